From an optimization exercise on the open Yosys and OpenROAD flow, aimed at small area and a short achievable clock period; shortcuts taken in it are not production practice.
At most, simulation tests tie the RTL to the original design; equivalence was not proved.
Runs are listed by start time; runs that overlapped did not see each other's results, and the first one shown may already differ from the original design.
The series may have gaps, and a smaller design here may also do less where the tests do not look.
Only the layout flow was run in run 2; the RTL was not checked for function there.

`flow/config.mk`:
```
export PLATFORM = sky130hd
export DESIGN_NAME = sb64_xunit
export DESIGN_NICKNAME = sb64_xunit
export VERILOG_FILES = /design/flow/design.v
export SDC_FILE = /design/flow/constraint.sdc
export NUM_CORES = 4
export LEC_CHECK = 0
export CAP_MARGIN = 20
export CORE_MARGIN = 2
export CORE_UTILIZATION = 30
export PLACE_DENSITY = 0.45
export SETUP_SLACK_MARGIN = 3
export SLEW_MARGIN = 20
```
`flow/constraint.sdc`:
```
create_clock -name core_clock -period 40.0 [get_ports {clk}]
set_input_delay 8.0000 -clock core_clock [delete_from_list [all_inputs] [get_ports {clk}]]
set_output_delay 8.0000 -clock core_clock [all_outputs]
set_load 0.01 [all_outputs]
```
`flow/design.v`:
```
module sb64_aux (
    input  wire [4:0]  op,
    input  wire [31:0] a,
    input  wire [31:0] b,
    input  wire [31:0] c,
    input  wire [31:0] d,
    input  wire [23:0] opnd,
    input  wire [2:0]  crcsel,
    input  wire [31:0] crcpoly,
    output reg  [31:0] result
);
    localparam OP_CRCB = 5'd0, OP_CRCH = 5'd1, OP_CRCW = 5'd2, OP_PAR = 5'd3,
               OP_BREV = 5'd4, OP_CKD = 5'd5, OP_EXTU = 5'd6, OP_EXTS = 5'd7,
               OP_INS = 5'd8, OP_CLZ = 5'd9, OP_BPERM = 5'd10;
    wire [1:0] poly_sel = crcsel[1:0];
    wire       msbf     = crcsel[2];
    wire       w16      = (poly_sel == 2'd2);
    reg  [31:0] poly;
    always @(*) begin
        case (poly_sel)
            2'd0:    poly = 32'h1EDC6F41;
            2'd1:    poly = 32'h04C11DB7;
            2'd2:    poly = 32'h00001021;
            default: poly = crcpoly;
        endcase
    end
    function [31:0] rev32(input [31:0] x);
        integer i;
        begin
            for (i = 0; i < 32; i = i + 1) rev32[i] = x[31-i];
        end
    endfunction
    function [15:0] rev16(input [15:0] x);
        integer i;
        begin
            for (i = 0; i < 16; i = i + 1) rev16[i] = x[15-i];
        end
    endfunction
    wire [31:0] rpoly = w16 ? {16'd0, rev16(poly[15:0])} : rev32(poly);
    function [31:0] crc_byte(input [31:0] cin, input [7:0] data, input [31:0] p,
                             input [31:0] rp, input is16, input msb_first);
        integer i;
        reg [31:0] cr;
        reg        t;
        begin
            cr = cin;
            for (i = 0; i < 8; i = i + 1) begin
                if (!msb_first) begin
                    t  = cr[0] ^ data[i];
                    cr = cr >> 1;
                    if (t) cr = cr ^ rp;
                end else begin
                    t  = (is16 ? cr[15] : cr[31]) ^ data[7-i];
                    cr = cr << 1;
                    if (is16) cr[31:16] = 16'd0;
                    if (t) cr = cr ^ p;
                end
            end
            crc_byte = cr;
        end
    endfunction
    wire [31:0] crc_in = w16 ? {16'd0, a[15:0]} : a;
    wire [31:0] crc1 = crc_byte(crc_in, b[7:0],   poly, rpoly, w16, msbf);
    wire [31:0] crc2 = crc_byte(crc1,   b[15:8],  poly, rpoly, w16, msbf);
    wire [31:0] crc3 = crc_byte(crc2,   b[23:16], poly, rpoly, w16, msbf);
    wire [31:0] crc4 = crc_byte(crc3,   b[31:24], poly, rpoly, w16, msbf);
    reg [31:0] brev;
    integer k;
    always @(*) begin
        case (opnd[1:0])
            2'd0: for (k = 0; k < 32; k = k + 1) brev[k] = a[(k & ~7) + 7 - (k & 7)];
            2'd1: for (k = 0; k < 32; k = k + 1) brev[k] = a[(k & ~15) + 15 - (k & 15)];
            2'd2: brev = rev32(a);
            default: brev = a;    
        endcase
    end
    reg [31:0] ckd;
    reg [4:0]  dig;
    reg [4:0]  sum;
    always @(*) begin
        sum = 5'd0;
        if (b >= 32'h30 && b <= 32'h39) dig = b[4:0] - 5'h10;
        else if (b <= 32'd9)            dig = b[4:0];
        else                            dig = 5'd10;
        if (a > 32'd9 || dig == 5'd10) begin
            ckd = 32'hFFFFFFFF;
        end else begin
            if (opnd[0]) begin
                dig = dig * 2;
                if (dig > 9) dig = dig - 9;
            end
            sum = {1'b0, a[3:0]} + dig;
            ckd = (sum >= 5'd10) ? {27'd0, sum - 5'd10} : {27'd0, sum};
        end
    end
    wire [5:0]  ext_w   = (c > 32'd32) ? 6'd32 : c[5:0];
    wire        ext_nil = (c == 32'd0) || (b >= 32'd32);
    wire [31:0] ext_m   = (ext_w == 6'd32) ? 32'hFFFFFFFF : ((32'd1 << ext_w) - 32'd1);
    wire [31:0] ext_f   = (a >> b[4:0]) & ext_m;
    wire [5:0]  ext_top = ext_w - 6'd1;
    wire        ext_sgn = ext_f[ext_top[4:0]];
    wire [31:0] extu    = ext_nil ? 32'd0 : ext_f;
    wire [31:0] exts    = ext_nil ? 32'd0 : (ext_sgn ? (ext_f | ~ext_m) : ext_f);
    wire [5:0]  ins_w   = (d > 32'd32) ? 6'd32 : d[5:0];
    wire        ins_nil = (d == 32'd0) || (c >= 32'd32);
    wire [31:0] ins_m0  = (ins_w == 6'd32) ? 32'hFFFFFFFF : ((32'd1 << ins_w) - 32'd1);
    wire [31:0] ins_m   = ins_m0 << c[4:0];
    wire [31:0] ins     = ins_nil ? a : ((a & ~ins_m) | ((b << c[4:0]) & ins_m));
    reg [5:0] clz;
    integer j;
    always @(*) begin
        clz = 6'd32;
        for (j = 0; j < 32; j = j + 1)
            if (a[j]) clz = 6'd31 - j[5:0];
    end
    reg [31:0] bperm;
    reg [3:0]  s;
    integer n;
    always @(*) begin
        for (n = 0; n < 4; n = n + 1) begin
            s = opnd[4*n +: 4];
            if (s < 4'd4)      bperm[8*n +: 8] = a[8*s[1:0] +: 8];
            else if (s < 4'd8) bperm[8*n +: 8] = {8{a[8*s[1:0] + 7]}};
            else               bperm[8*n +: 8] = 8'h00;
        end
    end
    always @(*) begin
        case (op)
            OP_CRCB:  result = crc1;
            OP_CRCH:  result = crc2;
            OP_CRCW:  result = crc4;
            OP_PAR:   result = {31'd0, ^a};
            OP_BREV:  result = brev;
            OP_CKD:   result = ckd;
            OP_EXTU:  result = extu;
            OP_EXTS:  result = exts;
            OP_INS:   result = ins;
            OP_CLZ:   result = {26'd0, clz};
            OP_BPERM: result = bperm;
            default:  result = 32'd0;
        endcase
    end
endmodule
module sb64_mul (
    input  wire        clk,
    input  wire        rst,
    input  wire        start,       
    input  wire        is_signed,   
    input  wire        is_mulv,
    input  wire [31:0] a,
    input  wire [31:0] b,
    input  wire        wr_lo,       
    input  wire        wr_hi,       
    input  wire [31:0] wr_data,
    output reg  [31:0] mlo,
    output reg  [31:0] mhi,
    output reg         mulv_ovf     
);
    reg        s1_v, s1_mulv;
    reg [32:0] s1_a, s1_b;
    reg        s2_v, s2_mulv, s3_v, s3_mulv;
    reg [63:0] s2_p, s3_p;
    wire signed [65:0] prod = $signed(s1_a) * $signed(s1_b);
    wire [63:0]        p64  = prod[63:0];
    always @(posedge clk) begin
        if (rst) begin
            s1_v <= 1'b0; s2_v <= 1'b0; s3_v <= 1'b0;
            s1_mulv <= 1'b0; s2_mulv <= 1'b0; s3_mulv <= 1'b0;
            mlo <= 32'd0; mhi <= 32'd0; mulv_ovf <= 1'b0;
        end else begin
            s1_v    <= start;
            s1_mulv <= start & is_mulv;
            s1_a    <= {is_signed & a[31], a};
            s1_b    <= {is_signed & b[31], b};
            s2_v    <= s1_v;
            s2_mulv <= s1_mulv;
            s2_p    <= p64;
            s3_v    <= s2_v;
            s3_mulv <= s2_mulv;
            s3_p    <= s2_p;
            if (s3_v) begin
                mlo <= s3_p[31:0];
                mhi <= s3_p[63:32];
            end else begin
                if (wr_lo) mlo <= wr_data;
                if (wr_hi) mhi <= wr_data;
            end
            mulv_ovf <= s3_v & s3_mulv & ~((&s3_p[63:31]) | ~(|s3_p[63:31]));
        end
    end
endmodule
module sb64_div (
    input  wire        clk,
    input  wire        rst,
    input  wire        start,       
    input  wire [1:0]  kind,        
    input  wire [31:0] a,
    input  wire [31:0] b,
    output reg         busy,        
    output wire        valid,       
    output reg  [31:0] result,
    output reg         dz,          
    output reg         ovf          
);
    localparam ST_PREP = 2'd0, ST_ITER = 2'd1, ST_FIN = 2'd2, ST_WAIT = 2'd3;
    reg [1:0]  state;
    reg [1:0]  k;
    reg [31:0] ra, rb;
    reg [5:0]  elapsed;    
    reg [5:0]  lat;        
    reg [5:0]  iters;
    reg [31:0] rem, dsr, quo;
    wire sgn = (k == 2'd0) || (k == 2'd2);
    wire [31:0] ua = (sgn && ra[31]) ? (32'd0 - ra) : ra;
    wire [31:0] ub = (sgn && rb[31]) ? (32'd0 - rb) : rb;
    function [5:0] log2f(input [31:0] x);    
        integer i;
        begin
            log2f = 6'd0;
            for (i = 0; i < 32; i = i + 1)
                if (x[i]) log2f = i[5:0];
        end
    endfunction
    wire [5:0] q = (ub == 32'd0 || ua < ub) ? 6'd0 : (log2f(ua) - log2f(ub) + 6'd1);
    wire [5:0] l = 6'd12 + 6'd3 * ((q + 6'd3) >> 2);
    assign valid = busy && (state == ST_WAIT) && (elapsed == lat);
    always @(posedge clk) begin
        if (rst) begin
            busy <= 1'b0;
            state <= ST_PREP;
        end else if (!busy) begin
            if (start) begin
                busy    <= 1'b1;
                state   <= ST_PREP;
                k       <= kind;
                ra      <= a;
                rb      <= b;
                elapsed <= 6'd1;
            end
        end else begin
            elapsed <= elapsed + 6'd1;
            case (state)
                ST_PREP: begin
                    lat   <= l;
                    iters <= q;
                    rem   <= ua;
                    quo   <= 32'd0;
                    dsr   <= (q == 6'd0) ? 32'd0 : (ub << (q - 6'd1));
                    state <= ST_ITER;
                end
                ST_ITER: begin
                    if (iters == 6'd0) begin
                        state <= ST_FIN;
                    end else begin
                        if (rem >= dsr) begin
                            rem <= rem - dsr;
                            quo <= {quo[30:0], 1'b1};
                        end else begin
                            quo <= {quo[30:0], 1'b0};
                        end
                        dsr   <= dsr >> 1;
                        iters <= iters - 6'd1;
                    end
                end
                ST_FIN: begin
                    dz  <= (rb == 32'd0);
                    ovf <= (k == 2'd0) && (ra == 32'h80000000) && (rb == 32'hFFFFFFFF);
                    if (rb == 32'd0)
                        result <= (k[1] == 1'b0) ? 32'hFFFFFFFF : ra;
                    else case (k)
                        2'd0: result <= (ra[31] ^ rb[31]) ? (32'd0 - quo) : quo;
                        2'd1: result <= quo;
                        2'd2: result <= ra[31] ? (32'd0 - rem) : rem;
                        default: result <= rem;
                    endcase
                    state <= ST_WAIT;
                end
                default: begin
                    if (elapsed == lat) begin
                        busy  <= 1'b0;
                        state <= ST_PREP;
                    end
                end
            endcase
        end
    end
endmodule
module sb64_xunit (
    input  wire        clk,
    input  wire        rst,         
    input  wire        in_valid,
    input  wire [4:0]  in_op,
    input  wire [31:0] in_a,
    input  wire [31:0] in_b,
    input  wire [31:0] in_c,
    input  wire [31:0] in_d,
    input  wire [23:0] in_opnd,
    input  wire        wr_en,
    input  wire [1:0]  wr_sel,      
    input  wire [31:0] wr_data,
    output reg         res1_valid,
    output reg  [31:0] res1_data,
    output reg         res2_valid,
    output reg  [31:0] res2_data,
    output wire [31:0] mlo,
    output wire [31:0] mhi,
    output wire        mulv_ovf,
    output wire        div_busy,
    output wire        div_valid,
    output wire [31:0] div_res,
    output wire        div_dz,
    output wire        div_ovf
);
    localparam OP_CRCH = 5'd1, OP_CRCW = 5'd2, OP_BPERM = 5'd10,
               OP_MUL = 5'd11, OP_MULU = 5'd12, OP_MULV = 5'd13,
               OP_DIV = 5'd14, OP_REMU = 5'd17;
    reg [2:0]  crcsel;
    reg [31:0] crcpoly;
    always @(posedge clk) begin
        if (rst) begin
            crcsel  <= 3'd0;
            crcpoly <= 32'd0;
        end else if (wr_en) begin
            if (wr_sel == 2'd2) crcsel  <= wr_data[2:0];
            if (wr_sel == 2'd3) crcpoly <= wr_data;
        end
    end
    wire [31:0] aux_result;
    sb64_aux u_aux (
        .op(in_op), .a(in_a), .b(in_b), .c(in_c), .d(in_d), .opnd(in_opnd),
        .crcsel(crcsel), .crcpoly(crcpoly), .result(aux_result)
    );
    wire is_aux  = in_valid && (in_op <= OP_BPERM);
    wire is_late = (in_op == OP_CRCH) || (in_op == OP_CRCW);
    reg         late_v;
    reg  [31:0] late_d;
    always @(posedge clk) begin
        if (rst) begin
            res1_valid <= 1'b0;
            res2_valid <= 1'b0;
            late_v     <= 1'b0;
        end else begin
            res1_valid <= is_aux && !is_late;
            late_v     <= is_aux && is_late;
            res2_valid <= late_v;
        end
        res1_data <= aux_result;
        late_d    <= aux_result;
        res2_data <= late_d;
    end
    wire is_mul = in_valid && (in_op >= OP_MUL) && (in_op <= OP_MULV);
    sb64_mul u_mul (
        .clk(clk), .rst(rst), .start(is_mul),
        .is_signed(in_op != OP_MULU), .is_mulv(in_op == OP_MULV),
        .a(in_a), .b(in_b),
        .wr_lo(wr_en && wr_sel == 2'd0), .wr_hi(wr_en && wr_sel == 2'd1), .wr_data(wr_data),
        .mlo(mlo), .mhi(mhi), .mulv_ovf(mulv_ovf)
    );
    wire is_div = in_valid && (in_op >= OP_DIV) && (in_op <= OP_REMU);
    wire [4:0] div_kind = in_op - OP_DIV;
    sb64_div u_div (
        .clk(clk), .rst(rst), .start(is_div), .kind(div_kind[1:0]),
        .a(in_a), .b(in_b),
        .busy(div_busy), .valid(div_valid), .result(div_res), .dz(div_dz), .ovf(div_ovf)
    );
endmodule
```
`flow/run.sh`:
```
#!/bin/bash
# synth_recipe.tcl (not shown) runs the flow's synth.tcl, then flattens the netlist and writes it again
# the make line also repeats each setting of config.mk as NAME=value (left out here)
make -C /OpenROAD-flow-scripts/flow DESIGN_CONFIG=/design/flow/config.mk WORK_HOME=/design/flow/orfs CLKGATE_MAP_FILE= SYNTH_SCRIPT=/design/flow/synth_recipe.tcl finish
```
==> results of run 1 <==
[worst register-to-register path, delay by kind of cell, from the launching register on]
kind            cells  cell delay, ns
compound gates     37           11.60
simple gates       30            9.69
buf+inv             9            3.06
xor+xnor           12            3.00
mux                 5            1.80
flops               1            0.47
fa+ha+maj           1            0.46
[kinds of logic after synthesis]
family | Yosys count | share of synthesized area, %
AOI/OAI and AO/OA | 2590 | 13.7
xor gates and xnor gates | 2064 | 15.4
adders and majority gates | 1477 | 22.7
buffers and inverters | 2378 | 7.57
DFF | 584 | 13.3
muxes | 506 | 5.30
and+or+nand+nor | 5945 | 22.0
[final cells by class]
| cell class | count | area, µm² | share of cell area (%) |
|---|---|---|---|
| diodes | 75 | 188 | 0.142 |
| clock buffers | 99 | 2060 | 1.55 |
| clock inverters | 33 | 379 | 0.286 |
| inverters | 1217 | 4590 | 3.46 |
| multi-input cells | 12600 | 95300 | 71.9 |
| flip-flops and latches | 584 | 15800 | 11.9 |
| well taps | 5242 | 6560 | 4.95 |
| repair buffers | 920 | 7760 | 5.85 |
[routing by layer]
metal	GRT usage, %	share of wire (%)	vias up
met1	40.0	40	58300
met3	7.61	11	1587
li1	-	-	51000
met2	44.9	42	6869
met4	19.4	7.4	40
met5	0	0.050	-
[what timing repair did]
| action | 4_1_cts | 5_1_grt |
|---|---|---|
| cloned | 0 | 0 |
| endpoints found under the setup margin | 32 | 32 |
| pin swaps | 0 | 11 |
| gates resized for setup | 10 | 72 |
| endpoints found under the hold margin | 0 | 0 |
| setup buffers | 2 | 20 |
[synthesized netlist by cell type, drive strengths merged (58+ instances only)]
library cell	n	area, µm²
nor3	321	1700
clkbuf	934	3510
nor4	108	707
fa	1129	22600
ha	348	4350
o21ai	647	3250
nand2	1842	6910
a31oi	86	544
xnor2	1620	14200
a21oi	897	4530
buf	227	922
or3	174	1090
edfxtp	408	12300
o22ai	85	532
xor2	427	3750
mux4	89	2000
inv	1207	4530
o21bai	62	465
nand4	97	607
dfxtp	176	3520
nand2b	115	719
mux2	65	743
and3	70	438
o211ai	58	474
and2	390	2440
a211oi	112	893
o31ai	75	601
nor2	2433	9130
mux2i	352	3560
nand3	190	956
[state kept, by name, indices dropped and copies added, names as in the netlist, 2 cells and up]
signal,flops
u_div.lat,6
u_div.rem,32
u_mul.s2_p,64
u_div.state,2
u_div.quo,32
res2_data,32
u_div.result,32
u_mul.mhi,32
u_mul.s3_p,64
u_div.ra,32
u_div.elapsed,6
u_div.dsr,32
u_mul.s1_b,33
u_div.iters,6
u_mul.mlo,32
u_div.rb,32
u_div.k,2
crcsel,3
u_mul.s1_a,33
late_d,32
crcpoly,32
[metrics by stage]
step	util, %	cells	hold slack [ns]	cell area, µm²
final	33.6	20800	0.347	133000
after detailed placement	32.7	20500	0.338	129000
after CTS	33.4	20700	0.351	132000
after floorplan	-	15500	0.382	119000
after global routing	33.5	20700	0.353	132000
after global placement	32.7	20500	0.336	129000
[path summary, 6_finish.rpt]
path	cells after the start	to	slack [ns]	from
worst min register to register	0	res2_data[10]	0.35	late_d[10]
worst max register to register	94	late_d[0]	9.75	crcsel[0]
worst min-delay path	0	res2_data[10]	0.35	late_d[10]
worst max-delay path	91	late_d[0]	3.70	in_a[14]
==> impl_metrics.json, run 1 <==
{
  "path_class": "primary input to flip-flop",
  "postRouteAntennaNets": 0,
  "placementRows": 231,
  "nets": 17000,
  "slowest_stage": "clkdlybuf4s50_1",
  "cts.reportedPaths.clkPinSlew_ns": 0.06,
  "layout_common_cells": "nor2_1, nand2_1, xnor2_1",
  "synthCells": 15500,
  "numCtsBuffers": 72,
  "drt_iter0_markers": 15400,
  "cpPeakStageDelay_ns": 0.65,
  "synth_flop_cell": "edfxtp_1",
  "finalWorstSetupSlack_ns": 3.70,
  "post_drt_wl_per_cell_um": 30.3,
  "cts_hold_buffers": 0,
  "htreeDepth": 3,
  "slew_viol_final": 0,
  "grt_pass1_wl_um": 878000,
  "core_region_area_mm2": 0.395,
  "clk_latency_ns": 0.75,
  "fin_crit_sh_pct": 90.8,
  "cp_max_fo": 30,
  "wirelength_um": 629000,
  "crit_arrival_ns": 36.88,
  "hold_viol": 0,
  "die_x_um": 634,
  "portBuffers": 353,
  "pre_cts_ws_ns": 1.51,
  "endpoint_kind": "flip-flop",
  "syn_avg_cell_area_um2": 7.65,
  "setup_tns_ns": 0,
  "maxCapViolations": 0,
  "syn_area_mm2": 0.119,
  "max_freq_mhz": 27.5,
  "finalSetupViolations": 0,
  "synth-async-reset-ratio_pct": 0,
  "gp_congestion": 1.06,
  "areaGrowthSynthToFinish_pct": 11.5,
  "grt_overflow": 0,
  "status": "no timing/DRC/antenna violations",
  "hpwl_um": 468000,
  "cpMostUsedCell": "xor2_1",
  "drive_gt1_share_pct": 7.60,
  "period_needed_ns": 36.30,
  "ys_types": 124,
  "final_common_cell": "nor2_1",
  "vias_per_cell": 5.67,
  "grt_pass1_vias": 111000,
  "ys_seq_area_share_pct": 13.3,
  "drc": 0,
  "worst_slew_pin_slew_ns": 1.37,
  "ctsLongestPathBuffers": 3,
  "synth_edf_count": 408,
  "rsz0062_at_grt": "false",
  "root_buffer": "clkbuf_16",
  "grt_usage_pct": 30.6,
  "num_vias": 118000,
  "drt_pre_antenna_iters": 6,
  "cp.buffers_inverters": 8,
  "num-fill-cells": 42200,
  "relSlewSlack_pct": 7.88,
  "syn-num-nets": 17200,
  "yosys_warnings": 4,
  "dieArea_mm2": 0.401,
  "die_h_um": 634,
  "hp-class": "flip-flop to flip-flop",
  "cts_tree": "done",
  "ys_ff_latch": 584,
  "start_util_pct": 30.1,
  "finalClockSkew_ns": 0.0592,
  "clock_sinks": 584,
  "grt_max_degree": 128,
  "cp.required_ns": 40.58,
  "antenna_found_initial": 118,
  "cp-start-kind": "primary input",
  "path_delay_family": "compound AO/OA/AOI/OAI gates",
  "ios": 362
}
Power of run 1 is left out: the tool's default activity adds up to more than one toggle a clock period on the data nets, which glitch-free logic cannot reach.
==> inputs of run 2 (changes only) <==
==> flow/design.v (replaced) <==
module sb64_aux (
    input  wire        clk,
    input  wire        rst,
    input  wire        in_valid,
    input  wire [4:0]  op,
    input  wire [31:0] a,
    input  wire [31:0] b,
    input  wire [31:0] c,
    input  wire [31:0] d,
    input  wire [23:0] opnd,
    input  wire        wr_en,
    input  wire [1:0]  wr_sel,
    input  wire [31:0] wr_data,
    output reg         res1_valid,
    output wire [31:0] res1_data,
    output reg         res2_valid,
    output reg  [31:0] res2_data
);
    reg  [2:0]  crcsel;
    reg  [31:0] crcpoly_r;          
    always @(posedge clk) begin
        if (rst) begin
            crcsel    <= 3'd0;
            crcpoly_r <= 32'd0;
        end else if (wr_en) begin
            if (wr_sel == 2'd2) crcsel <= wr_data[2:0];
            if (wr_sel == 2'd3) crcpoly_r <= rev32(wr_data);
        end
    end
    wire msbf = crcsel[2];
    wire w16  = (crcsel[1:0] == 2'd2);
    reg  [31:0] rp;
    always @(*) begin
        case (crcsel[1:0])
            2'd0:    rp = 32'h82F63B78;
            2'd1:    rp = 32'hEDB88320;
            2'd2:    rp = 32'h00008408;
            default: rp = crcpoly_r;
        endcase
    end
    function [31:0] rev32(input [31:0] x);
        integer i;
        begin
            for (i = 0; i < 32; i = i + 1) rev32[i] = x[31-i];
        end
    endfunction
    function [7:0] inv8(input [31:0] r);       
        integer k, m;
        begin
            inv8 = 8'd1;
            for (k = 1; k < 8; k = k + 1)
                for (m = 1; m <= k; m = m + 1)
                    inv8[k] = inv8[k] ^ (r[m-1] & inv8[k-m]);
        end
    endfunction
    function [7:0] tbits(input [7:0] u, input [7:0] e);    
        integer k, j;
        begin
            tbits = 8'd0;
            for (k = 0; k < 8; k = k + 1)
                for (j = 0; j <= k; j = j + 1)
                    tbits[k] = tbits[k] ^ (u[k-j] & e[j]);
        end
    endfunction
    function [31:0] fold(input [7:0] t, input [31:0] r);   
        integer j;
        begin
            fold = 32'd0;
            for (j = 0; j < 8; j = j + 1)
                fold = fold ^ ({32{t[j]}} & (r >> (7 - j)));
        end
    endfunction
    function [31:0] crc8(input [31:0] s, input [7:0] u, input [31:0] r);
        begin
            crc8 = (s >> 8) ^ fold(tbits(u, s[7:0]), r);
        end
    endfunction
    function [31:0] reflw(input [31:0] x, input is16);
        integer i;
        begin
            for (i = 0; i < 32; i = i + 1) reflw[i] = x[31-i];
            if (is16) begin
                reflw[31:16] = 16'd0;
                for (i = 0; i < 16; i = i + 1) reflw[i] = x[15-i];
            end
        end
    endfunction
    wire [7:0] u = inv8(rp);
    wire o_crcb = (op == 5'd0), o_crch = (op == 5'd1), o_crcw = (op == 5'd2);
    wire o_par  = (op == 5'd3), o_brev = (op == 5'd4), o_ckd  = (op == 5'd5);
    wire o_extu = (op == 5'd6), o_exts = (op == 5'd7), o_ins  = (op == 5'd8);
    wire o_clz  = (op == 5'd9), o_bperm = (op == 5'd10);
    wire o_crc  = o_crcb | o_crch | o_crcw;
    wire [1:0] rmode = o_brev ? opnd[1:0] : (msbf ? (w16 ? 2'd1 : 2'd2) : 2'd3);
    reg  [31:0] rv;
    integer k;
    always @(*) begin
        case (rmode)
            2'd0: for (k = 0; k < 32; k = k + 1) rv[k] = a[(k & ~7) + 7 - (k & 7)];
            2'd1: for (k = 0; k < 32; k = k + 1) rv[k] = a[(k & ~15) + 15 - (k & 15)];
            2'd2: for (k = 0; k < 32; k = k + 1) rv[k] = a[31 - k];
            default: rv = a;
        endcase
    end
    reg [31:0] bref;
    always @(*) begin
        for (k = 0; k < 32; k = k + 1)
            bref[k] = msbf ? b[(k & ~7) + 7 - (k & 7)] : b[k];
    end
    wire [31:0] dmask = o_crcw ? 32'hFFFFFFFF : (o_crch ? 32'h0000FFFF : 32'h000000FF);
    wire [31:0] cin   = rv & (w16 ? 32'h0000FFFF : 32'hFFFFFFFF);
    wire [31:0] z     = cin ^ (bref & dmask);
    wire [7:0]  t0    = tbits(u, z[7:0]);
    reg [31:0] ckd;
    reg [4:0]  dig, sum;
    always @(*) begin
        sum = 5'd0;
        if (b >= 32'h30 && b <= 32'h39) dig = b[4:0] - 5'h10;
        else if (b <= 32'd9)            dig = b[4:0];
        else                            dig = 5'd10;
        if (a > 32'd9 || dig == 5'd10) begin
            ckd = 32'hFFFFFFFF;
        end else begin
            if (opnd[0]) begin
                dig = dig * 2;
                if (dig > 9) dig = dig - 9;
            end
            sum = {1'b0, a[3:0]} + dig;
            ckd = (sum >= 5'd10) ? {27'd0, sum - 5'd10} : {27'd0, sum};
        end
    end
    function [31:0] th(input [6:0] n);         
        integer i;
        begin
            for (i = 0; i < 32; i = i + 1) th[i] = (i < n);
        end
    endfunction
    wire [31:0] fpos  = o_ins ? c : b;
    wire [31:0] fwid  = o_ins ? d : c;
    wire        wbig  = (|fwid[31:6]) | (fwid[5] & (|fwid[4:0]));
    wire [5:0]  fw    = wbig ? 6'd32 : fwid[5:0];
    wire        fnil  = (fwid == 32'd0) | (|fpos[31:5]);
    wire [4:0]  p5    = fpos[4:0];
    wire [6:0]  fs    = {2'b00, p5} + {1'b0, fw};
    wire [31:0] th_s  = th(fs);
    wire [31:0] th_p  = th({2'b00, p5});
    wire [31:0] th_w  = th({1'b0, fw});
    wire [31:0] fmask = th_s & ~th_p;                         
    wire [31:0] emask = th_w & rev32(~th_p);                  
    wire [31:0] stop  = th_s & ~{(fs > 7'd32), th_s[31:1]};   
    wire        esgn  = |(a & stop);
    wire [31:0] r_in  = o_ins ? {b[0], b[31:1]} : a;
    wire [4:0]  r_amt = o_ins ? ~p5 : p5;
    wire [63:0] rr    = {r_in, r_in} >> r_amt;
    wire [31:0] rot   = rr[31:0];
    wire [31:0] extu  = fnil ? 32'd0 : (rot & emask);
    wire [31:0] exts  = fnil ? 32'd0 : ((rot & emask) | ({32{esgn}} & ~th_w));
    wire [31:0] ins   = fnil ? a : ((a & ~fmask) | (rot & fmask));
    reg [5:0] clz;
    integer j;
    always @(*) begin
        clz = 6'd32;
        for (j = 0; j < 32; j = j + 1)
            if (a[j]) clz = 6'd31 - j[5:0];
    end
    reg [31:0] bperm;
    reg [3:0]  s;
    integer n;
    always @(*) begin
        for (n = 0; n < 4; n = n + 1) begin
            s = opnd[4*n +: 4];
            if (s < 4'd4)      bperm[8*n +: 8] = a[8*s[1:0] +: 8];
            else if (s < 4'd8) bperm[8*n +: 8] = {8{a[8*s[1:0] + 7]}};
            else               bperm[8*n +: 8] = 8'h00;
        end
    end
    wire [31:0] y1 = ({32{o_crc}}   & {8'd0, z[31:8]})
                   | ({32{o_par}}   & {31'd0, ^a})
                   | ({32{o_brev}}  & rv)
                   | ({32{o_ckd}}   & ckd)
                   | ({32{o_extu}}  & extu)
                   | ({32{o_exts}}  & exts)
                   | ({32{o_ins}}   & ins)
                   | ({32{o_clz}}   & {26'd0, clz})
                   | ({32{o_bperm}} & bperm);
    reg  [31:0] s1_y;
    reg  [7:0]  s1_t;
    reg         s1_refl, s1_w16, s1_h, s2_v;
    reg  [31:0] rp_d1;
    reg  [7:0]  u_d1;
    reg         msbf_d1, w16_d1;
    always @(posedge clk) begin
        s1_y    <= y1;
        s1_t    <= o_crc ? t0 : 8'd0;
        s1_refl <= o_crcb & msbf;
        s1_w16  <= w16;
        s1_h    <= o_crch;
        rp_d1   <= rp;
        u_d1    <= u;
        msbf_d1 <= msbf;
        w16_d1  <= w16;
        if (rst) begin
            res1_valid <= 1'b0;
            s2_v       <= 1'b0;
            res2_valid <= 1'b0;
        end else begin
            res1_valid <= in_valid & (op <= 5'd10) & ~o_crch & ~o_crcw;
            s2_v       <= in_valid & (o_crch | o_crcw);
            res2_valid <= s2_v;
        end
    end
    wire [31:0] c1 = s1_y ^ fold(s1_t, rp_d1);
    assign res1_data = s1_refl ? reflw(c1, s1_w16) : c1;
    wire [31:0] c2 = crc8(c1, u_d1, rp_d1);
    wire [31:0] c3 = crc8(c2, u_d1, rp_d1);
    wire [31:0] c4 = crc8(c3, u_d1, rp_d1);
    wire [31:0] cf = s1_h ? c2 : c4;
    always @(posedge clk)
        res2_data <= msbf_d1 ? reflw(cf, w16_d1) : cf;
endmodule
module sb64_mul (
    input  wire        clk,
    input  wire        rst,
    input  wire        start,       
    input  wire        is_signed,   
    input  wire        is_mulv,
    input  wire [31:0] a,
    input  wire [31:0] b,
    input  wire        wr_lo,       
    input  wire        wr_hi,       
    input  wire [31:0] wr_data,
    output reg  [32:0] s1_a,        
    output reg  [32:0] s1_b,
    output reg  [31:0] mlo,
    output reg  [31:0] mhi,
    output reg         mulv_ovf     
);
    reg        s1_v, s1_mulv, s2_v, s2_mulv, s3_v, s3_mulv;
    reg [32:0] s2_a, s2_b, s3_a, s3_b;
    always @(posedge clk) begin
        s1_a <= {is_signed & a[31], a};
        s1_b <= {is_signed & b[31], b};
        s2_a <= s1_a;
        s2_b <= s1_b;
        s3_a <= s2_a;
        s3_b <= s2_b;
        if (rst) begin
            s1_v <= 1'b0; s2_v <= 1'b0; s3_v <= 1'b0;
            s1_mulv <= 1'b0; s2_mulv <= 1'b0; s3_mulv <= 1'b0;
        end else begin
            s1_v <= start;
            s1_mulv <= start & is_mulv;
            s2_v <= s1_v;
            s2_mulv <= s1_mulv;
            s3_v <= s2_v;
            s3_mulv <= s2_mulv;
        end
    end
    wire [34:0] a35 = {s3_a[32], s3_a[32], s3_a};
    wire [34:0] bx  = {s3_b[32], s3_b, 1'b0};
    wire [63:0] row [0:16];
    wire [16:0] negs;
    genvar i;
    generate
        for (i = 0; i < 17; i = i + 1) begin : g_pp
            wire [2:0]  tr   = bx[2*i+2:2*i];
            wire        neg  = tr[2];
            wire        one  = tr[1] ^ tr[0];
            wire        two  = (tr == 3'b100) | (tr == 3'b011);
            wire [34:0] mag  = ({35{one}} & a35) | ({35{two}} & {a35[33:0], 1'b0});
            wire [34:0] pp   = mag ^ {35{neg}};
            wire [34:0] rw   = {~pp[34], pp[33:0]};
            assign negs[i] = neg;
            if (2*i + 35 <= 64) begin : g_full
                if (i == 0) begin : g0
                    assign row[i] = {29'd0, rw};
                end else begin : gn
                    assign row[i] = {{(64-2*i-35){1'b0}}, rw, {(2*i){1'b0}}};
                end
            end else begin : g_cut
                assign row[i] = {rw[63-2*i:0], {(2*i){1'b0}}};
            end
        end
    endgenerate
    wire [63:0] negv;
    generate
        for (i = 0; i < 32; i = i + 1) begin : g_neg
            if (i < 17) begin : g_n
                assign negv[2*i] = negs[i];
            end else begin : g_z
                assign negv[2*i] = 1'b0;
            end
            assign negv[2*i+1] = 1'b0;
        end
    endgenerate
    wire [63:0] p = row[0] + row[1] + row[2] + row[3] + row[4] + row[5] + row[6] + row[7]
                  + row[8] + row[9] + row[10] + row[11] + row[12] + row[13] + row[14]
                  + row[15] + row[16] + negv + 64'hAAAAAAAC00000000;
    always @(posedge clk) begin
        if (rst) begin
            mlo <= 32'd0; mhi <= 32'd0; mulv_ovf <= 1'b0;
        end else begin
            if (s3_v) begin
                mlo <= p[31:0];
                mhi <= p[63:32];
            end else begin
                if (wr_lo) mlo <= wr_data;
                if (wr_hi) mhi <= wr_data;
            end
            mulv_ovf <= s3_mulv & ~((&p[63:31]) | ~(|p[63:31]));
        end
    end
endmodule
module sb64_div (
    input  wire        clk,
    input  wire        rst,
    input  wire        start,       
    input  wire [1:0]  kind,        
    input  wire [31:0] a1,          
    input  wire [31:0] b1,
    output reg         busy,        
    output reg         valid,       
    output wire [31:0] result,
    output reg         dz,          
    output reg         ovf          
);
    reg        st1, st2, loop, fin;
    reg [1:0]  k;
    reg        sa, sq;              
    reg [31:0] Q, R, B;
    reg [5:0]  p, g4;
    wire sgn   = ~k[0];
    wire a_neg = sgn & a1[31];
    wire b_neg = sgn & b1[31];
    wire [31:0] n_in  = st1 ? a1 : (k[1] ? R : Q);
    wire        n_en  = st1 ? a_neg : (k[1] ? sa : sq);
    wire [31:0] n_out = (n_in ^ {32{n_en}}) + {31'd0, n_en};
    wire [31:0] rs    = {R[30:0], Q[31]};
    wire [31:0] s_x   = st1 ? 32'd0 : (st2 ? Q : rs);
    wire [31:0] s_y   = st1 ? b1 : B;
    wire [32:0] s_d   = {1'b0, s_x} - {1'b0, s_y};
    wire        s_ge  = ~s_d[32];
    function [4:0] log2f(input [31:0] x);    
        integer i;
        begin
            log2f = 5'd0;
            for (i = 0; i < 32; i = i + 1)
                if (x[i]) log2f = i[4:0];
        end
    endfunction
    wire [4:0] la = log2f(Q);
    wire [4:0] lb = log2f(B);
    wire [5:0] q  = ((|B) && s_ge) ? ({1'b0, la} - {1'b0, lb} + 6'd1) : 6'd0;
    wire [5:0] q3 = q + 6'd3;
    wire skip = (p > g4);
    wire last = skip ? (p == 6'd4) : (p == 6'd1);
    assign result = B;
    always @(posedge clk) begin
        if (rst) begin
            busy <= 1'b0; valid <= 1'b0;
            st1 <= 1'b0; st2 <= 1'b0; loop <= 1'b0; fin <= 1'b0;
        end else begin
            st1   <= start & ~busy;
            st2   <= st1;
            loop  <= st2 | (loop & ~last);
            fin   <= loop & last;
            valid <= fin;
            if (start & ~busy) busy <= 1'b1;
            else if (valid)    busy <= 1'b0;
        end
        if (start & ~busy) k <= kind;
        if (st1) begin
            B   <= b_neg ? s_d[31:0] : b1;
            Q   <= n_out;
            R   <= 32'd0;
            sa  <= a_neg;
            sq  <= a_neg ^ b_neg;
            dz  <= (b1 == 32'd0);
            ovf <= (k == 2'd0) && (a1 == 32'h80000000) && (b1 == 32'hFFFFFFFF);
        end
        if (st2) begin
            g4 <= {q3[5:2], 2'b00};
            p  <= 6'd32;
        end
        if (loop) begin
            if (skip) begin
                R <= {R[27:0], Q[31:28]};
                Q <= {Q[27:0], 4'd0};
                p <= p - 6'd4;
            end else begin
                R <= s_ge ? s_d[31:0] : rs;
                Q <= {Q[30:0], s_ge};
                p <= p - 6'd1;
            end
        end
        if (fin)
            B <= (~k[1] & dz) ? 32'hFFFFFFFF : n_out;
    end
endmodule
module sb64_xunit (
    input  wire        clk,
    input  wire        rst,         
    input  wire        in_valid,
    input  wire [4:0]  in_op,
    input  wire [31:0] in_a,
    input  wire [31:0] in_b,
    input  wire [31:0] in_c,
    input  wire [31:0] in_d,
    input  wire [23:0] in_opnd,
    input  wire        wr_en,
    input  wire [1:0]  wr_sel,      
    input  wire [31:0] wr_data,
    output wire        res1_valid,
    output wire [31:0] res1_data,
    output wire        res2_valid,
    output wire [31:0] res2_data,
    output wire [31:0] mlo,
    output wire [31:0] mhi,
    output wire        mulv_ovf,
    output wire        div_busy,
    output wire        div_valid,
    output wire [31:0] div_res,
    output wire        div_dz,
    output wire        div_ovf
);
    localparam OP_MUL = 5'd11, OP_MULU = 5'd12, OP_MULV = 5'd13,
               OP_DIV = 5'd14, OP_REMU = 5'd17;
    sb64_aux u_aux (
        .clk(clk), .rst(rst), .in_valid(in_valid), .op(in_op),
        .a(in_a), .b(in_b), .c(in_c), .d(in_d), .opnd(in_opnd),
        .wr_en(wr_en), .wr_sel(wr_sel), .wr_data(wr_data),
        .res1_valid(res1_valid), .res1_data(res1_data),
        .res2_valid(res2_valid), .res2_data(res2_data)
    );
    wire        is_mul = in_valid && (in_op >= OP_MUL) && (in_op <= OP_MULV);
    wire [32:0] s1_a, s1_b;
    sb64_mul u_mul (
        .clk(clk), .rst(rst), .start(is_mul),
        .is_signed(in_op != OP_MULU), .is_mulv(in_op == OP_MULV),
        .a(in_a), .b(in_b),
        .wr_lo(wr_en && wr_sel == 2'd0), .wr_hi(wr_en && wr_sel == 2'd1), .wr_data(wr_data),
        .s1_a(s1_a), .s1_b(s1_b),
        .mlo(mlo), .mhi(mhi), .mulv_ovf(mulv_ovf)
    );
    wire is_div = in_valid && (in_op >= OP_DIV) && (in_op <= OP_REMU);
    wire [4:0] div_kind = in_op - OP_DIV;
    sb64_div u_div (
        .clk(clk), .rst(rst), .start(is_div), .kind(div_kind[1:0]),
        .a1(s1_a[31:0]), .b1(s1_b[31:0]),
        .busy(div_busy), .valid(div_valid), .result(div_res), .dz(div_dz), .ovf(div_ovf)
    );
endmodule
==> impl_metrics.json, run 2 <==
{
  "status": "no timing/DRC/antenna violations",
  "synthTopCellsByCount": "nand2_1, xnor2_1, nor2_1",
  "wl_met3_um": 28400,
  "clock_sinks": 539,
  "layout_common_cells": "nand2_1, xnor2_1, nor2_1",
  "ys_seq_area_share_pct": 15.9,
  "grt_usage_pct": 27.6,
  "grt_max_degree": 82,
  "ys_types": 89,
  "start_util_pct": 30.1,
  "ctsLongestPathBuffers": 3,
  "r2r-start": "u_mul.s3_b[1]",
  "die_h_um": 503,
  "rsz0062_at_grt": "false",
  "post_drt_wl_per_cell_um": 28.3,
  "nets": 10300,
  "synth-async-reset-ratio_pct": 0,
  "dr.max_layer_used": "met5",
  "antenna_found_initial": 19,
  "yosysTopAreaCell": "xnor2_1",
  "post-route-util_pct": 33.8,
  "startpoint": "in_op[0]",
  "final_common_cell": "nand2_1",
  "crit_path_end": "u_aux.s1_y[2]",
  "numCtsBuffers": 70,
  "grt_overflow": 0,
  "setup_tns_ns": 0,
  "rrSetupSlack_ns": 24.61,
  "cts_tree": "done",
  "cts_hold_buffers": 0,
  "ys_top_cells_by_area": "xnor2_1, fa_1, dfxtp_1",
  "ios": 362,
  "grt_pass1_vias": 69700,
  "cp.required_ns": 40.54,
  "period_needed_ns": 15.45,
  "crit_arrival_ns": 15.99,
  "yosysTopAreaCellShare_pct": 15.1,
  "cts.reportedPaths.clkPinSlew_ns": 0.06,
  "holdWs_ns": 0.323,
  "yosys_warnings": 3,
  "max_freq_mhz": 64.7,
  "areaGrowthSynthToFinish_pct": 12.3,
  "finalWorstSetupSlack_ns": 24.55,
  "hp-class": "flip-flop to flip-flop",
  "postRouteAntennaNets": 0,
  "relSlewSlack_pct": 18.5,
  "worst_slew_pin_slew_ns": 1.22,
  "maxCapViolations": 0,
  "grt_pass1_wl_um": 511000,
  "syn-num-nets": 10400,
  "r2r_end": "u_mul.mulv_ovf",
  "finalClockSkew_ns": 0.0617,
  "hold_viol": 0,
  "drt_iter0_markers": 6794,
  "vias_per_cell": 5.53,
  "placementRows": 183,
  "drt_pre_antenna_iters": 7,
  "pre_cts_ws_ns": 24.11,
  "synthCells": 9366,
  "fin_crit_sh_pct": 38.6,
  "dieArea_mm2": 0.253,
  "cp-start-kind": "primary input",
  "portBuffers": 353,
  "reg2reg_depth": 52,
  "endpoint_kind": "flip-flop",
  "die_x_um": 503,
  "ctsResizeCount": 0,
  "wl_met1_um": 145000,
  "htreeDepth": 3,
  "finalSetupViolations": 0,
  "hpwl_um": 252000,
  "ys_ff_latch": 539,
  "core_region_area_mm2": 0.248,
  "synth_edf_count": 112,
  "syn_area_mm2": 0.0748,
  "yosysMostFrequentCell": "nand2_1",
  "post_cts_buffers": 0,
  "path_class": "primary input to flip-flop",
  "slew_viol_final": 0,
  "num_vias": 69900,
  "cp_max_fo": 65,
  "synth_flop_cell": "dfxtp_1",
  "dr_wl_met2_um": 159000,
  "drive_gt1_share_pct": 6.26,
  "root_buffer": "clkbuf_16",
  "syn_avg_cell_area_um2": 7.99,
  "gp_congestion": 0.954,
  "clk_latency_ns": 0.71,
  "wirelength_um": 358000,
  "drc": 0
}
## run 2: area by class of cell
type	count	area, µm²
Antenna cell	8	20.0
Clock buffer	91	2000
Clock inverter	39	497
Fill cell	26200	164000
Inverter	564	2120
Multi-Input combinational cell	7454	57800
Sequential cell	539	11900
Tap cell	3330	4170
Timing Repair Buffer	612	5480
## run 2: routing by layer
layer / up-vias / global-route usage, %
met5: - / 0
met4: 14 / 17.1
met3: 775 / 5.35
met2: 3384 / 43.2
met1: 34600 / 35.0
li1: 31100 / -
## run 2: how the worst min path moves through the flow
| stage | startpoint | endpoint | slack, ns | depth (start not counted) |
|---|---|---|---|---|
| 2_1_floorplan | u_mul.s1_a[32] | u_mul.s2_a[32] | 0.31 | 0 |
| 3_3_place_gp | u_mul.s2_b[17] | u_mul.s3_b[17] | 0.31 | 0 |
| 3_5_place_dp | u_mul.s2_b[31] | u_mul.s3_b[31] | 0.31 | 0 |
| 4_1_cts | u_mul.s2_b[0] | u_mul.s3_b[0] | 0.31 | 0 |
| 5_1_grt | u_mul.s2_b[19] | u_mul.s3_b[19] | 0.31 | 0 |
| 6_report | u_mul.s2_b[0] | u_mul.s3_b[0] | 0.32 | 0 |
## run 2: cell families after synthesis
| group | after synthesis | synth area share, % |
|---|---|---|
| DFF | 539 | 15.9 |
| xor gates and xnor gates | 1686 | 21.4 |
| AOI/OAI and AO/OA | 1705 | 15.0 |
| and+or+nand+nor | 2831 | 16.1 |
| buffers and inverters | 1373 | 7.09 |
| muxes | 411 | 6.15 |
| adders and majority gates | 821 | 18.3 |
## run 2: worst max-delay path: stages
cell	delay [ns]
clkdlybuf4s50_1	0.40
buf_4	0.23
nor2_1	0.58
nand3_2	0.12
buf_4	0.39
a21oi_1	0.63
clkinv_1	0.46
ha_1	0.34
fa_1	0.44
a21o_1	0.20
a21oi_1	0.21
nor2b_1	0.08
nor3_1	0.17
a21oi_1	0.09
or3_1	0.50
nor2_1	0.73
a22oi_1	0.16
nor2_1	0.14
a31oi_1	0.05
o2111ai_1	0.20
buf_4	0.28
and2_1	0.76
a21oi_1	0.39
o2111ai_1	0.34
## run 2: metrics by stage
| stage | instance area (µm²) | std cells |
|---|---|---|
| 3_3_place_gp | 81500 | 12500 |
| 4_1_cts | 84000 | 12600 |
| 5_1_grt | 84000 | 12600 |
| 2_1_floorplan | 74800 | 9366 |
| 6_report | 84000 | 12600 |
| 3_5_place_dp | 81500 | 12500 |
Power of run 2 is left out for the same reason.
## Run 3: large edit since run 2, in outline
flow/design.v: 452 -> 2336 lines; modules unchanged: 0
  sb64_aux: edited, 220 -> 233 lines
  sb64_mul: edited, 93 -> 1963 lines, shown in part
  sb64_div: edited, 86 -> 89 lines
  sb64_xunit: edited, 53 -> 51 lines
==> module sb64_aux, changes in run 3 <==
@@ -70,6 +70,14 @@
                 fold = fold ^ ({32{t[j]}} & (r >> (7 - j)));
         end
     endfunction
+    function [31:0] foldh(input [3:0] t, input [31:0] r);   
+        integer j;
+        begin
+            foldh = 32'd0;
+            for (j = 0; j < 4; j = j + 1)
+                foldh = foldh ^ ({32{t[j]}} & (r >> (3 - j)));
+        end
+    endfunction
     function [31:0] crc8(input [31:0] s, input [7:0] u, input [31:0] r);
         begin
             crc8 = (s >> 8) ^ fold(tbits(u, s[7:0]), r);
@@ -91,7 +99,7 @@
     wire o_extu = (op == 5'd6), o_exts = (op == 5'd7), o_ins  = (op == 5'd8);
     wire o_clz  = (op == 5'd9), o_bperm = (op == 5'd10);
     wire o_crc  = o_crcb | o_crch | o_crcw;
-    wire [1:0] rmode = o_brev ? opnd[1:0] : (msbf ? (w16 ? 2'd1 : 2'd2) : 2'd3);
+    wire [1:0] rmode = op[2] ? opnd[1:0] : (msbf ? (w16 ? 2'd1 : 2'd2) : 2'd3);
     reg  [31:0] rv;
     integer k;
     always @(*) begin
@@ -107,10 +115,11 @@
         for (k = 0; k < 32; k = k + 1)
             bref[k] = msbf ? b[(k & ~7) + 7 - (k & 7)] : b[k];
     end
-    wire [31:0] dmask = o_crcw ? 32'hFFFFFFFF : (o_crch ? 32'h0000FFFF : 32'h000000FF);
+    wire [31:0] dmask = op[1] ? 32'hFFFFFFFF : (op[0] ? 32'h0000FFFF : 32'h000000FF);
     wire [31:0] cin   = rv & (w16 ? 32'h0000FFFF : 32'hFFFFFFFF);
     wire [31:0] z     = cin ^ (bref & dmask);
     wire [7:0]  t0    = tbits(u, z[7:0]);
+    wire [31:0] zlo   = (z >> 8) ^ fold({4'd0, t0[3:0]}, rp);
     reg [31:0] ckd;
     reg [4:0]  dig, sum;
     always @(*) begin
@@ -135,27 +144,27 @@
             for (i = 0; i < 32; i = i + 1) th[i] = (i < n);
         end
     endfunction
-    wire [31:0] fpos  = o_ins ? c : b;
-    wire [31:0] fwid  = o_ins ? d : c;
-    wire        wbig  = (|fwid[31:6]) | (fwid[5] & (|fwid[4:0]));
-    wire [5:0]  fw    = wbig ? 6'd32 : fwid[5:0];
-    wire        fnil  = (fwid == 32'd0) | (|fpos[31:5]);
-    wire [4:0]  p5    = fpos[4:0];
-    wire [6:0]  fs    = {2'b00, p5} + {1'b0, fw};
-    wire [31:0] th_s  = th(fs);
-    wire [31:0] th_p  = th({2'b00, p5});
-    wire [31:0] th_w  = th({1'b0, fw});
-    wire [31:0] fmask = th_s & ~th_p;                         
-    wire [31:0] emask = th_w & rev32(~th_p);                  
-    wire [31:0] stop  = th_s & ~{(fs > 7'd32), th_s[31:1]};   
-    wire        esgn  = |(a & stop);
-    wire [31:0] r_in  = o_ins ? {b[0], b[31:1]} : a;
-    wire [4:0]  r_amt = o_ins ? ~p5 : p5;
+    wire        e_big = (|c[31:6]) | (c[5] & (|c[4:0]));
+    wire [5:0]  e_w   = e_big ? 6'd32 : c[5:0];
+    wire        e_nil = (c == 32'd0) | (|b[31:5]);
+    wire [31:0] e_thw = th({1'b0, e_w});
+    wire [31:0] e_thp = th({2'b00, b[4:0]});
+    wire [31:0] e_in  = rev32(~e_thp);                         
+    wire [31:0] emask = e_thw & e_in;
+    wire [31:0] e_top = e_thw & ~{1'b0, e_thw[31:1]} & e_in;   
+    wire        i_big = (|d[31:6]) | (d[5] & (|d[4:0]));
+    wire [5:0]  i_w   = i_big ? 6'd32 : d[5:0];
+    wire        i_nil = (d == 32'd0) | (|c[31:5]);
+    wire [6:0]  i_s   = {2'b00, c[4:0]} + {1'b0, i_w};
+    wire [31:0] fmask = th(i_s) & ~th({2'b00, c[4:0]});        
+    wire [31:0] r_in  = op[3] ? {b[0], b[31:1]} : a;
+    wire [4:0]  r_amt = op[3] ? ~c[4:0] : b[4:0];
     wire [63:0] rr    = {r_in, r_in} >> r_amt;
     wire [31:0] rot   = rr[31:0];
-    wire [31:0] extu  = fnil ? 32'd0 : (rot & emask);
-    wire [31:0] exts  = fnil ? 32'd0 : ((rot & emask) | ({32{esgn}} & ~th_w));
-    wire [31:0] ins   = fnil ? a : ((a & ~fmask) | (rot & fmask));
+    wire [31:0] efld  = e_nil ? 32'd0 : (rot & emask);
+    wire [31:0] etop  = rot & e_top;
+    wire [3:0]  esg4  = {|etop[31:24], |etop[23:16], |etop[15:8], |etop[7:0]};
+    wire [31:0] ins   = i_nil ? a : ((a & ~fmask) | (rot & fmask));
     reg [5:0] clz;
     integer j;
     always @(*) begin
@@ -174,24 +183,27 @@
             else               bperm[8*n +: 8] = 8'h00;
         end
     end
-    wire [31:0] y1 = ({32{o_crc}}   & {8'd0, z[31:8]})
+    wire [31:0] y1 = ({32{o_crc}}   & zlo)
                    | ({32{o_par}}   & {31'd0, ^a})
                    | ({32{o_brev}}  & rv)
                    | ({32{o_ckd}}   & ckd)
-                   | ({32{o_extu}}  & extu)
-                   | ({32{o_exts}}  & exts)
+                   | ({32{o_extu | o_exts}} & efld)
                    | ({32{o_ins}}   & ins)
                    | ({32{o_clz}}   & {26'd0, clz})
                    | ({32{o_bperm}} & bperm);
     reg  [31:0] s1_y;
-    reg  [7:0]  s1_t;
+    reg  [3:0]  s1_t;
+    reg  [3:0]  s1_sg;              
+    reg  [5:0]  s1_w;               
     reg         s1_refl, s1_w16, s1_h, s2_v;
     reg  [31:0] rp_d1;
     reg  [7:0]  u_d1;
     reg         msbf_d1, w16_d1;
     always @(posedge clk) begin
         s1_y    <= y1;
-        s1_t    <= o_crc ? t0 : 8'd0;
+        s1_t    <= o_crc ? t0[7:4] : 4'd0;
+        s1_sg   <= (o_exts & ~e_nil) ? esg4 : 4'd0;
+        s1_w    <= e_w;
         s1_refl <= o_crcb & msbf;
         s1_w16  <= w16;
         s1_h    <= o_crch;
@@ -209,8 +221,9 @@
             res2_valid <= s2_v;
         end
     end
-    wire [31:0] c1 = s1_y ^ fold(s1_t, rp_d1);
-    assign res1_data = s1_refl ? reflw(c1, s1_w16) : c1;
+    wire [31:0] c1   = s1_y ^ foldh(s1_t, rp_d1);
+    wire [31:0] fill = {32{|s1_sg}} & ~th({1'b0, s1_w});
+    assign res1_data = (s1_refl ? reflw(c1, s1_w16) : c1) | fill;
     wire [31:0] c2 = crc8(c1, u_d1, rp_d1);
     wire [31:0] c3 = crc8(c2, u_d1, rp_d1);
     wire [31:0] c4 = crc8(c3, u_d1, rp_d1);
==> module sb64_mul, changes in run 3, first 55 of 2007 lines <==
@@ -9,85 +9,1955 @@
     input  wire        wr_lo,       
     input  wire        wr_hi,       
     input  wire [31:0] wr_data,
-    output reg  [32:0] s1_a,        
-    output reg  [32:0] s1_b,
     output reg  [31:0] mlo,
     output reg  [31:0] mhi,
     output reg         mulv_ovf     
 );
+    wire [34:0] bx = {is_signed & b[31], is_signed & b[31], b, 1'b0};
+    wire [16:0] d_one, d_two, d_neg;
+    genvar i;
+    generate
+        for (i = 0; i < 17; i = i + 1) begin : g_rec
+            wire [2:0] tr = bx[2*i+2:2*i];
+            assign d_neg[i] = tr[2];
+            assign d_one[i] = tr[1] ^ tr[0];
+            assign d_two[i] = (tr == 3'b100) | (tr == 3'b011);
+        end
+    endgenerate
     reg        s1_v, s1_mulv, s2_v, s2_mulv, s3_v, s3_mulv;
-    reg [32:0] s2_a, s2_b, s3_a, s3_b;
+    reg [32:0] s1_a;
+    reg [16:0] s1_one, s1_two, s1_neg;
+    reg [63:0] s2_p, s3_p;
+    wire [63:0] p;              
     always @(posedge clk) begin
-        s1_a <= {is_signed & a[31], a};
-        s1_b <= {is_signed & b[31], b};
-        s2_a <= s1_a;
-        s2_b <= s1_b;
-        s3_a <= s2_a;
-        s3_b <= s2_b;
+        s1_a   <= {is_signed & a[31], a};
+        s1_one <= d_one;
+        s1_two <= d_two;
+        s1_neg <= d_neg;
+        s2_p   <= p;
+        s3_p   <= s2_p;
         if (rst) begin
             s1_v <= 1'b0; s2_v <= 1'b0; s3_v <= 1'b0;
             s1_mulv <= 1'b0; s2_mulv <= 1'b0; s3_mulv <= 1'b0;
         end else begin
-            s1_v <= start;
+            s1_v    <= start;
             s1_mulv <= start & is_mulv;
-            s2_v <= s1_v;
+            s2_v    <= s1_v;
             s2_mulv <= s1_mulv;
-            s3_v <= s2_v;
+            s3_v    <= s2_v;
             s3_mulv <= s2_mulv;
         end
     end
==> module sb64_div, changes in run 3 <==
@@ -3,8 +3,8 @@
     input  wire        rst,
     input  wire        start,       
     input  wire [1:0]  kind,        
-    input  wire [31:0] a1,          
-    input  wire [31:0] b1,
+    input  wire [31:0] a,
+    input  wire [31:0] b,
     output reg         busy,        
     output reg         valid,       
     output wire [31:0] result,
@@ -17,15 +17,14 @@
     reg [31:0] Q, R, B;
     reg [5:0]  p, g4;
     wire sgn   = ~k[0];
-    wire a_neg = sgn & a1[31];
-    wire b_neg = sgn & b1[31];
-    wire [31:0] n_in  = st1 ? a1 : (k[1] ? R : Q);
+    wire a_neg = sgn & Q[31];
+    wire b_neg = sgn & B[31];
+    wire [31:0] n_in  = (~st1 & k[1]) ? R : Q;
     wire        n_en  = st1 ? a_neg : (k[1] ? sa : sq);
     wire [31:0] n_out = (n_in ^ {32{n_en}}) + {31'd0, n_en};
     wire [31:0] rs    = {R[30:0], Q[31]};
     wire [31:0] s_x   = st1 ? 32'd0 : (st2 ? Q : rs);
-    wire [31:0] s_y   = st1 ? b1 : B;
-    wire [32:0] s_d   = {1'b0, s_x} - {1'b0, s_y};
+    wire [32:0] s_d   = {1'b0, s_x} - {1'b0, B};
     wire        s_ge  = ~s_d[32];
     function [4:0] log2f(input [31:0] x);    
         integer i;
@@ -55,15 +54,19 @@
             if (start & ~busy) busy <= 1'b1;
             else if (valid)    busy <= 1'b0;
         end
-        if (start & ~busy) k <= kind;
+        if (start & ~busy) begin
+            k <= kind;
+            Q <= a;
+            B <= b;
+        end
         if (st1) begin
-            B   <= b_neg ? s_d[31:0] : b1;
+            B   <= b_neg ? s_d[31:0] : B;
             Q   <= n_out;
             R   <= 32'd0;
             sa  <= a_neg;
             sq  <= a_neg ^ b_neg;
-            dz  <= (b1 == 32'd0);
-            ovf <= (k == 2'd0) && (a1 == 32'h80000000) && (b1 == 32'hFFFFFFFF);
+            dz  <= (B == 32'd0);
+            ovf <= (k == 2'd0) && (Q == 32'h80000000) && (B == 32'hFFFFFFFF);
         end
         if (st2) begin
             g4 <= {q3[5:2], 2'b00};
==> module sb64_xunit, changes in run 3 <==
@@ -34,20 +34,18 @@
         .res2_valid(res2_valid), .res2_data(res2_data)
     );
     wire        is_mul = in_valid && (in_op >= OP_MUL) && (in_op <= OP_MULV);
-    wire [32:0] s1_a, s1_b;
     sb64_mul u_mul (
         .clk(clk), .rst(rst), .start(is_mul),
         .is_signed(in_op != OP_MULU), .is_mulv(in_op == OP_MULV),
         .a(in_a), .b(in_b),
         .wr_lo(wr_en && wr_sel == 2'd0), .wr_hi(wr_en && wr_sel == 2'd1), .wr_data(wr_data),
-        .s1_a(s1_a), .s1_b(s1_b),
         .mlo(mlo), .mhi(mhi), .mulv_ovf(mulv_ovf)
     );
     wire is_div = in_valid && (in_op >= OP_DIV) && (in_op <= OP_REMU);
     wire [4:0] div_kind = in_op - OP_DIV;
     sb64_div u_div (
         .clk(clk), .rst(rst), .start(is_div), .kind(div_kind[1:0]),
-        .a1(s1_a[31:0]), .b1(s1_b[31:0]),
+        .a(in_a), .b(in_b),
         .busy(div_busy), .valid(div_valid), .result(div_res), .dz(div_dz), .ovf(div_ovf)
     );
 endmodule
--- a/flow/config.mk
+++ b/flow/config.mk
@@ -7,7 +7,6 @@
 export LEC_CHECK = 0
 export CAP_MARGIN = 20
 export CORE_MARGIN = 2
-export CORE_UTILIZATION = 30
-export PLACE_DENSITY = 0.45
-export SETUP_SLACK_MARGIN = 3
+export CORE_UTILIZATION = 55
+export PLACE_DENSITY = 0.62
 export SLEW_MARGIN = 20
==> impl_metrics.json, run 3 <==
{
  "die_x_um": 368,
  "layout_common_cells": "nand2_1, xnor2_1, nor2_1",
  "slowest_stage": "clkdlybuf4s50_1",
  "use_met1_pct": 55.4,
  "core_region_area_mm2": 0.131,
  "path_cells": "clkdlybuf4s50_1 -> inv_1 -> nand3_1 -> nor3_1 -> nand2_1 -> ha_1 -> o211ai_1 -> nand2_1 -> o21ai_0 -> ha_1 -> inv_1 -> fa_1 -> xor2_1 -> ha_1 -> a21boi_0 -> o21ai_0 -> xnor2_1 -> o21ai_0 -> o211ai_1 -> a2111oi_0 -> o21ai_0",
  "post_drt_wl_per_cell_um": 28.0,
  "placementRows": 133,
  "grt_pass1_vias": 66200,
  "synthCells": 8873,
  "path_delay_family": "compound AO/OA/AOI/OAI gates",
  "yosysTopAreaCell": "fa_1",
  "antenna_found_initial": 17,
  "post_cts_buffers": 0,
  "hp-start": "u_mul.s2_p[38]",
  "grt_busiest_layer": "met2",
  "hpwl_um": 202000,
  "hold-path-endpoint": "u_mul.s3_p[38]",
  "cp_max_fo": 7,
  "synth_flop_cell": "dfxtp_1",
  "endpoint_kind": "flip-flop",
  "synthTopCellsByCount": "nand2_1, xnor2_1, nor2_1",
  "relSlewSlack_pct": 15.9,
  "ctsResizeCount": 0,
  "clock_sinks": 558,
  "syn_avg_cell_area_um2": 8.21,
  "drt_pre_antenna_iters": 7,
  "cpPeakStageDelay_ns": 0.85,
  "grt_usage_pct": 42.8,
  "cp.required_ns": 40.52,
  "wirelength_um": 296000,
  "hold_viol": 0,
  "ios": 362,
  "holdPathStages": 0,
  "syn_area_mm2": 0.0729,
  "synth_edf_count": 112,
  "postRouteAntennaNets": 0,
  "cts.reportedPaths.clkPinSlew_ns": 0.07,
  "cp.buffers_inverters": 3,
  "ctsLongestPathBuffers": 3,
  "ys_seq_area_share_pct": 16.9,
  "top_regs": "u_mul.s2_p: 64 flops, u_mul.s3_p: 64 flops, u_mul.s1_a: 33 flops",
  "die_h_um": 368,
  "met2_usage_pct": 64.8,
  "drc": 0,
  "setup_tns_ns": 0,
  "maxCapViolations": 0,
  "yosys_warnings": 3,
  "drive_gt1_share_pct": 6.11,
  "root_buffer": "clkbuf_16",
  "crit_arrival_ns": 13.99,
  "holdWs_ns": 0.320,
  "ys_types": 95,
  "path_class": "primary input to flip-flop",
  "num-fill-cells": 11800,
  "portBuffers": 353,
  "worst_slew_pin_slew_ns": 1.26,
  "period_needed_ns": 13.47,
  "cpMostUsedCell": "o21ai_0",
  "grt_overflow": 0,
  "numCtsBuffers": 60,
  "gp_congestion": 1.01,
  "start_util_pct": 55.4,
  "finalClockSkew_ns": 0.0713,
  "clk_latency_ns": 0.72,
  "slew_viol_final": 0,
  "drt_iter0_markers": 8783,
  "ys_ff_latch": 558,
  "met3_usage_pct": 12.0,
  "ys_top_cells_by_area": "fa_1, dfxtp_1, xnor2_1",
  "final_common_cell": "nand2_1",
  "fin_crit_sh_pct": 33.7,
  "syn-num-nets": 9818,
  "areaGrowthSynthToFinish_pct": 9.38,
  "finalSetupViolations": 0,
  "cts_hold_buffers": 0,
  "yosysMostFrequentCell": "nand2_1",
  "yosysTopAreaCellShare_pct": 13.9,
  "num_vias": 67600,
  "vias_per_cell": 6.39,
  "rsz0062_at_grt": "false",
  "synth-async-reset-ratio_pct": 0,
  "cts_tree": "done",
  "max_freq_mhz": 74.2,
  "r2r-start": "u_aux.rp_d1[5]",
  "dieArea_mm2": 0.135,
  "status": "no timing/DRC/antenna violations",
  "rrSetupSlack_ns": 30.24,
  "r2r_end": "u_aux.res2_data[9]",
  "grt_max_degree": 99,
  "cp-start-kind": "primary input",
  "hp-class": "flip-flop to flip-flop",
  "htreeDepth": 2,
  "grt_pass1_wl_um": 435000,
  "reg2reg_depth": 26,
  "nets": 9694
}
[run 3: layout make-up]
| class | instances | area [µm²] | share of cell area (%) |
|---|---|---|---|
| Inverter | 715 | 2680 | 3.37 |
| Tap cell | 1755 | 2200 | 2.75 |
| Antenna cell | 16 | 40.0 | 0.0502 |
| Clock buffer | 84 | 1760 | 2.21 |
| Sequential cell | 558 | 12300 | 15.5 |
| Timing Repair Buffer | 594 | 5340 | 6.69 |
| Clock inverter | 28 | 299 | 0.375 |
| Multi-Input combinational cell | 6820 | 55100 | 69.1 |
[run 3: metal layers]
| layer | vias to the layer above | wire [µm] |
|---|---|---|
| met4 | 8 | 17700 |
| met1 | 32600 | 112000 |
| met3 | 1166 | 37500 |
| li1 | 29100 | - |
| met2 | 4777 | 128000 |
| met5 | - | 44 |
[run 3: cell families (layout without fill, tap and decap cells)]
logic type	count (synthesis)	count (layout)	share of synthesized area, %
adder cells (fa/ha/maj)	750	750	18.1
buffers and inverters	1495	1421	7.83
AND/OR/NAND/NOR	2444	2444	14.0
XOR/XNOR	1651	1651	21.7
multiplexers	486	486	7.80
AO/OA/AOI/OAI	1489	1489	13.7
other	0	16	0
flip-flops	558	558	16.9
[run 3: worst max path at each step]
| stage | from | to | slack, ns | depth (start not counted) |
|---|---|---|---|---|
| 2_1_floorplan | in_b[29] | u_aux.s1_y[1] | 27.84 | 22 |
| 3_3_place_gp | in_b[21] | u_aux.s1_y[1] | 26.29 | 22 |
| 3_5_place_dp | in_b[21] | u_aux.s1_y[1] | 26.15 | 21 |
| 4_1_cts | in_b[21] | u_aux.s1_y[1] | 26.84 | 21 |
| 5_1_grt | in_b[21] | u_aux.s1_y[1] | 26.12 | 21 |
| 6_report | in_b[16] | u_aux.s1_y[1] | 26.53 | 21 |
[run 3: stage by stage]
stage	cells	worst slack, ns	instance area [µm²]	util [%]
2_1_floorplan	8873	27.84	72900	-
3_3_place_gp	10400	26.29	77600	59.0
3_5_place_dp	10400	26.15	77600	59.0
4_1_cts	10600	26.84	79700	60.6
5_1_grt	10600	26.12	79700	60.6
6_report	10600	26.53	79700	60.6
Power of run 3 is left out for the same reason.
==> inputs of run 4 (changes only) <==
--- a/flow/design.v
+++ b/flow/design.v
@@ -99,15 +99,14 @@
     wire o_extu = (op == 5'd6), o_exts = (op == 5'd7), o_ins  = (op == 5'd8);
     wire o_clz  = (op == 5'd9), o_bperm = (op == 5'd10);
     wire o_crc  = o_crcb | o_crch | o_crcw;
-    wire [1:0] rmode = op[2] ? opnd[1:0] : (msbf ? (w16 ? 2'd1 : 2'd2) : 2'd3);
-    reg  [31:0] rv;
+    reg  [31:0] brev;
     integer k;
     always @(*) begin
-        case (rmode)
-            2'd0: for (k = 0; k < 32; k = k + 1) rv[k] = a[(k & ~7) + 7 - (k & 7)];
-            2'd1: for (k = 0; k < 32; k = k + 1) rv[k] = a[(k & ~15) + 15 - (k & 15)];
-            2'd2: for (k = 0; k < 32; k = k + 1) rv[k] = a[31 - k];
-            default: rv = a;
+        case (opnd[1:0])
+            2'd0: for (k = 0; k < 32; k = k + 1) brev[k] = a[(k & ~7) + 7 - (k & 7)];
+            2'd1: for (k = 0; k < 32; k = k + 1) brev[k] = a[(k & ~15) + 15 - (k & 15)];
+            2'd2: for (k = 0; k < 32; k = k + 1) brev[k] = a[31 - k];
+            default: brev = a;    
         endcase
     end
     reg [31:0] bref;
@@ -116,28 +115,205 @@
             bref[k] = msbf ? b[(k & ~7) + 7 - (k & 7)] : b[k];
     end
     wire [31:0] dmask = op[1] ? 32'hFFFFFFFF : (op[0] ? 32'h0000FFFF : 32'h000000FF);
-    wire [31:0] cin   = rv & (w16 ? 32'h0000FFFF : 32'hFFFFFFFF);
+    wire [31:0] cin   = msbf ? reflw(a, w16) : (a & (w16 ? 32'h0000FFFF : 32'hFFFFFFFF));
     wire [31:0] z     = cin ^ (bref & dmask);
     wire [7:0]  t0    = tbits(u, z[7:0]);
-    wire [31:0] zlo   = (z >> 8) ^ fold({4'd0, t0[3:0]}, rp);
-    reg [31:0] ckd;
-    reg [4:0]  dig, sum;
-    always @(*) begin
-        sum = 5'd0;
-        if (b >= 32'h30 && b <= 32'h39) dig = b[4:0] - 5'h10;
-        else if (b <= 32'd9)            dig = b[4:0];
-        else                            dig = 5'd10;
-        if (a > 32'd9 || dig == 5'd10) begin
-            ckd = 32'hFFFFFFFF;
-        end else begin
-            if (opnd[0]) begin
-                dig = dig * 2;
-                if (dig > 9) dig = dig - 9;
-            end
-            sum = {1'b0, a[3:0]} + dig;
-            ckd = (sum >= 5'd10) ? {27'd0, sum - 5'd10} : {27'd0, sum};
+    wire [31:0] m0    = fold(tbits(u, 8'd1) & 8'h0F, rp);
+    wire [31:0] m1    = fold(tbits(u, 8'd2) & 8'h0F, rp);
+    wire [31:0] m2    = fold(tbits(u, 8'd4) & 8'h0F, rp);
+    wire [31:0] m3    = fold(tbits(u, 8'd8) & 8'h0F, rp);
+    wire [31:0] zlo   = (z >> 8) ^ ({32{z[0]}} & m0) ^ ({32{z[1]}} & m1)
+                                 ^ ({32{z[2]}} & m2) ^ ({32{z[3]}} & m3);
+    function [3:0] ckd_tab(input dbl, input [3:0] acc, input [3:0] dg);
+        begin
+            case ({dbl, acc, dg})
+                9'b0_0000_0001: ckd_tab = 4'd1;
+                9'b0_0000_0010: ckd_tab = 4'd2;
+                9'b0_0000_0011: ckd_tab = 4'd3;
+                9'b0_0000_0100: ckd_tab = 4'd4;
+                9'b0_0000_0101: ckd_tab = 4'd5;
+                9'b0_0000_0110: ckd_tab = 4'd6;
+                9'b0_0000_0111: ckd_tab = 4'd7;
+                9'b0_0000_1000: ckd_tab = 4'd8;
+                9'b0_0000_1001: ckd_tab = 4'd9;
+                9'b0_0001_0000: ckd_tab = 4'd1;
+                9'b0_0001_0001: ckd_tab = 4'd2;
+                9'b0_0001_0010: ckd_tab = 4'd3;
+                9'b0_0001_0011: ckd_tab = 4'd4;
+                9'b0_0001_0100: ckd_tab = 4'd5;
+                9'b0_0001_0101: ckd_tab = 4'd6;
+                9'b0_0001_0110: ckd_tab = 4'd7;
+                9'b0_0001_0111: ckd_tab = 4'd8;
+                9'b0_0001_1000: ckd_tab = 4'd9;
+                9'b0_0010_0000: ckd_tab = 4'd2;
+                9'b0_0010_0001: ckd_tab = 4'd3;
+                9'b0_0010_0010: ckd_tab = 4'd4;
+                9'b0_0010_0011: ckd_tab = 4'd5;
+                9'b0_0010_0100: ckd_tab = 4'd6;
+                9'b0_0010_0101: ckd_tab = 4'd7;
+                9'b0_0010_0110: ckd_tab = 4'd8;
+                9'b0_0010_0111: ckd_tab = 4'd9;
+                9'b0_0010_1001: ckd_tab = 4'd1;
+                9'b0_0011_0000: ckd_tab = 4'd3;
+                9'b0_0011_0001: ckd_tab = 4'd4;
+                9'b0_0011_0010: ckd_tab = 4'd5;
+                9'b0_0011_0011: ckd_tab = 4'd6;
+                9'b0_0011_0100: ckd_tab = 4'd7;
+                9'b0_0011_0101: ckd_tab = 4'd8;
+                9'b0_0011_0110: ckd_tab = 4'd9;
+                9'b0_0011_1000: ckd_tab = 4'd1;
+                9'b0_0011_1001: ckd_tab = 4'd2;
+                9'b0_0100_0000: ckd_tab = 4'd4;
+                9'b0_0100_0001: ckd_tab = 4'd5;
+                9'b0_0100_0010: ckd_tab = 4'd6;
+                9'b0_0100_0011: ckd_tab = 4'd7;
+                9'b0_0100_0100: ckd_tab = 4'd8;
+                9'b0_0100_0101: ckd_tab = 4'd9;
+                9'b0_0100_0111: ckd_tab = 4'd1;
+                9'b0_0100_1000: ckd_tab = 4'd2;
+                9'b0_0100_1001: ckd_tab = 4'd3;
+                9'b0_0101_0000: ckd_tab = 4'd5;
+                9'b0_0101_0001: ckd_tab = 4'd6;
+                9'b0_0101_0010: ckd_tab = 4'd7;
+                9'b0_0101_0011: ckd_tab = 4'd8;
+                9'b0_0101_0100: ckd_tab = 4'd9;
+                9'b0_0101_0110: ckd_tab = 4'd1;
+                9'b0_0101_0111: ckd_tab = 4'd2;
+                9'b0_0101_1000: ckd_tab = 4'd3;
+                9'b0_0101_1001: ckd_tab = 4'd4;
+                9'b0_0110_0000: ckd_tab = 4'd6;
+                9'b0_0110_0001: ckd_tab = 4'd7;
+                9'b0_0110_0010: ckd_tab = 4'd8;
+                9'b0_0110_0011: ckd_tab = 4'd9;
+                9'b0_0110_0101: ckd_tab = 4'd1;
+                9'b0_0110_0110: ckd_tab = 4'd2;
+                9'b0_0110_0111: ckd_tab = 4'd3;
+                9'b0_0110_1000: ckd_tab = 4'd4;
+                9'b0_0110_1001: ckd_tab = 4'd5;
+                9'b0_0111_0000: ckd_tab = 4'd7;
+                9'b0_0111_0001: ckd_tab = 4'd8;
+                9'b0_0111_0010: ckd_tab = 4'd9;
+                9'b0_0111_0100: ckd_tab = 4'd1;
+                9'b0_0111_0101: ckd_tab = 4'd2;
+                9'b0_0111_0110: ckd_tab = 4'd3;
+                9'b0_0111_0111: ckd_tab = 4'd4;
+                9'b0_0111_1000: ckd_tab = 4'd5;
+                9'b0_0111_1001: ckd_tab = 4'd6;
+                9'b0_1000_0000: ckd_tab = 4'd8;
+                9'b0_1000_0001: ckd_tab = 4'd9;
+                9'b0_1000_0011: ckd_tab = 4'd1;
+                9'b0_1000_0100: ckd_tab = 4'd2;
+                9'b0_1000_0101: ckd_tab = 4'd3;
+                9'b0_1000_0110: ckd_tab = 4'd4;
+                9'b0_1000_0111: ckd_tab = 4'd5;
+                9'b0_1000_1000: ckd_tab = 4'd6;
+                9'b0_1000_1001: ckd_tab = 4'd7;
+                9'b0_1001_0000: ckd_tab = 4'd9;
+                9'b0_1001_0010: ckd_tab = 4'd1;
+                9'b0_1001_0011: ckd_tab = 4'd2;
+                9'b0_1001_0100: ckd_tab = 4'd3;
+                9'b0_1001_0101: ckd_tab = 4'd4;
+                9'b0_1001_0110: ckd_tab = 4'd5;
+                9'b0_1001_0111: ckd_tab = 4'd6;
+                9'b0_1001_1000: ckd_tab = 4'd7;
+                9'b0_1001_1001: ckd_tab = 4'd8;
+                9'b1_0000_0001: ckd_tab = 4'd2;
+                9'b1_0000_0010: ckd_tab = 4'd4;
+                9'b1_0000_0011: ckd_tab = 4'd6;
+                9'b1_0000_0100: ckd_tab = 4'd8;
+                9'b1_0000_0101: ckd_tab = 4'd1;
+                9'b1_0000_0110: ckd_tab = 4'd3;
+                9'b1_0000_0111: ckd_tab = 4'd5;
+                9'b1_0000_1000: ckd_tab = 4'd7;
+                9'b1_0000_1001: ckd_tab = 4'd9;
+                9'b1_0001_0000: ckd_tab = 4'd1;
+                9'b1_0001_0001: ckd_tab = 4'd3;
+                9'b1_0001_0010: ckd_tab = 4'd5;
+                9'b1_0001_0011: ckd_tab = 4'd7;
+                9'b1_0001_0100: ckd_tab = 4'd9;
+                9'b1_0001_0101: ckd_tab = 4'd2;
+                9'b1_0001_0110: ckd_tab = 4'd4;
+                9'b1_0001_0111: ckd_tab = 4'd6;
+                9'b1_0001_1000: ckd_tab = 4'd8;
+                9'b1_0010_0000: ckd_tab = 4'd2;
+                9'b1_0010_0001: ckd_tab = 4'd4;
+                9'b1_0010_0010: ckd_tab = 4'd6;
+                9'b1_0010_0011: ckd_tab = 4'd8;
+                9'b1_0010_0101: ckd_tab = 4'd3;
+                9'b1_0010_0110: ckd_tab = 4'd5;
+                9'b1_0010_0111: ckd_tab = 4'd7;
+                9'b1_0010_1000: ckd_tab = 4'd9;
+                9'b1_0010_1001: ckd_tab = 4'd1;
+                9'b1_0011_0000: ckd_tab = 4'd3;
+                9'b1_0011_0001: ckd_tab = 4'd5;
+                9'b1_0011_0010: ckd_tab = 4'd7;
+                9'b1_0011_0011: ckd_tab = 4'd9;
+                9'b1_0011_0100: ckd_tab = 4'd1;
+                9'b1_0011_0101: ckd_tab = 4'd4;
+                9'b1_0011_0110: ckd_tab = 4'd6;
+                9'b1_0011_0111: ckd_tab = 4'd8;
+                9'b1_0011_1001: ckd_tab = 4'd2;
+                9'b1_0100_0000: ckd_tab = 4'd4;
+                9'b1_0100_0001: ckd_tab = 4'd6;
+                9'b1_0100_0010: ckd_tab = 4'd8;
+                9'b1_0100_0100: ckd_tab = 4'd2;
+                9'b1_0100_0101: ckd_tab = 4'd5;
+                9'b1_0100_0110: ckd_tab = 4'd7;
+                9'b1_0100_0111: ckd_tab = 4'd9;
+                9'b1_0100_1000: ckd_tab = 4'd1;
+                9'b1_0100_1001: ckd_tab = 4'd3;
+                9'b1_0101_0000: ckd_tab = 4'd5;
+                9'b1_0101_0001: ckd_tab = 4'd7;
+                9'b1_0101_0010: ckd_tab = 4'd9;
+                9'b1_0101_0011: ckd_tab = 4'd1;
+                9'b1_0101_0100: ckd_tab = 4'd3;
+                9'b1_0101_0101: ckd_tab = 4'd6;
+                9'b1_0101_0110: ckd_tab = 4'd8;
+                9'b1_0101_1000: ckd_tab = 4'd2;
+                9'b1_0101_1001: ckd_tab = 4'd4;
+                9'b1_0110_0000: ckd_tab = 4'd6;
+                9'b1_0110_0001: ckd_tab = 4'd8;
+                9'b1_0110_0011: ckd_tab = 4'd2;
+                9'b1_0110_0100: ckd_tab = 4'd4;
+                9'b1_0110_0101: ckd_tab = 4'd7;
+                9'b1_0110_0110: ckd_tab = 4'd9;
+                9'b1_0110_0111: ckd_tab = 4'd1;
+                9'b1_0110_1000: ckd_tab = 4'd3;
+                9'b1_0110_1001: ckd_tab = 4'd5;
+                9'b1_0111_0000: ckd_tab = 4'd7;
+                9'b1_0111_0001: ckd_tab = 4'd9;
+                9'b1_0111_0010: ckd_tab = 4'd1;
+                9'b1_0111_0011: ckd_tab = 4'd3;
+                9'b1_0111_0100: ckd_tab = 4'd5;
+                9'b1_0111_0101: ckd_tab = 4'd8;
+                9'b1_0111_0111: ckd_tab = 4'd2;
+                9'b1_0111_1000: ckd_tab = 4'd4;
+                9'b1_0111_1001: ckd_tab = 4'd6;
+                9'b1_1000_0000: ckd_tab = 4'd8;
+                9'b1_1000_0010: ckd_tab = 4'd2;
+                9'b1_1000_0011: ckd_tab = 4'd4;
+                9'b1_1000_0100: ckd_tab = 4'd6;
+                9'b1_1000_0101: ckd_tab = 4'd9;
+                9'b1_1000_0110: ckd_tab = 4'd1;
+                9'b1_1000_0111: ckd_tab = 4'd3;
+                9'b1_1000_1000: ckd_tab = 4'd5;
+                9'b1_1000_1001: ckd_tab = 4'd7;
+                9'b1_1001_0000: ckd_tab = 4'd9;
+                9'b1_1001_0001: ckd_tab = 4'd1;
+                9'b1_1001_0010: ckd_tab = 4'd3;
+                9'b1_1001_0011: ckd_tab = 4'd5;
+                9'b1_1001_0100: ckd_tab = 4'd7;
+                9'b1_1001_0110: ckd_tab = 4'd2;
+                9'b1_1001_0111: ckd_tab = 4'd4;
+                9'b1_1001_1000: ckd_tab = 4'd6;
+                9'b1_1001_1001: ckd_tab = 4'd8;
+                default: ckd_tab = 4'd0;
+            endcase
         end
-    end
+    endfunction
+    wire        ckd_ok = ~(|a[31:4]) & (a[3:0] <= 4'd9)
+                       & ~(|b[31:6]) & (b[5] == b[4]) & (b[3:0] <= 4'd9);
+    wire [31:0] ckd    = ckd_ok ? {28'd0, ckd_tab(opnd[0], a[3:0], b[3:0])} : 32'hFFFFFFFF;
     function [31:0] th(input [6:0] n);         
         integer i;
         begin
@@ -147,16 +323,15 @@
     wire        e_big = (|c[31:6]) | (c[5] & (|c[4:0]));
     wire [5:0]  e_w   = e_big ? 6'd32 : c[5:0];
     wire        e_nil = (c == 32'd0) | (|b[31:5]);
-    wire [31:0] e_thw = th({1'b0, e_w});
+    wire [31:0] e_thw = e_big ? 32'hFFFFFFFF : th({1'b0, c[5:0]});
     wire [31:0] e_thp = th({2'b00, b[4:0]});
     wire [31:0] e_in  = rev32(~e_thp);                         
     wire [31:0] emask = e_thw & e_in;
     wire [31:0] e_top = e_thw & ~{1'b0, e_thw[31:1]} & e_in;   
     wire        i_big = (|d[31:6]) | (d[5] & (|d[4:0]));
-    wire [5:0]  i_w   = i_big ? 6'd32 : d[5:0];
     wire        i_nil = (d == 32'd0) | (|c[31:5]);
-    wire [6:0]  i_s   = {2'b00, c[4:0]} + {1'b0, i_w};
-    wire [31:0] fmask = th(i_s) & ~th({2'b00, c[4:0]});        
+    wire [6:0]  i_s   = {2'b00, c[4:0]} + {1'b0, d[5:0]};       
+    wire [31:0] fmask = (i_big ? 32'hFFFFFFFF : th(i_s)) & ~th({2'b00, c[4:0]});   
     wire [31:0] r_in  = op[3] ? {b[0], b[31:1]} : a;
     wire [4:0]  r_amt = op[3] ? ~c[4:0] : b[4:0];
     wire [63:0] rr    = {r_in, r_in} >> r_amt;
@@ -185,29 +360,31 @@
     end
     wire [31:0] y1 = ({32{o_crc}}   & zlo)
                    | ({32{o_par}}   & {31'd0, ^a})
-                   | ({32{o_brev}}  & rv)
+                   | ({32{o_brev}}  & brev)
                    | ({32{o_ckd}}   & ckd)
                    | ({32{o_extu | o_exts}} & efld)
                    | ({32{o_ins}}   & ins)
                    | ({32{o_clz}}   & {26'd0, clz})
                    | ({32{o_bperm}} & bperm);
     reg  [31:0] s1_y;
-    reg  [3:0]  s1_t;
+    reg  [3:0]  s1_t, s1_tm;       
     reg  [3:0]  s1_sg;              
     reg  [5:0]  s1_w;               
     reg         s1_refl, s1_w16, s1_h, s2_v;
-    reg  [31:0] rp_d1;
+    reg  [31:0] rp_d1, rp_e1;      
     reg  [7:0]  u_d1;
     reg         msbf_d1, w16_d1;
     always @(posedge clk) begin
         s1_y    <= y1;
         s1_t    <= o_crc ? t0[7:4] : 4'd0;
+        s1_tm   <= t0[7:4];
         s1_sg   <= (o_exts & ~e_nil) ? esg4 : 4'd0;
         s1_w    <= e_w;
         s1_refl <= o_crcb & msbf;
         s1_w16  <= w16;
         s1_h    <= o_crch;
         rp_d1   <= rp;
+        rp_e1   <= rp;
         u_d1    <= u;
         msbf_d1 <= msbf;
         w16_d1  <= w16;
@@ -221,9 +398,10 @@
             res2_valid <= s2_v;
         end
     end
-    wire [31:0] c1   = s1_y ^ foldh(s1_t, rp_d1);
+    wire [31:0] c1e  = s1_y ^ foldh(s1_t, rp_e1);
     wire [31:0] fill = {32{|s1_sg}} & ~th({1'b0, s1_w});
-    assign res1_data = (s1_refl ? reflw(c1, s1_w16) : c1) | fill;
+    assign res1_data = (s1_refl ? reflw(c1e, s1_w16) : c1e) | fill;
+    wire [31:0] c1   = s1_y ^ foldh(s1_tm, rp_d1);
     wire [31:0] c2 = crc8(c1, u_d1, rp_d1);
     wire [31:0] c3 = crc8(c2, u_d1, rp_d1);
     wire [31:0] c4 = crc8(c3, u_d1, rp_d1);
==> flow/flow/run.sh (new file) <==
#!/bin/bash
set -euo pipefail
here="$(cd "$(dirname "$0")/.." && pwd)"
cd "$here"
bash standard.sh synth > log_synth.txt 2>&1
export SETUP_SLACK_MARGIN=29.5
export BUFFER_PORTS_ARGS="-buffer_cell sky130_fd_sc_hd__buf_2"
bash standard.sh > log_layout.txt 2>&1
==> flow/standard.sh (new file) <==
#!/bin/bash
# synth_recipe.tcl (not shown) runs the flow's synth.tcl, then flattens the netlist and writes it again
# the make line also repeats each setting of config.mk as NAME=value (left out here)
make -C /OpenROAD-flow-scripts/flow DESIGN_CONFIG=/design/flow/config.mk WORK_HOME=/design/flow/orfs CLKGATE_MAP_FILE= SYNTH_SCRIPT=/design/flow/synth_recipe.tcl "${@:-finish}"
removed: flow/run.sh
==> impl_metrics.json, run 4 <==
{
  "status": "no timing/DRC/antenna violations",
  "hold_viol": 0,
  "synth-async-reset-ratio_pct": 0,
  "finalSetupViolations": 0,
  "placementRows": 136,
  "yosysMostFrequentCell": "nand2_1",
  "postRouteAntennaNets": 0,
  "cts.reportedPaths.clkPinSlew_ns": 0.06,
  "clock_sinks": 562,
  "drive_gt1_share_pct": 13.5,
  "max_freq_mhz": 93.9,
  "gp_congestion": 0.997,
  "final_common_cell": "nand2_1",
  "die_h_um": 377,
  "setup_tns_ns": 0,
  "drc": 0,
  "fin_crit_sh_pct": 26.6,
  "yosys_warnings": 3,
  "slowest_stage": "a2111oi_4",
  "cp_max_fo": 11,
  "crit_arrival_ns": 11.14,
  "core_region_area_mm2": 0.138,
  "cts_hold_buffers": 0,
  "maxCapViolations": 0,
  "place_area_mm2": 0.0790,
  "dieArea_mm2": 0.142,
  "ys_types": 92,
  "syn-num-nets": 10400,
  "synthCells": 9441,
  "areaGrowthSynthToFinish_pct": 11.9,
  "slew_viol_final": 0,
  "yosysTopAreaCell": "fa_1",
  "grt_overflow": 0,
  "period_needed_ns": 10.65,
  "post_drt_wl_per_cell_um": 28.4,
  "post-route-util_pct": 62.1,
  "grt_usage_pct": 43.5,
  "cp.buffers_inverters": 3,
  "start_util_pct": 55.5,
  "synth_edf_count": 112,
  "syn_avg_cell_area_um2": 8.11,
  "rsz0062_at_grt": "true",
  "path_cells": "buf_2 -> clkinv_4 -> ha_2 -> inv_1 -> o311ai_0 -> o21ai_0 -> nor2_1 -> a21oi_1 -> o21ai_0 -> o21ai_0 -> a21oi_1 -> a2111oi_4 -> o221ai_1",
  "layout_common_cells": "nand2_1, xnor2_1, xor2_1",
  "synth_flop_cell": "dfxtp_1",
  "cpMostUsedCell": "o21ai_0",
  "ctsLongestPathBuffers": 3,
  "cp.required_ns": 40.49,
  "synthTopCellsByCount": "nand2_1, xnor2_1, xor2_1",
  "htreeDepth": 3,
  "antenna_found_initial": 34,
  "hpwl_um": 205000,
  "syn_area_mm2": 0.0765,
  "cp-start-kind": "primary input",
  "relSlewSlack_pct": 19.6,
  "wirelength_um": 320000,
  "grt_max_degree": 102,
  "grt_pass1_vias": 71000,
  "nets": 10300,
  "path_delay_family": "compound AO/OA/AOI/OAI gates",
  "ys_top_cells_by_area": "fa_1, xnor2_1, dfxtp_1",
  "yosysTopAreaCellShare_pct": 13.2,
  "top_regs": "u_mul.s2_p: 64 flops, u_mul.s3_p: 64 flops, u_mul.s1_a: 33 flops",
  "hp-class": "flip-flop to flip-flop",
  "worst_slew_pin_slew_ns": 1.21,
  "cpPeakStageDelay_ns": 0.46,
  "drt_pre_antenna_iters": 10,
  "portBuffers": 353,
  "vias_per_cell": 6.47,
  "ys_seq_area_share_pct": 16.2,
  "drt_iter0_markers": 8791,
  "grt_pass1_wl_um": 463000,
  "path_class": "primary input to flip-flop",
  "die_x_um": 377,
  "num_vias": 73000,
  "numCtsBuffers": 67,
  "clk_latency_ns": 0.69,
  "finalClockSkew_ns": 0.0334,
  "ys_ff_latch": 562,
  "ios": 362,
  "stdcell_area_mm2": 0.0856,
  "endpoint_kind": "flip-flop",
  "cts_tree": "done",
  "root_buffer": "clkbuf_16"
}
==> run 4: cell count changes after synthesis, sizes merged, moves of 30 or more <==
cell / previous run / this run
nor3: 138 / 94
nand2: 1225 / 1452
xnor2: 979 / 1107
xor2: 581 / 693
a21oi: 301 / 397
mux4: 62 / 94
a211oi: 89 / 59
nor2: 736 / 607
o21ai: 257 / 333
clkbuf: 632 / 691
==> run 4: worst paths after layout <==
kind	startpoint	end	slack, ns	depth (start not counted)
worst min-delay path	u_mul.s2_p[7]	u_mul.s3_p[7]	0.32	0
worst max register to register	u_aux.s1_tm[3]	u_aux.res2_data[8]	30.60	28
worst max-delay path	in_b[2]	u_aux.s1_y[3]	29.35	13
worst min register to register	u_mul.s2_p[7]	u_mul.s3_p[7]	0.32	0
==> run 4: what timing repair did <==
action                     in CTS  in global routing
setup endpoints to repair      68                 55
gates resized for setup       222                235
pin swaps                      33                 94
cloned                         22                 20
setup buffers                  60                107
==> run 4: final cells by class <==
type	count	area, µm²
multi-input combinational	7324	59400
fill	12100	52200
sequential	562	12500
timing repair buffer	759	6430
inverter	694	2680
tap	1794	2240
clock buffer	84	1850
clock inverter	39	438
antenna	18	45.0
==> run 4: kinds of logic (layout without fill, tap and decap cells) <==
family	after synthesis	in the layout	share of synthesized area [%]
xor+xnor	1869	1869	22.7
other cells	0	18	0
simple gates	2529	2529	13.8
flops	562	562	16.2
compound gates	1667	1669	14.2
buf+inv	1557	1576	7.79
mux	512	512	8.27
fa+ha+maj	745	745	17.1
==> run 4: per-layer routing <==
layer	track usage [%]	up-vias	wire, µm
met1	53.3	35000	115000
li1	-	31100	-
met5	0.720	-	335
met4	29.1	31	26500
met3	11.9	1572	39900
met2	66.6	5211	139000
==> run 4: through the flow <==
step	instances	setup WS, ns	hold WS [ns]
after floorplan	9441	29.51	0.310
after global placement	10900	27.72	0.311
after detailed placement	10900	27.68	0.312
after CTS	11100	29.44	0.315
after global routing	11300	29.37	0.329
final	11300	29.35	0.315
Power of run 4 is left out for the same reason.
==> inputs of run 5 (changes only) <==
--- a/flow/design.v
+++ b/flow/design.v
@@ -311,13 +311,34 @@
             endcase
         end
     endfunction
-    wire        ckd_ok = ~(|a[31:4]) & (a[3:0] <= 4'd9)
-                       & ~(|b[31:6]) & (b[5] == b[4]) & (b[3:0] <= 4'd9);
+    wire        ckd_ok = ~(|a[31:4]) & ~(a[3] & (a[2] | a[1]))             
+                       & ~(|b[31:6]) & ~(b[5] ^ b[4]) & ~(b[3] & (b[2] | b[1]));   
     wire [31:0] ckd    = ckd_ok ? {28'd0, ckd_tab(opnd[0], a[3:0], b[3:0])} : 32'hFFFFFFFF;
     function [31:0] th(input [6:0] n);         
         integer i;
+        reg [3:0] gh, eh;
+        reg [7:0] gl;
         begin
-            for (i = 0; i < 32; i = i + 1) th[i] = (i < n);
+            gh = {1'b0, n[4] & n[3], n[4], n[4] | n[3]};
+            eh = {n[4] & n[3], n[4] & ~n[3], ~n[4] & n[3], ~n[4] & ~n[3]};
+            gl = {1'b0, n[2] & n[1] & n[0], n[2] & n[1], n[2] & (n[1] | n[0]), n[2],
+                  n[2] | (n[1] & n[0]), n[2] | n[1], n[2] | n[1] | n[0]};
+            for (i = 0; i < 32; i = i + 1)
+                th[i] = gh[i >> 3] | (eh[i >> 3] & gl[i & 7]);
+            if (n[6] | n[5]) th = 32'hFFFFFFFF;
+        end
+    endfunction
+    function [6:0] add56(input [4:0] x, input [5:0] y);    
+        reg [5:0] g, p;
+        reg [6:0] cy;
+        integer i;
+        begin
+            g  = {1'b0, x} & y;
+            p  = {1'b0, x} ^ y;
+            cy[0] = 1'b0;
+            for (i = 0; i < 6; i = i + 1)
+                cy[i+1] = g[i] | (p[i] & cy[i]);
+            add56 = {cy[6], p ^ cy[5:0]};
         end
     endfunction
     wire        e_big = (|c[31:6]) | (c[5] & (|c[4:0]));
@@ -330,7 +351,7 @@
     wire [31:0] e_top = e_thw & ~{1'b0, e_thw[31:1]} & e_in;   
     wire        i_big = (|d[31:6]) | (d[5] & (|d[4:0]));
     wire        i_nil = (d == 32'd0) | (|c[31:5]);
-    wire [6:0]  i_s   = {2'b00, c[4:0]} + {1'b0, d[5:0]};       
+    wire [6:0]  i_s   = add56(c[4:0], d[5:0]);                 
     wire [31:0] fmask = (i_big ? 32'hFFFFFFFF : th(i_s)) & ~th({2'b00, c[4:0]});   
     wire [31:0] r_in  = op[3] ? {b[0], b[31:1]} : a;
     wire [4:0]  r_amt = op[3] ? ~c[4:0] : b[4:0];
@@ -341,21 +362,35 @@
     wire [3:0]  esg4  = {|etop[31:24], |etop[23:16], |etop[15:8], |etop[7:0]};
     wire [31:0] ins   = i_nil ? a : ((a & ~fmask) | (rot & fmask));
     reg [5:0] clz;
+    reg [7:0] nz, first;
+    reg [1:0] lzn [0:7];
+    reg [1:0] lzs;
+    reg [2:0] nzs;
     integer j;
     always @(*) begin
-        clz = 6'd32;
-        for (j = 0; j < 32; j = j + 1)
-            if (a[j]) clz = 6'd31 - j[5:0];
+        for (j = 0; j < 8; j = j + 1) begin
+            nz[j]  = |a[4*j +: 4];
+            lzn[j] = a[4*j+3] ? 2'd0 : (a[4*j+2] ? 2'd1 : (a[4*j+1] ? 2'd2 : 2'd3));
+        end
+        for (j = 0; j < 8; j = j + 1)
+            first[j] = nz[j] & ~(|(nz >> (j + 1)));
+        lzs = 2'd0;
+        nzs = 3'd0;
+        for (j = 0; j < 8; j = j + 1) begin
+            lzs = lzs | ({2{first[j]}} & lzn[j]);
+            nzs = nzs | ({3{first[j]}} & (3'd7 - j[2:0]));
+        end
+        clz = (|nz) ? {1'b0, nzs, lzs} : 6'd32;
     end
     reg [31:0] bperm;
     reg [3:0]  s;
+    reg [7:0]  byt;
     integer n;
     always @(*) begin
         for (n = 0; n < 4; n = n + 1) begin
-            s = opnd[4*n +: 4];
-            if (s < 4'd4)      bperm[8*n +: 8] = a[8*s[1:0] +: 8];
-            else if (s < 4'd8) bperm[8*n +: 8] = {8{a[8*s[1:0] + 7]}};
-            else               bperm[8*n +: 8] = 8'h00;
+            s   = opnd[4*n +: 4];
+            byt = a[8*s[1:0] +: 8];
+            bperm[8*n +: 8] = s[3] ? 8'h00 : (s[2] ? {8{byt[7]}} : byt);
         end
     end
     wire [31:0] y1 = ({32{o_crc}}   & zlo)
@@ -367,7 +402,7 @@
                    | ({32{o_clz}}   & {26'd0, clz})
                    | ({32{o_bperm}} & bperm);
     reg  [31:0] s1_y;
-    reg  [3:0]  s1_t, s1_tm;       
+    reg  [3:0]  s1_t;
     reg  [3:0]  s1_sg;              
     reg  [5:0]  s1_w;               
     reg         s1_refl, s1_w16, s1_h, s2_v;
@@ -377,7 +412,6 @@
     always @(posedge clk) begin
         s1_y    <= y1;
         s1_t    <= o_crc ? t0[7:4] : 4'd0;
-        s1_tm   <= t0[7:4];
         s1_sg   <= (o_exts & ~e_nil) ? esg4 : 4'd0;
         s1_w    <= e_w;
         s1_refl <= o_crcb & msbf;
@@ -401,7 +435,7 @@
     wire [31:0] c1e  = s1_y ^ foldh(s1_t, rp_e1);
     wire [31:0] fill = {32{|s1_sg}} & ~th({1'b0, s1_w});
     assign res1_data = (s1_refl ? reflw(c1e, s1_w16) : c1e) | fill;
-    wire [31:0] c1   = s1_y ^ foldh(s1_tm, rp_d1);
+    wire [31:0] c1   = c1e;
     wire [31:0] c2 = crc8(c1, u_d1, rp_d1);
     wire [31:0] c3 = crc8(c2, u_d1, rp_d1);
     wire [31:0] c4 = crc8(c3, u_d1, rp_d1);
==> impl_metrics.json, run 5 <==
{
  "cts_tree": "done",
  "holdPathStages": 0,
  "layout_common_cells": "nand2_1, xnor2_1, inv_1",
  "nets": 10000,
  "grt_pass1_wl_um": 458000,
  "clk_latency_ns": 0.70,
  "dr_wl_met2_um": 136000,
  "r2r-start": "u_aux.s1_t[0]",
  "worst_slew_pin_slew_ns": 1.21,
  "synthCells": 9161,
  "rrSetupSlack_ns": 29.77,
  "wl_met1_um": 115000,
  "top_regs": "u_mul.s2_p: 64 flops, u_mul.s3_p: 64 flops, u_mul.s1_a: 33 flops",
  "wirelength_um": 315000,
  "rsz0062_at_grt": "true",
  "ys_seq_area_share_pct": 16.4,
  "relSlewSlack_pct": 19.4,
  "cts.reportedPaths.clkPinSlew_ns": 0.06,
  "ctsLongestPathBuffers": 3,
  "postRouteAntennaNets": 0,
  "ys_top_cells_by_area": "fa_1, xnor2_1, dfxtp_1",
  "drt_iter0_markers": 8997,
  "final_common_cell": "nand2_1",
  "synth-xor-area-share_pct": 21.7,
  "post_drt_wl_per_cell_um": 28.7,
  "endpoint_kind": "flip-flop",
  "synth_edf_count": 112,
  "crit_arrival_ns": 11.22,
  "fin_crit_sh_pct": 26.6,
  "hp-class": "flip-flop to flip-flop",
  "synth_compound_area_share_pct": 14.8,
  "multi_input_area_mm2": 0.0584,
  "drc": 0,
  "status": "no timing/DRC/antenna violations",
  "hold-path-endpoint": "u_mul.s3_p[25]",
  "gp_congestion": 0.978,
  "path_class": "primary input to flip-flop",
  "ys_ff_latch": 558,
  "yosysMostFrequentCell": "nand2_1",
  "portBuffers": 353,
  "synth_comb_area_leader": "XOR/XNOR gates",
  "numCtsBuffers": 66,
  "syn-num-nets": 10100,
  "synth-simple-area-share_pct": 13.2,
  "max_freq_mhz": 93.9,
  "yosys_warnings": 4,
  "syn_area_mm2": 0.0750,
  "cp_max_fo": 21,
  "start_util_pct": 55.4,
  "cp.required_ns": 40.57,
  "die_x_um": 373,
  "slew_viol_final": 0,
  "period_needed_ns": 10.65,
  "r2r_end": "u_aux.res2_data[14]",
  "synth-async-reset-ratio_pct": 0,
  "syn_avg_cell_area_um2": 8.19,
  "die_h_um": 373,
  "reg2reg_depth": 30,
  "yosysTopAreaCellShare_pct": 13.6,
  "clock_sinks": 558,
  "dieArea_mm2": 0.139,
  "grt_max_degree": 104,
  "synthTopCellsByCount": "nand2_1, xnor2_1, inv_1",
  "cp-start-kind": "primary input",
  "num_vias": 71100,
  "hpwl_um": 203000,
  "antenna_found_initial": 27,
  "grt_pass1_vias": 70200,
  "ios": 362,
  "maxCapViolations": 0,
  "areaGrowthSynthToFinish_pct": 11.6,
  "htreeDepth": 3,
  "hold_viol": 0,
  "drt_pre_antenna_iters": 9,
  "muxShareOfSynthArea_pct": 8.53,
  "cts_hold_buffers": 0,
  "root_buffer": "clkbuf_16",
  "seq_area_mm2": 0.0124,
  "wl_met3_um": 40200,
  "finalClockSkew_ns": 0.0914,
  "setup_tns_ns": 0,
  "grt_usage_pct": 43.6,
  "finalSetupViolations": 0,
  "synth_flop_cell": "dfxtp_1",
  "dr.max_layer_used": "met5",
  "ys_types": 93,
  "synthAdderAreaFrac_pct": 17.4,
  "num-fill-cells": 12000,
  "drive_gt1_share_pct": 14.2,
  "yosysTopAreaCell": "fa_1",
  "grt_overflow": 0,
  "vias_per_cell": 6.49,
  "placementRows": 135,
  "core_region_area_mm2": 0.135,
  "hp-start": "u_mul.s2_p[25]"
}
## run 5: cell count changes after synthesis, moves of 18 or more
cell	before	now
xor2_1	693	578
xnor3_1	61	85
xnor2_1	1100	1031
nand2_1	1450	1371
buf_1	134	106
nor2b_1	52	33
a21oi_1	397	340
a221oi_1	9	27
inv_1	687	730
## run 5: repair_timing
item | 4_1_cts | 5_1_grt
endpoints found under the setup margin | 68 | 68
gates resized for setup | 241 | 193
setup buffers | 100 | 64
pin swaps | 60 | 81
cloned | 15 | 5
## run 5: layer usage
metal | global-route usage [%] | up-vias
met4 | 27.8 | 20
met5 | 0.0686 | -
li1 | - | 30300
met3 | 12.0 | 1475
met2 | 66.6 | 5160
met1 | 54.4 | 34200
## run 5: kinds of logic after synthesis
group                    Yosys count
AND/OR/NAND/NOR                 2404
buffers and inverters           1570
adder cells (fa/ha/maj)          738
flip-flops                       558
AO/OA/AOI/OAI                   1666
multiplexers                     516
XOR/XNOR                        1709
## run 5: layout make-up
type,instances,share of cell area [%]
Antenna cell,10,0.0299
Clock buffer,89,2.19
Clock inverter,29,0.523
Inverter,734,3.31
Multi-Input combinational cell,7037,69.8
Sequential cell,558,14.8
Tap cell,1781,2.66
Timing Repair Buffer,719,6.70
## run 5: worst max-delay path by stage
stage | start | to | cells after the start
2_1_floorplan | in_c[0] | u_aux.s1_y[1] | 16
3_3_place_gp | in_op[3] | u_aux.s1_sg[0] | 15
3_5_place_dp | in_op[3] | u_aux.s1_sg[0] | 15
4_1_cts | in_c[0] | u_aux.s1_y[1] | 16
5_1_grt | u_aux.s1_t[0] | res1_data[11] | 11
6_report | in_c[1] | u_aux.s1_y[1] | 15
## run 5: stage by stage
step / util (%) / std cells / area, µm² / hold WS [ns] / worst slack (ns)
after floorplan: - / 9161 / 75300 / 0.310 / 28.99
after global placement: 57.3 / 10600 / 77600 / 0.310 / 27.63
after detailed placement: 57.3 / 10600 / 77600 / 0.312 / 27.64
after CTS: 60.7 / 10900 / 82200 / 0.323 / 29.40
after global routing: 61.8 / 11000 / 83700 / 0.325 / 29.31
final: 61.8 / 11000 / 83700 / 0.324 / 29.35
## run 5: worst max-delay path, cell delays in order
cell	delay (ns)
buf_2	0.11
buf_12	0.16
fa_2	0.40
inv_2	0.06
fa_2	0.18
fa_2	0.19
inv_2	0.04
fa_2	0.60
nor2_4	0.07
and2_4	0.19
a211oi_4	0.36
nor2_2	0.07
a21oi_2	0.12
o22ai_1	0.10
or4b_4	0.53
Power of run 5 is left out for the same reason.
==> inputs of run 6 (changes only) <==
--- a/flow/design.v
+++ b/flow/design.v
@@ -406,7 +406,7 @@
     reg  [3:0]  s1_sg;              
     reg  [5:0]  s1_w;               
     reg         s1_refl, s1_w16, s1_h, s2_v;
-    reg  [31:0] rp_d1, rp_e1;      
+    reg  [31:0] rp_d1;
     reg  [7:0]  u_d1;
     reg         msbf_d1, w16_d1;
     always @(posedge clk) begin
@@ -418,7 +418,6 @@
         s1_w16  <= w16;
         s1_h    <= o_crch;
         rp_d1   <= rp;
-        rp_e1   <= rp;
         u_d1    <= u;
         msbf_d1 <= msbf;
         w16_d1  <= w16;
@@ -432,7 +431,7 @@
             res2_valid <= s2_v;
         end
     end
-    wire [31:0] c1e  = s1_y ^ foldh(s1_t, rp_e1);
+    wire [31:0] c1e  = s1_y ^ foldh(s1_t, rp_d1);
     wire [31:0] fill = {32{|s1_sg}} & ~th({1'b0, s1_w});
     assign res1_data = (s1_refl ? reflw(c1e, s1_w16) : c1e) | fill;
     wire [31:0] c1   = c1e;
@@ -458,27 +457,13 @@
     output reg  [31:0] mhi,
     output reg         mulv_ovf     
 );
-    wire [34:0] bx = {is_signed & b[31], is_signed & b[31], b, 1'b0};
-    wire [16:0] d_one, d_two, d_neg;
-    genvar i;
-    generate
-        for (i = 0; i < 17; i = i + 1) begin : g_rec
-            wire [2:0] tr = bx[2*i+2:2*i];
-            assign d_neg[i] = tr[2];
-            assign d_one[i] = tr[1] ^ tr[0];
-            assign d_two[i] = (tr == 3'b100) | (tr == 3'b011);
-        end
-    endgenerate
     reg        s1_v, s1_mulv, s2_v, s2_mulv, s3_v, s3_mulv;
-    reg [32:0] s1_a;
-    reg [16:0] s1_one, s1_two, s1_neg;
+    reg [32:0] s1_a, s1_b;
     reg [63:0] s2_p, s3_p;
     wire [63:0] p;              
     always @(posedge clk) begin
         s1_a   <= {is_signed & a[31], a};
-        s1_one <= d_one;
-        s1_two <= d_two;
-        s1_neg <= d_neg;
+        s1_b   <= {is_signed & b[31], b};
         s2_p   <= p;
         s3_p   <= s2_p;
         if (rst) begin
@@ -493,6 +478,17 @@
             s3_mulv <= s2_mulv;
         end
     end
+    wire [34:0] bx = {s1_b[32], s1_b, 1'b0};
+    wire [16:0] s1_one, s1_two, s1_neg;
+    genvar i;
+    generate
+        for (i = 0; i < 17; i = i + 1) begin : g_rec
+            wire [2:0] tr = bx[2*i+2:2*i];
+            assign s1_neg[i] = tr[2];
+            assign s1_one[i] = tr[1] ^ tr[0];
+            assign s1_two[i] = (tr == 3'b100) | (tr == 3'b011);
+        end
+    endgenerate
     wire [34:0] a35 = {s1_a[32], s1_a[32], s1_a};
     wire [16:0] negs = s1_neg;
     generate
@@ -2427,19 +2423,65 @@
     wire sgn   = ~k[0];
     wire a_neg = sgn & Q[31];
     wire b_neg = sgn & B[31];
+    function [32:0] bk33(input [32:0] x, input [32:0] y, input ci);
+        reg [32:0] g, p, h;
+        integer l, i;
+        begin
+            h = x ^ y;
+            g = x & y;
+            p = h;
+            g[0] = g[0] | (p[0] & ci);
+            for (l = 1; l < 33; l = l * 2)
+                for (i = 2 * l - 1; i < 33; i = i + 2 * l) begin
+                    g[i] = g[i] | (p[i] & g[i-l]);
+                    p[i] = p[i] & p[i-l];
+                end
+            for (l = 16; l >= 1; l = l / 2)
+                for (i = 3 * l - 1; i < 33; i = i + 2 * l) begin
+                    g[i] = g[i] | (p[i] & g[i-l]);
+                    p[i] = p[i] & p[i-l];
+                end
+            bk33 = h ^ {g[31:0], ci};
+        end
+    endfunction
+    function [31:0] inc32(input [31:0] x, input ci);
+        reg [31:0] p;
+        integer l, i;
+        begin
+            p = x;
+            for (l = 1; l < 32; l = l * 2)
+                for (i = 2 * l - 1; i < 32; i = i + 2 * l)
+                    p[i] = p[i] & p[i-l];
+            for (l = 16; l >= 1; l = l / 2)
+                for (i = 3 * l - 1; i < 32; i = i + 2 * l)
+                    p[i] = p[i] & p[i-l];
+            inc32 = x ^ ({p[30:0], 1'b1} & {32{ci}});
+        end
+    endfunction
     wire [31:0] n_in  = (~st1 & k[1]) ? R : Q;
     wire        n_en  = st1 ? a_neg : (k[1] ? sa : sq);
-    wire [31:0] n_out = (n_in ^ {32{n_en}}) + {31'd0, n_en};
+    wire [31:0] n_out = inc32(n_in ^ {32{n_en}}, n_en);
     wire [31:0] rs    = {R[30:0], Q[31]};
     wire [31:0] s_x   = st1 ? 32'd0 : (st2 ? Q : rs);
-    wire [32:0] s_d   = {1'b0, s_x} - {1'b0, B};
+    wire [32:0] s_d   = bk33({1'b0, s_x}, ~{1'b0, B}, 1'b1);
     wire        s_ge  = ~s_d[32];
     function [4:0] log2f(input [31:0] x);    
-        integer i;
+        integer j;
+        reg [7:0] nz, top;
+        reg [1:0] ln, lz;
+        reg [2:0] nk;
         begin
-            log2f = 5'd0;
-            for (i = 0; i < 32; i = i + 1)
-                if (x[i]) log2f = i[4:0];
+            lz = 2'd0;
+            nk = 3'd0;
+            for (j = 0; j < 8; j = j + 1)
+                nz[j] = |x[4*j +: 4];
+            for (j = 0; j < 8; j = j + 1) begin
+                top[j] = nz[j] & ~(|(nz >> (j + 1)));
+                ln = x[4*j+3] ? 2'd3 : (x[4*j+2] ? 2'd2 : (x[4*j+1] ? 2'd1 : 2'd0));
+                lz = lz | ({2{top[j]}} & ln);
+                nk = nk | ({3{top[j]}} & j[2:0]);
+            end
+            log2f = {nk, lz};
         end
     endfunction
     wire [4:0] la = log2f(Q);
==> impl_metrics.json, run 6 <==
{
  "status": "no timing/DRC/antenna violations",
  "cp_max_fo": 12,
  "yosysMostFrequentCell": "nand2_1",
  "synth_edf_count": 112,
  "cts_hold_buffers": 0,
  "root_buffer": "clkbuf_16",
  "place_area_mm2": 0.0773,
  "yosysTopAreaCell": "xnor2_1",
  "layout_common_cells": "nand2_1, xnor2_1, inv_1",
  "ys_types": 88,
  "max_freq_mhz": 94.2,
  "ys_seq_area_share_pct": 16.0,
  "yosys_warnings": 4,
  "fin_cells": 10800,
  "clk_latency_ns": 0.71,
  "worst_slew_pin_slew_ns": 1.13,
  "period_needed_ns": 10.61,
  "hpwl_um": 207000,
  "hp-class": "flip-flop to flip-flop",
  "numCtsBuffers": 60,
  "ys_top_cells_by_area": "xnor2_1, fa_1, dfxtp_1",
  "drt_iter0_markers": 9355,
  "rsz0062_at_grt": "true",
  "synthCells": 9000,
  "core_region_area_mm2": 0.135,
  "path_class": "flip-flop to output pin",
  "wirelength_um": 306000,
  "areaGrowthSynthToFinish_pct": 11.4,
  "grt_pass1_vias": 66700,
  "maxCapViolations": 0,
  "num_vias": 69800,
  "portBuffers": 353,
  "slew_viol_final": 0,
  "stdcell_area_mm2": 0.0832,
  "syn_avg_cell_area_um2": 8.30,
  "dp.cells": 10500,
  "endpoint_kind": "output pin",
  "dieArea_mm2": 0.139,
  "setup_tns_ns": 0,
  "vias_per_cell": 6.46,
  "synth_flop_cell": "dfxtp_1",
  "nets": 9900,
  "postRouteAntennaNets": 0,
  "die_h_um": 372,
  "drt_pre_antenna_iters": 9,
  "cts.reportedPaths.clkPinSlew_ns": 0.06,
  "htreeDepth": 2,
  "gp_congestion": 1.01,
  "grt_usage_pct": 42.8,
  "grt_max_degree": 103,
  "cts_tree": "done",
  "grt_pass1_wl_um": 443000,
  "top_regs": "u_mul.s2_p: 64 flops, u_mul.s3_p: 64 flops",
  "ctsLongestPathBuffers": 3,
  "cp.required_ns": 32.00,
  "drive_gt1_share_pct": 14.3,
  "finalSetupViolations": 0,
  "grt_overflow": 0,
  "final_common_cell": "nand2_1",
  "antenna_found_initial": 33,
  "pre_cts_ws_ns": 27.81,
  "fin_crit_sh_pct": 26.5,
  "cp-start-kind": "flip-flop",
  "num-fill-cells": 11900,
  "crit_arrival_ns": 2.61,
  "relSlewSlack_pct": 24.4,
  "ios": 362,
  "seq_area_mm2": 0.0121,
  "drc": 0,
  "finalClockSkew_ns": 0.0534,
  "placementRows": 135,
  "yosysTopAreaCellShare_pct": 14.7,
  "post_drt_wl_per_cell_um": 28.4,
  "syn-num-nets": 9948,
  "ys_ff_latch": 541,
  "finalWorstSetupSlack_ns": 29.39,
  "die_x_um": 372,
  "syn_area_mm2": 0.0747,
  "clock_sinks": 541,
  "multi_input_area_mm2": 0.0582,
  "hold_viol": 0,
  "synth-async-reset-ratio_pct": 0,
  "synthTopCellsByCount": "nand2_1, xnor2_1, inv_1",
  "start_util_pct": 55.3
}
-- run 6: cell types whose count changed after synthesis, sizes merged, moves of 18 or more --
cell	delta
nor3	-23
o21ai	-24
nand2	-90
clkbuf	-50
buf	+30
a21oi	+20
or2	+18
xor2	-303
xnor2	+224
a22oi	-31
o22a	+28
-- run 6: cell type report --
| cell class | count | area share [%] |
|---|---|---|
| Timing Repair inverter | 1 | 0.00602 |
| Antenna cell | 14 | 0.0421 |
| Timing Repair Buffer | 704 | 6.77 |
| Clock buffer | 83 | 2.13 |
| Sequential cell | 541 | 14.5 |
| Multi-Input combinational cell | 6902 | 70.0 |
| Inverter | 742 | 3.39 |
| Tap cell | 1781 | 2.68 |
| Clock inverter | 28 | 0.490 |
-- run 6: layer usage --
layer,global-route usage [%],up-vias,routed length (µm)
met1,56.2,34000,117000
li1,-,30000,-
met4,23.0,24,19500
met2,63.4,4719,130000
met3,12.5,1079,39600
met5,0,-,143
-- run 6: stage by stage --
step / util [%] / hold slack (ns)
CTS: 60.6 / 0.319
global placement: 57.1 / 0.311
global route: 61.5 / 0.323
finish: 61.5 / 0.320
floorplan: - / 0.310
detailed placement: 57.2 / 0.312
-- run 6: cells by family (layout without fill, tap and decap cells) --
group	after synthesis	in the layout	synth area share (%)
AO/OA/AOI/OAI	1676	1677	15.0
XOR/XNOR	1647	1647	21.5
adder cells (fa/ha/maj)	754	754	17.9
buffers and inverters	1558	1558	8.01
flip-flops	541	541	16.0
multiplexers	539	539	8.90
other	0	14	0
AND/OR/NAND/NOR	2285	2285	12.7
-- run 6: worst paths after layout --
kind / endpoint / from / slack, ns / depth (start not counted)
max reg2reg: u_mul.s2_p[63] / u_mul.s1_b[15] / 29.89 / 32
min: u_mul.s3_p[27] / u_mul.s2_p[27] / 0.32 / 0
max: res1_data[2] / u_aux.s1_t[0] / 29.39 / 7
min reg2reg: u_mul.s3_p[27] / u_mul.s2_p[27] / 0.32 / 0
-- run 6: repair_timing --
item,4_1_cts,5_1_grt
pin swaps,48,41
resized for setup,284,147
endpoints found under the setup margin,69,68
setup buffers,87,46
hold endpoints to repair,0,0
cloned,19,7
-- run 6: critical path: stages, from the launching register on --
cell and delay [ns]:
dfxtp_4 0.39, buf_12 0.16, buf_4 0.14, nand2_1 0.05
xnor3_2 0.46, xnor2_4 0.21, a221o_1 0.36, buf_2 0.15
Power of run 6 is left out for the same reason.
==> inputs of run 7 (changes only) <==
--- a/flow/design.v
+++ b/flow/design.v
@@ -99,16 +99,7 @@
     wire o_extu = (op == 5'd6), o_exts = (op == 5'd7), o_ins  = (op == 5'd8);
     wire o_clz  = (op == 5'd9), o_bperm = (op == 5'd10);
     wire o_crc  = o_crcb | o_crch | o_crcw;
-    reg  [31:0] brev;
     integer k;
-    always @(*) begin
-        case (opnd[1:0])
-            2'd0: for (k = 0; k < 32; k = k + 1) brev[k] = a[(k & ~7) + 7 - (k & 7)];
-            2'd1: for (k = 0; k < 32; k = k + 1) brev[k] = a[(k & ~15) + 15 - (k & 15)];
-            2'd2: for (k = 0; k < 32; k = k + 1) brev[k] = a[31 - k];
-            default: brev = a;    
-        endcase
-    end
     reg [31:0] bref;
     always @(*) begin
         for (k = 0; k < 32; k = k + 1)
@@ -118,12 +109,7 @@
     wire [31:0] cin   = msbf ? reflw(a, w16) : (a & (w16 ? 32'h0000FFFF : 32'hFFFFFFFF));
     wire [31:0] z     = cin ^ (bref & dmask);
     wire [7:0]  t0    = tbits(u, z[7:0]);
-    wire [31:0] m0    = fold(tbits(u, 8'd1) & 8'h0F, rp);
-    wire [31:0] m1    = fold(tbits(u, 8'd2) & 8'h0F, rp);
-    wire [31:0] m2    = fold(tbits(u, 8'd4) & 8'h0F, rp);
-    wire [31:0] m3    = fold(tbits(u, 8'd8) & 8'h0F, rp);
-    wire [31:0] zlo   = (z >> 8) ^ ({32{z[0]}} & m0) ^ ({32{z[1]}} & m1)
-                                 ^ ({32{z[2]}} & m2) ^ ({32{z[3]}} & m3);
+    wire [31:0] zlo   = (z >> 8) ^ fold({4'd0, t0[3:0]}, rp);
     function [3:0] ckd_tab(input dbl, input [3:0] acc, input [3:0] dg);
         begin
             case ({dbl, acc, dg})
@@ -382,15 +368,23 @@
         end
         clz = (|nz) ? {1'b0, nzs, lzs} : 6'd32;
     end
-    reg [31:0] bperm;
+    reg [31:0] bperm, brev;
     reg [3:0]  s;
+    reg [1:0]  bs;
     reg [7:0]  byt;
     integer n;
     always @(*) begin
         for (n = 0; n < 4; n = n + 1) begin
             s   = opnd[4*n +: 4];
-            byt = a[8*s[1:0] +: 8];
+            case (opnd[1:0])
+                2'd1:    bs = n[1:0] ^ 2'd1;
+                2'd2:    bs = 2'd3 - n[1:0];
+                default: bs = n[1:0];
+            endcase
+            byt = a[8*(op[3] ? s[1:0] : bs) +: 8];
             bperm[8*n +: 8] = s[3] ? 8'h00 : (s[2] ? {8{byt[7]}} : byt);
+            for (k = 0; k < 8; k = k + 1)
+                brev[8*n + k] = (opnd[1:0] == 2'd3) ? byt[k] : byt[7 - k];
         end
     end
     wire [31:0] y1 = ({32{o_crc}}   & zlo)
@@ -2490,7 +2484,7 @@
     wire [5:0] q3 = q + 6'd3;
     wire skip = (p > g4);
     wire last = skip ? (p == 6'd4) : (p == 6'd1);
-    assign result = B;
+    assign result = Q;
     always @(posedge clk) begin
         if (rst) begin
             busy <= 1'b0; valid <= 1'b0;
@@ -2534,7 +2528,7 @@
             end
         end
         if (fin)
-            B <= (~k[1] & dz) ? 32'hFFFFFFFF : n_out;
+            Q <= (~k[1] & dz) ? 32'hFFFFFFFF : n_out;
     end
 endmodule
 module sb64_xunit (
==> impl_metrics.json, run 7 <==
{
  "cts.reportedPaths.clkPinSlew_ns": 0.06,
  "hpwl_um": 201000,
  "num_vias": 68900,
  "ys_seq_area_share_pct": 16.5,
  "antenna_found_initial": 17,
  "drt_iter0_markers": 9078,
  "syn_avg_cell_area_um2": 8.16,
  "hp-class": "flip-flop to flip-flop",
  "areaGrowthSynthToFinish_pct": 13.8,
  "yosysTopAreaCellShare_pct": 15.3,
  "clock_sinks": 541,
  "r2r-start": "u_mul.s1_b[13]",
  "status": "no timing/DRC/antenna violations",
  "wirelength_um": 304000,
  "start_util_pct": 55.3,
  "synthCells": 8887,
  "finalSetupViolations": 0,
  "cp-start-kind": "primary input",
  "rsz0062_at_grt": "true",
  "post_drt_wl_per_cell_um": 28.2,
  "cts_hold_buffers": 0,
  "postRouteAntennaNets": 0,
  "synth_edf_count": 112,
  "crit_arrival_ns": 11.29,
  "cp.required_ns": 40.53,
  "yosysTopAreaCell": "xnor2_1",
  "ios": 362,
  "nets": 9904,
  "die_x_um": 367,
  "numCtsBuffers": 66,
  "grt_pass1_wl_um": 441000,
  "r2r_end": "u_mul.s2_p[63]",
  "grt_pass1_vias": 66800,
  "maxCapViolations": 0,
  "vias_per_cell": 6.39,
  "drt_pre_antenna_iters": 7,
  "max_freq_mhz": 92.9,
  "root_buffer": "clkbuf_16",
  "htreeDepth": 3,
  "die_h_um": 367,
  "rrSetupSlack_ns": 29.81,
  "gp_congestion": 1.01,
  "cp_max_fo": 13,
  "worst_slew_pin_slew_ns": 1.07,
  "ys_ff_latch": 541,
  "syn-num-nets": 9835,
  "endpoint_kind": "flip-flop",
  "ys_top_cells_by_area": "xnor2_1, fa_1, dfxtp_1",
  "synth_flop_cell": "dfxtp_1",
  "ys_types": 83,
  "setup_tns_ns": 0,
  "yosys_warnings": 4,
  "relSlewSlack_pct": 27.8,
  "path_class": "primary input to flip-flop",
  "synth-async-reset-ratio_pct": 0,
  "drc": 0,
  "clk_latency_ns": 0.68,
  "drive_gt1_share_pct": 15.0,
  "syn_area_mm2": 0.0725,
  "fin_crit_sh_pct": 26.9,
  "hp-start": "u_mul.s2_p[13]",
  "portBuffers": 353,
  "layout_common_cells": "nand2_1, xnor2_1, inv_1",
  "hold_viol": 0,
  "top_regs": "u_mul.s2_p: 64 flops, u_mul.s3_p: 64 flops",
  "finalClockSkew_ns": 0.0465,
  "holdPathStages": 0,
  "slew_viol_final": 0,
  "yosysMostFrequentCell": "xnor2_1",
  "synthTopCellsByCount": "xnor2_1, nand2_1, inv_1",
  "cts_tree": "done",
  "ctsLongestPathBuffers": 3,
  "hold-path-endpoint": "u_mul.s3_p[13]",
  "grt_max_degree": 105,
  "placementRows": 133,
  "core_region_area_mm2": 0.131,
  "period_needed_ns": 10.76,
  "grt_usage_pct": 43.5,
  "final_common_cell": "nand2_1",
  "grt_overflow": 0,
  "dieArea_mm2": 0.135,
  "reg2reg_depth": 36
}
## run 7: changes by cell type after synthesis, sizes merged, moves of 19 or more
cell / delta
mux4: -62
nor2: +60
a21oi: +51
clkbuf: -43
mux2i: +40
xor2: -33
nand2: -29
o22a: -28
inv: -27
a21o: -19
## run 7: worst max-delay path by stage
| stage | startpoint | end | slack [ns] | cells after the start |
|---|---|---|---|---|
| 6_report | in_c[3] | u_aux.s1_y[0] | 29.24 | 12 |
| 5_1_grt | u_aux.s1_t[3] | res1_data[3] | 29.22 | 11 |
| 4_1_cts | in_c[0] | u_aux.s1_y[0] | 29.16 | 16 |
| 3_5_place_dp | in_c[0] | u_aux.s1_y[0] | 26.65 | 16 |
| 3_3_place_gp | in_c[0] | u_aux.s1_y[0] | 26.58 | 16 |
| 2_1_floorplan | in_c[0] | u_aux.s1_y[0] | 29.10 | 14 |
## run 7: cells by family after synthesis
kind of cell / synth area share, %
compound gates: 15.0
xor+xnor: 21.4
simple gates: 13.2
flops: 16.5
buf+inv: 7.81
fa+ha+maj: 18.4
mux: 7.78
## run 7: cell type report
cell class                 instances  area, µm²
antenna                           12       30.0
tap                             1755       2200
inverter                         714       2730
multi-input combinational       6859      56700
clock inverter                    28        338
timing repair buffer             774       6520
clock buffer                      91       1910
sequential                       541      12000
fill                           11500      48600
## run 7: worst max-delay path: stages
cell       delay (ns)
buf_2            0.41
inv_1            0.33
fa_2             0.45
inv_2            0.06
fa_2             0.45
nor4_4           0.21
nand2_2          0.13
o311ai_4         0.36
mux2i_1          0.24
nor2_1           0.09
a2111oi_4        0.42
o21ai_1          0.13
## run 7: metrics by stage
stage          hold slack (ns)  util [%]  cells  setup slack, ns  area, µm²
6_report                 0.300      62.9  10800            29.24      82500
5_1_grt                  0.323      62.9  10800            29.22      82500
4_1_cts                  0.307      61.7  10700            29.16      80900
3_3_place_gp             0.311      57.6  10400            26.58      75500
2_1_floorplan            0.310         -   8887            29.10      72600
3_5_place_dp             0.312      57.6  10400            26.65      75500
## run 7: what timing repair did
item,in CTS,in global routing
setup endpoints to repair,69,68
gates resized for setup,352,228
pin swaps,72,82
cloned,24,6
setup buffers,104,58
## run 7: metal layers
| metal | track usage, % | up-vias | wire [µm] |
|---|---|---|---|
| met2 | 66.8 | 4699 | 133000 |
| met5 | 0 | - | 86 |
| met4 | 28.0 | 12 | 23200 |
| li1 | - | 29600 | - |
| met3 | 11.4 | 1273 | 35300 |
| met1 | 54.2 | 33300 | 112000 |
Power of run 7 is left out for the same reason.
==> inputs of run 8 (changes only) <==
--- a/flow/design.v
+++ b/flow/design.v
@@ -109,7 +109,12 @@
     wire [31:0] cin   = msbf ? reflw(a, w16) : (a & (w16 ? 32'h0000FFFF : 32'hFFFFFFFF));
     wire [31:0] z     = cin ^ (bref & dmask);
     wire [7:0]  t0    = tbits(u, z[7:0]);
-    wire [31:0] zlo   = (z >> 8) ^ fold({4'd0, t0[3:0]}, rp);
+    wire [31:0] m0    = fold(tbits(u, 8'd1) & 8'h0F, rp);
+    wire [31:0] m1    = fold(tbits(u, 8'd2) & 8'h0F, rp);
+    wire [31:0] m2    = fold(tbits(u, 8'd4) & 8'h0F, rp);
+    wire [31:0] m3    = fold(tbits(u, 8'd8) & 8'h0F, rp);
+    wire [31:0] zlo   = (z >> 8) ^ ({32{z[0]}} & m0) ^ ({32{z[1]}} & m1)
+                                 ^ ({32{z[2]}} & m2) ^ ({32{z[3]}} & m3);
     function [3:0] ckd_tab(input dbl, input [3:0] acc, input [3:0] dg);
         begin
             case ({dbl, acc, dg})
==> impl_metrics.json, run 8 <==
{
  "gp_congestion": 0.995,
  "grt_usage_pct": 44.5,
  "post-route-util_pct": 63.0,
  "path_class": "primary input to flip-flop",
  "die_h_um": 371,
  "final_common_cell": "nand2_1",
  "root_buffer": "clkbuf_16",
  "period_needed_ns": 10.91,
  "drive_gt1_share_pct": 14.9,
  "hpwl_um": 206000,
  "portBuffers": 353,
  "ys_seq_area_share_pct": 16.2,
  "die_x_um": 371,
  "start_util_pct": 55.4,
  "crit_arrival_ns": 11.39,
  "finalSetupViolations": 0,
  "rrSetupSlack_ns": 29.88,
  "htreeDepth": 3,
  "grt_max_degree": 102,
  "dieArea_mm2": 0.137,
  "yosysTopAreaCellShare_pct": 15.0,
  "syn-num-nets": 10000,
  "hold_viol": 0,
  "worst_slew_pin_slew_ns": 1.20,
  "yosysTopAreaCell": "xnor2_1",
  "holdWs_ns": 0.316,
  "areaGrowthSynthToFinish_pct": 13.6,
  "rsz0062_at_grt": "true",
  "drt_pre_antenna_iters": 7,
  "clock_sinks": 541,
  "cts_hold_buffers": 0,
  "vias_per_cell": 6.51,
  "synth-async-reset-ratio_pct": 0,
  "maxCapViolations": 0,
  "cp-start-kind": "primary input",
  "antenna_found_initial": 30,
  "ctsLongestPathBuffers": 3,
  "grt_pass1_vias": 69000,
  "syn_avg_cell_area_um2": 8.14,
  "max_freq_mhz": 91.7,
  "numCtsBuffers": 66,
  "cts_tree": "done",
  "finalWorstSetupSlack_ns": 29.09,
  "yosys_warnings": 4,
  "postRouteAntennaNets": 0,
  "synthCells": 9094,
  "synth_flop_cell": "dfxtp_1",
  "grt_pass1_wl_um": 456000,
  "grt_overflow": 0,
  "core_region_area_mm2": 0.133,
  "synthTopCellsByCount": "nand2_1, xnor2_1, inv_1",
  "ios": 362,
  "syn_area_mm2": 0.0740,
  "synth_edf_count": 112,
  "hp-class": "flip-flop to flip-flop",
  "wirelength_um": 320000,
  "layout_common_cells": "nand2_1, xnor2_1, inv_1",
  "ys_top_cells_by_area": "xnor2_1, fa_1, dfxtp_1",
  "cp_max_fo": 3,
  "setup_tns_ns": 0,
  "yosysMostFrequentCell": "nand2_1",
  "finalClockSkew_ns": 0.0524,
  "pre_cts_ws_ns": 27.22,
  "cp.required_ns": 40.48,
  "nets": 10100,
  "cts.reportedPaths.clkPinSlew_ns": 0.06,
  "fin_crit_sh_pct": 27.3,
  "top_regs": "u_mul.s2_p: 64 flops, u_mul.s3_p: 64 flops",
  "endpoint_kind": "flip-flop",
  "clk_latency_ns": 0.69,
  "drc": 0,
  "num_vias": 71400,
  "relSlewSlack_pct": 19.2,
  "post_drt_wl_per_cell_um": 29.1,
  "slew_viol_final": 0,
  "drt_iter0_markers": 9787,
  "status": "no timing/DRC/antenna violations",
  "ys_ff_latch": 541,
  "ys_types": 89,
  "placementRows": 134
}
run 8: changes by cell type in the layout (fill, tap and decap cells not counted), sizes merged, moves of 12 or more:
cell / before / now
a221o: 8 / 29
inv: 709 / 687
nand3: 73 / 91
buf: 745 / 733
xor2: 243 / 299
a21oi: 413 / 371
nor2: 669 / 618
nand2: 1255 / 1374
run 8: worst max-delay path: stages:
cell and delay, ns:
buf_12 0.10, buf_12 0.11, ha_4 0.15, fa_2 0.33
inv_2 0.06, fa_2 0.19, fa_2 0.19, inv_2 0.04
fa_2 0.35, or3_4 0.36, or3_4 0.35, or2_4 0.26
o211ai_1 0.45, mux2i_1 0.29, o221ai_2 0.16
run 8: repair_timing:
item | in CTS | in global routing
gates resized for setup | 376 | 242
endpoints found under the setup margin | 124 | 68
setup buffers | 118 | 83
pin swaps | 93 | 92
endpoints found under the hold margin | 0 | 0
cloned | 24 | 10
run 8: layout make-up:
type / instances / area, µm²
tap: 1768 / 2210
fill: 11700 / 49400
sequential: 541 / 12100
timing repair inverter: 1 / 7.51
multi-input combinational: 7061 / 58300
antenna: 11 / 27.5
timing repair buffer: 777 / 6480
clock inverter: 39 / 493
inverter: 698 / 2680
clock buffer: 81 / 1770
run 8: routing by layer:
metal	GRT usage (%)	up-vias	wire length, µm
met2	67.2	5333	137000
met3	13.1	1500	42800
met5	0.140	-	176
met1	55.1	34300	115000
met4	29.4	26	25400
li1	-	30300	-
run 8: worst paths after layout:
path                                     start              to  depth (start not counted)
worst max-delay path                   in_c[0]   u_aux.s1_y[0]                         15
worst max register to register   u_mul.s1_b[7]  u_mul.s2_p[63]                         31
worst min-delay path            u_mul.s2_p[14]  u_mul.s3_p[14]                          0
worst min register to register  u_mul.s2_p[14]  u_mul.s3_p[14]                          0
run 8: cell families (layout without fill, tap and decap cells):
| family | Yosys count | count (layout) | share of synthesized area [%] |
|---|---|---|---|
| xor+xnor | 1668 | 1668 | 21.7 |
| flops | 541 | 541 | 16.2 |
| mux | 524 | 524 | 7.73 |
| simple gates | 2432 | 2432 | 13.7 |
| fa+ha+maj | 754 | 754 | 18.0 |
| buf+inv | 1492 | 1596 | 7.67 |
| other cells | 0 | 11 | 0 |
| compound gates | 1683 | 1683 | 15.1 |
run 8: metrics by stage:
step	std cells	cell area, µm²
after floorplan	9094	74200
after global placement	10600	76700
after detailed placement	10600	76700
after CTS	10900	82100
after global routing	11000	84100
final	11000	84100
Power of run 8 is left out for the same reason.
==> inputs of run 9 (changes only) <==
--- a/flow/design.v
+++ b/flow/design.v
@@ -99,7 +99,16 @@
     wire o_extu = (op == 5'd6), o_exts = (op == 5'd7), o_ins  = (op == 5'd8);
     wire o_clz  = (op == 5'd9), o_bperm = (op == 5'd10);
     wire o_crc  = o_crcb | o_crch | o_crcw;
+    reg  [31:0] brev;
     integer k;
+    always @(*) begin
+        case (opnd[1:0])
+            2'd0: for (k = 0; k < 32; k = k + 1) brev[k] = a[(k & ~7) + 7 - (k & 7)];
+            2'd1: for (k = 0; k < 32; k = k + 1) brev[k] = a[(k & ~15) + 15 - (k & 15)];
+            2'd2: for (k = 0; k < 32; k = k + 1) brev[k] = a[31 - k];
+            default: brev = a;    
+        endcase
+    end
     reg [31:0] bref;
     always @(*) begin
         for (k = 0; k < 32; k = k + 1)
@@ -373,23 +382,15 @@
         end
         clz = (|nz) ? {1'b0, nzs, lzs} : 6'd32;
     end
-    reg [31:0] bperm, brev;
+    reg [31:0] bperm;
     reg [3:0]  s;
-    reg [1:0]  bs;
     reg [7:0]  byt;
     integer n;
     always @(*) begin
         for (n = 0; n < 4; n = n + 1) begin
             s   = opnd[4*n +: 4];
-            case (opnd[1:0])
-                2'd1:    bs = n[1:0] ^ 2'd1;
-                2'd2:    bs = 2'd3 - n[1:0];
-                default: bs = n[1:0];
-            endcase
-            byt = a[8*(op[3] ? s[1:0] : bs) +: 8];
+            byt = a[8*s[1:0] +: 8];
             bperm[8*n +: 8] = s[3] ? 8'h00 : (s[2] ? {8{byt[7]}} : byt);
-            for (k = 0; k < 8; k = k + 1)
-                brev[8*n + k] = (opnd[1:0] == 2'd3) ? byt[k] : byt[7 - k];
         end
     end
     wire [31:0] y1 = ({32{o_crc}}   & zlo)
==> impl_metrics.json, run 9 <==
{
  "path_class": "flip-flop to output pin",
  "htreeDepth": 3,
  "multi_input_area_mm2": 0.0582,
  "cts.reportedPaths.clkPinSlew_ns": 0.06,
  "path_delay_family": "XOR/XNOR gates",
  "grt_pass1_vias": 67100,
  "setup_tns_ns": 0,
  "syn_avg_cell_area_um2": 8.23,
  "synth_edf_count": 112,
  "cp.required_ns": 32.00,
  "hp-class": "flip-flop to flip-flop",
  "die_x_um": 371,
  "clk_latency_ns": 0.68,
  "period_needed_ns": 10.85,
  "path_cells": "clkbuf_16 -> buf_4 -> buf_4 -> nand2_1 -> xnor2_2 -> xnor2_2 -> nor2_1 -> a221o_1 -> buf_2",
  "synthCells": 8994,
  "cpPeakStageDelay_ns": 0.54,
  "grt_usage_pct": 43.7,
  "finalWorstSetupSlack_ns": 29.15,
  "ys_types": 87,
  "relSlewSlack_pct": 21.8,
  "clock_sinks": 541,
  "post_drt_wl_per_cell_um": 28.9,
  "final_common_cell": "nand2_1",
  "cp-start-kind": "flip-flop",
  "ys_top_cells_by_area": "xnor2_1, fa_1, dfxtp_1",
  "yosysTopAreaCellShare_pct": 15.3,
  "hpwl_um": 202000,
  "num-fill-cells": 11700,
  "cp_max_fo": 6,
  "num_vias": 70800,
  "max_freq_mhz": 92.2,
  "vias_per_cell": 6.51,
  "top_regs": "u_mul.s2_p: 64 flops, u_mul.s3_p: 64 flops",
  "grt_overflow": 0,
  "fin_crit_sh_pct": 27.1,
  "stdcell_area_mm2": 0.0841,
  "start_util_pct": 55.5,
  "maxCapViolations": 0,
  "pre_cts_ws_ns": 27.32,
  "areaGrowthSynthToFinish_pct": 13.6,
  "drt_iter0_markers": 10400,
  "synthTopCellsByCount": "nand2_1, xnor2_1, inv_1",
  "holdWs_ns": 0.318,
  "hold_viol": 0,
  "syn_area_mm2": 0.0740,
  "status": "no timing/DRC/antenna violations",
  "drive_gt1_share_pct": 15.7,
  "placementRows": 134,
  "drc": 0,
  "synth-async-reset-ratio_pct": 0,
  "yosysMostFrequentCell": "nand2_1",
  "die_h_um": 371,
  "ys_ff_latch": 541,
  "wirelength_um": 315000,
  "cts_tree": "done",
  "root_buffer": "clkbuf_16",
  "synth_flop_cell": "dfxtp_1",
  "rsz0062_at_grt": "true",
  "ys_seq_area_share_pct": 16.1,
  "finalClockSkew_ns": 0.0484,
  "cts_hold_buffers": 0,
  "gp_congestion": 1.01,
  "nets": 9988,
  "postRouteAntennaNets": 0,
  "grt_max_degree": 109,
  "finalSetupViolations": 0,
  "grt_pass1_wl_um": 447000,
  "core_region_area_mm2": 0.133,
  "dieArea_mm2": 0.138,
  "ios": 362,
  "yosysTopAreaCell": "xnor2_1",
  "ctsLongestPathBuffers": 3,
  "antenna_found_initial": 26,
  "cp.buffers_inverters": 4,
  "layout_common_cells": "nand2_1, xnor2_1, inv_1",
  "worst_slew_pin_slew_ns": 1.16,
  "place_area_mm2": 0.0767,
  "syn-num-nets": 9942,
  "yosys_warnings": 4,
  "drt_pre_antenna_iters": 7,
  "numCtsBuffers": 67,
  "endpoint_kind": "output pin",
  "slowest_stage": "xnor2_2",
  "seq_area_mm2": 0.0121,
  "portBuffers": 353,
  "crit_arrival_ns": 2.85,
  "slew_viol_final": 0
}
-- run 9: timing repair --
| item | CTS | global route |
|---|---|---|
| cloned | 23 | 10 |
| setup endpoints to repair | 69 | 70 |
| endpoints found under the hold margin | 0 | 0 |
| pin swaps | 63 | 119 |
| resized for setup | 320 | 295 |
| setup buffers | 120 | 78 |
-- run 9: layout make-up --
type | count | area share, %
Sequential cell | 541 | 14.4
Tap cell | 1768 | 2.63
Multi-Input combinational cell | 6931 | 69.2
Clock inverter | 36 | 0.479
Timing Repair Buffer | 777 | 7.71
Clock buffer | 85 | 2.25
Inverter | 722 | 3.27
Antenna cell | 13 | 0.0387
-- run 9: cells by family after synthesis --
group | count (synthesis) | share of synthesized area (%)
adder cells (fa/ha/maj) | 754 | 18.0
multiplexers | 529 | 8.82
flip-flops | 541 | 16.1
AO/OA/AOI/OAI | 1588 | 14.2
AND/OR/NAND/NOR | 2382 | 13.6
XOR/XNOR | 1677 | 21.4
buffers and inverters | 1523 | 7.86
-- run 9: path summary, 6_finish.rpt --
path / startpoint / endpoint / slack, ns / cells past startpoint
worst max register to register: u_mul.s1_b[17] / u_mul.s2_p[63] / 29.67 / 35
worst max-delay path: u_aux.s1_t[1] / res1_data[21] / 29.15 / 9
worst min-delay path: u_mul.s2_p[32] / u_mul.s3_p[32] / 0.32 / 0
worst min register to register: u_mul.s2_p[32] / u_mul.s3_p[32] / 0.32 / 0
-- run 9: through the flow --
step           utilization, %  std cells
2_1_floorplan               -       8994
3_3_place_gp             57.5      10500
3_5_place_dp             57.5      10500
4_1_cts                  61.4      10800
5_1_grt                  63.0      10900
6_report                 63.0      10900
-- run 9: per-layer routing --
layer	part of all wire (%)	wire [µm]	track usage [%]	up-vias
met5	0.043	135	0	-
met4	7.3	22900	25.5	20
met3	13	41400	12.5	1358
met2	43	134000	65.3	5430
met1	37	116000	56.1	34000
li1	-	-	-	30000
Power of run 9 is left out for the same reason.
==> inputs of run 10 (changes only) <==
--- a/flow/design.v
+++ b/flow/design.v
@@ -99,16 +99,7 @@
     wire o_extu = (op == 5'd6), o_exts = (op == 5'd7), o_ins  = (op == 5'd8);
     wire o_clz  = (op == 5'd9), o_bperm = (op == 5'd10);
     wire o_crc  = o_crcb | o_crch | o_crcw;
-    reg  [31:0] brev;
     integer k;
-    always @(*) begin
-        case (opnd[1:0])
-            2'd0: for (k = 0; k < 32; k = k + 1) brev[k] = a[(k & ~7) + 7 - (k & 7)];
-            2'd1: for (k = 0; k < 32; k = k + 1) brev[k] = a[(k & ~15) + 15 - (k & 15)];
-            2'd2: for (k = 0; k < 32; k = k + 1) brev[k] = a[31 - k];
-            default: brev = a;    
-        endcase
-    end
     reg [31:0] bref;
     always @(*) begin
         for (k = 0; k < 32; k = k + 1)
@@ -328,17 +319,146 @@
             if (n[6] | n[5]) th = 32'hFFFFFFFF;
         end
     endfunction
-    function [6:0] add56(input [4:0] x, input [5:0] y);    
-        reg [5:0] g, p;
-        reg [6:0] cy;
-        integer i;
+    function [7:0] ins_lo(input [2:0] pl, input [2:0] wl);
+        begin
+            case ({pl, wl})
+                6'b000_000: ins_lo = 8'b00000000;
+                6'b000_001: ins_lo = 8'b00000001;
+                6'b000_010: ins_lo = 8'b00000011;
+                6'b000_011: ins_lo = 8'b00000111;
+                6'b000_100: ins_lo = 8'b00001111;
+                6'b000_101: ins_lo = 8'b00011111;
+                6'b000_110: ins_lo = 8'b00111111;
+                6'b000_111: ins_lo = 8'b01111111;
+                6'b001_000: ins_lo = 8'b00000001;
+                6'b001_001: ins_lo = 8'b00000011;
+                6'b001_010: ins_lo = 8'b00000111;
+                6'b001_011: ins_lo = 8'b00001111;
+                6'b001_100: ins_lo = 8'b00011111;
+                6'b001_101: ins_lo = 8'b00111111;
+                6'b001_110: ins_lo = 8'b01111111;
+                6'b001_111: ins_lo = 8'b10000000;
+                6'b010_000: ins_lo = 8'b00000011;
+                6'b010_001: ins_lo = 8'b00000111;
+                6'b010_010: ins_lo = 8'b00001111;
+                6'b010_011: ins_lo = 8'b00011111;
+                6'b010_100: ins_lo = 8'b00111111;
+                6'b010_101: ins_lo = 8'b01111111;
+                6'b010_110: ins_lo = 8'b10000000;
+                6'b010_111: ins_lo = 8'b10000001;
+                6'b011_000: ins_lo = 8'b00000111;
+                6'b011_001: ins_lo = 8'b00001111;
+                6'b011_010: ins_lo = 8'b00011111;
+                6'b011_011: ins_lo = 8'b00111111;
+                6'b011_100: ins_lo = 8'b01111111;
+                6'b011_101: ins_lo = 8'b10000000;
+                6'b011_110: ins_lo = 8'b10000001;
+                6'b011_111: ins_lo = 8'b10000011;
+                6'b100_000: ins_lo = 8'b00001111;
+                6'b100_001: ins_lo = 8'b00011111;
+                6'b100_010: ins_lo = 8'b00111111;
+                6'b100_011: ins_lo = 8'b01111111;
+                6'b100_100: ins_lo = 8'b10000000;
+                6'b100_101: ins_lo = 8'b10000001;
+                6'b100_110: ins_lo = 8'b10000011;
+                6'b100_111: ins_lo = 8'b10000111;
+                6'b101_000: ins_lo = 8'b00011111;
+                6'b101_001: ins_lo = 8'b00111111;
+                6'b101_010: ins_lo = 8'b01111111;
+                6'b101_011: ins_lo = 8'b10000000;
+                6'b101_100: ins_lo = 8'b10000001;
+                6'b101_101: ins_lo = 8'b10000011;
+                6'b101_110: ins_lo = 8'b10000111;
+                6'b101_111: ins_lo = 8'b10001111;
+                6'b110_000: ins_lo = 8'b00111111;
+                6'b110_001: ins_lo = 8'b01111111;
+                6'b110_010: ins_lo = 8'b10000000;
+                6'b110_011: ins_lo = 8'b10000001;
+                6'b110_100: ins_lo = 8'b10000011;
+                6'b110_101: ins_lo = 8'b10000111;
+                6'b110_110: ins_lo = 8'b10001111;
+                6'b110_111: ins_lo = 8'b10011111;
+                6'b111_000: ins_lo = 8'b01111111;
+                6'b111_001: ins_lo = 8'b10000000;
+                6'b111_010: ins_lo = 8'b10000001;
+                6'b111_011: ins_lo = 8'b10000011;
+                6'b111_100: ins_lo = 8'b10000111;
+                6'b111_101: ins_lo = 8'b10001111;
+                6'b111_110: ins_lo = 8'b10011111;
+                6'b111_111: ins_lo = 8'b10111111;
+                default: ins_lo = 8'd0;
+            endcase
+        end
+    endfunction
+    function [7:0] ins_hi(input [1:0] ph, input [2:0] wh, input cy);
         begin
-            g  = {1'b0, x} & y;
-            p  = {1'b0, x} ^ y;
-            cy[0] = 1'b0;
-            for (i = 0; i < 6; i = i + 1)
-                cy[i+1] = g[i] | (p[i] & cy[i]);
-            add56 = {cy[6], p ^ cy[5:0]};
+            case ({ph, wh, cy})
+                6'b00_000_0: ins_hi = 8'b00010000;
+                6'b00_000_1: ins_hi = 8'b00100001;
+                6'b00_001_0: ins_hi = 8'b00100001;
+                6'b00_001_1: ins_hi = 8'b01000011;
+                6'b00_010_0: ins_hi = 8'b01000011;
+                6'b00_010_1: ins_hi = 8'b10000111;
+                6'b00_011_0: ins_hi = 8'b10000111;
+                6'b00_011_1: ins_hi = 8'b00001111;
+                6'b00_100_0: ins_hi = 8'b00001111;
+                6'b00_100_1: ins_hi = 8'b00001111;
+                6'b00_101_0: ins_hi = 8'b00001111;
+                6'b00_101_1: ins_hi = 8'b00001111;
+                6'b00_110_0: ins_hi = 8'b00001111;
+                6'b00_110_1: ins_hi = 8'b00001111;
+                6'b00_111_0: ins_hi = 8'b00001111;
+                6'b00_111_1: ins_hi = 8'b00001111;
+                6'b01_000_0: ins_hi = 8'b00100001;
+                6'b01_000_1: ins_hi = 8'b01000011;
+                6'b01_001_0: ins_hi = 8'b01000011;
+                6'b01_001_1: ins_hi = 8'b10000111;
+                6'b01_010_0: ins_hi = 8'b10000111;
+                6'b01_010_1: ins_hi = 8'b00001111;
+                6'b01_011_0: ins_hi = 8'b00001111;
+                6'b01_011_1: ins_hi = 8'b00001111;
+                6'b01_100_0: ins_hi = 8'b00001111;
+                6'b01_100_1: ins_hi = 8'b00001111;
+                6'b01_101_0: ins_hi = 8'b00001111;
+                6'b01_101_1: ins_hi = 8'b00001111;
+                6'b01_110_0: ins_hi = 8'b00001111;
+                6'b01_110_1: ins_hi = 8'b00001111;
+                6'b01_111_0: ins_hi = 8'b00001111;
+                6'b01_111_1: ins_hi = 8'b00001111;
+                6'b10_000_0: ins_hi = 8'b01000011;
+                6'b10_000_1: ins_hi = 8'b10000111;
+                6'b10_001_0: ins_hi = 8'b10000111;
+                6'b10_001_1: ins_hi = 8'b00001111;
+                6'b10_010_0: ins_hi = 8'b00001111;
+                6'b10_010_1: ins_hi = 8'b00001111;
+                6'b10_011_0: ins_hi = 8'b00001111;
+                6'b10_011_1: ins_hi = 8'b00001111;
+                6'b10_100_0: ins_hi = 8'b00001111;
+                6'b10_100_1: ins_hi = 8'b00001111;
+                6'b10_101_0: ins_hi = 8'b00001111;
+                6'b10_101_1: ins_hi = 8'b00001111;
+                6'b10_110_0: ins_hi = 8'b00001111;
+                6'b10_110_1: ins_hi = 8'b00001111;
+                6'b10_111_0: ins_hi = 8'b00001111;
+                6'b10_111_1: ins_hi = 8'b00001111;
+                6'b11_000_0: ins_hi = 8'b10000111;
+                6'b11_000_1: ins_hi = 8'b00001111;
+                6'b11_001_0: ins_hi = 8'b00001111;
+                6'b11_001_1: ins_hi = 8'b00001111;
+                6'b11_010_0: ins_hi = 8'b00001111;
+                6'b11_010_1: ins_hi = 8'b00001111;
+                6'b11_011_0: ins_hi = 8'b00001111;
+                6'b11_011_1: ins_hi = 8'b00001111;
+                6'b11_100_0: ins_hi = 8'b00001111;
+                6'b11_100_1: ins_hi = 8'b00001111;
+                6'b11_101_0: ins_hi = 8'b00001111;
+                6'b11_101_1: ins_hi = 8'b00001111;
+                6'b11_110_0: ins_hi = 8'b00001111;
+                6'b11_110_1: ins_hi = 8'b00001111;
+                6'b11_111_0: ins_hi = 8'b00001111;
+                6'b11_111_1: ins_hi = 8'b00001111;
+                default: ins_hi = 8'd0;
+            endcase
         end
     endfunction
     wire        e_big = (|c[31:6]) | (c[5] & (|c[4:0]));
@@ -351,8 +471,15 @@
     wire [31:0] e_top = e_thw & ~{1'b0, e_thw[31:1]} & e_in;   
     wire        i_big = (|d[31:6]) | (d[5] & (|d[4:0]));
     wire        i_nil = (d == 32'd0) | (|c[31:5]);
-    wire [6:0]  i_s   = add56(c[4:0], d[5:0]);                 
-    wire [31:0] fmask = (i_big ? 32'hFFFFFFFF : th(i_s)) & ~th({2'b00, c[4:0]});   
+    wire [7:0]  i_lo  = ins_lo(c[2:0], d[2:0]);
+    wire [7:0]  i_hi0 = ins_hi(c[4:3], d[5:3], 1'b0);
+    wire [7:0]  i_hi1 = ins_hi(c[4:3], d[5:3], 1'b1);
+    wire [7:0]  i_hi  = i_lo[7] ? i_hi1 : i_hi0;
+    reg  [31:0] i_ths;                                         
+    always @(*)
+        for (k = 0; k < 32; k = k + 1)
+            i_ths[k] = i_hi[k >> 3] | (i_hi[4 + (k >> 3)] & ((k & 7) < 7 ? i_lo[k & 7] : 1'b0));
+    wire [31:0] fmask = (i_big ? 32'hFFFFFFFF : i_ths) & ~th({2'b00, c[4:0]});   
     wire [31:0] r_in  = op[3] ? {b[0], b[31:1]} : a;
     wire [4:0]  r_amt = op[3] ? ~c[4:0] : b[4:0];
     wire [63:0] rr    = {r_in, r_in} >> r_amt;
@@ -382,15 +509,23 @@
         end
         clz = (|nz) ? {1'b0, nzs, lzs} : 6'd32;
     end
-    reg [31:0] bperm;
+    reg [31:0] bperm, brev;
     reg [3:0]  s;
+    reg [1:0]  bs;
     reg [7:0]  byt;
     integer n;
     always @(*) begin
         for (n = 0; n < 4; n = n + 1) begin
             s   = opnd[4*n +: 4];
-            byt = a[8*s[1:0] +: 8];
+            case (opnd[1:0])
+                2'd1:    bs = n[1:0] ^ 2'd1;
+                2'd2:    bs = 2'd3 - n[1:0];
+                default: bs = n[1:0];
+            endcase
+            byt = a[8*(op[3] ? s[1:0] : bs) +: 8];
             bperm[8*n +: 8] = s[3] ? 8'h00 : (s[2] ? {8{byt[7]}} : byt);
+            for (k = 0; k < 8; k = k + 1)
+                brev[8*n + k] = (opnd[1:0] == 2'd3) ? byt[k] : byt[7 - k];
         end
     end
     wire [31:0] y1 = ({32{o_crc}}   & zlo)
==> impl_metrics.json, run 10 <==
{
  "hp-class": "flip-flop to flip-flop",
  "die_h_um": 373,
  "cts.reportedPaths.clkPinSlew_ns": 0.06,
  "place_area_mm2": 0.0777,
  "hold_viol": 0,
  "syn-num-nets": 10300,
  "layout_common_cells": "nand2_1, xnor2_1, inv_1",
  "worst_slew_pin_slew_ns": 1.15,
  "syn_avg_cell_area_um2": 8.05,
  "dieArea_mm2": 0.139,
  "numCtsBuffers": 66,
  "wirelength_um": 319000,
  "final_common_cell": "nand2_1",
  "ys_top_cells_by_area": "xnor2_1, fa_1, dfxtp_1",
  "cts_tree": "done",
  "yosysTopAreaCellShare_pct": 14.9,
  "postRouteAntennaNets": 0,
  "slew_viol_final": 0,
  "grt_max_degree": 106,
  "ys_seq_area_share_pct": 15.9,
  "placementRows": 135,
  "max_freq_mhz": 93.0,
  "finalSetupViolations": 0,
  "vias_per_cell": 6.46,
  "grt_overflow": 0,
  "portBuffers": 353,
  "path_delay_family": "buffers and inverters",
  "cpMostUsedCell": "buf_4",
  "grt_usage_pct": 43.6,
  "drt_pre_antenna_iters": 8,
  "htreeDepth": 3,
  "synth_edf_count": 112,
  "ios": 362,
  "endpoint_kind": "output pin",
  "nets": 10300,
  "stdcell_area_mm2": 0.0851,
  "drc": 0,
  "cp.required_ns": 32.00,
  "antenna_found_initial": 32,
  "drive_gt1_share_pct": 14.7,
  "yosysMostFrequentCell": "nand2_1",
  "clk_latency_ns": 0.70,
  "clock_sinks": 541,
  "multi_input_area_mm2": 0.0591,
  "synthTopCellsByCount": "nand2_1, xnor2_1, inv_1",
  "grt_pass1_wl_um": 458000,
  "cp.buffers_inverters": 4,
  "drt_iter0_markers": 9277,
  "rsz0062_at_grt": "true",
  "synth_flop_cell": "dfxtp_1",
  "post-route-util_pct": 62.9,
  "cp_max_fo": 10,
  "finalClockSkew_ns": 0.0729,
  "cpPeakStageDelay_ns": 0.40,
  "hpwl_um": 206000,
  "seq_area_mm2": 0.0121,
  "gp_congestion": 1.04,
  "ys_ff_latch": 541,
  "synth-async-reset-ratio_pct": 0,
  "ctsLongestPathBuffers": 3,
  "maxCapViolations": 0,
  "status": "no timing/DRC/antenna violations",
  "yosysTopAreaCell": "xnor2_1",
  "top_regs": "u_mul.s2_p: 64 flops, u_mul.s3_p: 64 flops",
  "slowest_stage": "xor2_2",
  "grt_pass1_vias": 69400,
  "areaGrowthSynthToFinish_pct": 13.6,
  "syn_area_mm2": 0.0749,
  "yosys_warnings": 4,
  "path_class": "flip-flop to output pin",
  "start_util_pct": 55.4,
  "ys_types": 91,
  "relSlewSlack_pct": 23.4,
  "path_cells": "buf_12 -> buf_4 -> nand2_1 -> xor2_2 -> xnor2_2 -> buf_4 -> nor2_1 -> a21oi_1 -> o21ai_1 -> buf_2",
  "core_region_area_mm2": 0.135,
  "synthCells": 9309,
  "fin_crit_sh_pct": 26.9,
  "setup_tns_ns": 0,
  "post_drt_wl_per_cell_um": 28.4,
  "num_vias": 72400,
  "period_needed_ns": 10.76,
  "root_buffer": "clkbuf_16",
  "crit_arrival_ns": 2.76,
  "die_x_um": 373,
  "num-fill-cells": 11800,
  "cp-start-kind": "flip-flop"
}
run 10: cell types whose count changed in the layout (fill, tap and decap cells not counted), moves of 26 or more:
cell	delta
nor2_1	+111
a21oi_1	+76
mux4_2	-59
nand2_1	+48
mux2i_1	+40
a211oi_1	+36
o21ai_0	-35
nand3_1	-32
inv_1	-26
run 10: path summary, 6_finish.rpt:
check        slack, ns        endpoint  depth (start not counted)      startpoint
max              29.24   res1_data[13]                         10   u_aux.s1_t[2]
min               0.29   u_mul.s3_p[8]                          0   u_mul.s2_p[8]
max reg2reg      29.73  u_mul.s2_p[63]                         36  u_mul.s1_b[13]
min reg2reg       0.29   u_mul.s3_p[8]                          0   u_mul.s2_p[8]
run 10: layer usage:
| metal | GRT usage [%] | part of all wire, % | vias to the layer above |
|---|---|---|---|
| li1 | - | - | 31000 |
| met3 | 12.1 | 12 | 1444 |
| met4 | 30.0 | 8.2 | 16 |
| met1 | 53.5 | 36 | 34800 |
| met2 | 66.4 | 43 | 5099 |
| met5 | 0 | 0.032 | - |
run 10: kinds of logic after synthesis:
| kind of cell | Yosys count | share of synthesized area (%) |
|---|---|---|
| XOR/XNOR | 1684 | 21.3 |
| multiplexers | 500 | 7.34 |
| AND/OR/NAND/NOR | 2490 | 13.8 |
| AO/OA/AOI/OAI | 1790 | 15.7 |
| adder cells (fa/ha/maj) | 777 | 18.1 |
| flip-flops | 541 | 15.9 |
| buffers and inverters | 1527 | 7.79 |
run 10: repair_timing:
action,in CTS,in global routing
gates resized for setup,315,320
hold buffers,0,0
setup buffers,112,81
gates cloned,24,11
endpoints found under the hold margin,0,0
setup endpoints to repair,69,67
pin swaps,72,108
run 10: stage by stage:
| step | std cells | setup WS, ns | hold slack, ns |
|---|---|---|---|
| after floorplan | 9309 | 29.15 | 0.310 |
| after global placement | 10800 | 27.71 | 0.311 |
| after detailed placement | 10800 | 27.64 | 0.312 |
| after CTS | 11100 | 29.40 | 0.294 |
| after global routing | 11200 | 29.25 | 0.303 |
| final | 11200 | 29.24 | 0.289 |
run 10: cell type report:
type,count,area share (%)
clock buffer,86,2.15
sequential,541,14.2
timing repair buffer,790,7.91
tap,1781,2.62
inverter,710,3.22
antenna,20,0.0588
multi-input combinational,7242,69.5
clock inverter,31,0.406
Power of run 10 is left out for the same reason.

re-timing with driven ports:
In the flow no input, the clock included, has a driving cell. The finished layouts below were timed again as built, in two steps.
Step 1 (the two cells are an assumption about what drives the block):
set clk [get_ports {clk}]
set_driving_cell -lib_cell sky130_fd_sc_hd__clkbuf_16 $clk
set_driving_cell -lib_cell sky130_fd_sc_hd__buf_2 [delete_from_list [all_inputs] $clk]
Step 2 times the ports against the registers' clock, not the clock port: input delays grow and output delays shrink by t, the midpoint of the rising clock arrivals with the driver on.
Slacks: ideal / step 1 / step 2; pairs: ideal / step 1.
| run | t, ns | setup WS [ns] | cell pins on the clock port's net |
|---|---|---|---|
| run 1 | 0.831 | 3.698 / 3.778 / 2.947 | 1 |
| run 2 | 0.794 | 24.550 / 24.609 / 23.831 | 1 |
| run 3 | 0.762 | 26.527 / 26.589 / 25.827 | 1 |
| run 4 | 0.762 | 29.351 / 29.360 / 28.652 | 1 |
| run 5 | 0.744 | 29.350 / 29.321 / 28.659 | 1 |
| run 6 | 0.774 | 29.389 / 29.299 / 28.685 | 1 |
| run 7 | 0.742 | 29.236 / 29.234 / 28.516 | 1 |
| run 8 | 0.754 | 29.091 / 29.121 / 28.367 | 1 |
| run 9 | 0.743 | 29.152 / 29.070 / 28.675 | 1 |
| run 10 | 0.754 | 29.244 / 29.155 / 28.586 | 1 |
After both steps setup and hold are still met in every run listed. The setup slack of run 1, which loses most, moves by +0.080 ns with the drivers and by -0.751 ns with both steps.
